What follows belongs to an exercise in optimizing a design on an open flow for small area, a short achievable clock period and few clock cycles per item; a production flow would make more cautious choices. At most, simulation tests tie the RTL to the original design; equivalence was not proved. Runs are listed by start time; runs that overlapped did not see each other's results, and the first one shown may already differ from the original design. Not every run is shown, and edits may drop behaviour that the tests do not exercise. No functional check of the RTL was part of runs 1 to 8.

`flow/run.sh`:
```
#!/bin/bash
# synth_recipe.tcl (not shown) runs the flow's synth.tcl, then flattens the netlist and writes it again
# the make line also repeats each setting of config.mk as NAME=value (left out here)
make -C /OpenROAD-flow-scripts/flow DESIGN_CONFIG=/design/flow/config.mk WORK_HOME=/design/flow/orfs CLKGATE_MAP_FILE= SYNTH_SCRIPT=/design/flow/synth_recipe.tcl finish
```
`flow/config.mk`:
```
export PLATFORM = sky130hd
export DESIGN_NAME = loop_slot_unit
export DESIGN_NICKNAME = loop_slot_unit
export VERILOG_FILES = /design/flow/design.v
export SDC_FILE = /design/flow/constraint.sdc
export NUM_CORES = 4
export LEC_CHECK = 0
export CAP_MARGIN = 20
export CELL_PAD_IN_SITES_DETAIL_PLACEMENT = 2
export CELL_PAD_IN_SITES_GLOBAL_PLACEMENT = 2
export CORE_MARGIN = 2
export CORE_UTILIZATION = 25
export SLEW_MARGIN = 20
```
`flow/constraint.sdc`:
```
create_clock -name core_clock -period 44.0 [get_ports {clk}]
set_input_delay 8.8000 -clock core_clock [delete_from_list [all_inputs] [get_ports {clk}]]
set_output_delay 8.8000 -clock core_clock [all_outputs]
set_load 0.01 [all_outputs]
```
`flow/design.v`:
```
module lsu_addsat #(parameter SUB = 0) (
    input  wire [31:0] x,
    input  wire [31:0] y,
    output wire [31:0] s,
    output wire        ov
);
    wire [32:0] xe = {x[31], x};
    wire [32:0] ye = {y[31], y};
    wire [32:0] r  = SUB ? (xe - ye) : (xe + ye);
    assign ov = r[32] ^ r[31];
    assign s  = ov ? (r[32] ? 32'h8000_0000 : 32'h7fff_ffff) : r[31:0];
endmodule
module lsu_clamp (
    input  wire [31:0] x,
    input  wire [31:0] lo,
    input  wire [31:0] hi,
    output wire [31:0] y,
    output wire        act
);
    wire below = $signed(x) < $signed(lo);
    wire above = $signed(x) > $signed(hi);
    assign y   = below ? lo : (above ? hi : x);
    assign act = below | above;
endmodule
module lsu_mulb (
    input  wire [31:0] x,
    input  wire [31:0] k,
    input  wire [1:0]  sel,
    output wire [63:0] p
);
    wire [33:0] xs = {{2{x[31]}}, x};
    wire [32:0] kk = {k, 1'b0};
    wire [15:0] neg;
    wire [63:0] row [0:15];
    genvar j;
    generate
        for (j = 0; j < 16; j = j + 1) begin : g_row
            wire b0 = kk[2*j];
            wire b1 = kk[2*j+1];
            wire b2 = kk[2*j+2];
            wire one = b0 ^ b1;
            wire two = (b2 & ~b1 & ~b0) | (~b2 & b1 & b0);
            assign neg[j] = b2;
            wire [33:0] m = ({34{one}} & xs) | ({34{two}} & {xs[32:0], 1'b0});
            wire [33:0] r = m ^ {34{b2}};
            if (j == 0) begin : g_first
                assign row[j] = {30'd0, ~r[33], r[32:0]};
            end else begin : g_next
                wire [63:0] w = {30'd0, ~r[33], r[32:0]};
                assign row[j] = (w << (2*j)) | ({63'd0, neg[j-1]} << (2*j-2));
            end
        end
    endgenerate
    wire [63:0] rnd = (sel == 2'd0) ? 64'h2 :
                      (sel == 2'd1) ? 64'h8000 :
                      (sel == 2'd2) ? 64'h2000_0000 : 64'h800_0000_0000;
    wire [63:0] row16 = 64'h5555_5556_0000_0000 + rnd + {33'd0, neg[15], 30'd0};
    assign p = row[0] + row[1] + row[2] + row[3] + row[4] + row[5] + row[6] +
               row[7] + row[8] + row[9] + row[10] + row[11] + row[12] +
               row[13] + row[14] + row[15] + row16;
endmodule
module loop_slot_unit (
    input  wire        clk,
    input  wire        rst,
    input  wire        in_valid,
    output wire        in_ready,
    input  wire [2:0]  typ,
    input  wire [3:0]  fmt,
    input  wire        lim_src,
    input  wire [7:0]  signs,
    input  wire        hold,
    input  wire        start,
    input  wire [31:0] a,
    input  wire [31:0] b,
    input  wire [31:0] c,
    input  wire [31:0] d,
    input  wire [31:0] p0,
    input  wire [31:0] p1,
    input  wire [31:0] p2,
    input  wire [31:0] p3,
    input  wire [31:0] p4,
    input  wire [31:0] p5,
    input  wire [15:0] p6,
    input  wire [31:0] st_out,
    input  wire [31:0] st_i,
    input  wire [7:0]  gov_gap,
    input  wire [7:0]  gov_win,
    output reg         out_valid,
    output reg  [31:0] out,
    output reg  [31:0] aux,
    output reg  [5:0]  flags
);
    localparam T_BAND = 3'd1, T_PI = 3'd2, T_RAMP = 3'd3,
               T_LIMIT = 3'd4, T_SUM = 3'd5, T_SCALE = 3'd6;
    localparam F_AOV = 0, F_LIM = 1, F_INT = 2, F_RATE = 3, F_GOV = 4, F_ORDER = 5;
    localparam M_PASS = 2'd0, M_SCALE = 2'd1, M_PI0 = 2'd2, M_PI1 = 2'd3;
    reg         rdy;
    assign in_ready = rdy;
    wire        acc = in_valid & rdy;
    reg         v0;
    reg  [2:0]  t0;
    reg  [3:0]  f0;
    reg         ls0, h0, s0;
    reg  [7:0]  sg0, gg0, gw0;
    reg  [31:0] a0, b0, c0, d0, k0, k1, k2, k3, k4, k5, so0, si0;
    reg  [15:0] k6;
    always @(posedge clk) begin
        if (rst) begin
            rdy <= 1'b1;
            v0  <= 1'b0;
        end else begin
            rdy <= ~(acc & (typ == T_PI));
            v0  <= acc | (v0 & ~rdy);
        end
        if (rdy) begin
            t0 <= typ; f0 <= fmt; a0 <= a; b0 <= b; k0 <= p0; k4 <= p4; k5 <= p5;
        end
        ls0 <= lim_src; h0 <= hold; s0 <= start; sg0 <= signs;
        c0 <= c; d0 <= d; k1 <= p1; k2 <= p2; k3 <= p3; k6 <= p6;
        so0 <= st_out; si0 <= st_i; gg0 <= gov_gap; gw0 <= gov_win;
    end
    wire is_band  = t0 == T_BAND;
    wire is_pi    = t0 == T_PI;
    wire is_ramp  = t0 == T_RAMP;
    wire is_limit = t0 == T_LIMIT;
    wire is_sum   = t0 == T_SUM;
    wire is_scale = t0 == T_SCALE;
    wire pi0 = is_pi & ~rdy;      
    wire pi1 = is_pi & rdy;       
    wire [31:0] e;
    wire        e_ov;
    lsu_addsat #(.SUB(1)) u_err (.x(a0), .y(b0), .s(e), .ov(e_ov));
    wire [5:0] sc_sh = (f0[1] ? 6'd16 : 6'd30) + (f0[2] ? 6'd16 : 6'd30) -
                       (f0[0] ? 6'd16 : 6'd30);
    wire [1:0] sc_sel = (sc_sh == 6'd2)  ? 2'd0 :
                        (sc_sh == 6'd16) ? 2'd1 :
                        (sc_sh == 6'd30) ? 2'd2 : 2'd3;
    wire [1:0]  m_sel = pi0 ? (f0[3] ? 2'd1 : 2'd2) :
                        pi1 ? (f0[2] ? 2'd1 : 2'd2) : sc_sel;
    wire [31:0] m_x = is_scale ? a0 : e;
    wire [31:0] m_k = pi0 ? k1 : k0;
    wire [63:0] m_p;
    lsu_mulb u_mul (.x(m_x), .k(m_k), .sel(m_sel), .p(m_p));
    wire [31:0] s_inc, s_dec;
    wire        s_inc_ov, s_dec_ov;
    lsu_addsat           u_inc (.x(so0), .y(is_band ? k2 : k0), .s(s_inc), .ov(s_inc_ov));
    lsu_addsat #(.SUB(1)) u_dec (.x(so0), .y(is_band ? k2 : k1), .s(s_dec), .ov(s_dec_ov));
    wire        band_up = $signed(e) > $signed(k0);
    wire [32:0] band_dns = {e[31], e} + {k1[31], k1};
    wire        band_dn = band_dns[32];
    wire        band_try = (band_up | band_dn) & ~h0;
    wire [31:0] band_cand = band_up ? s_inc : s_dec;
    wire        band_cand_ov = band_up ? s_inc_ov : s_dec_ov;
    wire [31:0] lim_lo0 = ls0 ? b0 : k0;
    wire [31:0] lim_hi0 = ls0 ? c0 : k1;
    wire        lim_order = $signed(lim_lo0) > $signed(lim_hi0);
    wire [32:0] lim_mid2  = {lim_lo0[31], lim_lo0} + {lim_hi0[31], lim_hi0};
    wire [31:0] lim_mid   = lim_mid2[32:1];
    wire [31:0] cl_x  = is_band ? band_cand : (is_ramp & s0) ? b0 : a0;
    wire [31:0] cl_lo = is_band ? k3 : is_ramp ? k2 : (lim_order ? lim_mid : lim_lo0);
    wire [31:0] cl_hi = is_band ? k4 : is_ramp ? k3 : (lim_order ? lim_mid : lim_hi0);
    wire [31:0] cl_y;
    wire        cl_act;
    lsu_clamp u_cl (.x(cl_x), .lo(cl_lo), .hi(cl_hi), .y(cl_y), .act(cl_act));
    wire band_noop   = cl_y == so0;
    wire band_gov    = (gg0 < k6[7:0]) | (gw0 >= k6[15:8]);
    wire band_change = band_try & ~band_noop & ~band_gov;
    wire [7:0] band_gap_next = band_change ? 8'd1 :
                               (gg0 == 8'hff ? 8'hff : gg0 + 8'd1);
    wire ramp_rise = $signed(cl_y) > $signed(so0);
    wire ramp_fall = $signed(cl_y) < $signed(so0);
    wire ramp_up_short = $signed(s_inc) < $signed(cl_y);
    wire ramp_dn_short = $signed(s_dec) > $signed(cl_y);
    wire [35:0] sa = {{4{a0[31]}}, a0};
    wire [35:0] sb = {{4{b0[31]}}, b0};
    wire [35:0] sc = {{4{c0[31]}}, c0};
    wire [35:0] sd = {{4{d0[31]}}, d0};
    wire [35:0] ta = (sg0[1:0] == 2'b01) ? sa : (sg0[1:0] == 2'b10) ? ~sa : 36'd0;
    wire [35:0] tb = (sg0[3:2] == 2'b01) ? sb : (sg0[3:2] == 2'b10) ? ~sb : 36'd0;
    wire [35:0] tc = (sg0[5:4] == 2'b01) ? sc : (sg0[5:4] == 2'b10) ? ~sc : 36'd0;
    wire [35:0] td = (sg0[7:6] == 2'b01) ? sd : (sg0[7:6] == 2'b10) ? ~sd : 36'd0;
    wire [2:0]  tn = (sg0[1:0] == 2'b10) + (sg0[3:2] == 2'b10) +
                     (sg0[5:4] == 2'b10) + (sg0[7:6] == 2'b10);
    wire [35:0] sum_acc = {{4{k0[31]}}, k0} + ta + tb + tc + td + {33'd0, tn};
    wire        sum_pos_ov = ~sum_acc[35] & (|sum_acc[34:31]);
    wire        sum_neg_ov =  sum_acc[35] & ~(&sum_acc[34:31]);
    wire [31:0] sum_out = sum_pos_ov ? 32'h7fff_ffff :
                          sum_neg_ov ? 32'h8000_0000 : sum_acc[31:0];
    reg [31:0] r_out, r_aux;
    reg [5:0]  r_flags;
    always @* begin
        r_out   = 32'd0;
        r_aux   = 32'd0;
        r_flags = 6'd0;
        case (t0)
            T_BAND: begin
                r_out = band_change ? cl_y : so0;
                r_aux = {23'd0, band_change, band_gap_next};
                r_flags[F_AOV] = e_ov | (band_try & band_cand_ov);
                r_flags[F_LIM] = band_try & cl_act;
                r_flags[F_GOV] = band_try & ~band_noop & band_gov;
            end
            T_RAMP: begin
                r_aux = cl_y;
                r_flags[F_LIM] = cl_act;
                if (s0) begin
                    r_out = cl_y;
                end else if (ramp_rise) begin
                    r_out = ramp_up_short ? s_inc : cl_y;
                    r_flags[F_RATE] = ramp_up_short;
                    r_flags[F_AOV]  = s_inc_ov;
                end else if (ramp_fall) begin
                    r_out = ramp_dn_short ? s_dec : cl_y;
                    r_flags[F_RATE] = ramp_dn_short;
                    r_flags[F_AOV]  = s_dec_ov;
                end else begin
                    r_out = so0;
                end
            end
            T_LIMIT: begin
                r_out = cl_y;
                r_flags[F_LIM]   = cl_act;
                r_flags[F_ORDER] = lim_order;
            end
            T_SUM: begin
                r_out = sum_out;
                r_flags[F_AOV] = sum_pos_ov | sum_neg_ov;
            end
            default: ;
        endcase
    end
    reg         v1;
    reg  [1:0]  md1;
    reg  [63:0] pr1;      
    reg  [1:0]  sel1;
    reg  [31:0] x1, lo1, hi1;
    reg  [5:0]  fl1;
    reg         ge1, le1, h1, eov1;
    always @(posedge clk) begin
        if (rst) v1 <= 1'b0;
        else     v1 <= v0 & ~pi0;
        md1  <= pi0 ? M_PI0 : pi1 ? M_PI1 : is_scale ? M_SCALE : M_PASS;
        pr1  <= m_p;
        sel1 <= m_sel;
        x1   <= (is_pi | is_scale) ? (is_scale ? k1 : si0) : r_out;
        lo1  <= is_pi ? (pi0 ? k2 : k4) : r_aux;
        hi1  <= pi0 ? k3 : k5;
        fl1  <= r_flags;
        ge1  <= $signed(so0) >= $signed(k5);
        le1  <= $signed(so0) <= $signed(k4);
        h1   <= h0;
        eov1 <= e_ov;
    end
    reg  [63:0] q66;
    always @* begin
        case (sel1)
            2'd0:    q66 = {{2{pr1[63]}},  pr1[63:2]};
            2'd1:    q66 = {{16{pr1[63]}}, pr1[63:16]};
            2'd2:    q66 = {{30{pr1[63]}}, pr1[63:30]};
            default: q66 = {{44{pr1[63]}}, pr1[63:44]};
        endcase
    end
    wire        q_ov = ~((&q66[63:31]) | ~(|q66[63:31]));
    wire [31:0] q    = q_ov ? (q66[63] ? 32'h8000_0000 : 32'h7fff_ffff) : q66[31:0];
    wire m_pi0 = md1 == M_PI0;
    wire m_pi1 = md1 == M_PI1;
    wire [31:0] s2_sum;
    wire        s2_ov;
    lsu_addsat u_s2add (.x(q), .y(m_pi1 ? aux : x1), .s(s2_sum), .ov(s2_ov));
    wire ki_pos = ~q[31] & (|q);
    wire ki_neg = q[31];
    wire windup = (ge1 & ki_pos) | (le1 & ki_neg);
    wire [31:0] s2_cy;
    wire        s2_act;
    lsu_clamp u_s2cl (.x((m_pi0 & windup) ? x1 : s2_sum), .lo(lo1), .hi(hi1),
                      .y(s2_cy), .act(s2_act));
    always @(posedge clk) begin
        if (rst) out_valid <= 1'b0;
        else     out_valid <= v1;
        case (md1)
            M_PASS: begin
                out   <= x1;
                aux   <= lo1;
                flags <= fl1;
            end
            M_SCALE: begin
                out   <= s2_sum;
                aux   <= 32'd0;
                flags <= {5'd0, q_ov | s2_ov};
            end
            M_PI0: begin
                aux   <= h1 ? x1 : s2_cy;
                flags <= {3'd0, ~h1 & (windup | s2_act), 1'b0,
                          eov1 | (~h1 & (q_ov | s2_ov))};
            end
            default: begin
                out   <= s2_cy;
                flags <= {3'd0, flags[F_INT], s2_act, flags[F_AOV] | q_ov | s2_ov};
            end
        endcase
    end
endmodule
```
==> flow_summary.yaml, run 1 <==
status:
  status: "no timing/DRC/antenna violations"
place:
  hpwl_mm: 499.0
  io_buffer_count: 508
  place.gp.congestion: 1.008
route:
  wl_mm: 639.0
  ant_nets: 0
  vias_per_cell: 6.238
  drt_iter0_markers: 11540
  dr.pass1.iters: 9
  wl_per_cell_um: 41.44
  vias: 96190
  drc: 0
cells_and_area:
  areaGrowthSynthToFinish_pct: 17.21
  nets: 12570
  layout-drive-gt1-share_pct: 8.561
  fillers: 38550
critical_path:
  worstPathRequired_ps: 44750
  r2r_start: "b0[1]$_DFFE_PP_"
  r2r_cells: 59
  cp_slowest_stage_delay_ps: 870
  critPathLaunchType: "register"
  path_max_fanout: 34
  slowest_stage: "o32ai_1"
  cpLargestDelayFamily: "compound AO/OA/AOI/OAI gates"
  worstReg2RegEnd: "x1[10]$_DFF_P_"
  end_kind: "register"
  path_buf_inv: 9
  reg2reg_slack_ps: 26580
  critPathKind: "register to register"
  worstPathArrival_ps: 18170
synthesis:
  syn_avg_cell_area_um2: 8.064
  synth_top_cell_by_area: "ha_1"
  ys.flop_type: "dfxtp_1"
  synth.yosys.seq_area_share_pct: 18.66
  synth-edff-count: 232
  synth-warning-count: 2
  synth_area_um2: 85280
  synthArstFlopShare_pct: 0
  synth.most_common_cell: "a21oi_1"
  synth_top_area_share_pct: 12.51
  synthTopCellsByArea: "ha_1, fa_1, dfxtp_1, edfxtp_1, a21oi_1"
  synth_commonest_cells: "a21oi_1, o21ai_0, ha_1"
  postSynthCellCount: 10580
  yosys_register_bits: 679
  synth_cell_types: 112
clock_network:
  cts_tree: "built"
  clkSlewWorstSetupHoldPaths_ps: 70
  ctsHoldBuffers: 0
  clkLatencyLatePin_ps: 870
  cts.sinks: 679
  cts_resized: 0
  htreeDepth: 3
  post_cts_buffers: 0
  cts.path.max_buffers: 4
  cts_buffers: 92
  clockRootBuffer: "clkbuf_16"
sta:
  tightest_slew_ps: 1312
  min_period_over_period_pct: 39.59
  setup_viol: 0
  slew_violations: 0
  fmax_mhz: 57.40
  setup_tns_ps: 0
  final.min_clock_period_ps: 17420
  slew_headroom_pct: 12.51
  final.setup_skew_ps: 61.49
  rsz0062_at_grt: "no"
  hold_viol_final: 0
floorplanning:
  num_rows: 214
  ioPinCount: 509
  start_util_pct: 25.10
  core-area_um2: 339800
  die-area_um2: 345800
  die_h_um: 588.1
  chipWidth_um: 588.1
global_routing:
  grt.overflow.total: 0
  grt_start_max_net_pins: 97
  grt_usage_pct: 35.69
  grt_pass1_wl_mm: 860.4
  antenna_found_initial: 99
  grt_pass1_vias: 97960
hold_path:
  hold_class: "register to register"
  min_from: "fl1[5]$_SDFF_PN0_"
  holdPathEnd: "flags[5]$_DFF_P_"
  holdPathStages: 1
run:
  cap_violations: 0
## cell families after synthesis
family                   share of synthesized area, %
XOR/XNOR                                        2.341
adder cells (fa/ha/maj)                         24.69
flip-flops                                      18.66
buffers and inverters                           7.566
multiplexers                                    4.680
AO/OA/AOI/OAI                                   30.61
AND/OR/NAND/NOR                                 11.46
## state kept, by name (all words and copies together) (netlist names), 16 cells and up, named ones only
register	cells
k6	16
lo1	32
so0	32
k3	32
out	32
d0	32
k1	32
k5	32
k4	32
aux	32
x1	32
pr1	62
k2	32
k0	32
hi1	32
a0	32
c0	32
b0	32
si0	32
## cell type report
class,count,area [um^2],share of cell area [%]
tap,4536,5675,5.678
sequential,679,15920,15.93
multi-input combinational,8203,63680,63.71
inverter,857,3217,3.218
clock inverter,38,317.8,0.3179
timing repair buffer,946,8401,8.404
clock buffer,128,2664,2.665
antenna,32,80.08,0.08011
## placed cells by master (no fill, tap or decap), types with 39 or more instances in the layout
cell type,n
nand4_1,112
and2_1,53
a211oi_1,78
a31oi_1,78
mux2_2,119
and3_1,56
xor2_1,73
buf_4,432
edfxtp_1,232
a21oi_1,1097
a221oi_1,52
nor2b_1,67
a21boi_0,40
nand3_1,110
a21o_1,240
clkdlybuf4s50_1,508
dfxtp_1,444
nor3_1,125
xnor2_1,154
o221ai_1,306
o22ai_1,508
o21bai_1,39
a22oi_1,58
nand2_1,702
o31ai_1,52
nand2b_1,72
ha_1,851
o211ai_1,120
nor2_1,554
o21ai_0,980
clkbuf_16,97
a211o_1,45
fa_1,502
inv_1,848
mux2i_1,217
o21a_1,89
## routing by layer
| layer | share of wire (%) | GRT usage [%] | vias to the layer above |
|---|---|---|---|
| met5 | 0.046 | 0 | - |
| li1 | - | - | 39400 |
| met4 | 7.7 | 23.23 | 46 |
| met2 | 43 | 55.25 | 4960 |
| met3 | 7.8 | 6.575 | 1425 |
| met1 | 41 | 45.43 | 50360 |
## through the flow
step                      util, %  setup WS (ps)  hold WS (ps)  instances  area [um^2]
after floorplan                 -          29010         331.4      10580        85280
after global placement      28.50          27360         427.7      15220        96840
after detailed placement    28.51          27250         424.4      15220        96860
after CTS                   29.38          27170         440.3      15390        99840
after global routing        29.40          26160         455.8      15390        99900
final                       29.42          26580         436.5      15420        99960
## how the worst max path moves through the flow
| stage | start | to | slack, ps | depth (start not counted) |
|---|---|---|---|---|
| 3_5_place_dp | b0[1]$_DFFE_PP_ | x1[19]$_DFF_P_ | 27250 | 56 |
| 6_report | b0[1]$_DFFE_PP_ | x1[10]$_DFF_P_ | 26580 | 59 |
| 3_3_place_gp | b0[1]$_DFFE_PP_ | x1[19]$_DFF_P_ | 27360 | 57 |
| 5_1_grt | b0[1]$_DFFE_PP_ | x1[10]$_DFF_P_ | 26160 | 55 |
| 4_1_cts | b0[1]$_DFFE_PP_ | x1[19]$_DFF_P_ | 27170 | 57 |
| 2_1_floorplan | rdy$_SDFF_PP1_ | pr1[60]$_DFF_P_ | 29010 | 44 |
## worst reg2reg max path, delay by kind of cell, from the launching register on
| kind | cells | cell delay [ps] |
|---|---|---|
| AOI/OAI and AO/OA | 28 | 7700 |
| xor gates and xnor gates | 1 | 180 |
| adders and majority gates | 5 | 1450 |
| buffers and inverters | 9 | 2870 |
| DFF | 1 | 460 |
| muxes | 1 | 610 |
| and+or+nand+nor | 15 | 4010 |
Power of run 1 is left out: the tool's default activity adds up to more than one toggle a clock period on the data nets, which glitch-free logic cannot reach.
--- run 2: outline of the changes from run 1 ---
flow/design.v: 302 -> 1874 lines; modules unchanged: 2
  lsu_mulb: edited, 37 -> 1571 lines, shown in part
  loop_slot_unit: edited, 241 -> 279 lines
==> module lsu_mulb, changes in run 2, first 42 of 1593 lines <==
@@ -1,13 +1,8 @@
-module lsu_mulb (
-    input  wire [31:0] x,
-    input  wire [31:0] k,
-    input  wire [1:0]  sel,
-    output wire [63:0] p
-);
-    wire [33:0] xs = {{2{x[31]}}, x};
+module lsu_mulb (input wire [31:0] x, input wire [31:0] k, input wire [3:0] rnd,
+                 output wire [63:0] ps, output wire [63:0] pc);
+    wire [32:0] xs = {x[31], x};
     wire [32:0] kk = {k, 1'b0};
     wire [15:0] neg;
-    wire [63:0] row [0:15];
     genvar j;
     generate
         for (j = 0; j < 16; j = j + 1) begin : g_row
@@ -17,21 +12,1560 @@
             wire one = b0 ^ b1;
             wire two = (b2 & ~b1 & ~b0) | (~b2 & b1 & b0);
             assign neg[j] = b2;
-            wire [33:0] m = ({34{one}} & xs) | ({34{two}} & {xs[32:0], 1'b0});
-            wire [33:0] r = m ^ {34{b2}};
-            if (j == 0) begin : g_first
-                assign row[j] = {30'd0, ~r[33], r[32:0]};
-            end else begin : g_next
-                wire [63:0] w = {30'd0, ~r[33], r[32:0]};
-                assign row[j] = (w << (2*j)) | ({63'd0, neg[j-1]} << (2*j-2));
-            end
+            wire [32:0] m = ({33{one}} & xs) | ({33{two}} & {xs[31:0], 1'b0});
+            wire [32:0] r = m ^ {33{b2}};
         end
     endgenerate
-    wire [63:0] rnd = (sel == 2'd0) ? 64'h2 :
-                      (sel == 2'd1) ? 64'h8000 :
-                      (sel == 2'd2) ? 64'h2000_0000 : 64'h800_0000_0000;
-    wire [63:0] row16 = 64'h5555_5556_0000_0000 + rnd + {33'd0, neg[15], 30'd0};
-    assign p = row[0] + row[1] + row[2] + row[3] + row[4] + row[5] + row[6] +
-               row[7] + row[8] + row[9] + row[10] + row[11] + row[12] +
-               row[13] + row[14] + row[15] + row16;
+    wire pp0_0 = g_row[0].r[0];
+    wire pp0_1 = g_row[0].r[1];
==> module loop_slot_unit as of run 2 <==
module loop_slot_unit (
    input  wire        clk,
    input  wire        rst,
    input  wire        in_valid,
    output wire        in_ready,
    input  wire [2:0]  typ,
    input  wire [3:0]  fmt,
    input  wire        lim_src,
    input  wire [7:0]  signs,
    input  wire        hold,
    input  wire        start,
    input  wire [31:0] a,
    input  wire [31:0] b,
    input  wire [31:0] c,
    input  wire [31:0] d,
    input  wire [31:0] p0,
    input  wire [31:0] p1,
    input  wire [31:0] p2,
    input  wire [31:0] p3,
    input  wire [31:0] p4,
    input  wire [31:0] p5,
    input  wire [15:0] p6,
    input  wire [31:0] st_out,
    input  wire [31:0] st_i,
    input  wire [7:0]  gov_gap,
    input  wire [7:0]  gov_win,
    output reg         out_valid,
    output reg  [31:0] out,
    output reg  [31:0] aux,
    output reg  [5:0]  flags
);
    localparam T_BAND = 3'd1, T_PI = 3'd2, T_RAMP = 3'd3,
               T_LIMIT = 3'd4, T_SUM = 3'd5, T_SCALE = 3'd6;
    localparam F_AOV = 0, F_LIM = 1, F_INT = 2, F_RATE = 3, F_GOV = 4, F_ORDER = 5;
    localparam M_PASS = 3'd0, M_BAND = 3'd1, M_SCALE = 3'd2, M_PI0 = 3'd3, M_PI1 = 3'd4;
    reg         rdy;
    assign in_ready = rdy;
    wire        acc = in_valid & rdy;
    reg         v0;
    reg  [2:0]  t0;
    reg  [3:0]  f0;
    reg         ls0, h0, s0;
    reg  [7:0]  sg0, gg0, gw0;
    reg  [31:0] a0, b0, c0, d0, k0, k1, k2, k3, k4, k5, so0, si0;
    reg  [15:0] k6;
    always @(posedge clk) begin
        if (rst) begin
            rdy <= 1'b1;
            v0  <= 1'b0;
        end else begin
            rdy <= ~(acc & (typ == T_PI));
            v0  <= acc | (v0 & ~rdy);
        end
        if (rdy) begin
            t0 <= typ; f0 <= fmt; a0 <= a; b0 <= b; k0 <= p0; k4 <= p4; k5 <= p5;
        end
        ls0 <= lim_src; h0 <= hold; s0 <= start; sg0 <= signs;
        c0 <= c; d0 <= d; k1 <= p1; k2 <= p2; k3 <= p3; k6 <= p6;
        so0 <= st_out; si0 <= st_i; gg0 <= gov_gap; gw0 <= gov_win;
    end
    wire is_band  = t0 == T_BAND;
    wire is_pi    = t0 == T_PI;
    wire is_ramp  = t0 == T_RAMP;
    wire is_scale = t0 == T_SCALE;
    wire pi0 = is_pi & ~rdy;      
    wire pi1 = is_pi & rdy;       
    wire [31:0] e;
    wire        e_ov;
    lsu_addsat #(.SUB(1)) u_err (.x(a0), .y(b0), .s(e), .ov(e_ov));
    wire [1:0] sc_sel = (f0[1] & f0[2] & ~f0[0]) ? 2'd0 :              
                        ((f0[1] ^ f0[2]) ? (f0[0] ? 2'd2 : 2'd1) :      
                         (f0[1] ? 2'd1 : (f0[0] ? 2'd3 : 2'd2)));       
    wire [1:0]  m_sel = pi0 ? (f0[3] ? 2'd1 : 2'd2) :
                        pi1 ? (f0[2] ? 2'd1 : 2'd2) : sc_sel;
    wire [31:0] m_x = is_scale ? a0 : e;
    wire [31:0] m_k = pi0 ? k1 : k0;
    wire [63:0] m_ps, m_pc;
    lsu_mulb u_mul (.x(m_x), .k(m_k),
                    .rnd({m_sel == 2'd3, m_sel == 2'd2, m_sel == 2'd1, m_sel == 2'd0}),
                    .ps(m_ps), .pc(m_pc));
    wire [31:0] s_inc, s_dec;
    wire        s_inc_ov, s_dec_ov;
    lsu_addsat           u_inc (.x(so0), .y(is_band ? k2 : k0), .s(s_inc), .ov(s_inc_ov));
    lsu_addsat #(.SUB(1)) u_dec (.x(so0), .y(is_band ? k2 : k1), .s(s_dec), .ov(s_dec_ov));
    wire        band_up = $signed(e) > $signed(k0);
    wire [32:0] band_dns = {e[31], e} + {k1[31], k1};
    wire        band_dn = band_dns[32];
    wire        band_try = (band_up | band_dn) & ~h0;
    wire [31:0] band_cand = band_up ? s_inc : s_dec;
    wire        band_cand_ov = band_up ? s_inc_ov : s_dec_ov;
    wire        band_gov = (gg0 < k6[7:0]) | (gw0 >= k6[15:8]);
    wire [7:0]  band_gap = (gg0 == 8'hff) ? 8'hff : gg0 + 8'd1;
    wire [31:0] lim_lo0 = ls0 ? b0 : k0;
    wire [31:0] lim_hi0 = ls0 ? c0 : k1;
    wire        lim_order = $signed(lim_lo0) > $signed(lim_hi0);
    wire [32:0] lim_mid2  = {lim_lo0[31], lim_lo0} + {lim_hi0[31], lim_hi0};
    wire [31:0] lim_mid   = lim_mid2[32:1];
    wire [31:0] cl_x  = (is_ramp & s0) ? b0 : a0;
    wire [31:0] cl_lo = is_ramp ? k2 : (lim_order ? lim_mid : lim_lo0);
    wire [31:0] cl_hi = is_ramp ? k3 : (lim_order ? lim_mid : lim_hi0);
    wire [31:0] cl_y;
    wire        cl_act;
    lsu_clamp u_cl (.x(cl_x), .lo(cl_lo), .hi(cl_hi), .y(cl_y), .act(cl_act));
    wire ramp_rise = $signed(cl_y) > $signed(so0);
    wire ramp_fall = $signed(cl_y) < $signed(so0);
    wire ramp_up_short = $signed(s_inc) < $signed(cl_y);
    wire ramp_dn_short = $signed(s_dec) > $signed(cl_y);
    wire [35:0] sa = {{4{a0[31]}}, a0};
    wire [35:0] sb = {{4{b0[31]}}, b0};
    wire [35:0] sc = {{4{c0[31]}}, c0};
    wire [35:0] sd = {{4{d0[31]}}, d0};
    wire [35:0] ta = (sg0[1:0] == 2'b01) ? sa : (sg0[1:0] == 2'b10) ? ~sa : 36'd0;
    wire [35:0] tb = (sg0[3:2] == 2'b01) ? sb : (sg0[3:2] == 2'b10) ? ~sb : 36'd0;
    wire [35:0] tc = (sg0[5:4] == 2'b01) ? sc : (sg0[5:4] == 2'b10) ? ~sc : 36'd0;
    wire [35:0] td = (sg0[7:6] == 2'b01) ? sd : (sg0[7:6] == 2'b10) ? ~sd : 36'd0;
    wire [2:0]  tn = (sg0[1:0] == 2'b10) + (sg0[3:2] == 2'b10) +
                     (sg0[5:4] == 2'b10) + (sg0[7:6] == 2'b10);
    wire [35:0] sum_acc = {{4{k0[31]}}, k0} + ta + tb + tc + td + {33'd0, tn};
    wire        sum_pos_ov = ~sum_acc[35] & (|sum_acc[34:31]);
    wire        sum_neg_ov =  sum_acc[35] & ~(&sum_acc[34:31]);
    wire [31:0] sum_out = sum_pos_ov ? 32'h7fff_ffff :
                          sum_neg_ov ? 32'h8000_0000 : sum_acc[31:0];
    reg [31:0] r_out, r_aux;
    reg [5:0]  r_flags;
    always @* begin
        r_out   = 32'd0;
        r_aux   = 32'd0;
        r_flags = 6'd0;
        case (t0)
            T_RAMP: begin
                r_aux = cl_y;
                r_flags[F_LIM] = cl_act;
                if (s0) begin
                    r_out = cl_y;
                end else if (ramp_rise) begin
                    r_out = ramp_up_short ? s_inc : cl_y;
                    r_flags[F_RATE] = ramp_up_short;
                    r_flags[F_AOV]  = s_inc_ov;
                end else if (ramp_fall) begin
                    r_out = ramp_dn_short ? s_dec : cl_y;
                    r_flags[F_RATE] = ramp_dn_short;
                    r_flags[F_AOV]  = s_dec_ov;
                end else begin
                    r_out = so0;
                end
            end
            T_LIMIT: begin
                r_out = cl_y;
                r_flags[F_LIM]   = cl_act;
                r_flags[F_ORDER] = lim_order;
            end
            T_SUM: begin
                r_out = sum_out;
                r_flags[F_AOV] = sum_pos_ov | sum_neg_ov;
            end
            default: ;
        endcase
    end
    reg         v1;
    reg  [2:0]  md1;
    reg  [63:0] ps1, pc1;
    reg  [1:0]  sel1;
    reg  [31:0] w1, w2, lo1, hi1;
    reg  [5:0]  fl1;
    reg  [7:0]  gap1;
    reg         try1, gov1, cov1, ge1, le1, h1, eov1;
    always @(posedge clk) begin
        if (rst) v1 <= 1'b0;
        else     v1 <= v0 & ~pi0;
        md1  <= pi0 ? M_PI0 : pi1 ? M_PI1 : is_scale ? M_SCALE : is_band ? M_BAND : M_PASS;
        ps1  <= m_ps;
        pc1  <= m_pc;
        sel1 <= m_sel;
        w1   <= is_band ? band_cand : is_scale ? k1 : is_pi ? si0 : r_out;
        w2   <= is_band ? so0 : r_aux;
        lo1  <= is_band ? k3 : pi0 ? k2 : k4;
        hi1  <= is_band ? k4 : pi0 ? k3 : k5;
        fl1  <= r_flags;
        gap1 <= band_gap;
        try1 <= band_try;
        gov1 <= band_gov;
        cov1 <= band_cand_ov;
        ge1  <= $signed(so0) >= $signed(k5);
        le1  <= $signed(so0) <= $signed(k4);
        h1   <= h0;
        eov1 <= e_ov;
    end
    wire [63:0] pr = ps1 + pc1;
    reg  [63:0] q64;
    always @* begin
        case (sel1)
            2'd0:    q64 = {{2{pr[63]}},  pr[63:2]};
            2'd1:    q64 = {{16{pr[63]}}, pr[63:16]};
            2'd2:    q64 = {{30{pr[63]}}, pr[63:30]};
            default: q64 = {{44{pr[63]}}, pr[63:44]};
        endcase
    end
    wire        q_ov = ~((&q64[63:31]) | ~(|q64[63:31]));
    wire [31:0] q    = q_ov ? (q64[63] ? 32'h8000_0000 : 32'h7fff_ffff) : q64[31:0];
    wire [31:0] s2_sum;
    wire        s2_ov;
    lsu_addsat u_s2add (.x(q), .y(w1), .s(s2_sum), .ov(s2_ov));
    wire [31:0] b_cl;
    wire        b_act;
    lsu_clamp u_bcl (.x(w1), .lo(lo1), .hi(hi1), .y(b_cl), .act(b_act));
    wire band_noop   = b_cl == w2;
    wire band_change = try1 & ~band_noop & ~gov1;
    wire md1_pi0 = md1 == M_PI0;
    reg         v2;
    reg  [2:0]  md2;
    reg  [31:0] x2, y2, lo2, hi2;
    reg  [5:0]  fl2;
    reg         kpos2, kneg2, kov2, ge2, le2, h2;
    always @(posedge clk) begin
        if (rst) v2 <= 1'b0;
        else     v2 <= v1;
        md2 <= md1;
        case (md1)
            M_BAND: begin
                x2  <= band_change ? b_cl : w2;
                y2  <= {23'd0, band_change, band_change ? 8'd1 : gap1};
                fl2 <= {1'b0, try1 & ~band_noop & gov1, 2'b00, try1 & b_act,
                        eov1 | (try1 & cov1)};
            end
            M_SCALE: begin
                x2  <= s2_sum;
                y2  <= 32'd0;
                fl2 <= {5'd0, q_ov | s2_ov};
            end
            M_PI0: begin
                x2  <= s2_sum;
                y2  <= w1;
                fl2 <= {5'd0, eov1 | (~h1 & (q_ov | s2_ov))};
            end
            M_PI1: begin
                x2  <= q;
                y2  <= w1;
                fl2 <= {5'd0, q_ov};
            end
            default: begin
                x2  <= w1;
                y2  <= w2;
                fl2 <= fl1;
            end
        endcase
        lo2   <= lo1;
        hi2   <= hi1;
        kpos2 <= ~q[31] & (|q);
        kneg2 <= q[31];
        ge2   <= ge1;
        le2   <= le1;
        h2    <= h1;
    end
    wire m_pi0 = md2 == M_PI0;
    wire m_pi1 = md2 == M_PI1;
    wire [31:0] s3_sum;
    wire        s3_ov;
    lsu_addsat u_s3add (.x(x2), .y(aux), .s(s3_sum), .ov(s3_ov));
    wire windup = (ge2 & kpos2) | (le2 & kneg2);
    wire [31:0] s3_cy;
    wire        s3_act;
    lsu_clamp u_s3cl (.x(m_pi0 ? (windup ? y2 : x2) : s3_sum), .lo(lo2), .hi(hi2),
                      .y(s3_cy), .act(s3_act));
    always @(posedge clk) begin
        if (rst) out_valid <= 1'b0;
        else     out_valid <= v2;
        if (m_pi0) begin
            aux   <= h2 ? y2 : s3_cy;
            flags <= {3'd0, ~h2 & (windup | s3_act), 1'b0, fl2[F_AOV]};
        end else if (m_pi1) begin
            out   <= s3_cy;
            flags <= {3'd0, flags[F_INT], s3_act, flags[F_AOV] | fl2[F_AOV] | s3_ov};
        end else begin
            out   <= x2;
            aux   <= y2;
            flags <= fl2;
        end
    end
endmodule
==> run 2 against run 1 <==
Still clean on timing, DRC and antenna. Sequential cell count grew 249. Die area grew 9.9%. Cell area grew 10%. Clock skew grew 64 ps. Via count grew 3.6%. Worst hold slack lost 110 ps. Routed wire length grew 0.71%. Final cell count grew 9.7%. Sequential share of layout area grew 3.0 points. Register-to-register slack gained 3900 ps. Highest routed layer unchanged.
==> flow_summary.yaml, run 2 <==
status:
  status: "no timing/DRC/antenna violations"
route:
  wl_per_cell_um: 38.06
  drt_iter0_markers: 9893
  vias: 99640
  wl_mm: 643.5
  dr.pass1.iters: 7
  ant_nets: 0
  drc: 0
  vias_per_cell: 5.893
cells_and_area:
  fillers: 42290
  final_common_cell: "o21ai_0"
  areaGrowthSynthToFinish_pct: 17.45
  multi_input_area_um2: 67080
  final_cells: 16910
  nets: 13560
  final_area_um2: 110200
  layout_common_cells: "o21ai_0, a21oi_1, nand2_1"
  largestRegisters: "pc1: 63 flops, ps1: 63 flops"
  layout-drive-gt1-share_pct: 7.842
  seqCellArea_um2: 20910
sta:
  hold_viol_final: 0
  rsz0062_at_grt: "no"
  slew_violations: 0
  min_period_over_period_pct: 30.72
  final.min_clock_period_ps: 13520
  setup_tns_ps: 0
  slew_headroom_pct: 8.893
  tightest_slew_ps: 1329
  final.setup_skew_ps: 125.1
  setup_viol: 0
  fmax_mhz: 73.99
floorplanning:
  chipWidth_um: 616.6
  die_h_um: 616.6
  die-area_um2: 380200
  start_util_pct: 25.15
  core-area_um2: 373000
  num_rows: 224
  ioPinCount: 509
global_routing:
  grt_pass1_wl_mm: 876.5
  grt_usage_pct: 32.78
  grt_start_max_net_pins: 111
  grt.overflow.total: 0
  grt_pass1_vias: 103100
  antenna_found_initial: 118
critical_path:
  slowest_stage: "or4_1"
  cp_slowest_stage_delay_ps: 970
  path_common_cell: "buf_4"
  critPathKind: "register to register"
  worstPathArrival_ps: 14230
  worstPathRequired_ps: 44720
  path_max_fanout: 67
  end_kind: "register"
  critPathLaunchType: "register"
place:
  io_buffer_count: 508
  place_inst: 16640
  hpwl_mm: 508.1
  placedInstanceArea_um2: 105900
  place.gp.congestion: 0.9692
run:
  cap_violations: 0
clock_network:
  htreeDepth: 3
  cts.path.max_buffers: 4
  clockRootBuffer: "clkbuf_16"
  cts.sinks: 928
  cts_resized: 0
  ctsHoldBuffers: 0
  clkLatencyLatePin_ps: 940
  cts_tree: "built"
  clkSlewWorstSetupHoldPaths_ps: 60
  cts_buffers: 122
  post_cts_buffers: 0
synthesis:
  synth_cell_types: 120
  synth.most_common_cell: "o21ai_0"
  synthTopCellsByArea: "dfxtp_1, fa_1, ha_1, edfxtp_1, o21ai_0"
  postSynthCellCount: 11620
  synth_top_cell_by_area: "dfxtp_1"
  synth-edff-count: 232
  synth_commonest_cells: "o21ai_0, a21oi_1, nand2_1"
  synth.yosys.seq_area_share_pct: 22.28
  yosys_register_bits: 928
  ys.flop_type: "dfxtp_1"
  synth_area_um2: 93810
  synth_top_area_share_pct: 14.85
  synth-warning-count: 1
  synthArstFlopShare_pct: 0
  syn_avg_cell_area_um2: 8.071
hold_path:
  hold_class: "register to register"
-- run 2: layout make-up --
| cell class | instances | area share [%] |
|---|---|---|
| tap | 4972 | 5.646 |
| multi-input combinational | 8884 | 60.88 |
| antenna | 38 | 0.08630 |
| inverter | 953 | 3.247 |
| clock inverter | 77 | 0.6825 |
| timing repair buffer | 907 | 7.385 |
| clock buffer | 149 | 3.097 |
| sequential | 928 | 18.98 |
-- run 2: worst max-delay path, delay by kind of cell, from the launching register on --
| kind | cells | cell delay, ps |
|---|---|---|
| adder cells (fa/ha/maj) | 3 | 1250 |
| buffers and inverters | 6 | 2390 |
| multiplexers | 2 | 1030 |
| flip-flops | 1 | 610 |
| AO/OA/AOI/OAI | 18 | 5160 |
| AND/OR/NAND/NOR | 9 | 2820 |
-- run 2: cells by family (layout without fill, tap and decap cells) --
group / after synthesis / after routing / share of synthesized area [%]
AOI/OAI and AO/OA: 4253 / 4253 / 28.48
xor gates and xnor gates: 375 / 375 / 3.509
adders and majority gates: 1345 / 1345 / 22.08
buffers and inverters: 1811 / 2086 / 7.318
DFF: 928 / 928 / 22.28
muxes: 333 / 333 / 3.805
other: 0 / 38 / 0
and+or+nand+nor: 2578 / 2578 / 12.52
-- run 2: routing by layer --
metal	global-route usage, %	vias to the layer above	share of wire [%]	wire [um]
met5	0	-	0.039	254
met4	15.75	36	5.7	36600
met3	5.319	958	6.9	44670
met2	51.76	4114	44	283800
met1	43.43	52080	43	278200
li1	-	42450	-	-
-- run 2: final timing paths --
path,cells past startpoint,slack (ps),startpoint,to
max reg2reg,38,30480,ls0$_DFF_P_,w1[18]$_DFF_P_
min reg2reg,0,330,le1$_DFF_P_,le2$_DFF_P_
max,38,30480,ls0$_DFF_P_,w1[18]$_DFF_P_
min,0,330,le1$_DFF_P_,le2$_DFF_P_
-- run 2: through the flow --
step                      hold slack (ps)  setup slack (ps)  util, %
after global routing                336.8             29570    29.53
final                               330.7             30480    29.54
after floorplan                     309.6             31090        -
after CTS                           333.9             30650    29.51
after global placement              317.4             30830    28.38
after detailed placement            319.3             30710    28.39
Power of run 2 is not shown: the default activity estimate is doubtful for this run.
--- run 3: outline of the changes from run 2 ---
flow/design.v: 1874 -> 1987 lines; modules unchanged: 2
  lsu_addclamp: new, 24 lines
  lsu_mulb: edited, 1571 -> 1647 lines, shown in part
  lsu_bs: new, 3 lines
  lsu_fa: new, 4 lines
  lsu_ha: new, 4 lines
  loop_slot_unit: edited, 279 -> 281 lines
==> module lsu_addclamp as of run 3 <==
module lsu_addclamp (
    input  wire [31:0] x,
    input  wire [31:0] y,
    input  wire [31:0] lo,
    input  wire [31:0] hi,
    output wire [31:0] z,
    output wire        ov,
    output wire        act
);
    wire [31:0] s;
    lsu_addsat u_add (.x(x), .y(y), .s(s), .ov(ov));
    wire [33:0] xe = {{2{x[31]}}, x};
    wire [33:0] ye = {{2{y[31]}}, y};
    wire [33:0] le = {{2{lo[31]}}, lo};
    wire [33:0] he = {{2{hi[31]}}, hi};
    wire [33:0] dlo = xe + ye - le;           
    wire [33:0] dhi = he - xe - ye;           
    wire        pos_ov = ov & ~s[31];
    wire        neg_ov = ov &  s[31];
    wire below = dlo[33] & ~(neg_ov & (lo == 32'h8000_0000));
    wire above = dhi[33] & ~(pos_ov & (hi == 32'h7fff_ffff));
    assign z   = below ? lo : (above ? hi : s);
    assign act = below | above;
endmodule
==> module lsu_mulb as of run 3, first 37 of 1647 lines <==
module lsu_mulb (input wire [31:0] x, input wire [31:0] k, input wire [3:0] rnd,
                 output wire [63:0] p);
    wire [32:0] xs = {x[31], x};
    wire [32:0] kk = {k, 1'b0};
    wire [15:0] neg;
    genvar j;
    generate
        for (j = 0; j < 16; j = j + 1) begin : g_row
            wire b0 = kk[2*j];
            wire b1 = kk[2*j+1];
            wire b2 = kk[2*j+2];
            wire one = b0 ^ b1;
            wire two = (b2 & ~b1 & ~b0) | (~b2 & b1 & b0);
            assign neg[j] = b2;
            wire [32:0] m = ({33{one}} & xs) | ({33{two}} & {xs[31:0], 1'b0});
            wire [32:0] r = m ^ {33{b2}};
        end
    endgenerate
    wire pp0_0;
    lsu_bs u_b0_0 (.x1(xs[0]), .x2(1'b0), .one(g_row[0].one), .two(g_row[0].two), .neg(neg[0]), .r(pp0_0));
    wire pp0_1;
    lsu_bs u_b0_1 (.x1(xs[1]), .x2(xs[0]), .one(g_row[0].one), .two(g_row[0].two), .neg(neg[0]), .r(pp0_1));
    wire pp0_2;
    lsu_bs u_b0_2 (.x1(xs[2]), .x2(xs[1]), .one(g_row[0].one), .two(g_row[0].two), .neg(neg[0]), .r(pp0_2));
    wire pp0_3;
    lsu_bs u_b0_3 (.x1(xs[3]), .x2(xs[2]), .one(g_row[0].one), .two(g_row[0].two), .neg(neg[0]), .r(pp0_3));
    wire pp0_4;
    lsu_bs u_b0_4 (.x1(xs[4]), .x2(xs[3]), .one(g_row[0].one), .two(g_row[0].two), .neg(neg[0]), .r(pp0_4));
    wire pp0_5;
    lsu_bs u_b0_5 (.x1(xs[5]), .x2(xs[4]), .one(g_row[0].one), .two(g_row[0].two), .neg(neg[0]), .r(pp0_5));
    wire pp0_6;
    lsu_bs u_b0_6 (.x1(xs[6]), .x2(xs[5]), .one(g_row[0].one), .two(g_row[0].two), .neg(neg[0]), .r(pp0_6));
    wire pp0_7;
    lsu_bs u_b0_7 (.x1(xs[7]), .x2(xs[6]), .one(g_row[0].one), .two(g_row[0].two), .neg(neg[0]), .r(pp0_7));
    wire pp0_8;
    lsu_bs u_b0_8 (.x1(xs[8]), .x2(xs[7]), .one(g_row[0].one), .two(g_row[0].two), .neg(neg[0]), .r(pp0_8));
    wire pp0_9;
==> module lsu_bs as of run 3 <==
module lsu_bs (input wire x1, input wire x2, input wire one, input wire two, input wire neg, output wire r);
    assign r = ((one & x1) | (two & x2)) ^ neg;
endmodule
==> module lsu_fa as of run 3 <==
module lsu_fa (input wire a, input wire b, input wire c, output wire s, output wire co);
    assign s  = a ^ b ^ c;
    assign co = (a & b) | (a & c) | (b & c);
endmodule
==> module lsu_ha as of run 3 <==
module lsu_ha (input wire a, input wire b, output wire s, output wire co);
    assign s  = a ^ b;
    assign co = a & b;
endmodule
==> module loop_slot_unit as of run 3 <==
module loop_slot_unit (
    input  wire        clk,
    input  wire        rst,
    input  wire        in_valid,
    output wire        in_ready,
    input  wire [2:0]  typ,
    input  wire [3:0]  fmt,
    input  wire        lim_src,
    input  wire [7:0]  signs,
    input  wire        hold,
    input  wire        start,
    input  wire [31:0] a,
    input  wire [31:0] b,
    input  wire [31:0] c,
    input  wire [31:0] d,
    input  wire [31:0] p0,
    input  wire [31:0] p1,
    input  wire [31:0] p2,
    input  wire [31:0] p3,
    input  wire [31:0] p4,
    input  wire [31:0] p5,
    input  wire [15:0] p6,
    input  wire [31:0] st_out,
    input  wire [31:0] st_i,
    input  wire [7:0]  gov_gap,
    input  wire [7:0]  gov_win,
    output reg         out_valid,
    output reg  [31:0] out,
    output reg  [31:0] aux,
    output reg  [5:0]  flags
);
    localparam T_BAND = 3'd1, T_PI = 3'd2, T_RAMP = 3'd3,
               T_LIMIT = 3'd4, T_SUM = 3'd5, T_SCALE = 3'd6;
    localparam F_AOV = 0, F_LIM = 1, F_INT = 2, F_RATE = 3, F_GOV = 4, F_ORDER = 5;
    localparam M_PASS = 3'd0, M_BAND = 3'd1, M_RAMP = 3'd2, M_SCALE = 3'd3,
               M_PI0 = 3'd4, M_PI1 = 3'd5;
    reg         rdy;
    assign in_ready = rdy;
    wire        acc = in_valid & rdy;
    reg         v0;
    reg  [2:0]  t0;
    reg  [3:0]  f0;
    reg         ls0, h0, s0;
    reg  [7:0]  sg0, gg0, gw0;
    reg  [31:0] a0, b0, c0, d0, k0, k1, k2, k3, k4, k5, so0, si0;
    reg  [15:0] k6;
    always @(posedge clk) begin
        if (rst) begin
            rdy <= 1'b1;
            v0  <= 1'b0;
        end else begin
            rdy <= ~(acc & (typ == T_PI));
            v0  <= acc | (v0 & ~rdy);
        end
        if (rdy) begin
            t0 <= typ; f0 <= fmt; a0 <= a; b0 <= b; k0 <= p0; k4 <= p4; k5 <= p5;
        end
        ls0 <= lim_src; h0 <= hold; s0 <= start; sg0 <= signs;
        c0 <= c; d0 <= d; k1 <= p1; k2 <= p2; k3 <= p3; k6 <= p6;
        so0 <= st_out; si0 <= st_i; gg0 <= gov_gap; gw0 <= gov_win;
    end
    wire is_band  = t0 == T_BAND;
    wire is_pi    = t0 == T_PI;
    wire is_ramp  = t0 == T_RAMP;
    wire is_limit = t0 == T_LIMIT;
    wire is_sum   = t0 == T_SUM;
    wire is_scale = t0 == T_SCALE;
    wire pi0 = is_pi & ~rdy;      
    wire pi1 = is_pi & rdy;       
    wire [31:0] e;
    wire        e_ov;
    lsu_addsat #(.SUB(1)) u_err (.x(a0), .y(b0), .s(e), .ov(e_ov));
    wire [1:0] sc_sel = (f0[1] & f0[2] & ~f0[0]) ? 2'd0 :              
                        ((f0[1] ^ f0[2]) ? (f0[0] ? 2'd2 : 2'd1) :      
                         (f0[1] ? 2'd1 : (f0[0] ? 2'd3 : 2'd2)));       
    wire [1:0]  m_sel = pi0 ? (f0[3] ? 2'd1 : 2'd2) :
                        pi1 ? (f0[2] ? 2'd1 : 2'd2) : sc_sel;
    wire [31:0] s_inc, s_dec;
    wire        s_inc_ov, s_dec_ov;
    lsu_addsat           u_inc (.x(so0), .y(is_band ? k2 : k0), .s(s_inc), .ov(s_inc_ov));
    lsu_addsat #(.SUB(1)) u_dec (.x(so0), .y(is_band ? k2 : k1), .s(s_dec), .ov(s_dec_ov));
    wire        band_up = $signed(e) > $signed(k0);
    wire [32:0] band_dns = {e[31], e} + {k1[31], k1};
    wire        band_dn = band_dns[32];
    wire        band_gov = (gg0 < k6[7:0]) | (gw0 >= k6[15:8]);
    wire [7:0]  band_gap = (gg0 == 8'hff) ? 8'hff : gg0 + 8'd1;
    wire [31:0] lim_lo0 = ls0 ? b0 : k0;
    wire [31:0] lim_hi0 = ls0 ? c0 : k1;
    wire        lim_order = $signed(lim_lo0) > $signed(lim_hi0);
    wire [32:0] lim_mid2  = {lim_lo0[31], lim_lo0} + {lim_hi0[31], lim_hi0};
    wire [31:0] lim_mid   = lim_mid2[32:1];
    wire [31:0] cl_x  = (is_ramp & s0) ? b0 : a0;
    wire [31:0] cl_lo = is_ramp ? k2 : lim_lo0;
    wire [31:0] cl_hi = is_ramp ? k3 : lim_hi0;
    wire [31:0] cl_y;
    wire        cl_act;
    lsu_clamp u_cl (.x(cl_x), .lo(cl_lo), .hi(cl_hi), .y(cl_y), .act(cl_act));
    wire        lim_ord  = is_limit & lim_order;
    wire [31:0] lim_out  = lim_ord ? lim_mid : cl_y;
    wire        lim_act  = lim_ord ? (a0 != lim_mid) : cl_act;
    wire [35:0] sa = {{4{a0[31]}}, a0};
    wire [35:0] sb = {{4{b0[31]}}, b0};
    wire [35:0] sc = {{4{c0[31]}}, c0};
    wire [35:0] sd = {{4{d0[31]}}, d0};
    wire [35:0] ta = (sg0[1:0] == 2'b01) ? sa : (sg0[1:0] == 2'b10) ? ~sa : 36'd0;
    wire [35:0] tb = (sg0[3:2] == 2'b01) ? sb : (sg0[3:2] == 2'b10) ? ~sb : 36'd0;
    wire [35:0] tc = (sg0[5:4] == 2'b01) ? sc : (sg0[5:4] == 2'b10) ? ~sc : 36'd0;
    wire [35:0] td = (sg0[7:6] == 2'b01) ? sd : (sg0[7:6] == 2'b10) ? ~sd : 36'd0;
    wire [2:0]  tn = (sg0[1:0] == 2'b10) + (sg0[3:2] == 2'b10) +
                     (sg0[5:4] == 2'b10) + (sg0[7:6] == 2'b10);
    wire [35:0] sum_acc = {{4{k0[31]}}, k0} + ta + tb + tc + td + {33'd0, tn};
    wire        sum_pos_ov = ~sum_acc[35] & (|sum_acc[34:31]);
    wire        sum_neg_ov =  sum_acc[35] & ~(&sum_acc[34:31]);
    wire [31:0] sum_out = sum_pos_ov ? 32'h7fff_ffff :
                          sum_neg_ov ? 32'h8000_0000 : sum_acc[31:0];
    reg         v1;
    reg  [2:0]  md1;
    reg  [1:0]  sel1;
    reg  [31:0] x1, k1r, w1, lo1, hi1;
    reg  [7:0]  gap1;
    reg  [5:0]  fl1;
    reg         up1, dn1, h1, gov1, eov1, iov1, dov1, st1, ge1, le1;
    always @(posedge clk) begin
        if (rst) v1 <= 1'b0;
        else     v1 <= v0 & ~pi0;
        md1  <= pi0 ? M_PI0 : pi1 ? M_PI1 : is_scale ? M_SCALE :
                is_band ? M_BAND : is_ramp ? M_RAMP : M_PASS;
        sel1 <= m_sel;
        x1   <= is_band ? s_inc : is_ramp ? cl_y : is_limit ? lim_out :
                is_sum ? sum_out : is_scale ? a0 : is_pi ? e : 32'd0;
        k1r  <= (is_band | is_ramp) ? so0 : pi0 ? k1 : k0;
        w1   <= is_band ? s_dec : is_ramp ? s_inc : is_scale ? k1 : si0;
        lo1  <= is_band ? k3 : is_ramp ? s_dec : pi0 ? k2 : k4;
        hi1  <= is_band ? k4 : pi0 ? k3 : k5;
        gap1 <= band_gap;
        fl1  <= is_limit ? {lim_order, 3'd0, lim_act, 1'b0} :
                is_sum ? {5'd0, sum_pos_ov | sum_neg_ov} :
                is_ramp ? {4'd0, cl_act, 1'b0} : 6'd0;
        up1  <= band_up;
        dn1  <= band_dn;
        h1   <= h0;
        gov1 <= band_gov;
        eov1 <= e_ov;
        iov1 <= s_inc_ov;
        dov1 <= s_dec_ov;
        st1  <= s0;
        ge1  <= $signed(so0) >= $signed(k5);
        le1  <= $signed(so0) <= $signed(k4);
    end
    wire md1_band = md1 == M_BAND;
    wire md1_ramp = md1 == M_RAMP;
    wire md1_mul  = (md1 == M_SCALE) | (md1 == M_PI0) | (md1 == M_PI1);
    wire [63:0] m_p;
    lsu_mulb u_mul (.x(x1), .k(k1r),
                    .rnd({sel1 == 2'd3, sel1 == 2'd2, sel1 == 2'd1, sel1 == 2'd0}),
                    .p(m_p));
    wire        band_try  = (up1 | dn1) & ~h1;
    wire [31:0] band_cand = up1 ? x1 : w1;
    wire        band_cov  = up1 ? iov1 : dov1;
    wire [31:0] b_cl;
    wire        b_act;
    lsu_clamp u_bcl (.x(band_cand), .lo(lo1), .hi(hi1), .y(b_cl), .act(b_act));
    wire band_noop   = b_cl == k1r;
    wire band_change = band_try & ~band_noop & ~gov1;
    wire [31:0] band_out = band_change ? b_cl : k1r;
    wire [8:0]  band_aux = {band_change, band_change ? 8'd1 : gap1};
    wire [5:0]  band_fl  = {1'b0, band_try & ~band_noop & gov1, 2'b00,
                            band_try & b_act, eov1 | (band_try & band_cov)};
    wire ramp_rise = $signed(x1) > $signed(k1r);
    wire ramp_fall = $signed(x1) < $signed(k1r);
    wire ramp_up_short = $signed(w1) < $signed(x1);
    wire ramp_dn_short = $signed(lo1) > $signed(x1);
    reg [31:0] ramp_out;
    reg        ramp_rate, ramp_aov;
    always @* begin
        ramp_out  = x1;
        ramp_rate = 1'b0;
        ramp_aov  = 1'b0;
        if (st1) begin
            ramp_out = x1;
        end else if (ramp_rise) begin
            ramp_out  = ramp_up_short ? w1 : x1;
            ramp_rate = ramp_up_short;
            ramp_aov  = iov1;
        end else if (ramp_fall) begin
            ramp_out  = ramp_dn_short ? lo1 : x1;
            ramp_rate = ramp_dn_short;
            ramp_aov  = dov1;
        end else begin
            ramp_out = k1r;
        end
    end
    reg         v2;
    reg  [2:0]  md2;
    reg  [1:0]  sel2;
    reg  [63:0] pr2;
    reg  [31:0] w2, lo2, hi2;
    reg  [5:0]  fl2;
    reg         h2, eov2, ge2, le2;
    always @(posedge clk) begin
        if (rst) v2 <= 1'b0;
        else     v2 <= v1;
        md2  <= md1;
        sel2 <= sel1;
        pr2  <= md1_mul ? m_p :
                md1_band ? {23'd0, band_aux, band_out} :
                md1_ramp ? {x1, ramp_out} : {32'd0, x1};
        fl2  <= md1_band ? band_fl :
                md1_ramp ? {2'b00, ramp_rate, 1'b0, fl1[F_LIM], ramp_aov} : fl1;
        w2   <= w1;
        lo2  <= lo1;
        hi2  <= hi1;
        h2   <= h1;
        eov2 <= eov1;
        ge2  <= ge1;
        le2  <= le1;
    end
    reg  [63:0] q64;
    always @* begin
        case (sel2)
            2'd0:    q64 = {{2{pr2[63]}},  pr2[63:2]};
            2'd1:    q64 = {{16{pr2[63]}}, pr2[63:16]};
            2'd2:    q64 = {{30{pr2[63]}}, pr2[63:30]};
            default: q64 = {{44{pr2[63]}}, pr2[63:44]};
        endcase
    end
    wire        q_ov = ~((&q64[63:31]) | ~(|q64[63:31]));
    wire [31:0] q    = q_ov ? (q64[63] ? 32'h8000_0000 : 32'h7fff_ffff) : q64[31:0];
    wire [31:0] s3_sum;
    wire        s3_ov;
    lsu_addsat u_s3add (.x(q), .y(w2), .s(s3_sum), .ov(s3_ov));
    wire md2_pi0   = md2 == M_PI0;
    wire md2_pi1   = md2 == M_PI1;
    wire md2_scale = md2 == M_SCALE;
    reg         v3;
    reg  [2:0]  md3;
    reg  [31:0] x3, y3, lo3, hi3;
    reg  [5:0]  fl3;
    reg         h3, kpos3, kneg3, ge3, le3;
    always @(posedge clk) begin
        if (rst) v3 <= 1'b0;
        else     v3 <= v2;
        md3 <= md2;
        x3  <= (md2_pi0 | md2_scale) ? s3_sum : md2_pi1 ? q : pr2[31:0];
        y3  <= md2_pi0 ? w2 : md2_scale ? 32'd0 : pr2[63:32];
        fl3 <= md2_pi0 ? {5'd0, eov2 | (~h2 & (q_ov | s3_ov))} :
               md2_pi1 ? {5'd0, q_ov} :
               md2_scale ? {5'd0, q_ov | s3_ov} : fl2;
        lo3   <= lo2;
        hi3   <= hi2;
        h3    <= h2;
        kpos3 <= ~q[31] & (|q);
        kneg3 <= q[31];
        ge3   <= ge2;
        le3   <= le2;
    end
    wire m_pi0 = md3 == M_PI0;
    wire m_pi1 = md3 == M_PI1;
    wire windup = (ge3 & kpos3) | (le3 & kneg3);
    wire [31:0] s4_x = (m_pi0 & windup) ? y3 : x3;
    wire [31:0] s4_y = m_pi1 ? aux : 32'd0;
    wire [31:0] s4_z;
    wire        s4_ov, s4_act;
    lsu_addclamp u_s4 (.x(s4_x), .y(s4_y), .lo(lo3), .hi(hi3),
                       .z(s4_z), .ov(s4_ov), .act(s4_act));
    always @(posedge clk) begin
        if (rst) out_valid <= 1'b0;
        else     out_valid <= v3;
        if (m_pi0) begin
            aux   <= h3 ? y3 : s4_z;
            flags <= {3'd0, ~h3 & (windup | s4_act), 1'b0, fl3[F_AOV]};
        end else if (m_pi1) begin
            out   <= s4_z;
            flags <= {3'd0, flags[F_INT], s4_act, flags[F_AOV] | fl3[F_AOV] | s4_ov};
        end else begin
            out   <= x3;
            aux   <= y3;
            flags <= fl3;
        end
    end
endmodule
--- a/flow/config.mk
+++ b/flow/config.mk
@@ -11,3 +11,5 @@
 export CORE_MARGIN = 2
 export CORE_UTILIZATION = 25
 export SLEW_MARGIN = 20
+export SYNTH_HIERARCHICAL = 1
+export SYNTH_MINIMUM_KEEP_SIZE = 0
==> run 3 against run 2 <==
Die area grew 4.0%. First-iteration DRC count down 30%. Register-to-register slack better by 4400 ps. Worst setup slack better by 2200 ps. Final cell count shrank 3.2%. Clock skew down 35 ps. Sequential cell count is 83 higher. Global-route usage decreased by 5.5 points. Clock-buffer cell count is 26 higher. Critical path type is now register to primary output.
==> flow_summary.yaml, run 3 <==
status:
  status: "no timing/DRC/antenna violations"
sta:
  final.min_clock_period_ps: 11290
  rsz0062_at_grt: "no"
  hold_viol_final: 0
  tightest_slew_ps: 1230
  final.setup_skew_ps: 89.79
  fmax_mhz: 88.57
  setup_tns_ps: 0
  slew_headroom_pct: 17.40
  slew_violations: 0
  setup_viol: 0
  min_period_over_period_pct: 25.66
synthesis:
  ys.flop_type: "dfxtp_1"
  synthArstFlopShare_pct: 0
  synth-warning-count: 7
  yosys_register_bits: 1011
  synth_top_area_share_pct: 15.99
  synth_top_cell_by_area: "dfxtp_1"
  synth_cell_types: 135
  synth-edff-count: 232
  syn_avg_cell_area_um2: 9.214
  synthTopCellsByArea: "dfxtp_1, fa_1, ha_1, edfxtp_1, a22oi_2"
  synth_area_um2: 97550
  synth_commonest_cells: "inv_1, ha_1, dfxtp_1"
  postSynthCellCount: 10590
  synth.yosys.seq_area_share_pct: 23.13
  synth.most_common_cell: "inv_1"
clock_network:
  clkSlewWorstSetupHoldPaths_ps: 60
  cts_resized: 0
  cts.path.max_buffers: 4
  cts.sinks: 1011
  clockRootBuffer: "clkbuf_16"
  clkLatencyLatePin_ps: 910
  post_cts_buffers: 0
  cts_tree: "built"
  cts_buffers: 135
  ctsHoldBuffers: 0
  htreeDepth: 4
critical_path:
  cpLargestDelayFamily: "flip-flops"
  crit_cells: 1
  path_max_fanout: 34
  worstPathRequired_ps: 35200
  cp_slowest_stage_delay_ps: 930
  worstPathArrival_ps: 2490
  critPathKind: "register to primary output"
  critPathLaunchType: "register"
  r2r_cells: 22
  slowest_stage: "dfxtp_4"
  path_buf_inv: 1
  end_kind: "primary output"
  path_cells: "clkdlybuf4s50_1"
floorplanning:
  die-area_um2: 395200
  chipWidth_um: 628.7
  start_util_pct: 25.09
  num_rows: 229
  core-area_um2: 388800
  ioPinCount: 509
  die_h_um: 628.7
route:
  vias_per_cell: 5.562
  wl_mm: 556.4
  vias: 91040
  dr.pass1.iters: 22
  drc: 0
  drt_iter0_markers: 6939
  ant_nets: 0
  wl_per_cell_um: 33.99
global_routing:
  grt.overflow.total: 0
  grt_pass1_wl_mm: 777.4
  antenna_found_initial: 35
  grt_usage_pct: 27.30
  grt_pass1_vias: 99060
  grt_start_max_net_pins: 194
cells_and_area:
  regMostFlops: "pr2"
  layout-drive-gt1-share_pct: 14.12
  layout_common_cells: "inv_1, ha_1, nand2_1"
  nets: 12890
  largest_reg_flops: 64
  final_common_cell: "inv_1"
  areaGrowthSynthToFinish_pct: 17.33
place:
  place.gp.congestion: 0.9683
  hpwl_mm: 443.2
  io_buffer_count: 508
hold_path:
  hold_class: "register to register"
  holdPathStages: 0
run:
  cap_violations: 0
-- run 3: changes by cell type after synthesis, sizes merged, moves of 60 or more --
| cell | before | now |
|---|---|---|
| a22oi | 79 | 605 |
| xnor2 | 255 | 695 |
| o22ai | 496 | 60 |
| clkbuf | 769 | 345 |
| o21ai | 1125 | 727 |
| a21oi | 1059 | 801 |
| nand2 | 1003 | 774 |
| o221ai | 234 | 42 |
| nor2 | 652 | 482 |
| mux2 | 90 | 208 |
| dfxtp | 696 | 779 |
| a21o | 256 | 184 |
| fa | 523 | 595 |
| a221oi | 73 | 13 |
-- run 3: path summary, 6_finish.rpt --
path                   start                end  slack [ps]
max           rdy$_SDFF_PP1_           in_ready       32710
min          hi2[19]$_DFF_P_    hi3[19]$_DFF_P_         300
max reg2reg   md3[1]$_DFF_P_  out[23]$_DFFE_PN_       34860
min reg2reg  hi2[19]$_DFF_P_    hi3[19]$_DFF_P_         300
-- run 3: Yosys stat by module (local to each module, per instance), a selection --
module	cell area, um^2	flip-flops and latches	cells inside
lsu_bs	21.27	0	2
lsu_addsat	2043	0	287
loop_slot_unit	52520	1011	5475
lsu_addclamp	4400	0	564
lsu_mulb	4762	0	727
lsu_ha	12.51	0	1
lsu_fa	20.02	0	1
lsu_clamp	2377	0	372
-- run 3: kinds of logic (layout without fill, tap and decap cells) --
group | Yosys count | count (layout) | share of synthesized area (%)
AO/OA/AOI/OAI | 3241 | 3241 | 24.70
XOR/XNOR | 860 | 860 | 7.774
adder cells (fa/ha/maj) | 1410 | 1410 | 22.64
buffers and inverters | 1359 | 1902 | 5.514
flip-flops | 1011 | 1011 | 23.13
multiplexers | 447 | 447 | 5.046
other | 2 | 43 | 0.007698
AND/OR/NAND/NOR | 2258 | 2258 | 11.19
-- run 3: layout make-up --
type                       instances  area (um^2)
fill                           43230       274400
multi-input combinational       8235        70400
sequential                      1011        22640
timing repair buffer             764         7019
tap                             5197         6502
clock buffer                     175         3744
inverter                         899         3374
clock inverter                    64        716.9
antenna                           24        60.06
-- run 3: metal layers --
metal,track usage [%],wire length [um]
met5,0,37
met4,17.62,41300
met3,4.170,31690
met2,43.85,251100
met1,34.06,232200
-- run 3: through the flow --
step	utilization (%)	hold WS, ps	setup slack (ps)	cell area, um^2	instances
CTS	29.42	303.6	32610	114400	16350
global route	29.43	315.0	32630	114400	16350
finish	29.44	302.0	32710	114500	16370
global placement	28.27	312.4	33540	109900	16110
detailed placement	28.27	314.4	33540	109900	16110
floorplan	-	309.6	31090	97620	10610
Power of run 3 is not shown: default switching activity piles up to over one toggle a cycle in this logic, so the estimate is an artifact.
==> run 4: too many edits to list; what changed since run 3 <==
flow/design.v: 1987 -> 3036 lines; modules unchanged: 4
  lsu_addsat: edited, 12 -> 14 lines
  lsu_mulb: edited, 1647 -> 2160 lines, shown in part
  lsu_bs: edited, 3 -> 3 lines
  lsu_add33: new, 91 lines
  lsu_add36: new, 100 lines
  lsu_add64: new, 328 lines
  loop_slot_unit: edited, 281 -> 296 lines
==> module lsu_addsat as of run 4 <==
module lsu_addsat #(parameter SUB = 0) (
    input  wire [31:0] x,
    input  wire [31:0] y,
    output wire [31:0] s,
    output wire        ov
);
    wire [32:0] xe = {x[31], x};
    wire [32:0] ye = SUB ? ~{y[31], y} : {y[31], y};
    wire [32:0] r;
    wire        co_unused;
    lsu_add33 u_add (.x(xe), .y(ye), .ci(SUB != 0), .s(r), .co(co_unused));
    assign ov = r[32] ^ r[31];
    assign s  = ov ? (r[32] ? 32'h8000_0000 : 32'h7fff_ffff) : r[31:0];
endmodule
==> module lsu_mulb as of run 4, first 40 of 2160 lines <==
module lsu_mulb (input wire [31:0] x, input wire [31:0] k, input wire [3:0] rnd,
                 output wire [63:0] p);
    wire [32:0] xs = {x[31], x};
    wire [32:0] kk = {k, 1'b0};
    wire [15:0] neg;
    genvar j;
    generate
        for (j = 0; j < 16; j = j + 1) begin : g_row
            wire b0 = kk[2*j];
            wire b1 = kk[2*j+1];
            wire b2 = kk[2*j+2];
            wire one = b0 ^ b1;
            wire two = (b2 & ~b1 & ~b0) | (~b2 & b1 & b0);
            assign neg[j] = b2;
            wire [32:0] m = ({33{one}} & xs) | ({33{two}} & {xs[31:0], 1'b0});
            wire [32:0] r = m ^ {33{b2}};
        end
    endgenerate
    wire pp0_0, pm0_0;
    lsu_bs u_b0_0 (.x1(xs[0]), .x2(1'b0), .one(g_row[0].one), .two(g_row[0].two), .m(pm0_0));
    assign pp0_0 = pm0_0 ^ neg[0];
    wire pp0_1, pm0_1;
    lsu_bs u_b0_1 (.x1(xs[1]), .x2(xs[0]), .one(g_row[0].one), .two(g_row[0].two), .m(pm0_1));
    assign pp0_1 = pm0_1 ^ neg[0];
    wire pp0_2, pm0_2;
    lsu_bs u_b0_2 (.x1(xs[2]), .x2(xs[1]), .one(g_row[0].one), .two(g_row[0].two), .m(pm0_2));
    assign pp0_2 = pm0_2 ^ neg[0];
    wire pp0_3, pm0_3;
    lsu_bs u_b0_3 (.x1(xs[3]), .x2(xs[2]), .one(g_row[0].one), .two(g_row[0].two), .m(pm0_3));
    assign pp0_3 = pm0_3 ^ neg[0];
    wire pp0_4, pm0_4;
    lsu_bs u_b0_4 (.x1(xs[4]), .x2(xs[3]), .one(g_row[0].one), .two(g_row[0].two), .m(pm0_4));
    assign pp0_4 = pm0_4 ^ neg[0];
    wire pp0_5, pm0_5;
    lsu_bs u_b0_5 (.x1(xs[5]), .x2(xs[4]), .one(g_row[0].one), .two(g_row[0].two), .m(pm0_5));
    assign pp0_5 = pm0_5 ^ neg[0];
    wire pp0_6, pm0_6;
    lsu_bs u_b0_6 (.x1(xs[6]), .x2(xs[5]), .one(g_row[0].one), .two(g_row[0].two), .m(pm0_6));
    assign pp0_6 = pm0_6 ^ neg[0];
    wire pp0_7, pm0_7;
==> module lsu_bs as of run 4 <==
module lsu_bs (input wire x1, input wire x2, input wire one, input wire two, output wire m);
    assign m = (one & x1) | (two & x2);
endmodule
==> module lsu_add33 as of run 4 <==
module lsu_add33 (input wire [32:0] x, input wire [32:0] y, input wire ci, output wire [32:0] s, output wire co);
    wire [32:0] g0 = x & y;
    wire [32:0] p0 = x ^ y;
    wire gc0 = g0[0] | (p0[0] & ci);
    wire ng1 = g0[1] | (p0[1] & gc0);
    wire ng2 = g0[3] | (p0[3] & g0[2]);
    wire np2 = p0[3] & p0[2];
    wire ng3 = g0[5] | (p0[5] & g0[4]);
    wire np3 = p0[5] & p0[4];
    wire ng4 = g0[7] | (p0[7] & g0[6]);
    wire np4 = p0[7] & p0[6];
    wire ng5 = g0[9] | (p0[9] & g0[8]);
    wire np5 = p0[9] & p0[8];
    wire ng6 = g0[11] | (p0[11] & g0[10]);
    wire np6 = p0[11] & p0[10];
    wire ng7 = g0[13] | (p0[13] & g0[12]);
    wire np7 = p0[13] & p0[12];
    wire ng8 = g0[15] | (p0[15] & g0[14]);
    wire np8 = p0[15] & p0[14];
    wire ng9 = g0[17] | (p0[17] & g0[16]);
    wire np9 = p0[17] & p0[16];
    wire ng10 = g0[19] | (p0[19] & g0[18]);
    wire np10 = p0[19] & p0[18];
    wire ng11 = g0[21] | (p0[21] & g0[20]);
    wire np11 = p0[21] & p0[20];
    wire ng12 = g0[23] | (p0[23] & g0[22]);
    wire np12 = p0[23] & p0[22];
    wire ng13 = g0[25] | (p0[25] & g0[24]);
    wire np13 = p0[25] & p0[24];
    wire ng14 = g0[27] | (p0[27] & g0[26]);
    wire np14 = p0[27] & p0[26];
    wire ng15 = g0[29] | (p0[29] & g0[28]);
    wire np15 = p0[29] & p0[28];
    wire ng16 = g0[31] | (p0[31] & g0[30]);
    wire np16 = p0[31] & p0[30];
    wire ng17 = ng2 | (np2 & ng1);
    wire ng18 = ng4 | (np4 & ng3);
    wire np18 = np4 & np3;
    wire ng19 = ng6 | (np6 & ng5);
    wire np19 = np6 & np5;
    wire ng20 = ng8 | (np8 & ng7);
    wire np20 = np8 & np7;
    wire ng21 = ng10 | (np10 & ng9);
    wire np21 = np10 & np9;
    wire ng22 = ng12 | (np12 & ng11);
    wire np22 = np12 & np11;
    wire ng23 = ng14 | (np14 & ng13);
    wire np23 = np14 & np13;
    wire ng24 = ng16 | (np16 & ng15);
    wire np24 = np16 & np15;
    wire ng25 = ng18 | (np18 & ng17);
    wire ng26 = ng20 | (np20 & ng19);
    wire np26 = np20 & np19;
    wire ng27 = ng22 | (np22 & ng21);
    wire np27 = np22 & np21;
    wire ng28 = ng24 | (np24 & ng23);
    wire np28 = np24 & np23;
    wire ng29 = ng26 | (np26 & ng25);
    wire ng30 = ng28 | (np28 & ng27);
    wire np30 = np28 & np27;
    wire ng31 = ng30 | (np30 & ng29);
    wire ng32 = ng27 | (np27 & ng29);
    wire ng33 = ng19 | (np19 & ng25);
    wire ng34 = ng21 | (np21 & ng29);
    wire ng35 = ng23 | (np23 & ng32);
    wire ng36 = ng3 | (np3 & ng17);
    wire ng37 = ng5 | (np5 & ng25);
    wire ng38 = ng7 | (np7 & ng33);
    wire ng39 = ng9 | (np9 & ng29);
    wire ng40 = ng11 | (np11 & ng34);
    wire ng41 = ng13 | (np13 & ng32);
    wire ng42 = ng15 | (np15 & ng35);
    wire ng43 = g0[2] | (p0[2] & ng1);
    wire ng44 = g0[4] | (p0[4] & ng17);
    wire ng45 = g0[6] | (p0[6] & ng36);
    wire ng46 = g0[8] | (p0[8] & ng25);
    wire ng47 = g0[10] | (p0[10] & ng37);
    wire ng48 = g0[12] | (p0[12] & ng33);
    wire ng49 = g0[14] | (p0[14] & ng38);
    wire ng50 = g0[16] | (p0[16] & ng29);
    wire ng51 = g0[18] | (p0[18] & ng39);
    wire ng52 = g0[20] | (p0[20] & ng34);
    wire ng53 = g0[22] | (p0[22] & ng40);
    wire ng54 = g0[24] | (p0[24] & ng32);
    wire ng55 = g0[26] | (p0[26] & ng41);
    wire ng56 = g0[28] | (p0[28] & ng35);
    wire ng57 = g0[30] | (p0[30] & ng42);
    wire ng58 = g0[32] | (p0[32] & ng31);
    assign s = p0 ^ {ng31, ng57, ng42, ng56, ng35, ng55, ng41, ng54, ng32, ng53, ng40, ng52, ng34, ng51, ng39, ng50, ng29, ng49, ng38, ng48, ng33, ng47, ng37, ng46, ng25, ng45, ng36, ng44, ng17, ng43, ng1, gc0, ci};
    assign co = ng58;
endmodule
==> module lsu_add36 as of run 4 <==
module lsu_add36 (input wire [35:0] x, input wire [35:0] y, input wire ci, output wire [35:0] s, output wire co);
    wire [35:0] g0 = x & y;
    wire [35:0] p0 = x ^ y;
    wire gc0 = g0[0] | (p0[0] & ci);
    wire ng1 = g0[1] | (p0[1] & gc0);
    wire ng2 = g0[3] | (p0[3] & g0[2]);
    wire np2 = p0[3] & p0[2];
    wire ng3 = g0[5] | (p0[5] & g0[4]);
    wire np3 = p0[5] & p0[4];
    wire ng4 = g0[7] | (p0[7] & g0[6]);
    wire np4 = p0[7] & p0[6];
    wire ng5 = g0[9] | (p0[9] & g0[8]);
    wire np5 = p0[9] & p0[8];
    wire ng6 = g0[11] | (p0[11] & g0[10]);
    wire np6 = p0[11] & p0[10];
    wire ng7 = g0[13] | (p0[13] & g0[12]);
    wire np7 = p0[13] & p0[12];
    wire ng8 = g0[15] | (p0[15] & g0[14]);
    wire np8 = p0[15] & p0[14];
    wire ng9 = g0[17] | (p0[17] & g0[16]);
    wire np9 = p0[17] & p0[16];
    wire ng10 = g0[19] | (p0[19] & g0[18]);
    wire np10 = p0[19] & p0[18];
    wire ng11 = g0[21] | (p0[21] & g0[20]);
    wire np11 = p0[21] & p0[20];
    wire ng12 = g0[23] | (p0[23] & g0[22]);
    wire np12 = p0[23] & p0[22];
    wire ng13 = g0[25] | (p0[25] & g0[24]);
    wire np13 = p0[25] & p0[24];
    wire ng14 = g0[27] | (p0[27] & g0[26]);
    wire np14 = p0[27] & p0[26];
    wire ng15 = g0[29] | (p0[29] & g0[28]);
    wire np15 = p0[29] & p0[28];
    wire ng16 = g0[31] | (p0[31] & g0[30]);
    wire np16 = p0[31] & p0[30];
    wire ng17 = g0[33] | (p0[33] & g0[32]);
    wire np17 = p0[33] & p0[32];
    wire ng18 = g0[35] | (p0[35] & g0[34]);
    wire np18 = p0[35] & p0[34];
    wire ng19 = ng2 | (np2 & ng1);
    wire ng20 = ng4 | (np4 & ng3);
    wire np20 = np4 & np3;
    wire ng21 = ng6 | (np6 & ng5);
    wire np21 = np6 & np5;
    wire ng22 = ng8 | (np8 & ng7);
    wire np22 = np8 & np7;
    wire ng23 = ng10 | (np10 & ng9);
    wire np23 = np10 & np9;
    wire ng24 = ng12 | (np12 & ng11);
    wire np24 = np12 & np11;
    wire ng25 = ng14 | (np14 & ng13);
    wire np25 = np14 & np13;
    wire ng26 = ng16 | (np16 & ng15);
    wire np26 = np16 & np15;
    wire ng27 = ng18 | (np18 & ng17);
    wire np27 = np18 & np17;
    wire ng28 = ng20 | (np20 & ng19);
    wire ng29 = ng22 | (np22 & ng21);
    wire np29 = np22 & np21;
    wire ng30 = ng24 | (np24 & ng23);
    wire np30 = np24 & np23;
    wire ng31 = ng26 | (np26 & ng25);
    wire np31 = np26 & np25;
    wire ng32 = ng29 | (np29 & ng28);
    wire ng33 = ng31 | (np31 & ng30);
    wire np33 = np31 & np30;
    wire ng34 = ng33 | (np33 & ng32);
    wire ng35 = ng30 | (np30 & ng32);
    wire ng36 = ng21 | (np21 & ng28);
    wire ng37 = ng23 | (np23 & ng32);
    wire ng38 = ng25 | (np25 & ng35);
    wire ng39 = ng27 | (np27 & ng34);
    wire ng40 = ng3 | (np3 & ng19);
    wire ng41 = ng5 | (np5 & ng28);
    wire ng42 = ng7 | (np7 & ng36);
    wire ng43 = ng9 | (np9 & ng32);
    wire ng44 = ng11 | (np11 & ng37);
    wire ng45 = ng13 | (np13 & ng35);
    wire ng46 = ng15 | (np15 & ng38);
    wire ng47 = ng17 | (np17 & ng34);
    wire ng48 = g0[2] | (p0[2] & ng1);
    wire ng49 = g0[4] | (p0[4] & ng19);
    wire ng50 = g0[6] | (p0[6] & ng40);
    wire ng51 = g0[8] | (p0[8] & ng28);
    wire ng52 = g0[10] | (p0[10] & ng41);
    wire ng53 = g0[12] | (p0[12] & ng36);
    wire ng54 = g0[14] | (p0[14] & ng42);
    wire ng55 = g0[16] | (p0[16] & ng32);
    wire ng56 = g0[18] | (p0[18] & ng43);
    wire ng57 = g0[20] | (p0[20] & ng37);
    wire ng58 = g0[22] | (p0[22] & ng44);
    wire ng59 = g0[24] | (p0[24] & ng35);
    wire ng60 = g0[26] | (p0[26] & ng45);
    wire ng61 = g0[28] | (p0[28] & ng38);
    wire ng62 = g0[30] | (p0[30] & ng46);
    wire ng63 = g0[32] | (p0[32] & ng34);
    wire ng64 = g0[34] | (p0[34] & ng47);
    assign s = p0 ^ {ng64, ng47, ng63, ng34, ng62, ng46, ng61, ng38, ng60, ng45, ng59, ng35, ng58, ng44, ng57, ng37, ng56, ng43, ng55, ng32, ng54, ng42, ng53, ng36, ng52, ng41, ng51, ng28, ng50, ng40, ng49, ng19, ng48, ng1, gc0, ci};
    assign co = ng39;
endmodule
==> module lsu_add64 as of run 4 <==
module lsu_add64 (input wire [63:0] x, input wire [63:0] y, input wire ci, output wire [63:0] s, output wire co);
    wire [63:0] g0 = x & y;
    wire [63:0] p0 = x ^ y;
    wire gc0 = g0[0] | (p0[0] & ci);
    wire ng1 = g0[1] | (p0[1] & gc0);
    wire ng2 = g0[3] | (p0[3] & g0[2]);
    wire np2 = p0[3] & p0[2];
    wire ng3 = g0[5] | (p0[5] & g0[4]);
    wire np3 = p0[5] & p0[4];
    wire ng4 = g0[7] | (p0[7] & g0[6]);
    wire np4 = p0[7] & p0[6];
    wire ng5 = g0[9] | (p0[9] & g0[8]);
    wire np5 = p0[9] & p0[8];
    wire ng6 = g0[11] | (p0[11] & g0[10]);
    wire np6 = p0[11] & p0[10];
    wire ng7 = g0[13] | (p0[13] & g0[12]);
    wire np7 = p0[13] & p0[12];
    wire ng8 = g0[15] | (p0[15] & g0[14]);
    wire np8 = p0[15] & p0[14];
    wire ng9 = g0[17] | (p0[17] & g0[16]);
    wire np9 = p0[17] & p0[16];
    wire ng10 = g0[19] | (p0[19] & g0[18]);
    wire np10 = p0[19] & p0[18];
    wire ng11 = g0[21] | (p0[21] & g0[20]);
    wire np11 = p0[21] & p0[20];
    wire ng12 = g0[23] | (p0[23] & g0[22]);
    wire np12 = p0[23] & p0[22];
    wire ng13 = g0[25] | (p0[25] & g0[24]);
    wire np13 = p0[25] & p0[24];
    wire ng14 = g0[27] | (p0[27] & g0[26]);
    wire np14 = p0[27] & p0[26];
    wire ng15 = g0[29] | (p0[29] & g0[28]);
    wire np15 = p0[29] & p0[28];
    wire ng16 = g0[31] | (p0[31] & g0[30]);
    wire np16 = p0[31] & p0[30];
    wire ng17 = g0[33] | (p0[33] & g0[32]);
    wire np17 = p0[33] & p0[32];
    wire ng18 = g0[35] | (p0[35] & g0[34]);
    wire np18 = p0[35] & p0[34];
    wire ng19 = g0[37] | (p0[37] & g0[36]);
    wire np19 = p0[37] & p0[36];
    wire ng20 = g0[39] | (p0[39] & g0[38]);
    wire np20 = p0[39] & p0[38];
    wire ng21 = g0[41] | (p0[41] & g0[40]);
    wire np21 = p0[41] & p0[40];
    wire ng22 = g0[43] | (p0[43] & g0[42]);
    wire np22 = p0[43] & p0[42];
    wire ng23 = g0[45] | (p0[45] & g0[44]);
    wire np23 = p0[45] & p0[44];
    wire ng24 = g0[47] | (p0[47] & g0[46]);
    wire np24 = p0[47] & p0[46];
    wire ng25 = g0[49] | (p0[49] & g0[48]);
    wire np25 = p0[49] & p0[48];
    wire ng26 = g0[51] | (p0[51] & g0[50]);
    wire np26 = p0[51] & p0[50];
    wire ng27 = g0[53] | (p0[53] & g0[52]);
    wire np27 = p0[53] & p0[52];
    wire ng28 = g0[55] | (p0[55] & g0[54]);
    wire np28 = p0[55] & p0[54];
    wire ng29 = g0[57] | (p0[57] & g0[56]);
    wire np29 = p0[57] & p0[56];
    wire ng30 = g0[59] | (p0[59] & g0[58]);
    wire np30 = p0[59] & p0[58];
    wire ng31 = g0[61] | (p0[61] & g0[60]);
    wire np31 = p0[61] & p0[60];
    wire ng32 = g0[63] | (p0[63] & g0[62]);
    wire np32 = p0[63] & p0[62];
    wire ng33 = g0[2] | (p0[2] & ng1);
    wire ng34 = ng2 | (np2 & ng1);
    wire ng35 = g0[6] | (p0[6] & ng3);
    wire np35 = p0[6] & np3;
    wire ng36 = ng4 | (np4 & ng3);
    wire np36 = np4 & np3;
    wire ng37 = g0[10] | (p0[10] & ng5);
    wire np37 = p0[10] & np5;
    wire ng38 = ng6 | (np6 & ng5);
    wire np38 = np6 & np5;
    wire ng39 = g0[14] | (p0[14] & ng7);
    wire np39 = p0[14] & np7;
    wire ng40 = ng8 | (np8 & ng7);
    wire np40 = np8 & np7;
    wire ng41 = g0[18] | (p0[18] & ng9);
    wire np41 = p0[18] & np9;
    wire ng42 = ng10 | (np10 & ng9);
    wire np42 = np10 & np9;
    wire ng43 = g0[22] | (p0[22] & ng11);
    wire np43 = p0[22] & np11;
    wire ng44 = ng12 | (np12 & ng11);
    wire np44 = np12 & np11;
    wire ng45 = g0[26] | (p0[26] & ng13);
    wire np45 = p0[26] & np13;
    wire ng46 = ng14 | (np14 & ng13);
    wire np46 = np14 & np13;
    wire ng47 = g0[30] | (p0[30] & ng15);
    wire np47 = p0[30] & np15;
    wire ng48 = ng16 | (np16 & ng15);
    wire np48 = np16 & np15;
    wire ng49 = g0[34] | (p0[34] & ng17);
    wire np49 = p0[34] & np17;
    wire ng50 = ng18 | (np18 & ng17);
    wire np50 = np18 & np17;
    wire ng51 = g0[38] | (p0[38] & ng19);
    wire np51 = p0[38] & np19;
    wire ng52 = ng20 | (np20 & ng19);
    wire np52 = np20 & np19;
    wire ng53 = g0[42] | (p0[42] & ng21);
    wire np53 = p0[42] & np21;
    wire ng54 = ng22 | (np22 & ng21);
    wire np54 = np22 & np21;
    wire ng55 = g0[46] | (p0[46] & ng23);
    wire np55 = p0[46] & np23;
    wire ng56 = ng24 | (np24 & ng23);
    wire np56 = np24 & np23;
    wire ng57 = g0[50] | (p0[50] & ng25);
    wire np57 = p0[50] & np25;
    wire ng58 = ng26 | (np26 & ng25);
    wire np58 = np26 & np25;
    wire ng59 = g0[54] | (p0[54] & ng27);
    wire np59 = p0[54] & np27;
    wire ng60 = ng28 | (np28 & ng27);
    wire np60 = np28 & np27;
    wire ng61 = g0[58] | (p0[58] & ng29);
    wire np61 = p0[58] & np29;
    wire ng62 = ng30 | (np30 & ng29);
    wire np62 = np30 & np29;
    wire ng63 = g0[62] | (p0[62] & ng31);
    wire np63 = p0[62] & np31;
    wire ng64 = ng32 | (np32 & ng31);
    wire np64 = np32 & np31;
    wire ng65 = g0[4] | (p0[4] & ng34);
    wire ng66 = ng3 | (np3 & ng34);
    wire ng67 = ng35 | (np35 & ng34);
    wire ng68 = ng36 | (np36 & ng34);
    wire ng69 = g0[12] | (p0[12] & ng38);
    wire np69 = p0[12] & np38;
    wire ng70 = ng7 | (np7 & ng38);
    wire np70 = np7 & np38;
    wire ng71 = ng39 | (np39 & ng38);
    wire np71 = np39 & np38;
    wire ng72 = ng40 | (np40 & ng38);
    wire np72 = np40 & np38;
    wire ng73 = g0[20] | (p0[20] & ng42);
    wire np73 = p0[20] & np42;
    wire ng74 = ng11 | (np11 & ng42);
    wire np74 = np11 & np42;
    wire ng75 = ng43 | (np43 & ng42);
    wire np75 = np43 & np42;
    wire ng76 = ng44 | (np44 & ng42);
    wire np76 = np44 & np42;
    wire ng77 = g0[28] | (p0[28] & ng46);
    wire np77 = p0[28] & np46;
    wire ng78 = ng15 | (np15 & ng46);
    wire np78 = np15 & np46;
    wire ng79 = ng47 | (np47 & ng46);
    wire np79 = np47 & np46;
    wire ng80 = ng48 | (np48 & ng46);
    wire np80 = np48 & np46;
    wire ng81 = g0[36] | (p0[36] & ng50);
    wire np81 = p0[36] & np50;
    wire ng82 = ng19 | (np19 & ng50);
    wire np82 = np19 & np50;
    wire ng83 = ng51 | (np51 & ng50);
    wire np83 = np51 & np50;
    wire ng84 = ng52 | (np52 & ng50);
    wire np84 = np52 & np50;
    wire ng85 = g0[44] | (p0[44] & ng54);
    wire np85 = p0[44] & np54;
    wire ng86 = ng23 | (np23 & ng54);
    wire np86 = np23 & np54;
    wire ng87 = ng55 | (np55 & ng54);
    wire np87 = np55 & np54;
    wire ng88 = ng56 | (np56 & ng54);
    wire np88 = np56 & np54;
    wire ng89 = g0[52] | (p0[52] & ng58);
    wire np89 = p0[52] & np58;
    wire ng90 = ng27 | (np27 & ng58);
    wire np90 = np27 & np58;
    wire ng91 = ng59 | (np59 & ng58);
    wire np91 = np59 & np58;
    wire ng92 = ng60 | (np60 & ng58);
    wire np92 = np60 & np58;
    wire ng93 = g0[60] | (p0[60] & ng62);
    wire np93 = p0[60] & np62;
    wire ng94 = ng31 | (np31 & ng62);
    wire np94 = np31 & np62;
    wire ng95 = ng63 | (np63 & ng62);
    wire np95 = np63 & np62;
    wire ng96 = ng64 | (np64 & ng62);
    wire np96 = np64 & np62;
    wire ng97 = g0[8] | (p0[8] & ng68);
    wire ng98 = ng5 | (np5 & ng68);
    wire ng99 = ng37 | (np37 & ng68);
    wire ng100 = ng38 | (np38 & ng68);
    wire ng101 = ng69 | (np69 & ng68);
    wire ng102 = ng70 | (np70 & ng68);
    wire ng103 = ng71 | (np71 & ng68);
    wire ng104 = ng72 | (np72 & ng68);
    wire ng105 = g0[24] | (p0[24] & ng76);
    wire np105 = p0[24] & np76;
    wire ng106 = ng13 | (np13 & ng76);
    wire np106 = np13 & np76;
    wire ng107 = ng45 | (np45 & ng76);
    wire np107 = np45 & np76;
    wire ng108 = ng46 | (np46 & ng76);
    wire np108 = np46 & np76;
    wire ng109 = ng77 | (np77 & ng76);
    wire np109 = np77 & np76;
    wire ng110 = ng78 | (np78 & ng76);
    wire np110 = np78 & np76;
    wire ng111 = ng79 | (np79 & ng76);
    wire np111 = np79 & np76;
    wire ng112 = ng80 | (np80 & ng76);
    wire np112 = np80 & np76;
    wire ng113 = g0[40] | (p0[40] & ng84);
    wire np113 = p0[40] & np84;
    wire ng114 = ng21 | (np21 & ng84);
    wire np114 = np21 & np84;
    wire ng115 = ng53 | (np53 & ng84);
    wire np115 = np53 & np84;
    wire ng116 = ng54 | (np54 & ng84);
    wire np116 = np54 & np84;
    wire ng117 = ng85 | (np85 & ng84);
    wire np117 = np85 & np84;
    wire ng118 = ng86 | (np86 & ng84);
    wire np118 = np86 & np84;
    wire ng119 = ng87 | (np87 & ng84);
    wire np119 = np87 & np84;
    wire ng120 = ng88 | (np88 & ng84);
    wire np120 = np88 & np84;
    wire ng121 = g0[56] | (p0[56] & ng92);
    wire np121 = p0[56] & np92;
    wire ng122 = ng29 | (np29 & ng92);
    wire np122 = np29 & np92;
    wire ng123 = ng61 | (np61 & ng92);
    wire np123 = np61 & np92;
    wire ng124 = ng62 | (np62 & ng92);
    wire np124 = np62 & np92;
    wire ng125 = ng93 | (np93 & ng92);
    wire np125 = np93 & np92;
    wire ng126 = ng94 | (np94 & ng92);
    wire np126 = np94 & np92;
    wire ng127 = ng95 | (np95 & ng92);
    wire np127 = np95 & np92;
    wire ng128 = ng96 | (np96 & ng92);
    wire np128 = np96 & np92;
    wire ng129 = g0[16] | (p0[16] & ng104);
    wire ng130 = ng9 | (np9 & ng104);
    wire ng131 = ng41 | (np41 & ng104);
    wire ng132 = ng42 | (np42 & ng104);
    wire ng133 = ng73 | (np73 & ng104);
    wire ng134 = ng74 | (np74 & ng104);
    wire ng135 = ng75 | (np75 & ng104);
    wire ng136 = ng76 | (np76 & ng104);
    wire ng137 = ng105 | (np105 & ng104);
    wire ng138 = ng106 | (np106 & ng104);
    wire ng139 = ng107 | (np107 & ng104);
    wire ng140 = ng108 | (np108 & ng104);
    wire ng141 = ng109 | (np109 & ng104);
    wire ng142 = ng110 | (np110 & ng104);
    wire ng143 = ng111 | (np111 & ng104);
    wire ng144 = ng112 | (np112 & ng104);
    wire ng145 = g0[48] | (p0[48] & ng120);
    wire np145 = p0[48] & np120;
    wire ng146 = ng25 | (np25 & ng120);
    wire np146 = np25 & np120;
    wire ng147 = ng57 | (np57 & ng120);
    wire np147 = np57 & np120;
    wire ng148 = ng58 | (np58 & ng120);
    wire np148 = np58 & np120;
    wire ng149 = ng89 | (np89 & ng120);
    wire np149 = np89 & np120;
    wire ng150 = ng90 | (np90 & ng120);
    wire np150 = np90 & np120;
    wire ng151 = ng91 | (np91 & ng120);
    wire np151 = np91 & np120;
    wire ng152 = ng92 | (np92 & ng120);
    wire np152 = np92 & np120;
    wire ng153 = ng121 | (np121 & ng120);
    wire np153 = np121 & np120;
    wire ng154 = ng122 | (np122 & ng120);
    wire np154 = np122 & np120;
    wire ng155 = ng123 | (np123 & ng120);
    wire np155 = np123 & np120;
    wire ng156 = ng124 | (np124 & ng120);
    wire np156 = np124 & np120;
    wire ng157 = ng125 | (np125 & ng120);
    wire np157 = np125 & np120;
    wire ng158 = ng126 | (np126 & ng120);
    wire np158 = np126 & np120;
    wire ng159 = ng127 | (np127 & ng120);
    wire np159 = np127 & np120;
    wire ng160 = ng128 | (np128 & ng120);
    wire np160 = np128 & np120;
    wire ng161 = g0[32] | (p0[32] & ng144);
    wire ng162 = ng17 | (np17 & ng144);
    wire ng163 = ng49 | (np49 & ng144);
    wire ng164 = ng50 | (np50 & ng144);
    wire ng165 = ng81 | (np81 & ng144);
    wire ng166 = ng82 | (np82 & ng144);
    wire ng167 = ng83 | (np83 & ng144);
    wire ng168 = ng84 | (np84 & ng144);
    wire ng169 = ng113 | (np113 & ng144);
    wire ng170 = ng114 | (np114 & ng144);
    wire ng171 = ng115 | (np115 & ng144);
    wire ng172 = ng116 | (np116 & ng144);
    wire ng173 = ng117 | (np117 & ng144);
    wire ng174 = ng118 | (np118 & ng144);
    wire ng175 = ng119 | (np119 & ng144);
    wire ng176 = ng120 | (np120 & ng144);
    wire ng177 = ng145 | (np145 & ng144);
    wire ng178 = ng146 | (np146 & ng144);
    wire ng179 = ng147 | (np147 & ng144);
    wire ng180 = ng148 | (np148 & ng144);
    wire ng181 = ng149 | (np149 & ng144);
    wire ng182 = ng150 | (np150 & ng144);
    wire ng183 = ng151 | (np151 & ng144);
    wire ng184 = ng152 | (np152 & ng144);
    wire ng185 = ng153 | (np153 & ng144);
    wire ng186 = ng154 | (np154 & ng144);
    wire ng187 = ng155 | (np155 & ng144);
    wire ng188 = ng156 | (np156 & ng144);
    wire ng189 = ng157 | (np157 & ng144);
    wire ng190 = ng158 | (np158 & ng144);
    wire ng191 = ng159 | (np159 & ng144);
    wire ng192 = ng160 | (np160 & ng144);
    assign s = p0 ^ {ng191, ng190, ng189, ng188, ng187, ng186, ng185, ng184, ng183, ng182, ng181, ng180, ng179, ng178, ng177, ng176, ng175, ng174, ng173, ng172, ng171, ng170, ng169, ng168, ng167, ng166, ng165, ng164, ng163, ng162, ng161, ng144, ng143, ng142, ng141, ng140, ng139, ng138, ng137, ng136, ng135, ng134, ng133, ng132, ng131, ng130, ng129, ng104, ng103, ng102, ng101, ng100, ng99, ng98, ng97, ng68, ng67, ng66, ng65, ng34, ng33, ng1, gc0, ci};
    assign co = ng192;
endmodule
==> module loop_slot_unit, changes in run 4 <==
@@ -34,8 +34,8 @@
     localparam F_AOV = 0, F_LIM = 1, F_INT = 2, F_RATE = 3, F_GOV = 4, F_ORDER = 5;
     localparam M_PASS = 3'd0, M_BAND = 3'd1, M_RAMP = 3'd2, M_SCALE = 3'd3,
                M_PI0 = 3'd4, M_PI1 = 3'd5;
-    reg         rdy;
-    assign in_ready = rdy;
+    reg         rdy, rdy_o;       
+    assign in_ready = rdy_o;
     wire        acc = in_valid & rdy;
     reg         v0;
     reg  [2:0]  t0;
@@ -46,10 +46,12 @@
     reg  [15:0] k6;
     always @(posedge clk) begin
         if (rst) begin
-            rdy <= 1'b1;
-            v0  <= 1'b0;
+            rdy   <= 1'b1;
+            rdy_o <= 1'b1;
+            v0    <= 1'b0;
         end else begin
-            rdy <= ~(acc & (typ == T_PI));
+            rdy   <= ~(acc & (typ == T_PI));
+            rdy_o <= ~(acc & (typ == T_PI));
             v0  <= acc | (v0 & ~rdy);
         end
         if (rdy) begin
@@ -87,7 +89,10 @@
     wire [31:0] lim_lo0 = ls0 ? b0 : k0;
     wire [31:0] lim_hi0 = ls0 ? c0 : k1;
     wire        lim_order = $signed(lim_lo0) > $signed(lim_hi0);
-    wire [32:0] lim_mid2  = {lim_lo0[31], lim_lo0} + {lim_hi0[31], lim_hi0};
+    wire [32:0] lim_mid2;
+    wire        lim_co;
+    lsu_add33 u_mid (.x({lim_lo0[31], lim_lo0}), .y({lim_hi0[31], lim_hi0}), .ci(1'b0),
+                     .s(lim_mid2), .co(lim_co));
     wire [31:0] lim_mid   = lim_mid2[32:1];
     wire [31:0] cl_x  = (is_ramp & s0) ? b0 : a0;
     wire [31:0] cl_lo = is_ramp ? k2 : lim_lo0;
@@ -106,9 +111,19 @@
     wire [35:0] tb = (sg0[3:2] == 2'b01) ? sb : (sg0[3:2] == 2'b10) ? ~sb : 36'd0;
     wire [35:0] tc = (sg0[5:4] == 2'b01) ? sc : (sg0[5:4] == 2'b10) ? ~sc : 36'd0;
     wire [35:0] td = (sg0[7:6] == 2'b01) ? sd : (sg0[7:6] == 2'b10) ? ~sd : 36'd0;
-    wire [2:0]  tn = (sg0[1:0] == 2'b10) + (sg0[3:2] == 2'b10) +
-                     (sg0[5:4] == 2'b10) + (sg0[7:6] == 2'b10);
-    wire [35:0] sum_acc = {{4{k0[31]}}, k0} + ta + tb + tc + td + {33'd0, tn};
+    wire [35:0] t0s = {{4{k0[31]}}, k0};
+    wire [35:0] s1 = t0s ^ ta ^ tb;
+    wire [35:0] c1 = {(t0s[34:0] & ta[34:0]) | (t0s[34:0] & tb[34:0]) | (ta[34:0] & tb[34:0]),
+                      sg0[1:0] == 2'b10};
+    wire [35:0] s2 = tc ^ td ^ s1;
+    wire [35:0] c2 = {(tc[34:0] & td[34:0]) | (tc[34:0] & s1[34:0]) | (td[34:0] & s1[34:0]),
+                      sg0[3:2] == 2'b10};
+    wire [35:0] s3 = c1 ^ c2 ^ s2;
+    wire [35:0] c3 = {(c1[34:0] & c2[34:0]) | (c1[34:0] & s2[34:0]) | (c2[34:0] & s2[34:0]),
+                      sg0[5:4] == 2'b10};
+    wire [35:0] sum_acc;
+    wire        sum_co;
+    lsu_add36 u_sum (.x(s3), .y(c3), .ci(sg0[7:6] == 2'b10), .s(sum_acc), .co(sum_co));
     wire        sum_pos_ov = ~sum_acc[35] & (|sum_acc[34:31]);
     wire        sum_neg_ov =  sum_acc[35] & ~(&sum_acc[34:31]);
     wire [31:0] sum_out = sum_pos_ov ? 32'h7fff_ffff :
==> run 4 against run 3 <==
Register-to-register slack improved by 40 ps. Sequential share of layout area rose by 1.2 points. Fmax rose by 5.3%. Clock-buffer cell count rose by 4. Worst setup slack improved by 570 ps. Synthesized area fell by 5.2%. Largest cell class unchanged.
==> flow_summary.yaml, run 4 <==
synthesis:
  postSynthCellCount: 9984
  synth_area_um2: 92520
  synth-warning-count: 7
  syn_avg_cell_area_um2: 9.267
cells_and_area:
  nets: 12390
  areaGrowthSynthToFinish_pct: 16.48
  final_cells: 15500
  largest_reg_flops: 64
  regMostFlops: "pr2"
  utilization_pct: 29.24
  layout_common_cells: "inv_1, nand2_1, ha_1"
  final_area_um2: 107800
  final_common_cell: "inv_1"
  layout-drive-gt1-share_pct: 8.533
floorplanning:
  chipWidth_um: 612.3
  num_rows: 223
  ioPinCount: 509
  start_util_pct: 25.10
  die_h_um: 612.3
  die-area_um2: 375000
  core-area_um2: 368600
sta:
  fmax_mhz: 93.28
  slew_violations: 0
  final.min_clock_period_ps: 10720
  tightest_slew_ps: 1189
  rsz0062_at_grt: "no"
  hold_viol_final: 0
  min_period_over_period_pct: 24.36
  setup_viol: 0
  slew_headroom_pct: 20.57
  final.setup_skew_ps: 74.74
  setup_tns_ps: 0
critical_path:
  cp_slowest_stage_delay_ps: 580
  slowest_stage: "clkdlybuf4s50_1"
  worstPathRequired_ps: 35200
  worstPathArrival_ps: 1920
  crit_cells: 1
  end_kind: "primary output"
  path_buf_inv: 1
  cpLargestDelayFamily: "buffers and inverters"
  path_cells: "clkdlybuf4s50_1"
  r2r_cells: 22
  critPathLaunchType: "register"
  path_max_fanout: 6
  critPathKind: "register to primary output"
route:
  ant_nets: 0
  dr.pass1.iters: 6
  vias_per_cell: 5.323
  vias: 82520
  drt_iter0_markers: 5944
  wl_per_cell_um: 32.10
  drc: 0
  wl_mm: 497.6
place:
  place.gp.congestion: 0.9518
  hpwl_mm: 391.2
  placedInstanceArea_um2: 103100
  io_buffer_count: 508
  place_inst: 15240
clock_network:
  cts_tree: "built"
  clockRootBuffer: "clkbuf_16"
  htreeDepth: 4
  cts.sinks: 1011
  ctsHoldBuffers: 0
  clkLatencyLatePin_ps: 890
  cts_resized: 0
  cts.path.max_buffers: 4
  clkSlewWorstSetupHoldPaths_ps: 60
  post_cts_buffers: 0
  cts_buffers: 135
global_routing:
  grt_pass1_wl_mm: 696.0
  antenna_found_initial: 44
  grt.overflow.total: 0
  grt_pass1_vias: 90510
  grt_start_max_net_pins: 93
  grt_usage_pct: 25.94
hold_path:
  hold_class: "register to register"
  holdPathStages: 0
status:
  status: "no timing/DRC/antenna violations"
run:
  cap_violations: 0
-- run 4: worst paths after layout --
check	start	end	slack, ps
max	rdy_o$_SDFF_PP1_	in_ready	33280
min	lo2[23]$_DFF_P_	lo3[23]$_DFF_P_	320
max reg2reg	k1r[11]$_DFF_P_	pr2[62]$_DFF_P_	34900
min reg2reg	lo2[23]$_DFF_P_	lo3[23]$_DFF_P_	320
-- run 4: per-layer routing --
metal / wire [um] / track usage [%]
met4: 33550 / 15.00
met3: 28100 / 4.047
met1: 210600 / 32.79
met2: 225300 / 41.82
met5: 57 / 0
-- run 4: layout make-up --
cell class              instances  area [um^2]
clock buffers                 179         3840
multi-input cells            7423        63320
fillers                     41070       260800
clock inverters                64        758.2
well taps                    4950         6193
repair buffers                727         6774
diodes                         15        37.54
inverters                    1132         4250
flip-flops and latches       1011        22590
-- run 4: per-stage QoR --
step | hold slack (ps) | worst slack [ps]
after floorplan | 309.6 | 31190
after global placement | 314.7 | 33900
after detailed placement | 314.7 | 34070
after CTS | 319.2 | 33230
after global routing | 332.5 | 33230
final | 322.5 | 33280
Power of run 4 is left out for the same reason.
==> inputs of run 5 (changes only) <==
--- a/flow/config.mk
+++ b/flow/config.mk
@@ -9,7 +9,8 @@
 export CELL_PAD_IN_SITES_DETAIL_PLACEMENT = 2
 export CELL_PAD_IN_SITES_GLOBAL_PLACEMENT = 2
 export CORE_MARGIN = 2
-export CORE_UTILIZATION = 25
+export CORE_UTILIZATION = 40
+export CTS_BUF_LIST = sky130_fd_sc_hd__clkbuf_8
 export SLEW_MARGIN = 20
 export SYNTH_HIERARCHICAL = 1
 export SYNTH_MINIMUM_KEEP_SIZE = 0
==> run 5 against run 4 <==
Worst setup slack worse by 350 ps. Largest cell class unchanged. Cell area down 2.9%. Routed wire length down 5.5%. Sequential share of layout area up 0.63 points. First-iteration DRC count up 22%. Synthesized area unchanged. Critical path depth unchanged.
==> flow_summary.yaml, run 5 <==
global_routing:
  antenna_found_initial: 40
  grt_pass1_wl_mm: 667.1
  grt_pass1_vias: 92090
  grt.overflow.total: 0
  grt_start_max_net_pins: 82
  grt_usage_pct: 39.04
route:
  vias: 84570
  dr.pass1.iters: 6
  drc: 0
  ant_nets: 0
  wl_mm: 470.1
  vias_per_cell: 6.194
  wl_per_cell_um: 34.43
  drt_iter0_markers: 7232
critical_path:
  path_max_fanout: 24
  reg2reg_slack_ps: 34320
  end_kind: "primary output"
  slowest_stage: "clkdlybuf4s50_1"
  path_cells: "clkdlybuf4s50_1"
  worstPathRequired_ps: 35200
  cpLargestDelayFamily: "buffers and inverters"
  critPathLaunchType: "register"
  worstPathArrival_ps: 2270
  worstReg2RegEnd: "pr2[50]$_DFF_P_"
  cp_slowest_stage_delay_ps: 650
  critPathKind: "register to primary output"
  crit_cells: 1
  path_buf_inv: 1
  r2r_cells: 22
  r2r_start: "k1r[5]$_DFF_P_"
clock_network:
  clkLatencyLatePin_ps: 1010
  htreeDepth: 4
  cts_tree: "built"
  cts_resized: 0
  cts_buffers: 179
  clkSlewWorstSetupHoldPaths_ps: 60
  cts.sinks: 1011
  cts.path.max_buffers: 3
  ctsHoldBuffers: 0
  clockRootBuffer: "clkbuf_8"
  post_cts_buffers: 0
cells_and_area:
  final_common_cell: "inv_1"
  largest_reg_flops: 64
  layout_common_cells: "inv_1, nand2_1, ha_1"
  regMostFlops: "pr2"
  nets: 12420
  layout-drive-gt1-share_pct: 8.986
  areaGrowthSynthToFinish_pct: 13.10
floorplanning:
  num_rows: 176
  chipWidth_um: 484.9
  core-area_um2: 229900
  ioPinCount: 509
  die_h_um: 484.9
  die-area_um2: 235200
  start_util_pct: 40.24
hold_path:
  hold_class: "register to register"
  holdPathStages: 0
  min_from: "lo2[20]$_DFF_P_"
  holdPathEnd: "lo3[20]$_DFF_P_"
run:
  cap_violations: 0
sta:
  final.min_clock_period_ps: 11070
  fmax_mhz: 90.35
  rsz0062_at_grt: "no"
  hold_viol_final: 0
  min_period_over_period_pct: 25.16
  slew_headroom_pct: 19.75
  setup_viol: 0
  setup_tns_ps: 0
  slew_violations: 0
  tightest_slew_ps: 1200
  final.setup_skew_ps: 65.58
status:
  status: "no timing/DRC/antenna violations"
synthesis:
  synth_area_um2: 92520
  postSynthCellCount: 9984
  syn_avg_cell_area_um2: 9.267
  synth-warning-count: 7
place:
  io_buffer_count: 508
  place.gp.congestion: 0.9837
  hpwl_mm: 364.7
==> run 5: per-stage QoR <==
step | util (%) | instances | area [um^2] | hold WS [ps] | worst slack (ps)
after floorplan | - | 10000 | 92600 | 309.6 | 31190
after global placement | 43.76 | 13310 | 100600 | 311.3 | 33930
after detailed placement | 43.77 | 13310 | 100600 | 313.6 | 33910
after CTS | 45.49 | 13640 | 104600 | 268.6 | 32830
after global routing | 45.51 | 13650 | 104600 | 273.3 | 32810
final | 45.52 | 13650 | 104600 | 294.2 | 32930
==> run 5: routing by layer <==
metal / routed length, um / part of all wire [%] / vias up / track usage, %
met5: 28 / 0.0060 / - / 0
met4: 32100 / 6.8 / 4 / 22.79
met3: 30940 / 6.6 / 1006 / 6.040
met2: 214700 / 46 / 3620 / 63.09
met1: 192300 / 41 / 44150 / 49.40
li1: - / - / 35800 / -
==> run 5: cell type report <==
class,count,area [um^2]
clock inverter,128,1164
tap,3026,3786
multi-input combinational,7423,63340
fill,24710,125300
antenna,11,27.53
clock buffer,204,2808
sequential,1011,22590
inverter,1132,4249
timing repair buffer,719,6669
==> run 5: how the worst max path moves through the flow <==
| stage | to | start |
|---|---|---|
| 4_1_cts | in_ready | rdy_o$_SDFF_PP1_ |
| 3_5_place_dp | in_ready | rdy_o$_SDFF_PP1_ |
| 6_report | in_ready | rdy_o$_SDFF_PP1_ |
| 5_1_grt | in_ready | rdy_o$_SDFF_PP1_ |
| 2_1_floorplan | in_ready | rdy_o$_SDFF_PP1_ |
| 3_3_place_gp | in_ready | rdy_o$_SDFF_PP1_ |
Power of run 5 is left out for the same reason.
==> inputs of run 6 (changes only) <==
--- a/flow/design.v
+++ b/flow/design.v
@@ -27,25 +27,27 @@
 module lsu_addclamp (
     input  wire [31:0] x,
     input  wire [31:0] y,
+    input  wire        wu,
     input  wire [31:0] lo,
     input  wire [31:0] hi,
+    output wire [31:0] s,
     output wire [31:0] z,
     output wire        ov,
     output wire        act
 );
-    wire [31:0] s;
     lsu_addsat u_add (.x(x), .y(y), .s(s), .ov(ov));
-    wire [33:0] xe = {{2{x[31]}}, x};
+    wire [31:0] xw = wu ? 32'd0 : x;
+    wire [33:0] xe = {{2{xw[31]}}, xw};
     wire [33:0] ye = {{2{y[31]}}, y};
     wire [33:0] le = {{2{lo[31]}}, lo};
     wire [33:0] he = {{2{hi[31]}}, hi};
     wire [33:0] dlo = xe + ye - le;           
     wire [33:0] dhi = he - xe - ye;           
-    wire        pos_ov = ov & ~s[31];
-    wire        neg_ov = ov &  s[31];
+    wire        pos_ov = ~wu & ov & ~s[31];
+    wire        neg_ov = ~wu & ov &  s[31];
     wire below = dlo[33] & ~(neg_ov & (lo == 32'h8000_0000));
     wire above = dhi[33] & ~(pos_ov & (hi == 32'h7fff_ffff));
-    assign z   = below ? lo : (above ? hi : s);
+    assign z   = below ? lo : (above ? hi : (wu ? y : s));
     assign act = below | above;
 endmodule
 module lsu_mulb (input wire [31:0] x, input wire [31:0] k, input wire [3:0] rnd,
@@ -2884,14 +2886,14 @@
         x1   <= is_band ? s_inc : is_ramp ? cl_y : is_limit ? lim_out :
                 is_sum ? sum_out : is_scale ? a0 : is_pi ? e : 32'd0;
         k1r  <= (is_band | is_ramp) ? so0 : pi0 ? k1 : k0;
-        w1   <= is_band ? s_dec : is_ramp ? s_inc : is_scale ? k1 : si0;
+        w1   <= is_band ? s_dec : is_scale ? k1 : si0;
         lo1  <= is_band ? k3 : is_ramp ? s_dec : pi0 ? k2 : k4;
-        hi1  <= is_band ? k4 : pi0 ? k3 : k5;
+        hi1  <= is_band ? k4 : is_ramp ? s_inc : pi0 ? k3 : k5;
         gap1 <= band_gap;
         fl1  <= is_limit ? {lim_order, 3'd0, lim_act, 1'b0} :
                 is_sum ? {5'd0, sum_pos_ov | sum_neg_ov} :
                 is_ramp ? {4'd0, cl_act, 1'b0} : 6'd0;
-        up1  <= band_up;
+        up1  <= band_up | is_ramp;
         dn1  <= band_dn;
         h1   <= h0;
         gov1 <= band_gov;
@@ -2912,9 +2914,10 @@
     wire        band_try  = (up1 | dn1) & ~h1;
     wire [31:0] band_cand = up1 ? x1 : w1;
     wire        band_cov  = up1 ? iov1 : dov1;
-    wire [31:0] b_cl;
-    wire        b_act;
-    lsu_clamp u_bcl (.x(band_cand), .lo(lo1), .hi(hi1), .y(b_cl), .act(b_act));
+    wire        b_below = $signed(band_cand) < $signed(lo1);
+    wire        b_above = $signed(band_cand) > $signed(hi1);
+    wire [31:0] b_cl    = b_below ? lo1 : (b_above ? hi1 : band_cand);
+    wire        b_act   = b_below | b_above;
     wire band_noop   = b_cl == k1r;
     wire band_change = band_try & ~band_noop & ~gov1;
     wire [31:0] band_out = band_change ? b_cl : k1r;
@@ -2923,8 +2926,8 @@
                             band_try & b_act, eov1 | (band_try & band_cov)};
     wire ramp_rise = $signed(x1) > $signed(k1r);
     wire ramp_fall = $signed(x1) < $signed(k1r);
-    wire ramp_up_short = $signed(w1) < $signed(x1);
-    wire ramp_dn_short = $signed(lo1) > $signed(x1);
+    wire ramp_up_short = b_above;      
+    wire ramp_dn_short = b_below;      
     reg [31:0] ramp_out;
     reg        ramp_rate, ramp_aov;
     always @* begin
@@ -2934,7 +2937,7 @@
         if (st1) begin
             ramp_out = x1;
         end else if (ramp_rise) begin
-            ramp_out  = ramp_up_short ? w1 : x1;
+            ramp_out  = ramp_up_short ? hi1 : x1;
             ramp_rate = ramp_up_short;
             ramp_aov  = iov1;
         end else if (ramp_fall) begin
@@ -2981,56 +2984,32 @@
     end
     wire        q_ov = ~((&q64[63:31]) | ~(|q64[63:31]));
     wire [31:0] q    = q_ov ? (q64[63] ? 32'h8000_0000 : 32'h7fff_ffff) : q64[31:0];
-    wire [31:0] s3_sum;
-    wire        s3_ov;
-    lsu_addsat u_s3add (.x(q), .y(w2), .s(s3_sum), .ov(s3_ov));
     wire md2_pi0   = md2 == M_PI0;
     wire md2_pi1   = md2 == M_PI1;
     wire md2_scale = md2 == M_SCALE;
-    reg         v3;
-    reg  [2:0]  md3;
-    reg  [31:0] x3, y3, lo3, hi3;
-    reg  [5:0]  fl3;
-    reg         h3, kpos3, kneg3, ge3, le3;
-    always @(posedge clk) begin
-        if (rst) v3 <= 1'b0;
-        else     v3 <= v2;
-        md3 <= md2;
-        x3  <= (md2_pi0 | md2_scale) ? s3_sum : md2_pi1 ? q : pr2[31:0];
-        y3  <= md2_pi0 ? w2 : md2_scale ? 32'd0 : pr2[63:32];
-        fl3 <= md2_pi0 ? {5'd0, eov2 | (~h2 & (q_ov | s3_ov))} :
-               md2_pi1 ? {5'd0, q_ov} :
-               md2_scale ? {5'd0, q_ov | s3_ov} : fl2;
-        lo3   <= lo2;
-        hi3   <= hi2;
-        h3    <= h2;
-        kpos3 <= ~q[31] & (|q);
-        kneg3 <= q[31];
-        ge3   <= ge2;
-        le3   <= le2;
-    end
-    wire m_pi0 = md3 == M_PI0;
-    wire m_pi1 = md3 == M_PI1;
-    wire windup = (ge3 & kpos3) | (le3 & kneg3);
-    wire [31:0] s4_x = (m_pi0 & windup) ? y3 : x3;
-    wire [31:0] s4_y = m_pi1 ? aux : 32'd0;
-    wire [31:0] s4_z;
-    wire        s4_ov, s4_act;
-    lsu_addclamp u_s4 (.x(s4_x), .y(s4_y), .lo(lo3), .hi(hi3),
-                       .z(s4_z), .ov(s4_ov), .act(s4_act));
+    wire windup = md2_pi0 & ((ge2 & ~q[31] & (|q)) | (le2 & q[31]));
+    wire [31:0] s3_sum, s3_z;
+    wire        s3_ov, s3_act;
+    lsu_addclamp u_s3 (.x(q), .y(md2_pi1 ? aux : w2), .wu(windup), .lo(lo2), .hi(hi2),
+                       .s(s3_sum), .z(s3_z), .ov(s3_ov), .act(s3_act));
     always @(posedge clk) begin
         if (rst) out_valid <= 1'b0;
-        else     out_valid <= v3;
-        if (m_pi0) begin
-            aux   <= h3 ? y3 : s4_z;
-            flags <= {3'd0, ~h3 & (windup | s4_act), 1'b0, fl3[F_AOV]};
-        end else if (m_pi1) begin
-            out   <= s4_z;
-            flags <= {3'd0, flags[F_INT], s4_act, flags[F_AOV] | fl3[F_AOV] | s4_ov};
+        else     out_valid <= v2;
+        if (md2_pi0) begin
+            aux   <= h2 ? w2 : s3_z;
+            flags <= {3'd0, ~h2 & (windup | s3_act), 1'b0,
+                      eov2 | (~h2 & (q_ov | s3_ov))};
+        end else if (md2_pi1) begin
+            out   <= s3_z;
+            flags <= {3'd0, flags[F_INT], s3_act, flags[F_AOV] | q_ov | s3_ov};
+        end else if (md2_scale) begin
+            out   <= s3_sum;
+            aux   <= 32'd0;
+            flags <= {5'd0, q_ov | s3_ov};
         end else begin
-            out   <= x3;
-            aux   <= y3;
-            flags <= fl3;
+            out   <= pr2[31:0];
+            aux   <= pr2[63:32];
+            flags <= fl2;
         end
     end
 endmodule
--- a/flow/config.mk
+++ b/flow/config.mk
@@ -9,8 +9,7 @@
 export CELL_PAD_IN_SITES_DETAIL_PLACEMENT = 2
 export CELL_PAD_IN_SITES_GLOBAL_PLACEMENT = 2
 export CORE_MARGIN = 2
-export CORE_UTILIZATION = 40
-export CTS_BUF_LIST = sky130_fd_sc_hd__clkbuf_8
+export CORE_UTILIZATION = 25
 export SLEW_MARGIN = 20
 export SYNTH_HIERARCHICAL = 1
 export SYNTH_MINIMUM_KEEP_SIZE = 0
==> run 6 against run 5 <==
Sequential cell count fell by 142. Via count fell by 7.6%. Fmax rose by 3.3%. Clock-buffer cell count fell by 59. Utilization fell by 16 points. Highest routed layer unchanged.
==> flow_summary.yaml, run 6 <==
sta:
  min_period_over_period_pct: 24.34
  fmax_mhz: 93.37
  setup_tns_ps: 0
  slew_violations: 0
  hold-worst-slack_ps: 328.0
  slew_headroom_pct: 16.53
  final.setup_skew_ps: 98.09
  setup_viol: 0
  tightest_slew_ps: 1245
  timing.final.ws_setup_ps: 33290
  rsz0062_at_grt: "no"
  hold_viol_final: 0
  final.min_clock_period_ps: 10710
cells_and_area:
  areaGrowthSynthToFinish_pct: 16.52
  final_common_cell: "inv_1"
  layout-drive-gt1-share_pct: 8.481
  nets: 11600
  regMostFlops: "pr2"
  fillers: 38170
  largest_reg_flops: 64
  layout_common_cells: "inv_1, nand2_1, ha_1"
route:
  ant_nets: 0
  wl_mm: 480.4
  drt_iter0_markers: 6464
  vias: 78150
  wl_per_cell_um: 33.29
  vias_per_cell: 5.415
  dr.pass1.iters: 6
  drc: 0
clock_network:
  cts_resized: 0
  cts_tree: "built"
  cts.path.max_buffers: 4
  clockRootBuffer: "clkbuf_16"
  clkSlewWorstSetupHoldPaths_ps: 60
  post_cts_buffers: 0
  cts_buffers: 112
  ctsHoldBuffers: 0
  htreeDepth: 3
  cts.sinks: 869
  clkLatencyLatePin_ps: 920
synthesis:
  synth_area_um2: 86090
  postSynthCellCount: 9320
  syn_avg_cell_area_um2: 9.237
  synth-warning-count: 7
critical_path:
  cp_slowest_stage_delay_ps: 580
  r2r_cells: 29
  end_kind: "primary output"
  r2r_start: "sel2[1]$_DFF_P_"
  path_cells: "clkdlybuf4s50_1"
  cpLargestDelayFamily: "buffers and inverters"
  critPathKind: "register to primary output"
  worstReg2RegEnd: "aux[17]$_DFFE_PP_"
  worstPathRequired_ps: 35200
  path_max_fanout: 5
  slowest_stage: "clkdlybuf4s50_1"
  reg2reg_slack_ps: 34580
  path_buf_inv: 1
  worstPathArrival_ps: 1910
  critPathLaunchType: "register"
  worstSetupStartpoint: "rdy_o$_SDFF_PP1_"
floorplanning:
  ioPinCount: 509
  core-area_um2: 343000
  start_util_pct: 25.10
  die_h_um: 590.8
  die-area_um2: 349100
  chipWidth_um: 590.8
  num_rows: 215
hold_path:
  hold_class: "register to register"
  holdPathEnd: "le2$_DFF_P_"
  min_from: "le1$_DFF_P_"
  holdPathStages: 0
global_routing:
  grt_pass1_vias: 84060
  grt_pass1_wl_mm: 666.7
  antenna_found_initial: 54
  grt_usage_pct: 26.85
  grt.overflow.total: 0
  grt_start_max_net_pins: 135
run:
  cap_violations: 0
place:
  place.gp.congestion: 0.9603
  dp_slack_ps: 34120
  io_buffer_count: 508
  hpwl_mm: 379.6
status:
  status: "no timing/DRC/antenna violations"
[run 6: changes by cell type in the layout (fill, tap and decap cells not counted), sizes merged, moves of 39 or more]
cell,change
dfxtp,-142
inv,-131
nor2,-119
nand2,-98
ha,-95
a31oi,-73
o22ai,+63
clkbuf,-59
nand3,-46
mux2i,+40
a211oi,-39
[run 6: through the flow]
| step | area, um^2 | utilization (%) | std cells |
|---|---|---|---|
| after detailed placement | 96350 | 28.09 | 14200 |
| after CTS | 100200 | 29.23 | 14400 |
| final | 100300 | 29.25 | 14430 |
| after floorplan | 86170 | - | 9340 |
| after global routing | 100300 | 29.23 | 14410 |
| after global placement | 96340 | 28.09 | 14200 |
[run 6: layout make-up]
cell class	instances	area [um^2]	area share (%)
Sequential cell	869	19790	19.73
Multi-Input combinational cell	7013	60270	60.07
Timing Repair Buffer	719	6694	6.673
Inverter	1038	3896	3.884
Tap cell	4557	5702	5.684
Clock inverter	61	685.7	0.6835
Antenna cell	29	72.57	0.07234
Clock buffer	145	3208	3.198
[run 6: worst max path at each step]
stage | endpoint | slack (ps) | cells after the start
finish | in_ready | 33290 | 1
floorplan | in_ready | 31090 | 0
detailed placement | rdy_o$_SDFF_PP1_ | 34120 | 3
global placement | rdy_o$_SDFF_PP1_ | 34080 | 3
CTS | in_ready | 33210 | 1
global route | in_ready | 33240 | 1
[run 6: routing by layer]
metal  wire (um)  vias to the layer above  GRT usage, %
met4       30580                        4         14.78
met1      215900                    40920         36.57
met3       27770                      782         3.457
met2      206200                     3004         41.04
met5          26                        -       0.05411
li1            -                    33440             -
Power of run 6 is left out for the same reason.
==> inputs of run 7 (changes only) <==
--- a/flow/config.mk
+++ b/flow/config.mk
@@ -9,7 +9,7 @@
 export CELL_PAD_IN_SITES_DETAIL_PLACEMENT = 2
 export CELL_PAD_IN_SITES_GLOBAL_PLACEMENT = 2
 export CORE_MARGIN = 2
-export CORE_UTILIZATION = 25
+export CORE_UTILIZATION = 45
 export SLEW_MARGIN = 20
 export SYNTH_HIERARCHICAL = 1
 export SYNTH_MINIMUM_KEEP_SIZE = 0
==> run 7 against run 6 <==
Register-to-register slack worse by 1200 ps. Via count up 11%. Highest routed layer unchanged. First-iteration DRC count increased by 50%.
==> flow_summary.yaml, run 7 <==
sta:
  min_period_over_period_pct: 25.10
  slew_violations: 0
  tightest_slew_ps: 1309
  setup_viol: 0
  rsz0062_at_grt: "no"
  final.min_clock_period_ps: 11040
  slew_headroom_pct: 12.46
  fmax_mhz: 90.56
  final.setup_skew_ps: 77.29
  setup_tns_ps: 0
  hold_viol_final: 0
critical_path:
  r2r_start: "sel2[0]$_DFF_P_"
  critPathKind: "register to primary output"
  cpLargestDelayFamily: "flip-flops"
  end_kind: "primary output"
  worstPathRequired_ps: 35200
  worstSetupStartpoint: "rdy_o$_SDFF_PP1_"
  path_buf_inv: 1
  slowest_stage: "dfxtp_4"
  critPathLaunchType: "register"
  cp_slowest_stage_delay_ps: 760
  path_cells: "clkdlybuf4s50_1"
  worstPathArrival_ps: 2240
  path_max_fanout: 26
route:
  wl_mm: 504.0
  dr.pass1.iters: 6
  ant_nets: 0
  drt_iter0_markers: 9670
  drc: 0
  vias_per_cell: 7.008
  wl_per_cell_um: 40.74
  vias: 86680
clock_network:
  cts_buffers: 98
  clkLatencyLatePin_ps: 840
  post_cts_buffers: 0
  cts.path.max_buffers: 3
  cts_tree: "built"
  cts_resized: 0
  ctsHoldBuffers: 0
  clkSlewWorstSetupHoldPaths_ps: 60
  clockRootBuffer: "clkbuf_16"
  cts.sinks: 869
  htreeDepth: 3
cells_and_area:
  final_common_cell: "inv_1"
  nets: 11570
  areaGrowthSynthToFinish_pct: 13.03
  layout_common_cells: "inv_1, nand2_1, ha_1"
  final_cells: 12370
  regMostFlops: "pr2"
  largest_reg_flops: 64
  layout-drive-gt1-share_pct: 7.958
synthesis:
  synth-warning-count: 7
  syn_avg_cell_area_um2: 9.237
  synth_area_um2: 86090
  postSynthCellCount: 9320
global_routing:
  grt_usage_pct: 50.61
  antenna_found_initial: 70
  grt_pass1_vias: 94120
  grt.overflow.total: 0
  grt_pass1_wl_mm: 706.0
  grt_start_max_net_pins: 97
place:
  io_buffer_count: 508
  hpwl_mm: 368.9
  place_inst: 12140
  place.gp.congestion: 1.039
floorplanning:
  chipWidth_um: 441.4
  ioPinCount: 509
  die_h_um: 441.4
  num_rows: 160
  die-area_um2: 194800
  core-area_um2: 190200
  start_util_pct: 45.27
hold_path:
  min_from: "h0$_DFF_P_"
  hold_class: "register to register"
status:
  status: "no timing/DRC/antenna violations"
run:
  cap_violations: 0
run 7: final cells by class:
class,instances,area (um^2)
Antenna cell,44,110.1
Clock buffer,138,2929
Clock inverter,47,584.3
Fill cell,19850,92870
Inverter,1038,3896
Multi-Input combinational cell,7013,60300
Sequential cell,869,19750
Tap cell,2511,3142
Timing Repair Buffer,709,6594
run 7: path summary, 6_finish.rpt:
check / end / slack, ps / cells past startpoint
hold reg to reg: h1$_DFF_P_ / 330 / 0
setup / recovery: in_ready / 32960 / 1
setup reg to reg: aux[7]$_DFFE_PP_ / 33380 / 34
hold / removal: h1$_DFF_P_ / 330 / 0
run 7: through the flow:
stage          area (um^2)  setup WS [ps]  util [%]  hold slack [ps]
2_1_floorplan        86170          31090         -            309.6
5_1_grt              97220          32930     51.12            346.2
4_1_cts              97190          32940     51.10            332.5
3_5_place_dp         93670          33740     49.25            314.7
6_report             97310          32960     51.17            332.4
3_3_place_gp         93670          33740     49.25            311.2
run 7: per-layer routing:
metal  global-route usage [%]  up-vias  wire, um
met5                  0.02444        -       334
met4                    44.13       52     54060
met3                    16.04     2669     52010
met2                    78.51     6533    222100
met1                    56.08    44000    175500
li1                         -    33420         -
Power of run 7 is left out for the same reason.
==> inputs of run 8 (changes only) <==
==> flow/flow/run.sh (new file) <==
#!/bin/bash
set -euo pipefail
bash standard.sh SETUP_SLACK_MARGIN=34 SKIP_GATE_CLONING=1 finish > standard.log 2>&1
==> flow/standard.sh (new file) <==
#!/bin/bash
# synth_recipe.tcl (not shown) runs the flow's synth.tcl, then flattens the netlist and writes it again
# the make line also repeats each setting of config.mk as NAME=value (left out here)
make -C /OpenROAD-flow-scripts/flow DESIGN_CONFIG=/design/flow/config.mk WORK_HOME=/design/flow/orfs CLKGATE_MAP_FILE= SYNTH_SCRIPT=/design/flow/synth_recipe.tcl "${@:-finish}"
--- a/flow/config.mk
+++ b/flow/config.mk
@@ -9,7 +9,7 @@
 export CELL_PAD_IN_SITES_DETAIL_PLACEMENT = 2
 export CELL_PAD_IN_SITES_GLOBAL_PLACEMENT = 2
 export CORE_MARGIN = 2
-export CORE_UTILIZATION = 45
+export CORE_UTILIZATION = 25
 export SLEW_MARGIN = 20
 export SYNTH_HIERARCHICAL = 1
 export SYNTH_MINIMUM_KEEP_SIZE = 0
removed: flow/run.sh
==> run 8 against run 7 <==
Still clean. Final cell count is 17% higher. Global-route usage is 24 points lower. Worst hold slack worse by 7.5 ps. Sequential cell count stayed put. Largest cell class unchanged.
==> flow_summary.yaml, run 8 <==
sta:
  setup_tns_ps: 0
  slew_headroom_pct: 13.24
  setup_viol: 0
  slew_violations: 0
  hold_viol_final: 0
  min_period_over_period_pct: 23.51
  fmax_mhz: 96.65
  tightest_slew_ps: 1301
  final.setup_skew_ps: 64.23
  rsz0062_at_grt: "yes"
  final.min_clock_period_ps: 10350
hold_path:
  hold_class: "register to register"
  holdPathEnd: "h1$_DFF_P_"
  holdPathStages: 0
  min_from: "h0$_DFF_P_"
route:
  dr.pass1.iters: 6
  wl_mm: 478.0
  ant_nets: 0
  vias_per_cell: 5.403
  wl_per_cell_um: 33.05
  drt_iter0_markers: 6140
  vias: 78130
  drc: 0
cells_and_area:
  final_cells: 14460
  layout-drive-gt1-share_pct: 9.467
  layout_common_cells: "inv_1, nand2_1, ha_1"
  fillers: 38140
  final_common_cell: "inv_1"
  areaGrowthSynthToFinish_pct: 16.53
  regMostFlops: "pr2"
  largest_reg_flops: 64
  nets: 11630
clock_network:
  cts.sinks: 869
  htreeDepth: 3
  ctsHoldBuffers: 0
  cts_tree: "built"
  cts_buffers: 112
  clkLatencyLatePin_ps: 890
  clockRootBuffer: "clkbuf_16"
  clkSlewWorstSetupHoldPaths_ps: 70
  cts.path.max_buffers: 4
critical_path:
  critPathLaunchType: "register"
  path_cells: "buf_2"
  cpLargestDelayFamily: "flip-flops"
  crit_cells: 1
  critPathKind: "register to primary output"
  slowest_stage: "edfxtp_1"
  path_buf_inv: 1
  r2r_cells: 22
  end_kind: "primary output"
  r2r_start: "k1r[11]$_DFF_P_"
  reg2reg_slack_ps: 34410
  worstPathArrival_ps: 1550
  worstReg2RegEnd: "pr2[52]$_DFF_P_"
  cp_slowest_stage_delay_ps: 470
  path_max_fanout: 2
  worstPathRequired_ps: 35200
place:
  io_buffer_count: 508
  place.gp.congestion: 0.9867
  hpwl_mm: 377.1
  place_inst: 14190
run:
  cap_violations: 0
global_routing:
  grt_pass1_vias: 84700
  grt_pass1_wl_mm: 665.5
  grt.overflow.total: 0
  antenna_found_initial: 54
  grt_usage_pct: 26.71
  grt_start_max_net_pins: 130
status:
  status: "no timing/DRC/antenna violations"
synthesis:
  synth-warning-count: 7
  postSynthCellCount: 9320
  synth_area_um2: 86090
  syn_avg_cell_area_um2: 9.237
floorplanning:
  num_rows: 215
  start_util_pct: 25.10
  die-area_um2: 349100
  die_h_um: 590.8
  core-area_um2: 343000
  chipWidth_um: 590.8
  ioPinCount: 509
## run 8: changes by cell type in the layout (fill, tap and decap cells not counted), moves of 11 or more
cell             before  now
diode_2              44   28
inv_6                 5   16
dfxtp_1             613  593
buf_2                 0   59
clkbuf_8             22    9
clkdlybuf4s50_1     508  436
buf_6                 0   14
clkbuf_16           103  119
dfxtp_2              22   33
buf_4               201  234
## run 8: how the worst max path moves through the flow
stage / from / endpoint
floorplan: rdy_o$_SDFF_PP1_ / in_ready
global placement: rdy_o$_SDFF_PP1_ / in_ready
detailed placement: rdy_o$_SDFF_PP1_ / in_ready
CTS: aux[17]$_DFFE_PP_ / aux[17]
global route: aux[19]$_DFFE_PP_ / aux[19]
finish: aux[19]$_DFFE_PP_ / aux[19]
## run 8: worst reg2reg max path, stage by stage, from the launching register on
cell and delay (ps):
dfxtp_2 320, buf_4 410, buf_4 710, xor2_2 260
buf_4 590, a22o_1 310, xor2_1 220, fa_1 480
fa_1 530, fa_1 590, fa_1 470, fa_1 590
fa_1 490, ha_1 440, nand4_1 110, nor2_1 660
a22oi_1 440, a21oi_1 340, nor3_2 170, o21ai_2 450
a21oi_1 190, o311ai_0 400, a22o_1 310
## run 8: cell type report
class / instances / area, um^2 / area share (%)
Clock buffer: 141 / 3151 / 3.140
Antenna cell: 28 / 70.07 / 0.06984
Tap cell: 4557 / 5702 / 5.684
Sequential cell: 869 / 19800 / 19.74
Inverter: 1038 / 3896 / 3.884
Clock inverter: 66 / 738.2 / 0.7359
Multi-Input combinational cell: 7013 / 60260 / 60.07
Timing Repair Buffer: 749 / 6701 / 6.680
## run 8: per-stage QoR
stage	instance area (um^2)	hold slack (ps)	setup WS, ps	util, %
4_1_cts	100100	327.7	33610	29.19
3_5_place_dp	96350	313.2	33630	28.09
3_3_place_gp	96320	312.5	33660	28.08
2_1_floorplan	86170	309.6	33740	-
5_1_grt	100300	338.1	33610	29.24
6_report	100300	324.9	33650	29.25
## run 8: what timing repair did
action                                  CTS  global route
resized for setup                       294            18
endpoints found under the setup margin   72            72
pin swaps                                 0             0
setup buffers                            25             9
## run 8: routing by layer
layer / track usage, % / part of all wire (%) / up-vias
li1: - / - / 33540
met1: 36.27 / 45 / 40930
met2: 41.18 / 43 / 2922
met3: 3.765 / 5.8 / 742
met4: 13.70 / 6.0 / 4
met5: 0 / 0.0059 / -
Power of run 8 is left out for the same reason.
==> inputs of run 9 (changes only) <==
--- a/flow/design.v
+++ b/flow/design.v
@@ -2778,14 +2778,17 @@
                M_PI0 = 3'd4, M_PI1 = 3'd5;
     reg         rdy, rdy_o;       
     assign in_ready = rdy_o;
-    wire        acc = in_valid & rdy;
+    wire        acc   = in_valid & rdy;
+    wire        acc_o = in_valid & rdy_o;
+    wire        gov_in = (gov_gap < p6[7:0]) | (gov_win >= p6[15:8]);
+    wire [7:0]  gap_in = (gov_gap == 8'hff) ? 8'hff : gov_gap + 8'd1;
     reg         v0;
     reg  [2:0]  t0;
     reg  [3:0]  f0;
     reg         ls0, h0, s0;
-    reg  [7:0]  sg0, gg0, gw0;
+    reg  [7:0]  sg0, gap0;
+    reg         gov0;
     reg  [31:0] a0, b0, c0, d0, k0, k1, k2, k3, k4, k5, so0, si0;
-    reg  [15:0] k6;
     always @(posedge clk) begin
         if (rst) begin
             rdy   <= 1'b1;
@@ -2793,15 +2796,15 @@
             v0    <= 1'b0;
         end else begin
             rdy   <= ~(acc & (typ == T_PI));
-            rdy_o <= ~(acc & (typ == T_PI));
+            rdy_o <= ~(acc_o & (typ == T_PI));
             v0  <= acc | (v0 & ~rdy);
         end
         if (rdy) begin
             t0 <= typ; f0 <= fmt; a0 <= a; b0 <= b; k0 <= p0; k4 <= p4; k5 <= p5;
         end
         ls0 <= lim_src; h0 <= hold; s0 <= start; sg0 <= signs;
-        c0 <= c; d0 <= d; k1 <= p1; k2 <= p2; k3 <= p3; k6 <= p6;
-        so0 <= st_out; si0 <= st_i; gg0 <= gov_gap; gw0 <= gov_win;
+        c0 <= c; d0 <= d; k1 <= p1; k2 <= p2; k3 <= p3;
+        so0 <= st_out; si0 <= st_i; gov0 <= gov_in; gap0 <= gap_in;
     end
     wire is_band  = t0 == T_BAND;
     wire is_pi    = t0 == T_PI;
@@ -2826,8 +2829,6 @@
     wire        band_up = $signed(e) > $signed(k0);
     wire [32:0] band_dns = {e[31], e} + {k1[31], k1};
     wire        band_dn = band_dns[32];
-    wire        band_gov = (gg0 < k6[7:0]) | (gw0 >= k6[15:8]);
-    wire [7:0]  band_gap = (gg0 == 8'hff) ? 8'hff : gg0 + 8'd1;
     wire [31:0] lim_lo0 = ls0 ? b0 : k0;
     wire [31:0] lim_hi0 = ls0 ? c0 : k1;
     wire        lim_order = $signed(lim_lo0) > $signed(lim_hi0);
@@ -2836,12 +2837,13 @@
     lsu_add33 u_mid (.x({lim_lo0[31], lim_lo0}), .y({lim_hi0[31], lim_hi0}), .ci(1'b0),
                      .s(lim_mid2), .co(lim_co));
     wire [31:0] lim_mid   = lim_mid2[32:1];
-    wire [31:0] cl_x  = (is_ramp & s0) ? b0 : a0;
-    wire [31:0] cl_lo = is_ramp ? k2 : lim_lo0;
-    wire [31:0] cl_hi = is_ramp ? k3 : lim_hi0;
-    wire [31:0] cl_y;
-    wire        cl_act;
-    lsu_clamp u_cl (.x(cl_x), .lo(cl_lo), .hi(cl_hi), .y(cl_y), .act(cl_act));
+    wire [31:0] cl_x  = is_pi ? so0 : (is_ramp & s0) ? b0 : a0;
+    wire [31:0] cl_lo = is_pi ? k5 : is_ramp ? k2 : lim_lo0;
+    wire [31:0] cl_hi = is_pi ? k4 : is_ramp ? k3 : lim_hi0;
+    wire        cl_below = $signed(cl_x) < $signed(cl_lo);
+    wire        cl_above = $signed(cl_x) > $signed(cl_hi);
+    wire [31:0] cl_y   = cl_below ? cl_lo : (cl_above ? cl_hi : cl_x);
+    wire        cl_act = cl_below | cl_above;
     wire        lim_ord  = is_limit & lim_order;
     wire [31:0] lim_out  = lim_ord ? lim_mid : cl_y;
     wire        lim_act  = lim_ord ? (a0 != lim_mid) : cl_act;
@@ -2889,20 +2891,20 @@
         w1   <= is_band ? s_dec : is_scale ? k1 : si0;
         lo1  <= is_band ? k3 : is_ramp ? s_dec : pi0 ? k2 : k4;
         hi1  <= is_band ? k4 : is_ramp ? s_inc : pi0 ? k3 : k5;
-        gap1 <= band_gap;
+        gap1 <= gap0;
         fl1  <= is_limit ? {lim_order, 3'd0, lim_act, 1'b0} :
                 is_sum ? {5'd0, sum_pos_ov | sum_neg_ov} :
                 is_ramp ? {4'd0, cl_act, 1'b0} : 6'd0;
         up1  <= band_up | is_ramp;
         dn1  <= band_dn;
         h1   <= h0;
-        gov1 <= band_gov;
+        gov1 <= gov0;
         eov1 <= e_ov;
         iov1 <= s_inc_ov;
         dov1 <= s_dec_ov;
         st1  <= s0;
-        ge1  <= $signed(so0) >= $signed(k5);
-        le1  <= $signed(so0) <= $signed(k4);
+        ge1  <= ~cl_below;      
+        le1  <= ~cl_above;      
     end
     wire md1_band = md1 == M_BAND;
     wire md1_ramp = md1 == M_RAMP;
@@ -2996,6 +2998,7 @@
         if (rst) out_valid <= 1'b0;
         else     out_valid <= v2;
         if (md2_pi0) begin
+            out   <= s3_z;       
             aux   <= h2 ? w2 : s3_z;
             flags <= {3'd0, ~h2 & (windup | s3_act), 1'b0,
                       eov2 | (~h2 & (q_ov | s3_ov))};
==> flow/run.sh (new file) <==
#!/bin/bash
# synth_recipe.tcl (not shown) runs the flow's synth.tcl, then flattens the netlist and writes it again
# the make line also repeats each setting of config.mk as NAME=value (left out here)
make -C /OpenROAD-flow-scripts/flow DESIGN_CONFIG=/design/flow/config.mk WORK_HOME=/design/flow/orfs CLKGATE_MAP_FILE= SYNTH_SCRIPT=/design/flow/synth_recipe.tcl finish
removed: flow/flow/run.sh
removed: flow/standard.sh
==> run 9 against run 8 <==
Routed wire length decreased by 3.8%. Still clean on timing, DRC and antenna. Sequential cell count down 22. Final cell count fell by 4.8%. Non-clock buffer count down 56. Largest cell class unchanged. Clock-buffer cell count is 3 lower. Critical path depth is the same.
==> flow_summary.yaml, run 9 <==
status:
  status: "no timing/DRC/antenna violations"
critical_path:
  critPathKind: "register to primary output"
  worstSetupStartpoint: "aux[0]$_DFFE_PP_"
  path_cells: "clkdlybuf4s50_1"
  cpLargestDelayFamily: "buffers and inverters"
  r2r_cells: 35
  slowest_stage: "clkdlybuf4s50_1"
  cp_slowest_stage_delay_ps: 610
  path_buf_inv: 1
  path_max_fanout: 2
  worstReg2RegEnd: "aux[30]$_DFFE_PP_"
  end_kind: "primary output"
  cp-endpoint: "aux[0]"
  worstPathRequired_ps: 35200
  crit_cells: 1
  worstPathArrival_ps: 1940
  reg2reg_slack_ps: 33310
  critPathLaunchType: "register"
  r2r_start: "sel2[1]$_DFF_P_"
route:
  ant_nets: 0
  vias_per_cell: 5.407
  dr.pass1.iters: 6
  drc: 0
  wl_per_cell_um: 33.39
  wl_mm: 459.9
  drt_iter0_markers: 5736
  vias: 74470
cells_and_area:
  layout-drive-gt1-share_pct: 7.927
  final_common_cell: "inv_1"
  utilization_pct: 29.19
  nets: 11050
  areaGrowthSynthToFinish_pct: 16.33
  regMostFlops: "pr2"
  final_cells: 13770
  seqCellArea_um2: 19000
  largest_reg_flops: 64
  layout_common_cells: "inv_1, nand2_1, fa_1"
  multi_input_area_um2: 59040
  fillers: 37040
run:
  cap_violations: 0
sta:
  rsz0062_at_grt: "no"
  slew_violations: 0
  final.setup_skew_ps: 83.78
  fmax_mhz: 93.14
  setup_viol: 0
  tightest_slew_ps: 1238
  hold-worst-slack_ps: 327.7
  final.min_clock_period_ps: 10740
  slew_headroom_pct: 16.68
  hold_viol_final: 0
  setup_tns_ps: 0
  min_period_over_period_pct: 24.40
floorplanning:
  start_util_pct: 25.09
  core-area_um2: 333200
  num_rows: 212
  ioPinCount: 509
  chipWidth_um: 582.3
  die_h_um: 582.3
  die-area_um2: 339000
clock_network:
  cts_tree: "built"
  cts.sinks: 847
  ctsHoldBuffers: 0
  cts_resized: 0
  clkSlewWorstSetupHoldPaths_ps: 70
  post_cts_buffers: 0
  clockRootBuffer: "clkbuf_16"
  cts_buffers: 111
  clkLatencyLatePin_ps: 920
  htreeDepth: 3
  cts.path.max_buffers: 4
global_routing:
  grt_start_max_net_pins: 98
  grt_pass1_vias: 81000
  grt.overflow.total: 0
  antenna_found_initial: 40
  grt_usage_pct: 26.36
  grt_pass1_wl_mm: 638.5
place:
  place_inst: 13550
  io_buffer_count: 508
  hpwl_mm: 354.5
  place.gp.congestion: 0.9592
hold_path:
  hold_class: "register to register"
synthesis:
  synth-warning-count: 7
  synth_area_um2: 83600
  syn_avg_cell_area_um2: 9.448
  postSynthCellCount: 8848
run 9: metrics by stage:
step / instance area, um^2 / setup WS, ps
floorplan: 83670 / 33750
global placement: 93490 / 32850
detailed placement: 93490 / 32950
CTS: 97180 / 33060
global route: 97210 / 32800
finish: 97250 / 33260
run 9: worst min path at each step:
stage | from | to | slack (ps) | cells past startpoint
final | h0$_DFF_P_ | h1$_DFF_P_ | 330 | 0
after floorplan | gap0[0]$_SDFF_PN1_ | gap1[0]$_DFF_P_ | 310 | 0
after CTS | h0$_DFF_P_ | h1$_DFF_P_ | 330 | 0
after detailed placement | h0$_DFF_P_ | h1$_DFF_P_ | 320 | 0
after global placement | h0$_DFF_P_ | h1$_DFF_P_ | 320 | 0
after global routing | h0$_DFF_P_ | h1$_DFF_P_ | 340 | 0
run 9: area by class of cell:
class,count,share of cell area [%]
clock inverter,64,0.6420
timing repair buffer,693,6.670
antenna,25,0.06433
sequential,847,19.54
tap,4387,5.644
multi-input combinational,6693,60.72
inverter,926,3.574
clock buffer,138,3.150
run 9: layer usage:
metal / global-route usage (%) / vias up / share of wire (%)
met1: 35.34 / 38990 / 45
met5: 0 / - / 0.021
li1: - / 31800 / -
met2: 40.95 / 2833 / 44
met4: 13.37 / 14 / 5.8
met3: 4.068 / 838 / 5.9
run 9: worst reg2reg max path: cells and delay by family (launching register included):
kind | cells | cell delay, ps
simple gates | 11 | 2740
compound gates | 13 | 4300
mux | 1 | 170
buf+inv | 6 | 1550
flops | 1 | 310
fa+ha+maj | 4 | 1260
Testbench counts for the RTL of run 9, summed over its fixed seeds: cycles 37,310, items 32,000.
Power of run 9 is left out for the same reason.
==> inputs of run 10 (changes only) <==
--- a/flow/design.v
+++ b/flow/design.v
@@ -2992,19 +2992,22 @@
     wire windup = md2_pi0 & ((ge2 & ~q[31] & (|q)) | (le2 & q[31]));
     wire [31:0] s3_sum, s3_z;
     wire        s3_ov, s3_act;
-    lsu_addclamp u_s3 (.x(q), .y(md2_pi1 ? aux : w2), .wu(windup), .lo(lo2), .hi(hi2),
+    reg  [31:0] i3;
+    reg         int3, aov3;
+    lsu_addclamp u_s3 (.x(q), .y(md2_pi1 ? i3 : w2), .wu(windup), .lo(lo2), .hi(hi2),
                        .s(s3_sum), .z(s3_z), .ov(s3_ov), .act(s3_act));
     always @(posedge clk) begin
+        i3   <= h2 ? w2 : s3_z;
+        int3 <= ~h2 & (windup | s3_act);
+        aov3 <= eov2 | (~h2 & (q_ov | s3_ov));
+    end
+    always @(posedge clk) begin
         if (rst) out_valid <= 1'b0;
         else     out_valid <= v2;
-        if (md2_pi0) begin
-            out   <= s3_z;       
-            aux   <= h2 ? w2 : s3_z;
-            flags <= {3'd0, ~h2 & (windup | s3_act), 1'b0,
-                      eov2 | (~h2 & (q_ov | s3_ov))};
-        end else if (md2_pi1) begin
+        if (md2_pi1) begin
             out   <= s3_z;
-            flags <= {3'd0, flags[F_INT], s3_act, flags[F_AOV] | q_ov | s3_ov};
+            aux   <= i3;
+            flags <= {3'd0, int3, s3_act, aov3 | q_ov | s3_ov};
         end else if (md2_scale) begin
             out   <= s3_sum;
             aux   <= 32'd0;
==> flow/flow/run.sh (new file) <==
#!/bin/bash
set -euo pipefail
bash standard.sh SETUP_SLACK_MARGIN=34.5 SKIP_GATE_CLONING=1 MATCH_CELL_FOOTPRINT=0 finish > standard.log 2>&1
==> flow/standard.sh (new file) <==
#!/bin/bash
# synth_recipe.tcl (not shown) runs the flow's synth.tcl, then flattens the netlist and writes it again
# the make line also repeats each setting of config.mk as NAME=value (left out here)
make -C /OpenROAD-flow-scripts/flow DESIGN_CONFIG=/design/flow/config.mk WORK_HOME=/design/flow/orfs CLKGATE_MAP_FILE= SYNTH_SCRIPT=/design/flow/synth_recipe.tcl "${@:-finish}"
removed: flow/run.sh
==> run 10 against run 9 <==
Final cell count up 1.9%. Global-route usage decreased by 0.59 points. Synthesized cell count up 1.4%. Critical path type unchanged. Clock skew rose by 14 ps. Still clean on timing, DRC and antenna. Fmax grew 5.3%. Critical path depth is the same. Sequential share of layout area up 0.12 points. Clock-buffer cell count is 2 higher.
==> flow_summary.yaml, run 10 <==
floorplanning:
  die-area_um2: 342700
  start_util_pct: 25.10
  num_rows: 213
  chipWidth_um: 585.4
  ioPinCount: 509
  die_h_um: 585.4
  core-area_um2: 336600
sta:
  final.min_clock_period_ps: 10190
  slew_headroom_pct: 18.82
  setup_viol: 0
  setup_tns_ps: 0
  final.setup_skew_ps: 98.27
  timing.final.ws_setup_ps: 33810
  tightest_slew_ps: 1214
  rsz0062_at_grt: "yes"
  slew_violations: 0
  hold-worst-slack_ps: 328.5
  fmax_mhz: 98.09
  min_period_over_period_pct: 23.17
  hold_viol_final: 0
cells_and_area:
  regMostFlops: "pr2"
  fillers: 37310
  areaGrowthSynthToFinish_pct: 16.88
  layout-drive-gt1-share_pct: 10.19
  layout_common_cells: "nand2_1, inv_1, fa_1"
  final_area_um2: 98770
  final_common_cell: "nand2_1"
  nets: 11200
  largest_reg_flops: 64
critical_path:
  path_cells: "buf_6"
  worstPathArrival_ps: 1390
  cp_slowest_stage_delay_ps: 390
  critPathLaunchType: "register"
  cpLargestDelayFamily: "flip-flops"
  worstPathRequired_ps: 35200
  end_kind: "primary output"
  path_max_fanout: 1
  critPathKind: "register to primary output"
  path_buf_inv: 1
  slowest_stage: "dfxtp_4"
place:
  hpwl_mm: 356.0
  placedInstanceArea_um2: 94690
  dp_slack_ps: 32050
  place.gp.congestion: 0.9415
  io_buffer_count: 508
clock_network:
  clkSlewWorstSetupHoldPaths_ps: 60
  htreeDepth: 3
  clkLatencyLatePin_ps: 920
  clockRootBuffer: "clkbuf_16"
  cts.sinks: 881
  post_cts_buffers: 0
  cts.path.max_buffers: 4
  cts_buffers: 114
  cts_tree: "built"
global_routing:
  grt_usage_pct: 25.78
  grt_pass1_vias: 81170
  grt_start_max_net_pins: 81
  grt_pass1_wl_mm: 630.8
  antenna_found_initial: 30
  grt.overflow.total: 0
route:
  vias: 75210
  wl_per_cell_um: 32.29
  drt_iter0_markers: 5730
  vias_per_cell: 5.357
  ant_nets: 0
  dr.pass1.iters: 7
  wl_mm: 453.3
  drc: 0
status:
  status: "no timing/DRC/antenna violations"
synthesis:
  syn_avg_cell_area_um2: 9.414
  synth-warning-count: 7
  synth_area_um2: 84500
  postSynthCellCount: 8976
run:
  cap_violations: 0
hold_path:
  hold_class: "register to register"
[run 10: cell types whose count changed in the layout (fill, tap and decap cells not counted), moves of 35 or more]
cell             delta
nor2_1             -65
buf_6              +53
a22oi_1            -36
o21ai_1            -42
clkdlybuf4s50_1    -78
o21ai_0            +96
a211oi_2           +35
nand2_1           +203
a21oi_1            -81
mux2_2             -61
dfxtp_2            +47
[run 10: worst paths after layout]
path                   startpoint             end  slack (ps)  cells past startpoint
setup reg to reg  sel2[0]$_DFF_P_  out[3]$_DFF_P_       34910                     35
hold / removal         h0$_DFF_P_      h1$_DFF_P_         330                      0
setup / recovery  out[24]$_DFF_P_         out[24]       33810                      1
hold reg to reg        h0$_DFF_P_      h1$_DFF_P_         330                      0
[run 10: worst reg2reg max path: cells and delay by family (launching register included)]
family,cells,cell delay [ps]
AOI/OAI and AO/OA,13,2900
muxes,1,410
and+or+nand+nor,8,1850
DFF,1,340
buffers and inverters,9,1780
adders and majority gates,4,1490
[run 10: layout make-up]
type	count	area [um^2]	share of cell area [%]
tap	4515	5649	5.720
antenna	14	35.03	0.03547
inverter	896	3371	3.413
multi-input combinational	6799	59650	60.39
clock inverter	70	815.8	0.8260
clock buffer	140	3114	3.153
timing repair buffer	725	6713	6.797
sequential	881	19420	19.66
[run 10: stage by stage]
step / utilization (%) / std cells
floorplan: - / 8996
global placement: 28.13 / 13820
detailed placement: 28.13 / 13820
CTS: 29.28 / 14030
global route: 29.33 / 14030
finish: 29.34 / 14040
[run 10: what timing repair did]
action,CTS,global route
gates resized for setup,301,56
pin swaps,7,5
setup endpoints to repair,139,139
hold buffers,0,0
endpoints found under the hold margin,0,0
[run 10: routing by layer]
metal	vias to the layer above	track usage (%)	share of wire (%)
li1	32270	-	-
met4	10	12.21	5.3
met2	2836	39.54	43
met3	729	3.855	6.0
met1	39370	35.38	45
met5	-	0	0.013
Testbench counts for the RTL of run 10, summed over its fixed seeds: cycles 37,310, items 32,000.
Power of run 10 is left out for the same reason.
==> inputs of run 11 (changes only) <==
--- a/flow/design.v
+++ b/flow/design.v
@@ -2992,22 +2992,19 @@
     wire windup = md2_pi0 & ((ge2 & ~q[31] & (|q)) | (le2 & q[31]));
     wire [31:0] s3_sum, s3_z;
     wire        s3_ov, s3_act;
-    reg  [31:0] i3;
-    reg         int3, aov3;
-    lsu_addclamp u_s3 (.x(q), .y(md2_pi1 ? i3 : w2), .wu(windup), .lo(lo2), .hi(hi2),
+    lsu_addclamp u_s3 (.x(q), .y(md2_pi1 ? aux : w2), .wu(windup), .lo(lo2), .hi(hi2),
                        .s(s3_sum), .z(s3_z), .ov(s3_ov), .act(s3_act));
     always @(posedge clk) begin
-        i3   <= h2 ? w2 : s3_z;
-        int3 <= ~h2 & (windup | s3_act);
-        aov3 <= eov2 | (~h2 & (q_ov | s3_ov));
-    end
-    always @(posedge clk) begin
         if (rst) out_valid <= 1'b0;
         else     out_valid <= v2;
-        if (md2_pi1) begin
+        if (md2_pi0) begin
+            out   <= s3_z;       
+            aux   <= h2 ? w2 : s3_z;
+            flags <= {3'd0, ~h2 & (windup | s3_act), 1'b0,
+                      eov2 | (~h2 & (q_ov | s3_ov))};
+        end else if (md2_pi1) begin
             out   <= s3_z;
-            aux   <= i3;
-            flags <= {3'd0, int3, s3_act, aov3 | q_ov | s3_ov};
+            flags <= {3'd0, flags[F_INT], s3_act, flags[F_AOV] | q_ov | s3_ov};
         end else if (md2_scale) begin
             out   <= s3_sum;
             aux   <= 32'd0;
==> run 11 against run 10 <==
Final cell count fell by 1.7%. Clock skew rose by 73 ps. Clock-buffer cell count rose by 2. Synthesized area fell by 1.1%. Synthesized cell count fell by 1.4%. Critical path depth did not move. Cell area fell by 1.2%. Sequential share of layout area fell by 0.14 points. Die area fell by 1.1%. Fmax fell by 2.3%. Global-route usage rose by 0.36 points. Worst hold slack got worse by 17 ps. Critical path type unchanged. Highest routed layer unchanged.
==> flow_summary.yaml, run 11 <==
route:
  vias: 74460
  wl_per_cell_um: 33.02
  drc: 0
  vias_per_cell: 5.398
  dr.pass1.iters: 5
  ant_nets: 0
  wl_mm: 455.5
  drt_iter0_markers: 5754
floorplanning:
  die_h_um: 582.3
  chipWidth_um: 582.3
  num_rows: 212
  die-area_um2: 339000
  ioPinCount: 509
  core-area_um2: 333200
  start_util_pct: 25.09
critical_path:
  critPathLaunchType: "register"
  path_cells: "buf_6"
  slowest_stage: "edfxtp_1"
  cp_slowest_stage_delay_ps: 510
  path_max_fanout: 2
  worstPathRequired_ps: 35200
  worstPathArrival_ps: 1630
  critPathKind: "register to primary output"
  end_kind: "primary output"
  cpLargestDelayFamily: "flip-flops"
  path_buf_inv: 1
clock_network:
  htreeDepth: 3
  clkSlewWorstSetupHoldPaths_ps: 60
  cts_tree: "built"
  cts.path.max_buffers: 4
  cts.sinks: 847
  cts_buffers: 110
  clockRootBuffer: "clkbuf_16"
  clkLatencyLatePin_ps: 950
cells_and_area:
  final_common_cell: "inv_1"
  largest_reg_flops: 64
  seqCellArea_um2: 19040
  fillers: 37060
  layout-drive-gt1-share_pct: 9.461
  regMostFlops: "pr2"
  final_area_um2: 97540
  final_cells: 13800
  nets: 11080
  layout_common_cells: "inv_1, nand2_1, fa_1"
  multi_input_area_um2: 59190
  areaGrowthSynthToFinish_pct: 16.67
global_routing:
  grt-busiest-layer: "met2"
  grt_pass1_vias: 81190
  grt_pass1_wl_mm: 634.8
  use_met1_pct: 34.70
  antenna_found_initial: 44
  grt_usage_pct: 26.14
  grt.overflow.total: 0
  met3_usage_pct: 4.321
  grt_start_max_net_pins: 128
  use_met2_pct: 41.11
place:
  io_buffer_count: 508
  placedInstanceArea_um2: 93500
  place.gp.congestion: 0.9612
  place_inst: 13540
  hpwl_mm: 352.2
sta:
  final.setup_skew_ps: 171.0
  setup_tns_ps: 0
  hold_viol_final: 0
  rsz0062_at_grt: "yes"
  tightest_slew_ps: 1188
  final.min_clock_period_ps: 10430
  slew_headroom_pct: 20.72
  setup_viol: 0
  fmax_mhz: 95.86
  min_period_over_period_pct: 23.71
  slew_violations: 0
hold_path:
  hold_class: "register to register"
synthesis:
  synth-warning-count: 7
  postSynthCellCount: 8848
  synth_area_um2: 83600
  syn_avg_cell_area_um2: 9.448
run:
  cap_violations: 0
status:
  status: "no timing/DRC/antenna violations"
==> run 11: area by class of cell <==
class                           instances  area share [%]
Antenna cell                           22         0.05644
Clock buffer                          142           3.145
Clock inverter                         60          0.5773
Inverter                              926           3.576
Multi-Input combinational cell       6693           60.68
Sequential cell                       847           19.52
Tap cell                             4387           5.628
Timing Repair Buffer                  718           6.812
==> run 11: routing by layer <==
| metal | vias up | wire (um) |
|---|---|---|
| met5 | - | 161 |
| met3 | 801 | 27850 |
| met2 | 2845 | 201200 |
| li1 | 31850 | - |
| met1 | 38960 | 201200 |
| met4 | 12 | 25130 |
==> run 11: what timing repair did <==
action,in CTS,in global routing
gates resized for setup,277,48
pin swaps,18,14
hold buffers,0,0
setup buffers,21,14
hold endpoints to repair,0,0
setup endpoints to repair,138,140
==> run 11: path summary, 6_finish.rpt <==
check,start,end,slack (ps),cells after the start
worst min register to register,h0$_DFF_P_,h1$_DFF_P_,310,0
worst min-delay path,h0$_DFF_P_,h1$_DFF_P_,310,0
worst max register to register,k1r[23]$_DFF_P_,pr2[44]$_DFF_P_,34860,21
worst max-delay path,aux[1]$_DFFE_PP_,aux[1],33570,1
==> run 11: per-stage QoR <==
stage / util [%] / setup WS (ps) / hold slack, ps
after CTS: 29.18 / 33520 / 323.1
after global routing: 29.26 / 33530 / 337.6
after floorplan: - / 33910 / 309.6
after global placement: 28.06 / 32890 / 319.0
after detailed placement: 28.06 / 33000 / 316.1
final: 29.28 / 33570 / 312.0
Testbench counts for the RTL of run 11, summed over its fixed seeds: cycles 37,310, items 32,000.
Power of run 11 is left out for the same reason.
==> inputs of run 12 (changes only) <==
--- a/flow/design.v
+++ b/flow/design.v
@@ -2992,19 +2992,22 @@
     wire windup = md2_pi0 & ((ge2 & ~q[31] & (|q)) | (le2 & q[31]));
     wire [31:0] s3_sum, s3_z;
     wire        s3_ov, s3_act;
-    lsu_addclamp u_s3 (.x(q), .y(md2_pi1 ? aux : w2), .wu(windup), .lo(lo2), .hi(hi2),
+    reg  [31:0] i3;
+    reg         int3, aov3;
+    lsu_addclamp u_s3 (.x(q), .y(md2_pi1 ? i3 : w2), .wu(windup), .lo(lo2), .hi(hi2),
                        .s(s3_sum), .z(s3_z), .ov(s3_ov), .act(s3_act));
     always @(posedge clk) begin
+        i3   <= h2 ? w2 : s3_z;
+        int3 <= ~h2 & (windup | s3_act);
+        aov3 <= eov2 | (~h2 & (q_ov | s3_ov));
+    end
+    always @(posedge clk) begin
         if (rst) out_valid <= 1'b0;
         else     out_valid <= v2;
-        if (md2_pi0) begin
-            out   <= s3_z;       
-            aux   <= h2 ? w2 : s3_z;
-            flags <= {3'd0, ~h2 & (windup | s3_act), 1'b0,
-                      eov2 | (~h2 & (q_ov | s3_ov))};
-        end else if (md2_pi1) begin
+        if (md2_pi1) begin
             out   <= s3_z;
-            flags <= {3'd0, flags[F_INT], s3_act, flags[F_AOV] | q_ov | s3_ov};
+            aux   <= i3;
+            flags <= {3'd0, int3, s3_act, aov3 | q_ov | s3_ov};
         end else if (md2_scale) begin
             out   <= s3_sum;
             aux   <= 32'd0;
--- a/flow/config.mk
+++ b/flow/config.mk
@@ -10,6 +10,8 @@
 export CELL_PAD_IN_SITES_GLOBAL_PLACEMENT = 2
 export CORE_MARGIN = 2
 export CORE_UTILIZATION = 25
+export CTS_CLUSTER_DIAMETER = 120
+export CTS_CLUSTER_SIZE = 24
 export SLEW_MARGIN = 20
 export SYNTH_HIERARCHICAL = 1
 export SYNTH_MINIMUM_KEEP_SIZE = 0
==> run 12 against run 11 <==
Global-route usage shrank 0.55 points. Via count up 0.28%. Worst setup slack better by 290 ps. Sequential share of layout area grew 0.50 points. Cell area shrank 0.57%. Clock-buffer cell count is 68 lower. Fmax increased by 2.8%. Synthesized area grew 1.1%. Critical path type unchanged. Highest routed layer unchanged.
==> flow_summary.yaml, run 12 <==
critical_path:
  path_buf_inv: 1
  reg2reg_slack_ps: 34940
  end_kind: "primary output"
  path_cells: "buf_6"
  cp_slowest_stage_delay_ps: 400
  critPathKind: "register to primary output"
  critPathLaunchType: "register"
  worstPathArrival_ps: 1340
  path_max_fanout: 1
  cpLargestDelayFamily: "flip-flops"
  worstSetupStartpoint: "out[24]$_DFF_P_"
  worstPathRequired_ps: 35200
  slowest_stage: "dfxtp_4"
  r2r_start: "sel2[0]$_DFF_P_"
floorplanning:
  die_h_um: 585.4
  num_rows: 213
  core-area_um2: 336600
  start_util_pct: 25.10
  chipWidth_um: 585.4
  ioPinCount: 509
  die-area_um2: 342700
clock_network:
  ctsHoldBuffers: 0
  cts_buffers: 59
  post_cts_buffers: 0
  cts.path.max_buffers: 3
  cts_tree: "built"
  clockRootBuffer: "clkbuf_16"
  clkLatencyLatePin_ps: 850
  htreeDepth: 2
  clkSlewWorstSetupHoldPaths_ps: 90
  cts.sinks: 881
sta:
  setup_viol: 0
  setup_tns_ps: 0
  hold_viol_final: 0
  final.setup_skew_ps: 99.93
  final.min_clock_period_ps: 10140
  slew_violations: 0
  tightest_slew_ps: 1216
  slew_headroom_pct: 18.68
  min_period_over_period_pct: 23.05
  fmax_mhz: 98.58
  rsz0062_at_grt: "yes"
cells_and_area:
  layout_common_cells: "nand2_1, inv_1, fa_1"
  areaGrowthSynthToFinish_pct: 14.77
  layout-drive-gt1-share_pct: 9.226
  regMostFlops: "pr2"
  largest_reg_flops: 64
  fillers: 37410
  final_common_cell: "nand2_1"
  nets: 11140
synthesis:
  syn_avg_cell_area_um2: 9.414
  synth-warning-count: 7
  postSynthCellCount: 8976
  synth_area_um2: 84500
route:
  dr.pass1.iters: 6
  wl_mm: 450.3
  wl_per_cell_um: 32.31
  drt_iter0_markers: 5874
  ant_nets: 0
  vias_per_cell: 5.358
  drc: 0
  vias: 74680
hold_path:
  min_from: "h0$_DFF_P_"
  hold_class: "register to register"
global_routing:
  grt_pass1_vias: 80430
  grt.overflow.total: 0
  grt_start_max_net_pins: 81
  grt_usage_pct: 25.59
  antenna_found_initial: 31
  grt_pass1_wl_mm: 626.2
status:
  status: "no timing/DRC/antenna violations"
place:
  place.gp.congestion: 0.9415
  hpwl_mm: 356.0
  io_buffer_count: 508
run:
  cap_violations: 0
[run 12: area by class of cell]
cell class | count | area (um^2) | share of cell area (%)
Clock inverter | 33 | 581.8 | 0.5999
Inverter | 896 | 3371 | 3.476
Antenna cell | 13 | 32.53 | 0.03354
Sequential cell | 881 | 19420 | 20.02
Tap cell | 4515 | 5649 | 5.825
Timing Repair Buffer | 725 | 6716 | 6.926
Clock buffer | 74 | 1554 | 1.602
Multi-Input combinational cell | 6799 | 59660 | 61.51
[run 12: per-layer routing]
layer	share of wire, %	vias up	wire [um]	GRT usage (%)
li1	-	32060	-	-
met1	46	39160	205600	35.38
met2	43	2790	195300	39.46
met3	5.8	655	25900	3.473
met4	5.2	6	23500	11.51
met5	0.0069	-	31	0
[run 12: worst paths after layout]
| kind | cells past startpoint | to |
|---|---|---|
| worst max-delay path | 1 | out[24] |
| worst min-delay path | 0 | h1$_DFF_P_ |
| worst max register to register | 35 | out[3]$_DFF_P_ |
| worst min register to register | 0 | h1$_DFF_P_ |
[run 12: repair_timing]
action,4_1_cts,5_1_grt
gates resized for setup,310,47
pin swaps,7,4
endpoints found under the setup margin,139,139
[run 12: through the flow]
step	setup WS (ps)	area [um^2]	hold slack, ps	util (%)	instances
after CTS	33790	96790	342.1	28.75	13920
after global routing	33820	96950	347.7	28.80	13930
after global placement	31940	94680	318.5	28.13	13820
final	33860	96980	335.5	28.81	13940
after floorplan	33910	84620	309.6	-	8996
after detailed placement	32050	94690	317.1	28.13	13820
[run 12: worst reg2reg max path, delay by kind of cell, from the launching register on]
family                   cells  cell delay (ps)
multiplexers                 1              410
flip-flops                   1              330
adder cells (fa/ha/maj)      4             1510
AO/OA/AOI/OAI               13             2870
buffers and inverters        9             1690
AND/OR/NAND/NOR              8             1970
Testbench counts for the RTL of run 12, summed over its fixed seeds: cycles 37,310, items 32,000.
Power of run 12 is left out for the same reason.
==> inputs of run 13 (changes only) <==
==> flow/flow/run.sh (replaced) <==
#!/bin/bash
# The standard layout (standard.sh: standard synthesis, floorplan, placement,
# CTS, routing) with these changes to how it is made; the constraints
# (constraint.sdc) are the design's:
# - every port still gets a buffer, but the smallest one (buf_1) to start with;
# - ORFS's timing repair is asked to keep 34.5 ns of setup slack at the design's
#   44 ns clock, so that it sizes and buffers every path longer than 9.5 ns
#   (including those port buffers), with gate cloning off and sizing free to
#   change a cell's footprint.
# make's full output goes to standard.log here; ORFS keeps each step's log under orfs/logs.
set -euo pipefail
bash standard.sh SETUP_SLACK_MARGIN=34.5 SKIP_GATE_CLONING=1 MATCH_CELL_FOOTPRINT=0 \
    "BUFFER_PORTS_ARGS=-buffer_cell sky130_fd_sc_hd__buf_1" finish > standard.log 2>&1
--- a/flow/config.mk
+++ b/flow/config.mk
@@ -10,8 +10,6 @@
 export CELL_PAD_IN_SITES_GLOBAL_PLACEMENT = 2
 export CORE_MARGIN = 2
 export CORE_UTILIZATION = 25
-export CTS_CLUSTER_DIAMETER = 120
-export CTS_CLUSTER_SIZE = 24
 export SLEW_MARGIN = 20
 export SYNTH_HIERARCHICAL = 1
 export SYNTH_MINIMUM_KEEP_SIZE = 0
==> run 13 against run 12 <==
First-iteration DRC count is 5.6% higher. Critical path depth stayed put. Critical path type unchanged. Synthesized area stayed put.
==> flow_summary.yaml, run 13 <==
cells_and_area:
  final_common_cell: "nand2_1"
  nets: 11180
  fillers: 37660
  largest_reg_flops: 64
  regMostFlops: "pr2"
  final_cells: 14030
  layout-drive-gt1-share_pct: 10.15
  layout_common_cells: "nand2_1, inv_1, fa_1"
  areaGrowthSynthToFinish_pct: 13.45
sta:
  slew_headroom_pct: 16.57
  fmax_mhz: 98.34
  rsz0062_at_grt: "yes"
  timing.final.ws_setup_ps: 33830
  setup_tns_ps: 0
  hold_viol_final: 0
  setup_viol: 0
  tightest_slew_ps: 1243
  min_period_over_period_pct: 23.11
  slew_violations: 0
  hold-worst-slack_ps: 317.0
  final.setup_skew_ps: 83.32
  final.min_clock_period_ps: 10170
place:
  hpwl_mm: 357.0
  io_buffer_count: 508
  dp_slack_ps: 32970
  place_inst: 13800
  place.gp.congestion: 0.9323
global_routing:
  grt_start_max_net_pins: 130
  grt.overflow.total: 0
  antenna_found_initial: 40
  grt_pass1_wl_mm: 633.4
  grt_usage_pct: 25.84
  grt_pass1_vias: 81420
critical_path:
  path_max_fanout: 1
  path_cells: "buf_6"
  worstSetupStartpoint: "out[7]$_DFF_P_"
  worstPathRequired_ps: 35200
  critPathLaunchType: "register"
  r2r_start: "k1r[7]$_DFF_P_"
  r2r_cells: 22
  cpLargestDelayFamily: "flip-flops"
  worstPathArrival_ps: 1370
  path_buf_inv: 1
  critPathKind: "register to primary output"
  end_kind: "primary output"
  slowest_stage: "dfxtp_4"
  worstReg2RegEnd: "pr2[37]$_DFF_P_"
  reg2reg_slack_ps: 34870
  cp_slowest_stage_delay_ps: 370
hold_path:
  holdPathStages: 0
  hold_class: "register to register"
  holdPathEnd: "gov1$_DFF_P_"
  min_from: "gov0$_DFF_P_"
clock_network:
  cts.sinks: 881
  cts_buffers: 114
  cts_tree: "built"
  clkLatencyLatePin_ps: 910
  cts.path.max_buffers: 4
  clockRootBuffer: "clkbuf_16"
  htreeDepth: 3
  clkSlewWorstSetupHoldPaths_ps: 90
floorplanning:
  die_h_um: 585.4
  start_util_pct: 25.10
  core-area_um2: 336600
  die-area_um2: 342700
  ioPinCount: 509
  chipWidth_um: 585.4
  num_rows: 213
synthesis:
  postSynthCellCount: 8976
  synth-warning-count: 7
  syn_avg_cell_area_um2: 9.414
  synth_area_um2: 84500
route:
  drt_iter0_markers: 6204
  vias: 75500
  wl_per_cell_um: 32.39
  ant_nets: 0
  wl_mm: 454.3
  vias_per_cell: 5.382
  dr.pass1.iters: 6
  drc: 0
status:
  status: "no timing/DRC/antenna violations"
run:
  cap_violations: 0
run 13: layout make-up:
cell class / instances / area [um^2] / share of cell area, %
multi-input cells: 6799 / 59600 / 62.17
flip-flops and latches: 881 / 19470 / 20.30
well taps: 4515 / 5649 / 5.893
repair buffers: 710 / 3897 / 4.065
inverters: 896 / 3376 / 3.521
clock buffers: 144 / 3212 / 3.350
clock inverters: 61 / 613.1 / 0.6395
diodes: 22 / 55.05 / 0.05742
run 13: worst max path at each step:
| stage | endpoint | cells after the start | slack, ps |
|---|---|---|---|
| 6_report | out[7] | 1 | 33830 |
| 5_1_grt | out[24] | 1 | 33800 |
| 4_1_cts | out[7] | 1 | 33770 |
| 3_5_place_dp | gov0$_DFF_P_ | 15 | 32970 |
| 3_3_place_gp | gov0$_DFF_P_ | 15 | 32850 |
| 2_1_floorplan | gov0$_DFF_P_ | 13 | 33910 |
run 13: per-stage QoR:
| stage | utilization (%) | cell area (um^2) |
|---|---|---|
| global placement | 27.14 | 91360 |
| finish | 28.48 | 95870 |
| detailed placement | 27.14 | 91360 |
| CTS | 28.42 | 95660 |
| floorplan | - | 84620 |
| global route | 28.47 | 95820 |
run 13: per-layer routing:
metal  wire (um)  share of wire, %  up-vias  GRT usage (%)
met2      195500                43     2971          39.63
met4       24320               5.4        8          11.68
li1            -                 -    32240              -
met5          57             0.013        -              0
met1      207600                46    39600          35.92
met3       26850               5.9      683          3.467
run 13: repair_timing:
action	CTS	global route
pin swaps	8	5
setup endpoints to repair	118	145
gates resized for setup	249	41
hold buffers	0	0
setup buffers	2	0
Power of run 13 is left out for the same reason.
==> inputs of run 14 (changes only) <==
--- a/flow/config.mk
+++ b/flow/config.mk
@@ -10,6 +10,8 @@
 export CELL_PAD_IN_SITES_GLOBAL_PLACEMENT = 2
 export CORE_MARGIN = 2
 export CORE_UTILIZATION = 25
+export CTS_CLUSTER_DIAMETER = 120
+export CTS_CLUSTER_SIZE = 24
 export SLEW_MARGIN = 20
 export SYNTH_HIERARCHICAL = 1
 export SYNTH_MINIMUM_KEEP_SIZE = 0
==> run 14 against run 13 <==
Still clean. First-iteration DRC count increased by 0.45%. Global-route usage decreased by 0.20 points. Critical path depth unchanged. Sequential cell count unchanged. Worst setup slack improved by 14 ps. Cell area decreased by 1.8%. Synthesized cell count unchanged. Fmax increased by 0.14%. Clock skew decreased by 28 ps. Final cell count decreased by 0.71%. Critical path type unchanged. Largest cell class unchanged.
==> flow_summary.yaml, run 14 <==
floorplanning:
  num_rows: 213
  chipWidth_um: 585.4
  core-area_um2: 336600
  ioPinCount: 509
  start_util_pct: 25.10
  die_h_um: 585.4
  die-area_um2: 342700
sta:
  slew_violations: 0
  fmax_mhz: 98.48
  min_period_over_period_pct: 23.08
  hold_viol_final: 0
  final.setup_skew_ps: 54.84
  rsz0062_at_grt: "yes"
  setup_viol: 0
  final.min_clock_period_ps: 10150
  setup_tns_ps: 0
  slew_headroom_pct: 10.82
  tightest_slew_ps: 1324
critical_path:
  critPathKind: "register to primary output"
  worstReg2RegEnd: "pr2[37]$_DFF_P_"
  end_kind: "primary output"
  path_buf_inv: 1
  worstPathRequired_ps: 35200
  path_max_fanout: 1
  cp_slowest_stage_delay_ps: 410
  worstPathArrival_ps: 1350
  slowest_stage: "dfxtp_4"
  path_cells: "buf_6"
  critPathLaunchType: "register"
  reg2reg_slack_ps: 34750
  r2r_cells: 23
  cpLargestDelayFamily: "flip-flops"
  r2r_start: "k1r[7]$_DFF_P_"
clock_network:
  htreeDepth: 2
  cts.path.max_buffers: 3
  clockRootBuffer: "clkbuf_16"
  ctsHoldBuffers: 0
  cts_tree: "built"
  cts_buffers: 57
  clkSlewWorstSetupHoldPaths_ps: 110
  cts.sinks: 881
  clkLatencyLatePin_ps: 820
hold_path:
  holdPathEnd: "le2$_DFF_P_"
  hold_class: "register to register"
  min_from: "le1$_DFF_P_"
  holdPathStages: 0
run:
  cap_violations: 0
synthesis:
  synth-warning-count: 7
  syn_avg_cell_area_um2: 9.414
  synth_area_um2: 84500
  postSynthCellCount: 8976
global_routing:
  antenna_found_initial: 38
  grt_pass1_wl_mm: 628.8
  grt_start_max_net_pins: 130
  grt.overflow.total: 0
  grt_usage_pct: 25.64
  grt_pass1_vias: 80740
cells_and_area:
  layout-drive-gt1-share_pct: 9.160
  multi_input_area_um2: 59590
  regMostFlops: "pr2"
  layout_common_cells: "nand2_1, inv_1, fa_1"
  fillers: 37780
  nets: 11130
  largest_reg_flops: 64
  areaGrowthSynthToFinish_pct: 11.39
  seqCellArea_um2: 19460
  final_common_cell: "nand2_1"
route:
  wl_mm: 451.0
  wl_per_cell_um: 32.38
  drc: 0
  vias_per_cell: 5.369
  dr.pass1.iters: 8
  ant_nets: 0
  vias: 74780
  drt_iter0_markers: 6232
place:
  io_buffer_count: 508
  hpwl_mm: 357.0
  place.gp.congestion: 0.9323
status:
  status: "no timing/DRC/antenna violations"
==> run 14: routing by layer <==
layer	track usage [%]	vias up	share of wire [%]
li1	-	32060	-
met1	35.70	39310	46
met2	39.50	2812	43
met3	3.495	603	5.9
met4	10.97	4	5.1
met5	0	-	0.0060
==> run 14: repair_timing <==
item / in CTS / in global routing
setup endpoints to repair: 117 / 141
gates resized for setup: 259 / 29
pin swaps: 8 / 5
cloned: 0 / 0
setup buffers: 2 / 0
==> run 14: worst max-delay path by stage <==
stage	from	endpoint	slack, ps	cells after the start
3_5_place_dp	gov_win[0]	gov0$_DFF_P_	32970	15
6_report	out[24]$_DFF_P_	out[24]	33850	1
4_1_cts	out[24]$_DFF_P_	out[24]	33790	1
3_3_place_gp	gov_win[0]	gov0$_DFF_P_	32850	15
5_1_grt	out[24]$_DFF_P_	out[24]	33800	1
2_1_floorplan	gov_win[0]	gov0$_DFF_P_	33910	13
==> run 14: stage by stage <==
stage | hold WS (ps) | utilization, % | cell area, um^2 | std cells | setup WS, ps
3_3_place_gp | 319.9 | 27.14 | 91360 | 13800 | 32850
6_report | 334.1 | 27.96 | 94130 | 13930 | 33850
3_5_place_dp | 318.0 | 27.14 | 91360 | 13800 | 32970
4_1_cts | 325.0 | 27.91 | 93940 | 13900 | 33790
2_1_floorplan | 309.6 | - | 84620 | 8996 | 33910
5_1_grt | 327.8 | 27.95 | 94070 | 13910 | 33800
==> run 14: layout make-up <==
cell class / instances / area share, %
Tap cell: 4515 / 6.002
Timing Repair Buffer: 711 / 4.153
Inverter: 896 / 3.586
Sequential cell: 881 / 20.68
Clock buffer: 74 / 1.683
Antenna cell: 25 / 0.06646
Multi-Input combinational cell: 6799 / 63.31
Clock inverter: 28 / 0.5184
Power of run 14 is left out for the same reason.
==> inputs of run 15 (changes only) <==
--- a/flow/design.v
+++ b/flow/design.v
@@ -1,55 +1,3 @@
-module lsu_addsat #(parameter SUB = 0) (
-    input  wire [31:0] x,
-    input  wire [31:0] y,
-    output wire [31:0] s,
-    output wire        ov
-);
-    wire [32:0] xe = {x[31], x};
-    wire [32:0] ye = SUB ? ~{y[31], y} : {y[31], y};
-    wire [32:0] r;
-    wire        co_unused;
-    lsu_add33 u_add (.x(xe), .y(ye), .ci(SUB != 0), .s(r), .co(co_unused));
-    assign ov = r[32] ^ r[31];
-    assign s  = ov ? (r[32] ? 32'h8000_0000 : 32'h7fff_ffff) : r[31:0];
-endmodule
-module lsu_clamp (
-    input  wire [31:0] x,
-    input  wire [31:0] lo,
-    input  wire [31:0] hi,
-    output wire [31:0] y,
-    output wire        act
-);
-    wire below = $signed(x) < $signed(lo);
-    wire above = $signed(x) > $signed(hi);
-    assign y   = below ? lo : (above ? hi : x);
-    assign act = below | above;
-endmodule
-module lsu_addclamp (
-    input  wire [31:0] x,
-    input  wire [31:0] y,
-    input  wire        wu,
-    input  wire [31:0] lo,
-    input  wire [31:0] hi,
-    output wire [31:0] s,
-    output wire [31:0] z,
-    output wire        ov,
-    output wire        act
-);
-    lsu_addsat u_add (.x(x), .y(y), .s(s), .ov(ov));
-    wire [31:0] xw = wu ? 32'd0 : x;
-    wire [33:0] xe = {{2{xw[31]}}, xw};
-    wire [33:0] ye = {{2{y[31]}}, y};
-    wire [33:0] le = {{2{lo[31]}}, lo};
-    wire [33:0] he = {{2{hi[31]}}, hi};
-    wire [33:0] dlo = xe + ye - le;           
-    wire [33:0] dhi = he - xe - ye;           
-    wire        pos_ov = ~wu & ov & ~s[31];
-    wire        neg_ov = ~wu & ov &  s[31];
-    wire below = dlo[33] & ~(neg_ov & (lo == 32'h8000_0000));
-    wire above = dhi[33] & ~(pos_ov & (hi == 32'h7fff_ffff));
-    assign z   = below ? lo : (above ? hi : (wu ? y : s));
-    assign act = below | above;
-endmodule
 module lsu_mulb (input wire [31:0] x, input wire [31:0] k, input wire [3:0] rnd,
                  output wire [63:0] p);
     wire [32:0] xs = {x[31], x};
@@ -2816,7 +2764,13 @@
     wire pi1 = is_pi & rdy;       
     wire [31:0] e;
     wire        e_ov;
-    lsu_addsat #(.SUB(1)) u_err (.x(a0), .y(b0), .s(e), .ov(e_ov));
+    wire [32:0] u_err_xe = {a0[31], a0};
+    wire [32:0] u_err_ye = ~{b0[31], b0};
+    wire [32:0] u_err_r;
+    wire        u_err_co;
+    lsu_add33 u_err_add (.x(u_err_xe), .y(u_err_ye), .ci(1'b1), .s(u_err_r), .co(u_err_co));
+    assign e_ov = u_err_r[32] ^ u_err_r[31];
+    assign e  = e_ov ? (u_err_r[32] ? 32'h8000_0000 : 32'h7fff_ffff) : u_err_r[31:0];
     wire [1:0] sc_sel = (f0[1] & f0[2] & ~f0[0]) ? 2'd0 :              
                         ((f0[1] ^ f0[2]) ? (f0[0] ? 2'd2 : 2'd1) :      
                          (f0[1] ? 2'd1 : (f0[0] ? 2'd3 : 2'd2)));       
@@ -2824,8 +2778,22 @@
                         pi1 ? (f0[2] ? 2'd1 : 2'd2) : sc_sel;
     wire [31:0] s_inc, s_dec;
     wire        s_inc_ov, s_dec_ov;
-    lsu_addsat           u_inc (.x(so0), .y(is_band ? k2 : k0), .s(s_inc), .ov(s_inc_ov));
-    lsu_addsat #(.SUB(1)) u_dec (.x(so0), .y(is_band ? k2 : k1), .s(s_dec), .ov(s_dec_ov));
+    wire [31:0] inc_y = is_band ? k2 : k0;
+    wire [31:0] dec_y = is_band ? k2 : k1;
+    wire [32:0] u_inc_xe = {so0[31], so0};
+    wire [32:0] u_inc_ye = {inc_y[31], inc_y};
+    wire [32:0] u_inc_r;
+    wire        u_inc_co;
+    lsu_add33 u_inc_add (.x(u_inc_xe), .y(u_inc_ye), .ci(1'b0), .s(u_inc_r), .co(u_inc_co));
+    assign s_inc_ov = u_inc_r[32] ^ u_inc_r[31];
+    assign s_inc  = s_inc_ov ? (u_inc_r[32] ? 32'h8000_0000 : 32'h7fff_ffff) : u_inc_r[31:0];
+    wire [32:0] u_dec_xe = {so0[31], so0};
+    wire [32:0] u_dec_ye = ~{dec_y[31], dec_y};
+    wire [32:0] u_dec_r;
+    wire        u_dec_co;
+    lsu_add33 u_dec_add (.x(u_dec_xe), .y(u_dec_ye), .ci(1'b1), .s(u_dec_r), .co(u_dec_co));
+    assign s_dec_ov = u_dec_r[32] ^ u_dec_r[31];
+    assign s_dec  = s_dec_ov ? (u_dec_r[32] ? 32'h8000_0000 : 32'h7fff_ffff) : u_dec_r[31:0];
     wire        band_up = $signed(e) > $signed(k0);
     wire [32:0] band_dns = {e[31], e} + {k1[31], k1};
     wire        band_dn = band_dns[32];
@@ -2994,8 +2962,28 @@
     wire        s3_ov, s3_act;
     reg  [31:0] i3;
     reg         int3, aov3;
-    lsu_addclamp u_s3 (.x(q), .y(md2_pi1 ? i3 : w2), .wu(windup), .lo(lo2), .hi(hi2),
-                       .s(s3_sum), .z(s3_z), .ov(s3_ov), .act(s3_act));
+    wire [31:0] s3_x = q;
+    wire [31:0] s3_y = md2_pi1 ? i3 : w2;
+    wire [32:0] u_s3a_xe = {s3_x[31], s3_x};
+    wire [32:0] u_s3a_ye = {s3_y[31], s3_y};
+    wire [32:0] u_s3a_r;
+    wire        u_s3a_co;
+    lsu_add33 u_s3a_add (.x(u_s3a_xe), .y(u_s3a_ye), .ci(1'b0), .s(u_s3a_r), .co(u_s3a_co));
+    assign s3_ov = u_s3a_r[32] ^ u_s3a_r[31];
+    assign s3_sum  = s3_ov ? (u_s3a_r[32] ? 32'h8000_0000 : 32'h7fff_ffff) : u_s3a_r[31:0];
+    wire [31:0] s3_xw = windup ? 32'd0 : s3_x;
+    wire [33:0] s3_xe = {{2{s3_xw[31]}}, s3_xw};
+    wire [33:0] s3_ye = {{2{s3_y[31]}}, s3_y};
+    wire [33:0] s3_le = {{2{lo2[31]}}, lo2};
+    wire [33:0] s3_he = {{2{hi2[31]}}, hi2};
+    wire [33:0] s3_dlo = s3_xe + s3_ye - s3_le;
+    wire [33:0] s3_dhi = s3_he - s3_xe - s3_ye;
+    wire        s3_pov = ~windup & s3_ov & ~s3_sum[31];
+    wire        s3_nov = ~windup & s3_ov &  s3_sum[31];
+    wire s3_below = s3_dlo[33] & ~(s3_nov & (lo2 == 32'h8000_0000));
+    wire s3_above = s3_dhi[33] & ~(s3_pov & (hi2 == 32'h7fff_ffff));
+    assign s3_z   = s3_below ? lo2 : (s3_above ? hi2 : (windup ? s3_y : s3_sum));
+    assign s3_act = s3_below | s3_above;
     always @(posedge clk) begin
         i3   <= h2 ? w2 : s3_z;
         int3 <= ~h2 & (windup | s3_act);
==> run 15 against run 14 <==
Critical path depth is 13 higher. Sequential share of layout area increased by 0.40 points. Die area down 2.1%. Register-to-register slack improved by 40 ps. First-iteration DRC count is 4.4% higher. Routed wire length down 2.1%. Synthesized cell count is 5.0% lower. Critical path type is now input pin to register.
==> flow_summary.yaml, run 15 <==
critical_path:
  critPathLaunchType: "input pin"
  critPathKind: "input pin to register"
  path_max_fanout: 1
  cp_slowest_stage_delay_ps: 330
  worstPathArrival_ps: 10760
  slowest_stage: "a21oi_4"
  end_kind: "register"
  path_cells: "buf_8, clkinv_8, ha_4, nand2b_4, a21oi_4, nor2b_1, o21ai_1, nand2b_1, a21oi_2, nor2b_1, o21ai_1, nand2b_1, a21oi_4, o21ai_1"
  worstPathRequired_ps: 44620
  path_common_cell: "o21ai_1"
clock_network:
  cts.sinks: 881
  cts.path.max_buffers: 3
  cts_buffers: 54
  cts_tree: "built"
  htreeDepth: 2
  clockRootBuffer: "clkbuf_16"
  clkSlewWorstSetupHoldPaths_ps: 90
  clkLatencyLatePin_ps: 820
cells_and_area:
  final_area_um2: 92120
  largest_reg_flops: 64
  layout-drive-gt1-share_pct: 8.109
  layout_common_cells: "inv_1, fa_1, dfxtp_1"
  final_common_cell: "inv_1"
  regMostFlops: "pr2"
  nets: 10670
  areaGrowthSynthToFinish_pct: 11.32
global_routing:
  grt_usage_pct: 25.57
  grt.overflow.total: 0
  met3_usage_pct: 3.225
  grt_start_max_net_pins: 100
  antenna_found_initial: 43
  use_met1_pct: 36.16
  grt_pass1_vias: 77620
  grt-busiest-layer: "met2"
  grt_pass1_wl_mm: 611.4
  use_met2_pct: 39.26
sta:
  fmax_mhz: 98.59
  tightest_slew_ps: 1074
  hold-worst-slack_ps: 325.6
  final.setup_skew_ps: 65.16
  rsz0062_at_grt: "yes"
  slew_headroom_pct: 27.88
  timing.final.ws_setup_ps: 33860
  setup_viol: 0
  setup_tns_ps: 0
  hold_viol_final: 0
  min_period_over_period_pct: 23.05
  final.min_clock_period_ps: 10140
  slew_violations: 0
route:
  dr.pass1.iters: 6
  wl_mm: 441.3
  drc: 0
  vias: 72760
  wl_per_cell_um: 33.13
  ant_nets: 0
  vias_per_cell: 5.463
  drt_iter0_markers: 6509
floorplanning:
  die-area_um2: 335600
  core-area_um2: 330000
  start_util_pct: 25.08
  ioPinCount: 509
  num_rows: 211
  chipWidth_um: 579.3
  die_h_um: 579.3
hold_path:
  hold_class: "register to register"
place:
  dp_slack_ps: 32100
  hpwl_mm: 348.8
  placedInstanceArea_um2: 89660
  place.gp.congestion: 0.9473
  io_buffer_count: 508
status:
  status: "no timing/DRC/antenna violations"
synthesis:
  synth_area_um2: 82760
  postSynthCellCount: 8523
  synth-warning-count: 7
  syn_avg_cell_area_um2: 9.710
run:
  cap_violations: 0
==> run 15: critical path, delay by kind of cell <==
kind                       cells  cell delay, ps
AOI/OAI and AO/OA              6            1120
and+or+nand+nor                5             490
adders and majority gates      1             200
buffers and inverters          2             130
==> run 15: cell type report <==
cell class / instances / area (um^2)
diodes: 25 / 62.56
clock buffers: 71 / 1466
clock inverters: 24 / 351.6
fillers: 36830 / 237900
inverters: 740 / 2790
multi-input cells: 6504 / 58690
flip-flops and latches: 881 / 19420
well taps: 4366 / 5463
repair buffers: 708 / 3876
==> run 15: routing by layer <==
metal	routed length (um)	part of all wire, %	vias up
met1	203600	46	38520
met2	190700	43	2727
li1	-	-	30960
met4	20470	4.6	12
met3	26490	6.0	541
met5	78	0.018	-
==> run 15: metrics by stage <==
step                      cells  util (%)
after global placement    13200     27.17
after global routing      13300     27.90
after detailed placement  13200     27.17
after floorplan            8546         -
after CTS                 13290     27.83
final                     13320     27.92
==> run 15: what timing repair did <==
item                       in CTS  in global routing
hold buffers                    0                  0
gates resized for setup       215                 49
setup endpoints to repair     114                139
gates cloned                    0                  0
pin swaps                       7                  5
setup buffers                   2                  1
==> run 15: worst paths after layout <==
check                           from              end  slack, ps  cells past startpoint
setup / recovery          gov_win[0]     gov0$_DFF_P_      33860                     14
hold / removal    gap0[7]$_SDFF_PN1_  gap1[7]$_DFF_P_        330                      0
setup reg to reg     k1r[17]$_DFF_P_  pr2[58]$_DFF_P_      34790                     22
hold reg to reg   gap0[7]$_SDFF_PN1_  gap1[7]$_DFF_P_        330                      0
Testbench counts for the RTL of run 15, summed over its fixed seeds: cycles 37,310, items 32,000.
Power of run 15 is left out for the same reason.
==> inputs of run 16 (changes only) <==
--- a/flow/config.mk
+++ b/flow/config.mk
@@ -5,13 +5,13 @@
 export SDC_FILE = /design/flow/constraint.sdc
 export NUM_CORES = 4
 export LEC_CHECK = 0
-export CAP_MARGIN = 20
+export CAP_MARGIN = 10
 export CELL_PAD_IN_SITES_DETAIL_PLACEMENT = 2
 export CELL_PAD_IN_SITES_GLOBAL_PLACEMENT = 2
 export CORE_MARGIN = 2
 export CORE_UTILIZATION = 25
 export CTS_CLUSTER_DIAMETER = 120
 export CTS_CLUSTER_SIZE = 24
-export SLEW_MARGIN = 20
+export SLEW_MARGIN = 10
 export SYNTH_HIERARCHICAL = 1
 export SYNTH_MINIMUM_KEEP_SIZE = 0
==> run 16 against run 15 <==
Still clean on timing, DRC and antenna. Cell area about the same. Global-route usage about the same. Die area unchanged. Worst hold slack improved by 7.1 ps. First-iteration DRC count decreased by 5.1%. Fmax increased by 0.21%. Synthesized area unchanged. Via count decreased by 0.17%. Sequential share of layout area about the same. Worst setup slack improved by 21 ps. Utilization about the same. Critical path type is now register to primary output. Critical endpoint is now out[13]. Largest cell class unchanged.
==> flow_summary.yaml, run 16 <==
cells_and_area:
  fillers: 36850
  regMostFlops: "pr2"
  largest_reg_flops: 64
  layout_common_cells: "inv_1, fa_1, dfxtp_1"
  layout-drive-gt1-share_pct: 8.120
  seqCellArea_um2: 19420
  final_common_cell: "inv_1"
  areaGrowthSynthToFinish_pct: 11.32
  nets: 10670
  multi_input_area_um2: 58690
sta:
  final.min_clock_period_ps: 10120
  setup_tns_ps: 0
  hold_viol_final: 0
  slew_violations: 0
  tightest_slew_ps: 1201
  min_period_over_period_pct: 23.00
  final.setup_skew_ps: 70.51
  slew_headroom_pct: 19.21
  fmax_mhz: 98.80
  rsz0062_at_grt: "yes"
  setup_viol: 0
floorplanning:
  die_h_um: 579.3
  start_util_pct: 25.08
  core-area_um2: 330000
  num_rows: 211
  ioPinCount: 509
  chipWidth_um: 579.3
  die-area_um2: 335600
place:
  hpwl_mm: 348.8
  io_buffer_count: 508
  place.gp.congestion: 0.9473
clock_network:
  cts_buffers: 54
  cts_tree: "built"
  clockRootBuffer: "clkbuf_16"
  cts.path.max_buffers: 3
  clkSlewWorstSetupHoldPaths_ps: 110
  clkLatencyLatePin_ps: 810
  cts.sinks: 881
  htreeDepth: 2
  ctsHoldBuffers: 0
critical_path:
  cp-endpoint: "out[13]"
  critPathLaunchType: "register"
  r2r_cells: 22
  critPathKind: "register to primary output"
  end_kind: "primary output"
  path_buf_inv: 1
  reg2reg_slack_ps: 34720
  worstPathRequired_ps: 35200
  crit_cells: 1
  slowest_stage: "dfxtp_4"
  worstReg2RegEnd: "pr2[58]$_DFF_P_"
  path_cells: "buf_6"
  cp_slowest_stage_delay_ps: 420
  r2r_start: "k1r[1]$_DFF_P_"
  cpLargestDelayFamily: "flip-flops"
  worstPathArrival_ps: 1320
  path_max_fanout: 1
  worstSetupStartpoint: "out[13]$_DFF_P_"
route:
  vias: 72640
  drc: 0
  dr.pass1.iters: 8
  ant_nets: 0
  vias_per_cell: 5.454
  wl_mm: 440.8
  wl_per_cell_um: 33.10
  drt_iter0_markers: 6175
global_routing:
  grt_usage_pct: 25.59
  grt.overflow.total: 0
  grt_pass1_wl_mm: 612.7
  grt_start_max_net_pins: 100
  antenna_found_initial: 43
  grt_pass1_vias: 77650
run:
  cap_violations: 0
synthesis:
  postSynthCellCount: 8523
  synth_area_um2: 82760
  syn_avg_cell_area_um2: 9.710
  synth-warning-count: 7
status:
  status: "no timing/DRC/antenna violations"
hold_path:
  hold_class: "register to register"
[run 16: cell count changes in the layout (fill, tap and decap cells not counted), moves of 2 or more]
cell | previous run | this run
dfxtp_2 | 60 | 64
buf_2 | 29 | 26
buf_6 | 46 | 49
dfxtp_1 | 645 | 642
diode_2 | 25 | 22
clkbuf_1 | 13 | 15
clkinv_8 | 5 | 7
inv_8 | 3 | 1
[run 16: routing by layer]
layer | vias to the layer above | track usage [%] | routed length (um)
li1 | 30970 | - | -
met1 | 38370 | 36.27 | 203400
met2 | 2796 | 39.42 | 191000
met3 | 495 | 3.265 | 27160
met4 | 6 | 9.672 | 19130
met5 | - | 0 | 34
[run 16: stage by stage]
stage | cells | cell area [um^2] | worst slack [ps] | hold WS [ps] | utilization (%)
3_5_place_dp | 13200 | 89650 | 32100 | 313.2 | 27.17
6_report | 13320 | 92130 | 33880 | 332.7 | 27.92
4_1_cts | 13290 | 91850 | 33560 | 331.0 | 27.83
3_3_place_gp | 13200 | 89650 | 32080 | 318.0 | 27.17
5_1_grt | 13300 | 92080 | 33550 | 330.9 | 27.90
2_1_floorplan | 8546 | 82890 | 33910 | 309.6 | -
[run 16: cell type report]
cell class | count | share of cell area [%]
clock inverter | 23 | 0.3816
multi-input combinational | 6504 | 63.70
tap | 4366 | 5.930
clock buffer | 73 | 1.590
timing repair buffer | 708 | 4.228
inverter | 740 | 3.029
antenna | 22 | 0.05976
sequential | 881 | 21.08
[run 16: timing repair]
| item | CTS | global route |
|---|---|---|
| resized for setup | 219 | 51 |
| pin swaps | 7 | 5 |
| setup buffers | 2 | 1 |
| setup endpoints to repair | 114 | 137 |
[run 16: worst min path at each step]
stage                      end                from  depth (start not counted)
2_1_floorplan  gap1[0]$_DFF_P_  gap0[0]$_SDFF_PN1_                          0
3_3_place_gp        h1$_DFF_P_          h0$_DFF_P_                          0
3_5_place_dp        h1$_DFF_P_          h0$_DFF_P_                          0
4_1_cts        gap1[7]$_DFF_P_  gap0[7]$_SDFF_PN1_                          0
5_1_grt        gap1[7]$_DFF_P_  gap0[7]$_SDFF_PN1_                          0
6_report       gap1[7]$_DFF_P_  gap0[7]$_SDFF_PN1_                          0
Power of run 16 is left out for the same reason.
==> inputs of run 17 (changes only) <==
--- a/flow/design.v
+++ b/flow/design.v
@@ -2728,14 +2728,15 @@
     assign in_ready = rdy_o;
     wire        acc   = in_valid & rdy;
     wire        acc_o = in_valid & rdy_o;
-    wire        gov_in = (gov_gap < p6[7:0]) | (gov_win >= p6[15:8]);
+    wire [2:0]  gl_in = {gov_gap[7:4] < p6[7:4], gov_gap[7:4] == p6[7:4], gov_gap[3:0] < p6[3:0]};
+    wire [2:0]  wl_in = {gov_win[7:4] < p6[15:12], gov_win[7:4] == p6[15:12], gov_win[3:0] < p6[11:8]};
     wire [7:0]  gap_in = (gov_gap == 8'hff) ? 8'hff : gov_gap + 8'd1;
     reg         v0;
     reg  [2:0]  t0;
     reg  [3:0]  f0;
     reg         ls0, h0, s0;
     reg  [7:0]  sg0, gap0;
-    reg         gov0;
+    reg  [2:0]  gl0, wl0;
     reg  [31:0] a0, b0, c0, d0, k0, k1, k2, k3, k4, k5, so0, si0;
     always @(posedge clk) begin
         if (rst) begin
@@ -2752,7 +2753,7 @@
         end
         ls0 <= lim_src; h0 <= hold; s0 <= start; sg0 <= signs;
         c0 <= c; d0 <= d; k1 <= p1; k2 <= p2; k3 <= p3;
-        so0 <= st_out; si0 <= st_i; gov0 <= gov_in; gap0 <= gap_in;
+        so0 <= st_out; si0 <= st_i; gl0 <= gl_in; wl0 <= wl_in; gap0 <= gap_in;
     end
     wire is_band  = t0 == T_BAND;
     wire is_pi    = t0 == T_PI;
@@ -2866,7 +2867,7 @@
         up1  <= band_up | is_ramp;
         dn1  <= band_dn;
         h1   <= h0;
-        gov1 <= gov0;
+        gov1 <= (gl0[2] | (gl0[1] & gl0[0])) | ~(wl0[2] | (wl0[1] & wl0[0]));
         eov1 <= e_ov;
         iov1 <= s_inc_ov;
         dov1 <= s_dec_ov;
==> run 17 against run 16 <==
Synthesized area up 0.23%. Sequential cell count increased by 5. First-iteration DRC count rose by 2.9%. Utilization barely moved. Worst setup slack better by 36 ps. Via count rose by 3.3%. Worst hold slack improved by 16 ps. Fmax grew 0.36%.
==> flow_summary.yaml, run 17 <==
synthesis:
  synth_area_um2: 82950
  postSynthCellCount: 8803
  syn_avg_cell_area_um2: 9.423
  synth-warning-count: 7
critical_path:
  reg2reg_slack_ps: 34730
  worstReg2RegEnd: "pr2[40]$_DFF_P_"
  cp-endpoint: "out[0]"
  cpLargestDelayFamily: "flip-flops"
  critPathKind: "register to primary output"
  r2r_cells: 23
  path_max_fanout: 1
  path_cells: "buf_6"
  r2r_start: "k1r[7]$_DFF_P_"
  slowest_stage: "dfxtp_4"
  cp_slowest_stage_delay_ps: 390
  crit_cells: 1
  critPathLaunchType: "register"
  end_kind: "primary output"
  path_buf_inv: 1
  worstPathRequired_ps: 35200
  worstPathArrival_ps: 1290
  worstSetupStartpoint: "out[0]$_DFF_P_"
cells_and_area:
  nets: 10950
  fillers: 37110
  final_common_cell: "nand2_1"
  layout-drive-gt1-share_pct: 7.414
  areaGrowthSynthToFinish_pct: 11.22
  layout_common_cells: "nand2_1, inv_1, fa_1"
  seqCellArea_um2: 19550
  multi_input_area_um2: 58780
  largest_reg_flops: 64
  regMostFlops: "pr2"
route:
  ant_nets: 0
  vias_per_cell: 5.517
  dr.pass1.iters: 8
  drt_iter0_markers: 6353
  wl_per_cell_um: 33.21
  wl_mm: 451.6
  vias: 75030
  drc: 0
sta:
  setup_tns_ps: 0
  tightest_slew_ps: 1355
  fmax_mhz: 99.15
  final.setup_skew_ps: 73.78
  timing.final.ws_setup_ps: 33910
  slew_headroom_pct: 8.732
  rsz0062_at_grt: "yes"
  slew_violations: 0
  final.min_clock_period_ps: 10090
  hold_viol_final: 0
  min_period_over_period_pct: 22.92
  setup_viol: 0
place:
  io_buffer_count: 508
  dp_slack_ps: 34020
  hpwl_mm: 351.7
  place.gp.congestion: 0.9644
run:
  cap_violations: 0
clock_network:
  cts_tree: "built"
  clkSlewWorstSetupHoldPaths_ps: 100
  cts.sinks: 886
  cts.path.max_buffers: 3
  clockRootBuffer: "clkbuf_16"
  clkLatencyLatePin_ps: 820
  cts_buffers: 57
  htreeDepth: 2
  post_cts_buffers: 0
  ctsHoldBuffers: 0
  cts_resized: 179
floorplanning:
  die_h_um: 580.0
  die-area_um2: 336400
  start_util_pct: 25.12
  chipWidth_um: 580.0
  core-area_um2: 330300
  ioPinCount: 509
  num_rows: 211
hold_path:
  hold_class: "register to register"
global_routing:
  grt_start_max_net_pins: 96
  grt.overflow.total: 0
  grt_pass1_wl_mm: 629.9
  grt_pass1_vias: 80270
  antenna_found_initial: 50
  grt_usage_pct: 26.01
status:
  status: "no timing/DRC/antenna violations"
run 17: final cells by class:
cell class,instances,area share (%)
Timing Repair Buffer,706,4.006
Antenna cell,22,0.05967
Inverter,729,2.966
Sequential cell,886,21.19
Clock buffer,70,1.610
Tap cell,4366,5.921
Multi-Input combinational cell,6790,63.71
Clock inverter,31,0.5371
run 17: through the flow:
step	cells	utilization, %	cell area (um^2)	hold WS [ps]
floorplan	8826	-	83080	309.6
global placement	13480	27.22	89890	341.8
detailed placement	13480	27.22	89890	326.2
CTS	13580	27.88	92070	351.7
global route	13590	27.92	92220	344.2
finish	13600	27.93	92260	349.1
run 17: worst min path at each step:
stage	startpoint	end	slack, ps	depth (start not counted)
final	gap0[7]$_SDFF_PN1_	gap1[7]$_DFF_P_	350	0
after global routing	gap0[2]$_SDFF_PN1_	gap1[2]$_DFF_P_	340	0
after CTS	gap0[2]$_SDFF_PN1_	gap1[2]$_DFF_P_	350	0
after detailed placement	gap0[3]$_SDFF_PN1_	gap1[3]$_DFF_P_	330	0
after global placement	gap0[7]$_SDFF_PN1_	gap1[7]$_DFF_P_	340	0
after floorplan	gap0[0]$_SDFF_PN1_	gap1[0]$_DFF_P_	310	0
run 17: metal layers:
metal / vias to the layer above / part of all wire (%) / global-route usage (%)
met4: 8 / 5.1 / 11.82
met1: 39500 / 45 / 35.85
met3: 723 / 6.2 / 3.906
met2: 2938 / 43 / 39.89
met5: - / 0.013 / 0
li1: 31860 / - / -
Testbench counts for the RTL of run 17, summed over its fixed seeds: cycles 37,310, items 32,000.
Power of run 17 is left out for the same reason.
==> inputs of run 18 (changes only) <==
--- a/flow/config.mk
+++ b/flow/config.mk
@@ -10,8 +10,8 @@
 export CELL_PAD_IN_SITES_GLOBAL_PLACEMENT = 2
 export CORE_MARGIN = 2
 export CORE_UTILIZATION = 25
-export CTS_CLUSTER_DIAMETER = 120
-export CTS_CLUSTER_SIZE = 24
+export CTS_CLUSTER_DIAMETER = 100
+export CTS_CLUSTER_SIZE = 30
 export SLEW_MARGIN = 10
 export SYNTH_HIERARCHICAL = 1
 export SYNTH_MINIMUM_KEEP_SIZE = 0
==> run 18 against run 17 <==
Sequential cell count stayed put. Fmax hardly changed. Synthesized area stayed put. Worst hold slack worse by 43 ps. Utilization is 0.16 points higher. Clock-buffer cell count is 4 lower. Critical path type unchanged.
==> flow_summary.yaml, run 18 <==
status:
  status: "no timing/DRC/antenna violations"
sta:
  final.min_clock_period_ps: 10090
  final.setup_skew_ps: 79.84
  slew_headroom_pct: 8.994
  tightest_slew_ps: 1351
  hold-worst-slack_ps: 306.4
  fmax_mhz: 99.08
  setup_tns_ps: 0
  min_period_over_period_pct: 22.94
  setup_viol: 0
  slew_violations: 0
  hold_viol_final: 0
  rsz0062_at_grt: "yes"
floorplanning:
  start_util_pct: 25.12
  die-area_um2: 336400
  num_rows: 211
  core-area_um2: 330300
  die_h_um: 580.0
  chipWidth_um: 580.0
  ioPinCount: 509
route:
  dr.pass1.iters: 8
  drc: 0
  vias: 75300
  wl_per_cell_um: 33.22
  drt_iter0_markers: 6267
  wl_mm: 452.4
  vias_per_cell: 5.528
  ant_nets: 0
synthesis:
  syn_avg_cell_area_um2: 9.423
  postSynthCellCount: 8803
  synth_area_um2: 82950
  synth-warning-count: 7
cells_and_area:
  multi_input_area_um2: 58780
  largest_reg_flops: 64
  layout-drive-gt1-share_pct: 7.641
  seqCellArea_um2: 19550
  areaGrowthSynthToFinish_pct: 11.87
  nets: 10950
  regMostFlops: "pr2"
  layout_common_cells: "nand2_1, inv_1, fa_1"
  fillers: 37050
  final_common_cell: "nand2_1"
clock_network:
  clkSlewWorstSetupHoldPaths_ps: 120
  htreeDepth: 2
  cts_buffers: 61
  cts.sinks: 886
  cts_tree: "built"
  ctsHoldBuffers: 0
  clkLatencyLatePin_ps: 830
  clockRootBuffer: "clkbuf_16"
  cts.path.max_buffers: 3
global_routing:
  grt_pass1_wl_mm: 630.7
  grt_start_max_net_pins: 96
  grt_usage_pct: 26.05
  grt.overflow.total: 0
  antenna_found_initial: 51
  grt_pass1_vias: 80450
run:
  cap_violations: 0
critical_path:
  cpLargestDelayFamily: "flip-flops"
  worstPathArrival_ps: 1290
  end_kind: "primary output"
  slowest_stage: "dfxtp_4"
  path_cells: "buf_6"
  path_buf_inv: 1
  worstSetupStartpoint: "out[0]$_DFF_P_"
  critPathLaunchType: "register"
  cp_slowest_stage_delay_ps: 390
  path_max_fanout: 1
  worstPathRequired_ps: 35200
  critPathKind: "register to primary output"
  r2r_start: "k1r[7]$_DFF_P_"
place:
  place.gp.congestion: 0.9644
  hpwl_mm: 351.7
  io_buffer_count: 508
hold_path:
  min_from: "gap0[1]$_SDFF_PN1_"
  hold_class: "register to register"
## run 18: final timing paths
check	endpoint	slack [ps]	cells past startpoint
setup / recovery	out[0]	33910	1
hold / removal	gap1[1]$_DFF_P_	310	0
setup reg to reg	pr2[40]$_DFF_P_	34760	23
hold reg to reg	gap1[1]$_DFF_P_	310	0
## run 18: layout make-up
| class | count | area share [%] |
|---|---|---|
| Tap cell | 4366 | 5.887 |
| Clock inverter | 49 | 1.022 |
| Clock buffer | 66 | 1.665 |
| Inverter | 729 | 2.949 |
| Multi-Input combinational cell | 6790 | 63.35 |
| Sequential cell | 886 | 21.07 |
| Antenna cell | 28 | 0.07551 |
| Timing Repair Buffer | 706 | 3.990 |
## run 18: layer usage
metal  track usage [%]  part of all wire (%)
met1             35.92                    45
met2             39.93                    43
met3             3.809                   6.2
met4             12.01                   5.1
met5                 0                0.0091
## run 18: what timing repair did
action                                  4_1_cts  5_1_grt
gates resized for setup                     187       28
setup buffers                                 0        0
endpoints found under the setup margin       72       72
hold endpoints to repair                      0        0
## run 18: metrics by stage
stage,utilization [%],worst slack (ps),cell area [um^2],instances
after floorplan,-,34460,83080,8826
after global placement,27.22,34010,89890,13480
after detailed placement,27.22,34020,89890,13480
after CTS,28.04,33840,92620,13590
after global routing,28.08,33860,92750,13600
final,28.10,33910,92790,13620
Power of run 18 is left out for the same reason.
==> inputs of run 19 (changes only) <==
==> flow/flow/run.sh (replaced) <==
#!/bin/bash
# The standard layout (standard.sh: standard synthesis, floorplan, placement,
# CTS, routing) with these changes to how it is made; the constraints
# (constraint.sdc) are the design's:
# - the buffers ABC put in the synthesized netlist are removed at floorplan, and the
#   placement's repair buffers the nets again as it needs;
# - every port still gets a buffer, but the smallest one (buf_1) to start with;
# - ORFS's timing repair is asked to keep 34.5 ns of setup slack at the design's
#   44 ns clock, so that it sizes and buffers every path longer than 9.5 ns
#   (including those port buffers), with gate cloning off and sizing free to
#   change a cell's footprint.
# make's full output goes to standard.log here; ORFS keeps each step's log under orfs/logs.
set -euo pipefail
bash standard.sh SETUP_SLACK_MARGIN=34.5 SKIP_GATE_CLONING=1 MATCH_CELL_FOOTPRINT=0 \
    REMOVE_ABC_BUFFERS=1 "BUFFER_PORTS_ARGS=-buffer_cell sky130_fd_sc_hd__buf_1" finish > standard.log 2>&1
--- a/flow/config.mk
+++ b/flow/config.mk
@@ -10,8 +10,8 @@
 export CELL_PAD_IN_SITES_GLOBAL_PLACEMENT = 2
 export CORE_MARGIN = 2
 export CORE_UTILIZATION = 25
-export CTS_CLUSTER_DIAMETER = 100
-export CTS_CLUSTER_SIZE = 30
+export CTS_CLUSTER_DIAMETER = 120
+export CTS_CLUSTER_SIZE = 24
 export SLEW_MARGIN = 10
 export SYNTH_HIERARCHICAL = 1
 export SYNTH_MINIMUM_KEEP_SIZE = 0
==> run 19 against run 18 <==
Cell area shrank 0.13%. Fmax is 0.44% lower. Utilization barely moved. Die area unchanged. First-iteration DRC count is 2.6% higher. Via count down 0.30%. Clock-buffer cell count rose by 10. Synthesized area unchanged. Critical endpoint is now out[19]. Critical path type unchanged. Non-clock buffer count fell by 12. Final cell count decreased by 0.12%. Sequential share of layout area increased by 0.065 points.
==> flow_summary.yaml, run 19 <==
global_routing:
  grt-busiest-layer: "met2"
  met3_usage_pct: 3.944
  grt.overflow.total: 0
  grt_pass1_vias: 80280
  grt_usage_pct: 26.01
  use_met1_pct: 35.95
  grt_pass1_wl_mm: 630.2
  antenna_found_initial: 53
  grt_start_max_net_pins: 129
  use_met2_pct: 40.12
synthesis:
  syn_avg_cell_area_um2: 9.423
  synth-warning-count: 7
  synth_area_um2: 82950
  postSynthCellCount: 8803
sta:
  slew_headroom_pct: 16.88
  hold_viol_final: 0
  tightest_slew_ps: 1215
  final.setup_skew_ps: 79.80
  fmax_mhz: 98.64
  setup_tns_ps: 0
  min_period_over_period_pct: 23.04
  rsz0062_at_grt: "yes"
  setup_viol: 0
  final.min_clock_period_ps: 10140
  slew_violations: 0
cells_and_area:
  layout_common_cells: "nand2_1, inv_1, fa_1"
  regMostFlops: "pr2"
  layout-drive-gt1-share_pct: 7.492
  final_common_cell: "nand2_1"
  nets: 10940
  areaGrowthSynthToFinish_pct: 11.72
  largest_reg_flops: 64
clock_network:
  cts.sinks: 886
  cts_tree: "built"
  htreeDepth: 2
  clkLatencyLatePin_ps: 860
  clockRootBuffer: "clkbuf_16"
  cts_buffers: 61
  clkSlewWorstSetupHoldPaths_ps: 100
  cts.path.max_buffers: 3
route:
  wl_per_cell_um: 33.14
  vias_per_cell: 5.519
  drc: 0
  wl_mm: 450.8
  ant_nets: 0
  vias: 75070
  drt_iter0_markers: 6429
  dr.pass1.iters: 6
critical_path:
  path_max_fanout: 1
  path_buf_inv: 1
  critPathKind: "register to primary output"
  cp_slowest_stage_delay_ps: 380
  cpLargestDelayFamily: "flip-flops"
  worstPathArrival_ps: 1340
  path_cells: "buf_6"
  worstPathRequired_ps: 35200
  end_kind: "primary output"
  critPathLaunchType: "register"
  slowest_stage: "dfxtp_4"
status:
  status: "no timing/DRC/antenna violations"
floorplanning:
  start_util_pct: 25.12
  chipWidth_um: 580.0
  die_h_um: 580.0
  num_rows: 211
  die-area_um2: 336400
  core-area_um2: 330300
  ioPinCount: 509
hold_path:
  hold_class: "register to register"
place:
  place.gp.congestion: 0.9554
  io_buffer_count: 508
  hpwl_mm: 347.5
run:
  cap_violations: 0
-- run 19: per-layer routing --
layer,vias up,part of all wire (%),wire length [um]
li1,31910,-,-
met1,39420,45,204700
met2,3010,43,195700
met3,721,6.4,28720
met4,14,4.8,21610
met5,-,0.018,82
-- run 19: cell type report --
cell class                 count  area (um^2)
antenna                       27        67.56
clock buffer                  76         1614
clock inverter                35        665.6
fill                       36990       237600
inverter                     729         2736
multi-input combinational   6790        58770
sequential                   886        19580
tap                         4366         5463
timing repair buffer         694         3766
-- run 19: worst paths after layout --
| path | start | to | slack [ps] | cells past startpoint |
|---|---|---|---|---|
| min | h0$_DFF_P_ | h1$_DFF_P_ | 330 | 0 |
| min reg2reg | h0$_DFF_P_ | h1$_DFF_P_ | 330 | 0 |
| max reg2reg | k1r[15]$_DFF_P_ | pr2[39]$_DFF_P_ | 34800 | 21 |
| max | out[19]$_DFF_P_ | out[19] | 33860 | 1 |
-- run 19: through the flow --
| stage | hold slack, ps | worst slack (ps) | cells | utilization, % | cell area [um^2] |
|---|---|---|---|---|---|
| detailed placement | 315.1 | 33990 | 13460 | 27.19 | 89800 |
| global placement | 325.7 | 34000 | 13460 | 27.19 | 89790 |
| global route | 349.4 | 33810 | 13580 | 28.04 | 92620 |
| finish | 334.2 | 33860 | 13600 | 28.06 | 92670 |
| CTS | 338.5 | 33810 | 13580 | 27.98 | 92410 |
| floorplan | 309.6 | 28100 | 8405 | - | 80490 |
-- run 19: what timing repair did --
item / in CTS / in global routing
cloned: 0 / 0
hold buffers: 0 / 0
setup endpoints to repair: 72 / 90
setup buffers: 0 / 1
gates resized for setup: 213 / 49
hold endpoints to repair: 0 / 0
pin swaps: 0 / 1
Power of run 19 is left out for the same reason.

-- what the ideal ports hide --
How much do the figures lean on ideal ports? The routed layouts below were timed once more, with nothing changed but the port constraints. Step 1, drivers: a clkbuf_16 drives clk and a buf_2 each remaining input, both assumed. Step 2, shift: input delay + t, output delay - t, t = (earliest + latest rising clock arrival at the registers) / 2. This alone moves slack from input paths to output paths. Three values: ideal ports, drivers, drivers and shift; two values: the first two.
run	shift t [ns]	slack for setup (ns)	worst slew at a driven data input, ns
run 1	0.937	26.580 / 26.580 / 26.580	0.17
run 2	1.005	30.485 / 30.485 / 30.485	0.17
run 3	0.974	32.710 / 32.600 / 33.574	0.07
run 4	0.959	33.280 / 33.173 / 34.094	0.09
run 5	1.085	32.932 / 32.830 / 33.914	0.08
run 6	0.985	33.290 / 33.177 / 34.094	0.12
run 7	0.905	32.957 / 32.854 / 33.378	0.10
run 8	0.971	33.654 / 33.540 / 34.067	0.13
run 9	0.960	33.263 / 33.178 / 32.912	0.16
run 10	0.977	33.805 / 33.698 / 33.087	0.09
run 11	0.951	33.568 / 33.484 / 33.497	0.18
run 12	0.905	33.856 / 33.750 / 33.172	0.08
run 13	0.982	33.832 / 33.718 / 33.316	0.08
run 14	0.909	33.846 / 33.731 / 33.345	0.09
run 15	0.887	33.857 / 33.774 / 33.016	0.11
run 16	0.885	33.878 / 33.768 / 33.064	0.11
run 17	0.874	33.914 / 33.818 / 34.002	0.19
run 18	0.891	33.907 / 33.806 / 33.996	0.18
run 19	0.934	33.862 / 33.749 / 33.998	0.14
After both steps setup and hold are still met in every run listed. For run 15, which loses most, drivers alone change the setup slack by -0.083 ns; drivers and shift together by -0.841 ns.
